This is an optimization exercise on Yosys and OpenROAD, whose aim is small area, a short achievable clock period and few clock cycles per item, not a production implementation.
RTL that was checked went through simulation tests only; none was proved equivalent to the original.
Order is by start time. A run may have started before the one above it ended, and the first run may already hold edits.
The series may have gaps, and a smaller design here may also do less where the tests do not look.
Only the layout flow was run in runs 1 to 9, 17 and 19; the RTL was not checked for function there.
Power and IR drop assume default switching activity.

==> design.v <==
module spread_hash (
    input  wire          clk,
    input  wire          rst,         
    input  wire          start,       
    input  wire          kind,        
    input  wire [63:0]   mask,        
    input  wire [1023:0] words,       
    input  wire [31:0]   seed,        
    input  wire [319:0]  key,         
    output reg           done,        
    output reg  [31:0]   hash
);
    localparam [31:0] CRC32C_POLY = 32'h82F63B78;    
    reg          busy;
    reg  [5:0]   idx;
    reg          kind_r;
    reg  [31:0]  acc;         
    reg  [319:0] kwin;        
    wire [15:0]  cur_word = words[idx*16 +: 16];
    wire         cur_sel  = mask[idx];
    reg  [31:0]  crc_next;
    reg  [15:0]  crc_bits;    
    integer      i;
    always @* begin
        crc_bits = {cur_word[7:0], cur_word[15:8]};
        crc_next = acc;
        for (i = 0; i < 16; i = i + 1) begin
            if (crc_next[0] ^ crc_bits[i])
                crc_next = (crc_next >> 1) ^ CRC32C_POLY;
            else
                crc_next = crc_next >> 1;
        end
    end
    reg  [31:0]  tpz_next;
    integer      j;
    always @* begin
        tpz_next = acc;
        for (j = 0; j < 16; j = j + 1) begin
            if (cur_word[15-j])
                tpz_next = tpz_next ^ kwin[319-j -: 32];
        end
    end
    always @(posedge clk) begin
        if (rst) begin
            busy <= 1'b0;
            done <= 1'b0;
            idx  <= 6'd0;
        end else begin
            done <= 1'b0;
            if (!busy) begin
                if (start) begin
                    busy   <= 1'b1;
                    idx    <= 6'd0;
                    kind_r <= kind;
                    acc    <= kind ? 32'd0 : seed;
                    kwin   <= key;
                end
            end else begin
                if (cur_sel) begin
                    if (kind_r) begin
                        acc  <= tpz_next;
                        kwin <= {kwin[303:0], kwin[319:304]};
                    end else begin
                        acc  <= crc_next;
                    end
                end
                idx <= idx + 6'd1;
                if (idx == 6'd63) begin
                    busy <= 1'b0;
                    done <= 1'b1;
                    if (cur_sel)
                        hash <= kind_r ? tpz_next : crc_next;
                    else
                        hash <= acc;
                end
            end
        end
    end
endmodule
==> run.sh <==
#!/bin/bash
# synth_recipe.tcl (not shown) runs the flow's synth.tcl, then flattens the netlist and writes it again
# the make line also repeats each setting of config.mk as NAME=value (left out here)
make -C /OpenROAD-flow-scripts/flow DESIGN_CONFIG=/design/flow/config.mk WORK_HOME=/design/flow/orfs CLKGATE_MAP_FILE= SYNTH_SCRIPT=/design/flow/synth_recipe.tcl finish
==> config.mk <==
export PLATFORM = sky130hd
export DESIGN_NAME = spread_hash
export DESIGN_NICKNAME = spread_hash
export VERILOG_FILES = /design/flow/design.v
export SDC_FILE = /design/flow/constraint.sdc
export NUM_CORES = 4
export LEC_CHECK = 0
export CAP_MARGIN = 35
export CORE_AREA = 10 10 550 550
export DIE_AREA = 0 0 560 560
export SLEW_MARGIN = 35
==> constraint.sdc <==
create_clock -name core_clock -period 7.0 [get_ports {clk}]
set_input_delay 1.4000 -clock core_clock [delete_from_list [all_inputs] [get_ports {clk}]]
set_output_delay 1.4000 -clock core_clock [all_outputs]
set_load 0.01 [all_outputs]
==> results_dict.tcl, run 1 <==
set metrics [dict create \
    io_buffer_count 1476 \
    crit_path_max_fanout 4 \
    cts_made_buffers 48 \
    clock_latency_ns 0.64 \
    drc 0 \
    cts_max_level 2 \
    layout-drive-gt1-share_pct 19.0 \
    cts_root_buffer "clkbuf_16" \
    start_kind "primary input" \
    synthCells 3088 \
    ctsResizeCount 0 \
    postPlaceCellArea_mm2 0.0551 \
    clk_path_buf_depth 3 \
    synth_area_per_cell_um2 11.2 \
    drt_iter0_drc 3792 \
    fin_worst_skew_ns 0.0272 \
    cts_tree "done" \
    postCtsHoldBufs 0 \
    worstPathRequired_ns 7.39 \
    worstSetupPathType "in -> reg" \
    seq_area_frac_synth_pct 33.8 \
    pwr-share-seq_pct 18.1 \
    p_sw_share_pct 40.5 \
    p_clk_share_pct 13.7 \
    post-route-util_pct 19.6 \
    combPwrFrac_pct 68.3 \
    synth_nets 4533 \
    finalSetupTns_ns 0 \
    slew_headroom_pct 33.0 \
    detail-route-antenna-nets 0 \
    post_drt_wl_per_cell_um 35.5 \
    grt-busiest-layer "met2" \
    fin_cells 8548 \
    drt-pass1-iter-count 5 \
    syn_to_final_growth_pct 63.9 \
    cts_sinks 393 \
    cellInternalPower_mw 10.6 \
    ioPinCount 1477 \
    grt_use_met2_pct 30.2 \
    synth_area_leader_cell "edfxtp_1" \
    grt_pass1_vias 34239 \
    post-route-period-util_pct 88.1 \
    finalSetupViolCount 0 \
    ys.flop_type "edfxtp_1" \
    yosysUniqueCellTypes 67 \
    coreArea_mm2 0.291 \
    totalWireLength_mm 303 \
    postCtsSetupRepairBufs 0 \
    ir_worst_vdd_uv 733 \
    rows 198 \
    fp.dieW_um 560 \
    die_area_mm2 0.314 \
    synthArstFlopShare_pct 0 \
    syn-cell-area_mm2 0.0347 \
    maxSlewViolCount 0 \
    synth_area_leaders "edfxtp_1 33%, mux4_2 13%, xnor2_1 13%" \
    grt_max_degree 177 \
    end_kind "flop" \
    final.min_clock_period_ns 6.17 \
    whs_ns 0.544 \
    grt_first_pass_wirelength_mm 383 \
    synth_seq_cells 393 \
    nFillCells 31721 \
    synth.top_cell.area_share_pct 33.3 \
    max_freq_mhz 162 \
    path_clk_slew_ns 0.06 \
    netSwitchingPower_mw 7.23 \
    num_vias 34010 \
    dpl.cell_count 8401 \
    p_per_area_mw_per_mm2 314 \
    grt_remaining_overflow 0 \
    track_usage_pct 18.4 \
    start_util_pct 11.9 \
    grt_use_met1_pct 23.7 \
    via_per_inst 3.98 \
    rsz0062_at_grt "false" \
    maxCapViolCount 0 \
    hold_path.class "reg -> reg" \
    antenna_found_initial 222 \
    design_power_total_mw 17.8 \
    layout.nets 5998 \
    p_leak_nw 18.3 \
    die_h_um 560 \
    place_ws_ns 0.282 \
    worst_pin_slew_ns 1.00 \
    dpl.hpwl_mm 264 \
    synth_warnings 1 \
    hold_viol 0 \
    grtUsageMet3_pct 5.92 \
    postLayoutCellArea_mm2 0.0568 \
    timing.final.ws_setup_ns 0.833 \
    cp.arrival_ns 6.56 \
    gp_congestion 1.00 \
    status "complete, no violations" \
    synth-edff-count 385 \
]
==> final timing paths <==
path	startpoint	endpoint	slack [ns]	depth (start not counted)
setup reg to reg	idx[1]	acc[3]	0.85	15
hold reg to reg	kwin[212]	kwin[228]	0.54	1
hold / removal	kwin[212]	kwin[228]	0.54	1
setup / recovery	words[801]	acc[3]	0.83	15
==> logic make-up (layout without fill, tap and decap cells) <==
logic type               count (synthesis)  in the layout  share of synthesized area, %
AO/OA/AOI/OAI                          269            269                          5.74
AND/OR/NAND/NOR                        716            716                          8.32
flip-flops                             393            393                          33.8
multiplexers                           762            762                          30.2
XOR/XNOR                               670            670                          18.1
buffers and inverters                  277           1779                          3.85
other                                    0             58                             0
adder cells (fa/ha/maj)                  1              1                        0.0361
==> worst max-delay path, cell delays in order <==
cell and delay, ns:
clkdlybuf4s50_1 0.56, mux4_2 0.31, nand2b_1 0.08, a21oi_2 0.61, a311oi_1 0.17, o31ai_4 0.42, xor2_2 0.35, xnor3_1 0.47
xnor2_1 0.33, xnor3_1 0.39, xor3_2 0.51, xnor2_1 0.22, xor2_1 0.32, a221oi_2 0.14, a22o_1 0.25
==> final cells by class <==
cell class	instances	area (µm²)	area share, %
diodes	58	145	0.255
clock buffers	55	1230	2.16
clock inverters	32	288	0.506
inverters	6	22.5	0.0396
multi-input cells	2418	21800	38.4
flip-flops and latches	393	11700	20.7
well taps	3900	4880	8.58
repair buffers	1686	16700	29.4
==> cell usage in the layout (no fill, tap or decap), types with 14 or more instances in the layout <==
| cell | instances |
|---|---|
| diode_2 | 58 |
| nand3_1 | 26 |
| xnor2_1 | 498 |
| mux2_2 | 331 |
| a211oi_1 | 19 |
| nor2b_1 | 19 |
| nor2_1 | 49 |
| clkinv_1 | 14 |
| mux2i_1 | 232 |
| clkbuf_16 | 48 |
| edfxtp_1 | 385 |
| xor2_1 | 140 |
| a22oi_1 | 85 |
| nand2_1 | 575 |
| buf_12 | 17 |
| buf_4 | 173 |
| a21oi_1 | 53 |
| mux4_2 | 194 |
| clkdlybuf4s50_1 | 1476 |
| a22o_1 | 39 |
==> sequential cells by signal (all words and copies together), names as in the netlist <==
signal  flops
acc        32
busy        1
done        1
hash       32
idx         6
kind_r      1
kwin      320
==> power by group through the flow <==
stage,Combinational (mW),Sequential (mW),Clock (mW)
after floorplan,7.48,3.13,0
after global placement,12.2,3.30,0
after detailed placement,12.1,3.29,0
after CTS,12.1,3.24,2.55
after global routing,12.8,3.24,2.61
final,12.2,3.22,2.44
==> synthesized netlist by cell type (3+ instances only) <==
master	n
nand2_1	575
xnor2_1	498
edfxtp_1	385
mux2_2	331
mux2i_1	236
mux4_2	194
clkbuf_1	167
xor2_1	140
a22oi_1	85
a21oi_1	57
nor2_1	53
a22o_1	39
buf_2	38
buf_4	31
nand3_1	26
nor2b_1	23
a211oi_1	19
buf_1	17
buf_6	17
nand2b_1	11
xnor3_1	11
a31oi_1	9
dfxtp_1	8
nor3b_1	7
o22ai_1	7
a2111oi_0	6
a21o_1	6
a21oi_2	6
a311oi_1	6
xnor2_2	6
xor2_2	6
o21ai_0	5
o31ai_1	5
nand3b_1	4
nor3_1	4
and2_1	3
clkinv_1	3
inv_1	3
nor4_1	3
==> routing by layer <==
layer / vias up / part of all wire [%]
met2: 2100 / 46
met1: 17231 / 42
met5: - / 0.17
li1: 14191 / -
met3: 408 / 9.4
met4: 80 / 2.2
==> run 2, diff against run 1 <==
==> design.v (replaced) <==
module spread_hash (
    input  wire          clk,
    input  wire          rst,         
    input  wire          start,       
    input  wire          kind,        
    input  wire [63:0]   mask,        
    input  wire [1023:0] words,       
    input  wire [31:0]   seed,        
    input  wire [319:0]  key,         
    output reg           done,        
    output wire [31:0]   hash
);
    localparam [511:0] CRC_L = 512'h8fc847e423f211f908fc047e8df746fbacb5d992e301fe487f24b05ad7e56bf235f91afc82b6ce93e8817440b5e8d53c6a9eba87d28be68dfc8e7e473f231f91;
    reg          busy;
    reg  [5:0]   idx;         
    reg  [63:0]  rem;         
    reg  [31:0]  acc;         
    reg  [31:0]  kw;          
    reg  [4:0]   kptr;        
    assign hash = acc;
    function [5:0] lowest;
        input [63:0] v;
        integer b;
        begin
            lowest = 6'd0;
            for (b = 63; b >= 0; b = b - 1)
                if (v[b]) lowest = b[5:0];
        end
    endfunction
    wire [15:0]  cur_word = words[idx*16 +: 16];
    reg  [15:0]  kchunk;
    integer      m;
    always @* begin
        for (m = 0; m < 16; m = m + 1)
            kchunk[m] = key[319 - 16*kptr - m];
    end
    wire [47:0]  kwin = {kchunk, kw};
    wire [15:0]  crc_t = acc[15:0] ^ {cur_word[7:0], cur_word[15:8]};
    reg  [31:0]  crc_next;
    integer      o;
    always @* begin
        for (o = 0; o < 32; o = o + 1)
            crc_next[o] = (o < 16 ? acc[o + 16] : 1'b0) ^ (^(crc_t & CRC_L[16*o +: 16]));
    end
    wire [15:0]  tpz_in;
    genvar       gj;
    generate
        for (gj = 0; gj < 16; gj = gj + 1) begin : g_in
            assign tpz_in[gj] = cur_word[15 - gj];
        end
    endgenerate
    reg  [31:0]  tpz_next;
    integer      q;
    always @* begin
        for (q = 0; q < 32; q = q + 1)
            tpz_next[31 - q] = acc[31 - q] ^ (^(tpz_in & kwin[q +: 16]));
    end
    wire [63:0]  rem_next = rem & (rem - 64'd1);
    wire [63:0]  mask_next = mask & (mask - 64'd1);
    always @(posedge clk) begin
        if (rst) begin
            busy <= 1'b0;
            done <= 1'b0;
        end else begin
            done <= 1'b0;
            if (!busy) begin
                if (start) begin
                    acc  <= kind ? 32'd0 : seed;
                    idx  <= lowest(mask);
                    rem  <= mask_next;
                    for (m = 0; m < 32; m = m + 1)
                        kw[m] <= key[319 - m];
                    kptr <= 5'd2;
                    if (mask == 64'd0)
                        done <= 1'b1;
                    else
                        busy <= 1'b1;
                end
            end else begin
                acc  <= kind ? tpz_next : crc_next;
                kw   <= kwin[47:16];
                kptr <= (kptr == 5'd19) ? 5'd0 : kptr + 5'd1;
                idx  <= lowest(rem);
                rem  <= rem_next;
                if (rem == 64'd0) begin
                    busy <= 1'b0;
                    done <= 1'b1;
                end
            end
        end
    end
endmodule
==> run 2 against run 1 <==
  * Critical path depth stayed put
  * Wire length down 0.50%
  * Synthesized cell count grew 8.2%
  * Setup slack better by 0.30 ns
  * Clock power fell by 59%
  * Still clean on timing, DRC and antenna
  * Design area decreased by 13%
  * Flip-flop and latch count decreased by 253
  * Die area unchanged
  * Critical path type is now reg -> reg
  * Synthesized area down 18%
  * Combinational power down 28%
==> results_dict.tcl, run 2 <==
set metrics [dict create \
    place_ws_ns 0.636 \
    r2r_start "idx[0]" \
    layout-drive-gt1-share_pct 10.1 \
    start_kind "flop" \
    worst_pin_slew_ns 1.09 \
    finalSetupViolCount 0 \
    max_freq_mhz 170 \
    yosysMostFrequentCell "nand2_1" \
    crit_path_max_fanout 14 \
    post-route-period-util_pct 83.8 \
    timing.final.ws_setup_ns 1.13 \
    reg2reg_depth 15 \
    cts_tree "done" \
    grt_pass1_vias 34641 \
    combPwrFrac_pct 78.0 \
    largest_registers "rem: 63 flops, acc: 32 flops, kw: 32 flops" \
    synth.top_cell.area_share_pct 16.3 \
    finalSetupTns_ns 0 \
    slew_headroom_pct 27.6 \
    synth_area_leader_cell "mux2i_1" \
    cellInternalPower_mw 5.97 \
    synth_commonest_cells "639 x nand2_1, 462 x mux2i_1, 433 x xnor2_1, 138 x edfxtp_1, 135 x xor2_1" \
    via_per_inst 3.99 \
    totalWireLength_mm 302 \
    cp_cell_sequence "nand4_4 -> buf_4 -> o22ai_1 -> buf_4 -> nor3_1 -> and4_1 -> a31oi_4 -> buf_4 -> xnor2_2 -> xnor2_1 -> xor2_1 -> xnor2_1 -> xnor2_1 -> mux2i_1 -> a22o_1" \
    ir_worst_vdd_uv 344 \
    cp.arrival_ns 6.12 \
    syn_to_final_growth_pct 74.0 \
    synthArstFlopShare_pct 0 \
    end_kind "flop" \
    post_drt_wl_per_cell_um 34.5 \
    p_per_area_mw_per_mm2 227 \
    postCtsSetupRepairBufs 0 \
    path_buf_inv 3 \
    dpl.cell_count 8618 \
    hold_path.class "reg -> reg" \
    antenna_found_initial 209 \
    p_sw_share_pct 46.7 \
    hold_viol 0 \
    start_util_pct 9.76 \
    path_clk_slew_ns 0.07 \
    detail-route-antenna-nets 0 \
    p_clk_share_pct 9.0 \
    num_vias 34908 \
    drt-pass1-iter-count 6 \
    fin_cells 8739 \
    ioPinCount 1477 \
    synth_nets 4789 \
    rsz0062_at_grt "false" \
    drc 0 \
    final.min_clock_period_ns 5.87 \
    synth_area_per_cell_um2 8.48 \
    worstPathRequired_ns 7.26 \
    ys.flop_type "edfxtp_1" \
    coreArea_mm2 0.291 \
    crit_family "XOR/XNOR gates" \
    dpl.hpwl_mm 264 \
    die_area_mm2 0.314 \
    die_h_um 560 \
    track_usage_pct 18.2 \
    crit_slowest_cell "edfxtp_1" \
    mostFrequentLayoutCells "1476 x clkdlybuf4s50_1, 639 x nand2_1, 452 x mux2i_1, 433 x xnor2_1, 144 x buf_4" \
    maxSlewViolCount 0 \
    p_leak_nw 17.0 \
    largest_reg_flops 63 \
    cts_root_buffer "clkbuf_16" \
    timing.rr.end "acc[3]" \
    postPlaceCellArea_mm2 0.0485 \
    clk_path_buf_depth 2 \
    grt_max_degree 115 \
    synth_area_leaders "mux2i_1 16%, edfxtp_1 15%, xnor2_1 13%" \
    cp_slowest_stage_delay_ns 0.93 \
    gp_congestion 0.972 \
    cts_sinks 140 \
    netSwitchingPower_mw 5.23 \
    synth-edff-count 138 \
    synth_warnings 1 \
    rows 198 \
    synth_seq_cells 140 \
    cts_max_level 4 \
    regMostFlops "rem" \
    worstSetupPathType "reg -> reg" \
    syn-cell-area_mm2 0.0284 \
    ctsResizeCount 0 \
    worst-r2r-setup-slack_ns 1.13 \
    fp.dieW_um 560 \
    cts_made_buffers 17 \
    yosysUniqueCellTypes 75 \
    postCtsHoldBufs 0 \
    seq_area_frac_synth_pct 14.8 \
    endpoint "acc[3]" \
    postLayoutCellArea_mm2 0.0494 \
    path_depth 15 \
    pwr-share-seq_pct 13.0 \
    final_common_cell "clkdlybuf4s50_1" \
    io_buffer_count 1476 \
    nFillCells 32804 \
    maxCapViolCount 0 \
    fin_worst_skew_ns 0.0198 \
    drt_iter0_drc 3745 \
    layout.nets 6186 \
    grt_remaining_overflow 0 \
    status "complete, no violations" \
    synthCells 3342 \
    crit_start "idx[0]" \
    grt_first_pass_wirelength_mm 378 \
    clock_latency_ns 0.51 \
]
-- run 2: how the worst min path moves through the flow --
stage	startpoint	endpoint	slack (ns)	cells past startpoint
6_report	rem[61]	rem[61]	0.63	2
5_1_grt	rem[61]	rem[61]	0.67	2
4_1_cts	rem[61]	rem[61]	0.63	2
3_5_place_dp	rem[61]	rem[61]	0.61	2
3_3_place_gp	rem[29]	rem[29]	0.60	2
2_1_floorplan	rem[51]	rem[51]	0.57	2
-- run 2: power groups by stage --
stage                     Combinational, mW  Sequential, mW  Clock, mW
after global routing                   9.19            1.45       1.05
after floorplan                        5.56            1.28          0
final                                  8.73            1.46       1.00
after CTS                              8.68            1.44       1.03
after global placement                 8.62            1.48          0
after detailed placement               8.60            1.46          0
-- run 2: area by class of cell --
| class | instances | area (µm²) | share of cell area [%] |
|---|---|---|---|
| Clock inverter | 15 | 161 | 0.327 |
| Multi-Input combinational cell | 2899 | 22900 | 46.5 |
| Inverter | 29 | 109 | 0.221 |
| Clock buffer | 17 | 425 | 0.862 |
| Tap cell | 3900 | 4880 | 9.89 |
| Timing Repair Buffer | 1652 | 16400 | 33.3 |
| Sequential cell | 140 | 4190 | 8.49 |
| Antenna cell | 87 | 218 | 0.441 |
-- run 2: through the flow --
stage	util (%)	hold slack, ns	total power, mW
floorplan	-	0.566	6.84
global route	17.0	0.674	11.7
CTS	16.9	0.631	11.2
finish	17.0	0.629	11.2
detailed placement	16.7	0.615	10.1
global placement	16.6	0.600	10.1
-- run 2: cells by family after synthesis --
group | share of synthesized area (%)
AOI/OAI and AO/OA | 13.6
xor gates and xnor gates | 21.7
adders and majority gates | 0.132
buffers and inverters | 5.44
DFF | 14.8
muxes | 28.1
and+or+nand+nor | 16.3
-- run 2: tightest hold or removal path, cell delays in order (launching register included) --
cell and delay [ns]:
edfxtp_1 0.36, o211ai_1 0.09, o21ai_0 0.07
-- run 2: per-layer routing --
layer / vias to the layer above / global-route usage [%] / routed length, µm
met5: - / 0 / 349
met4: 54 / 8.85 / 17600
met3: 569 / 4.57 / 24500
met2: 2434 / 31.4 / 145000
met1: 16822 / 20.9 / 114000
li1: 15029 / - / -
==> run 3, diff against run 2 <==
==> design.v (replaced) <==
module spread_hash (
    input  wire          clk,
    input  wire          rst,         
    input  wire          start,       
    input  wire          kind,        
    input  wire [63:0]   mask,        
    input  wire [1023:0] words,       
    input  wire [31:0]   seed,        
    input  wire [319:0]  key,         
    output reg           done,        
    output wire [31:0]   hash
);
    localparam [511:0] CRC_L = 512'h8fc847e423f211f908fc047e8df746fbacb5d992e301fe487f24b05ad7e56bf235f91afc82b6ce93e8817440b5e8d53c6a9eba87d28be68dfc8e7e473f231f91;
    reg          busy;        
    reg          st1;         
    reg          lh;          
    reg  [63:0]  rem;         
    reg  [15:0]  w1, w2;      
    reg          v2;          
    reg  [31:0]  acc;         
    reg  [63:0]  kw;          
    reg  [3:0]   kptr;        
    assign hash = acc;
    wire [63:0]  sel1 = rem & ~(rem - 64'd1);         
    wire [63:0]  rem2 = rem & (rem - 64'd1);
    wire [63:0]  sel2 = rem2 & ~(rem2 - 64'd1);       
    wire [63:0]  rem4 = rem2 & (rem2 - 64'd1);
    reg  [15:0]  rd1, rd2;
    integer      i;
    always @* begin
        rd1 = 16'd0;
        rd2 = 16'd0;
        for (i = 0; i < 64; i = i + 1) begin
            rd1 = rd1 | (words[16*i +: 16] & {16{sel1[i]}});
            rd2 = rd2 | (words[16*i +: 16] & {16{sel2[i]}});
        end
    end
    reg  [31:0]  kpair;       
    reg  [63:0]  kinit;       
    integer      m;
    always @* begin
        for (m = 0; m < 32; m = m + 1)
            kpair[m] = key[319 - 32*kptr - m];
        for (m = 0; m < 64; m = m + 1)
            kinit[m] = key[319 - m];
    end
    function [31:0] crc_step;
        input [31:0] c;
        input [15:0] w;
        reg   [15:0] t;
        integer      o;
        begin
            t = c[15:0] ^ {w[7:0], w[15:8]};
            for (o = 0; o < 32; o = o + 1)
                crc_step[o] = (o < 16 ? c[o + 16] : 1'b0) ^ (^(t & CRC_L[16*o +: 16]));
        end
    endfunction
    wire [31:0]  crc_a = crc_step(acc, w1);
    wire [31:0]  crc_b = crc_step(crc_a, w2);
    wire [31:0]  crc_next = v2 ? crc_b : crc_a;
    wire [31:0]  tin;
    genvar       gj;
    generate
        for (gj = 0; gj < 16; gj = gj + 1) begin : g_in
            assign tin[gj]      = w1[15 - gj];
            assign tin[16 + gj] = w2[15 - gj];
        end
    endgenerate
    reg  [31:0]  tpz_next;
    integer      q;
    always @* begin
        for (q = 0; q < 32; q = q + 1)
            tpz_next[31 - q] = acc[31 - q] ^ (^(tin & kw[q +: 32]));
    end
    always @(posedge clk) begin
        rem  <= start ? mask : rem4;
        w1   <= rd1;
        w2   <= rd2;
        v2   <= rem2 != 64'd0;
        acc  <= st1 ? (kind ? 32'd0 : seed) : (kind ? tpz_next : crc_next);
        kw   <= st1 ? kinit : {kpair, kw[63:32]};
        kptr <= st1 ? 4'd2 : ((kptr == 4'd9) ? 4'd0 : kptr + 4'd1);
        if (rst) begin
            busy <= 1'b0;
            st1  <= 1'b0;
            lh   <= 1'b0;
            done <= 1'b0;
        end else begin
            st1  <= start;
            lh   <= busy && rem != 64'd0 && rem4 == 64'd0;
            done <= lh || (st1 && rem == 64'd0);
            busy <= start || (busy && !(lh || (st1 && rem == 64'd0)));
        end
    end
endmodule
==> run 3 against run 2 <==
  * Register-to-register slack worse by 0.53 ns
  * Sequential share of layout area shrank 2.0 points
  * Clock-buffer cell count is 27 higher
  * Clock skew rose by 0.017 ns
  * Critical path type unchanged
  * Critical endpoint is now w2[14]
==> results_dict.tcl, run 3 <==
set metrics [dict create \
    holdPathEnd "kw[31]" \
    nFillCells 32554 \
    synth_nets 7250 \
    crit_path_max_fanout 14 \
    synth_area_leader_cell "xnor2_1" \
    cp_cell_sequence "nor4_1 -> nand3_1 -> o21ai_0 -> and4_1 -> and4_1 -> nand3_1 -> nor3_4 -> and2_1 -> a22oi_1 -> and4_1 -> nand3_1" \
    mostFrequentLayoutCells "1473 x clkdlybuf4s50_1, 1386 x nand2_1, 949 x xnor2_1, 333 x xor2_1, 332 x a22oi_1" \
    cts_sinks 201 \
    hold_path.class "reg -> reg" \
    ctsResizeCount 0 \
    die_h_um 560 \
    syn-cell-area_mm2 0.0411 \
    detail-route-antenna-nets 0 \
    cp.arrival_ns 7.02 \
    grt_remaining_overflow 0 \
    grt_max_degree 91 \
    synth-edff-count 0 \
    largest_registers "kw: 64 flops, rem: 64 flops, acc: 32 flops" \
    maxCapViolCount 0 \
    worst-r2r-setup-slack_ns 0.60 \
    max_freq_mhz 156 \
    worstPathRequired_ns 7.63 \
    slew_headroom_pct 17.8 \
    hold_viol 0 \
    cts_tree "done" \
    crit_slowest_cell "and2_1" \
    whs_path_depth 1 \
    synthCells 5804 \
    synthArstFlopShare_pct 0 \
    path_clk_slew_ns 0.06 \
    worst_pin_slew_ns 1.22 \
    synth_seq_cells 201 \
    synth_warnings 1 \
    totalWireLength_mm 574 \
    synth.top_cell.area_share_pct 20.3 \
    antenna_found_initial 544 \
    finalSetupViolCount 0 \
    die_area_mm2 0.314 \
    hold_start "kw[63]" \
    start_kind "flop" \
    yosysMostFrequentCell "nand2_1" \
    ioPinCount 1477 \
    synth_area_per_cell_um2 7.09 \
    end_kind "flop" \
    clk_path_buf_depth 3 \
    cts_max_level 1 \
    final.min_clock_period_ns 6.40 \
    layout-drive-gt1-share_pct 8.80 \
    finalSetupTns_ns 0 \
    rows 198 \
    syn_to_final_growth_pct 53.4 \
    layout.nets 8537 \
    postCtsHoldBufs 0 \
    synth_area_leaders "xnor2_1 20%, nand2_1 13%, dfxtp_1 9.8%" \
    worstSetupPathType "reg -> reg" \
    postCtsSetupRepairBufs 0 \
    post_drt_wl_per_cell_um 51.0 \
    fp.dieW_um 560 \
    final_common_cell "clkdlybuf4s50_1" \
    drt-pass1-iter-count 12 \
    clock_latency_ns 0.72 \
    r2r_start "rem[8]" \
    dpl.hpwl_mm 492 \
    cp_slowest_stage_delay_ns 0.87 \
    seq_area_frac_synth_pct 9.79 \
    coreArea_mm2 0.291 \
    status "complete, no violations" \
    grt_pass1_vias 57188 \
    num_vias 63828 \
    cts_root_buffer "clkbuf_16" \
    start_util_pct 14.2 \
    grt_first_pass_wirelength_mm 705 \
    via_per_inst 5.68 \
    gp_congestion 1.07 \
    io_buffer_count 1476 \
    drc 0 \
    reg2reg_depth 11 \
    maxSlewViolCount 0 \
    track_usage_pct 34.3 \
    synth_commonest_cells "1386 x nand2_1, 952 x xnor2_1, 426 x clkbuf_1, 333 x a22oi_1, 333 x xor2_1" \
    cts_made_buffers 31 \
    drt_iter0_drc 13096 \
    post-route-period-util_pct 91.4 \
    fin_worst_skew_ns 0.0364 \
    ys.flop_type "dfxtp_1" \
    yosysUniqueCellTypes 99 \
    timing.rr.end "w2[14]" \
    rsz0062_at_grt "false" \
]
run 3: worst max path at each step:
stage	startpoint	endpoint	slack (ns)	cells after the start
floorplan	rem[2]	lh	2.82	14
global placement	rem[8]	w2[14]	0.95	11
detailed placement	rem[8]	w2[14]	0.85	11
CTS	rem[8]	w2[14]	0.83	11
global route	rem[3]	w2[8]	0.37	12
finish	rem[8]	w2[14]	0.60	11
run 3: final cells by class:
cell class	count	area, µm²	share of cell area (%)
Multi-Input combinational cell	5036	35400	56.1
Clock buffer	44	865	1.37
Clock inverter	14	103	0.163
Inverter	54	203	0.321
Antenna cell	225	563	0.892
Tap cell	3900	4880	7.73
Sequential cell	201	4090	6.49
Timing Repair Buffer	1767	17000	26.9
run 3: per-layer routing:
metal / wire length [µm] / GRT usage [%] / up-vias
li1: - / - / 23995
met1: 211000 / 40.0 / 31069
met2: 233000 / 50.1 / 6688
met3: 78500 / 15.9 / 1854
met4: 49100 / 22.2 / 222
met5: 1530 / 0 / -
run 3: through the flow:
step	hold slack, ns	setup WS, ns	cells	cell area, µm²	util [%]
floorplan	0.424	2.82	5804	41100	-
global placement	0.442	0.954	10948	61400	21.1
detailed placement	0.467	0.854	10956	61500	21.2
CTS	0.481	0.829	11014	62500	21.5
global route	0.494	0.374	11158	62900	21.6
finish	0.479	0.601	11241	63100	21.7
run 3: cells by family (layout without fill, tap and decap cells):
family / count (synthesis) / in the layout / synth area share (%)
and+or+nand+nor: 2214 / 2214 / 24.5
AOI/OAI and AO/OA: 1355 / 1355 / 25.5
xor gates and xnor gates: 1317 / 1317 / 29.1
buffers and inverters: 567 / 1879 / 5.37
DFF: 201 / 201 / 9.79
muxes: 142 / 142 / 5.53
adders and majority gates: 8 / 8 / 0.207
other: 0 / 225 / 0
run 3: critical path: cells and delay by family (launching register included):
kind	cells	cell delay [ns]
AND/OR/NAND/NOR	9	4.91
flip-flops	1	0.44
AO/OA/AOI/OAI	2	0.95
Power of run 3 is not shown: the default activity estimate is doubtful for this run.
==> run 4, diff against run 3 <==
--- a/config.mk
+++ b/config.mk
@@ -9,3 +9,4 @@
 export CORE_AREA = 10 10 550 550
 export DIE_AREA = 0 0 560 560
+export SETUP_SLACK_MARGIN = 4.5
 export SLEW_MARGIN = 35
==> run 4 against run 3 <==
  * Still clean on timing, DRC and antenna
  * Synthesized area unchanged
  * Critical endpoint is now w2[9]
  * Cell count up 4.8%
  * Sequential share of layout area down 0.57 points
  * Register-to-register slack better by 1.9 ns
==> results_dict.tcl, run 4 <==
set metrics [dict create \
    synth_area_per_cell_um2 7.09 \
    antenna_found_initial 527 \
    worst-r2r-setup-slack_ns 2.46 \
    cp.arrival_ns 5.07 \
    grt_pass1_vias 60095 \
    io_buffer_count 1476 \
    num_vias 67383 \
    synth_seq_cells 201 \
    worstPathRequired_ns 7.51 \
    die_area_mm2 0.314 \
    grtUsageMet3_pct 17.8 \
    mostFrequentLayoutCells "1404 x clkdlybuf4s50_1, 1360 x nand2_1, 857 x xnor2_1, 556 x buf_4, 324 x a22oi_1" \
    fin_worst_skew_ns 0.0825 \
    totalWireLength_mm 593 \
    synth_nets 7250 \
    cts_root_buffer "clkbuf_16" \
    start_kind "primary input" \
    grt_first_pass_wirelength_mm 727 \
    maxCapViolCount 0 \
    rows 198 \
    crit_path_max_fanout 2 \
    fp.dieW_um 560 \
    largest_registers "kw: 64 flops, rem: 64 flops, acc: 32 flops" \
    status "complete, no violations" \
    post-route-period-util_pct 65.1 \
    grt_use_met1_pct 41.1 \
    synth_commonest_cells "1386 x nand2_1, 952 x xnor2_1, 426 x clkbuf_1, 333 x a22oi_1, 333 x xor2_1" \
    clock_latency_ns 0.68 \
    drt-pass1-iter-count 13 \
    syn-cell-area_mm2 0.0411 \
    dpl.hpwl_mm 495 \
    cts_made_buffers 35 \
    cts_max_level 2 \
    end_kind "flop" \
    synth-edff-count 0 \
    ioPinCount 1477 \
    coreArea_mm2 0.291 \
    drt_iter0_drc 13288 \
    finalSetupTns_ns 0 \
    final_common_cell "clkdlybuf4s50_1" \
    grt_remaining_overflow 0 \
    drc 0 \
    synth.top_cell.area_share_pct 20.3 \
    yosysMostFrequentCell "nand2_1" \
    postCtsHoldBufs 0 \
    grt_max_degree 70 \
    layout-drive-gt1-share_pct 22.5 \
    post_drt_wl_per_cell_um 50.3 \
    path_clk_slew_ns 0.06 \
    detail-route-antenna-nets 0 \
    yosysUniqueCellTypes 99 \
    finalSetupViolCount 0 \
    clk_path_buf_depth 3 \
    rsz0062_at_grt "true" \
    grt-busiest-layer "met2" \
    max_freq_mhz 219 \
    worstSetupPathType "in -> reg" \
    synth_area_leader_cell "xnor2_1" \
    grt_use_met2_pct 51.5 \
    synth_warnings 1 \
    seq_area_frac_synth_pct 9.79 \
    hold_path.class "reg -> reg" \
    ys.flop_type "dfxtp_1" \
    hold_viol 0 \
    post-route-util_pct 25.2 \
    die_h_um 560 \
    cts_sinks 201 \
    start_util_pct 14.2 \
    layout.nets 9054 \
    final.min_clock_period_ns 4.56 \
    cts_tree "done" \
    synth_area_leaders "xnor2_1 20%, nand2_1 13%, dfxtp_1 9.8%" \
    syn_to_final_growth_pct 78.2 \
    gp_congestion 1.09 \
    synthArstFlopShare_pct 0 \
    track_usage_pct 35.3 \
    via_per_inst 5.72 \
    maxSlewViolCount 0 \
    synthCells 5804 \
    slew_headroom_pct 24.9 \
    worst_pin_slew_ns 1.13 \
]
## run 4: metrics by stage
step	worst slack [ns]	instance area (µm²)	hold slack (ns)	cells
3_3_place_gp	1.07	62300	0.448	10906
6_report	2.44	73300	0.458	11777
5_1_grt	2.36	73000	0.471	11675
3_5_place_dp	1.23	62400	0.445	10911
2_1_floorplan	2.94	42600	0.424	5804
4_1_cts	2.52	70800	0.458	11413
## run 4: cell type report
class / count / area, µm²
Antenna cell: 245 / 613
Multi-Input combinational cell: 5040 / 39600
Fill cell: 31660 / 217000
Clock buffer: 46 / 967
Sequential cell: 201 / 4340
Clock inverter: 15 / 173
Inverter: 54 / 206
Tap cell: 3900 / 4880
Timing Repair Buffer: 2276 / 22500
## run 4: cell families after synthesis
logic type                 count (synthesis)  synth area share (%)
AOI/OAI and AO/OA                       1355                  25.5
xor gates and xnor gates                1317                  29.1
adders and majority gates                  8                 0.207
buffers and inverters                    567                  5.37
DFF                                      201                  9.79
muxes                                    142                  5.53
and+or+nand+nor                         2214                  24.5
## run 4: critical path, stage by stage
cell	delay, ns
clkdlybuf4s50_1	0.60
a221o_1	0.40
a221o_1	0.27
a221oi_2	0.26
nand3_1	0.28
a2111o_1	0.46
nor3_1	0.37
nand4_1	0.51
and4b_1	0.42
nand3_1	0.08
## run 4: worst paths after layout
kind	start	to	cells past startpoint
hold / removal	kw[63]	kw[31]	1
setup reg to reg	rem[20]	w2[12]	15
hold reg to reg	kw[63]	kw[31]	1
setup / recovery	words[57]	w2[9]	10
## run 4: layer usage
| metal | share of wire, % | wire (µm) |
|---|---|---|
| met5 | 0.26 | 1520 |
| met1 | 37 | 218000 |
| met3 | 15 | 86100 |
| met4 | 8.3 | 49000 |
| met2 | 40 | 238000 |
## run 4: timing repair
action                                  in CTS  in global routing
gates cloned                                11                  2
setup buffers                              430                117
pin swaps                                  281                155
endpoints found under the hold margin        0                  0
resized for setup                          973                224
endpoints found under the setup margin     189                171
Power of run 4 is not shown: the default activity estimate is doubtful for this run.
==> run 5, diff against run 4 <==
==> design.v (replaced) <==
module spread_hash (
    input  wire          clk,
    input  wire          rst,         
    input  wire          start,       
    input  wire          kind,        
    input  wire [63:0]   mask,        
    input  wire [1023:0] words,       
    input  wire [31:0]   seed,        
    input  wire [319:0]  key,         
    output reg           done,        
    output wire [31:0]   hash
);
    localparam [511:0] CRC_L16 = 512'h8fc847e423f211f908fc047e8df746fbacb5d992e301fe487f24b05ad7e56bf235f91afc82b6ce93e8817440b5e8d53c6a9eba87d28be68dfc8e7e473f231f91;
    localparam [1023:0] CRC_L32 = 1024'h8fc8e57b47e472bd23f2395e11f91caf08fc8e57047e472b8df7c6ee46fbe377acb514c0d9926f1be301d2f6fe480c007f240600b05ae67bd7e596466bf2cb2335f965911afcb2c882b6bc1fce93bb74e88138c174409c60b5e8ab4bd53cb0de6a9e586fba87c94cd28b01dde68d6595fc8e57b17e472bd83f2395ec1f91caf6;
    reg          busy;        
    reg          st1;         
    reg          lh;          
    reg  [63:0]  used;        
    reg  [63:0]  l1, l2;      
    reg  [7:0]   g1, g2;      
    reg  [15:0]  w1, w2;      
    reg          v2;          
    reg  [31:0]  acc;         
    reg  [63:0]  kw;          
    reg  [9:0]   kptr;        
    assign hash = acc;
    reg  [7:0]   gb1, gb2;    
    reg  [63:0]  s1, s2;      
    integer      g, k;
    always @* begin
        gb1[0] = 1'b0;
        gb2[0] = 1'b0;
        for (g = 1; g < 8; g = g + 1) begin
            gb1[g] = gb1[g-1] | g1[g-1];
            gb2[g] = gb2[g-1] | g2[g-1] | (gb1[g-1] & g1[g-1]);
        end
        for (g = 0; g < 8; g = g + 1)
            for (k = 0; k < 8; k = k + 1) begin
                s1[8*g+k] = l1[8*g+k] & ~gb1[g];
                s2[8*g+k] = (l2[8*g+k] & ~gb1[g]) | (l1[8*g+k] & gb1[g] & ~gb2[g]);
            end
    end
    wire [63:0]  used_next = used | s1 | s2;
    wire [63:0]  pend = mask & ~used_next;
    reg  [63:0]  nl1, nl2;
    reg  [7:0]   ng1, ng2;
    reg          e1, e2;
    always @* begin
        for (g = 0; g < 8; g = g + 1) begin
            e1 = 1'b0;
            e2 = 1'b0;
            for (k = 0; k < 8; k = k + 1) begin
                nl1[8*g+k] = pend[8*g+k] & ~e1;
                nl2[8*g+k] = pend[8*g+k] & e1 & ~e2;
                e2 = e2 | (e1 & pend[8*g+k]);
                e1 = e1 | pend[8*g+k];
            end
            ng1[g] = e1;
            ng2[g] = e2;
        end
    end
    reg  [15:0]  rd1, rd2;
    integer      i;
    always @* begin
        rd1 = 16'd0;
        rd2 = 16'd0;
        for (i = 0; i < 64; i = i + 1) begin
            rd1 = rd1 | (words[16*i +: 16] & {16{s1[i]}});
            rd2 = rd2 | (words[16*i +: 16] & {16{s2[i]}});
        end
    end
    reg  [31:0]  kpair;       
    reg  [63:0]  kinit;       
    integer      m, c;
    always @* begin
        kpair = 32'd0;
        for (c = 0; c < 10; c = c + 1)
            for (m = 0; m < 32; m = m + 1)
                kpair[m] = kpair[m] | (key[319 - 32*c - m] & kptr[c]);
        for (m = 0; m < 64; m = m + 1)
            kinit[m] = key[319 - m];
    end
    wire [15:0]  b1 = {w1[7:0], w1[15:8]};
    wire [15:0]  b2 = {w2[7:0], w2[15:8]};
    wire [15:0]  t1 = acc[15:0] ^ b1;
    wire [31:0]  t2 = acc ^ {b2, b1};
    reg  [31:0]  crc_a, crc_b;
    integer      o;
    always @* begin
        for (o = 0; o < 32; o = o + 1) begin
            crc_a[o] = (o < 16 ? acc[o + 16] : 1'b0) ^ (^(t1 & CRC_L16[16*o +: 16]));
            crc_b[o] = ^(t2 & CRC_L32[32*o +: 32]);
        end
    end
    wire [31:0]  crc_next = v2 ? crc_b : crc_a;
    wire [31:0]  tin;
    genvar       gj;
    generate
        for (gj = 0; gj < 16; gj = gj + 1) begin : g_in
            assign tin[gj]      = w1[15 - gj];
            assign tin[16 + gj] = w2[15 - gj];
        end
    endgenerate
    function [7:0] hank8;                     
        input [7:0]  x;
        input [14:0] h;
        integer      qq;
        begin
            for (qq = 0; qq < 8; qq = qq + 1)
                hank8[qq] = ^(x & h[qq +: 8]);
        end
    endfunction
    function [15:0] hank16;
        input [15:0] x;
        input [30:0] h;
        reg   [7:0]  p;
        begin
            p = hank8(x[7:0] ^ x[15:8], h[22:8]);
            hank16[7:0]  = p ^ hank8(x[7:0],  h[14:0]  ^ h[22:8]);
            hank16[15:8] = p ^ hank8(x[15:8], h[30:16] ^ h[22:8]);
        end
    endfunction
    wire [15:0]  tp  = hank16(tin[15:0] ^ tin[31:16], kw[46:16]);
    wire [15:0]  ty0 = tp ^ hank16(tin[15:0],  kw[30:0]  ^ kw[46:16]);
    wire [15:0]  ty1 = tp ^ hank16(tin[31:16], kw[62:32] ^ kw[46:16]);
    wire [31:0]  ty  = {ty1, ty0};            
    reg  [31:0]  tpz_next;
    integer      q;
    always @* begin
        for (q = 0; q < 32; q = q + 1)
            tpz_next[31 - q] = acc[31 - q] ^ ty[q];
    end
    always @(posedge clk) begin
        w1   <= rd1;
        w2   <= rd2;
        v2   <= s2 != 64'd0;
        acc  <= st1 ? (kind ? 32'd0 : seed) : (kind ? tpz_next : crc_next);
        kw   <= st1 ? kinit : {kpair, kw[63:32]};
        kptr <= st1 ? 10'd4 : {kptr[8:0], kptr[9]};
        if (rst || lh || !(start || busy))
            used <= 64'd0;
        else
            used <= used_next;
        if (rst || !(start || busy)) begin
            l1 <= 64'd0;
            l2 <= 64'd0;
            g1 <= 8'd0;
            g2 <= 8'd0;
        end else begin
            l1 <= nl1;
            l2 <= nl2;
            g1 <= ng1;
            g2 <= ng2;
        end
        if (rst) begin
            busy <= 1'b0;
            st1  <= 1'b0;
            lh   <= 1'b0;
            done <= 1'b0;
        end else begin
            st1  <= start;
            lh   <= busy && g1 != 8'd0 && pend == 64'd0;
            done <= lh || (st1 && g1 == 8'd0);
            busy <= start || (busy && !(lh || (st1 && g1 == 8'd0)));
        end
    end
endmodule
==> run 5 against run 4 <==
  * Clock-buffer cell count grew 17
  * Non-clock buffer count up 272
  * Cell count decreased by 2.7%
  * Setup slack improved by 0.90 ns
  * Core utilization rose by 2.5 points
  * Sequential share of layout area is 3.0 points higher
  * Wire length is 9.1% lower
  * Synthesized cell count decreased by 13%
  * First-iteration DRC count decreased by 22%
  * Global-route usage down 3.6 points
  * Clock skew increased by 0.012 ns
  * Maximum frequency increased by 25%
  * Critical path type is now reg -> reg
==> results_dict.tcl, run 5 <==
set metrics [dict create \
    grt_remaining_overflow 0 \
    syn-cell-area_mm2 0.0391 \
    crit_path_max_fanout 5 \
    synth_nets 6508 \
    largest_registers "kw: 64 flops, l1: 64 flops, used: 64 flops" \
    grt_first_pass_wirelength_mm 657 \
    num_vias 62560 \
    p_clk_share_pct 5.2 \
    start_util_pct 13.5 \
    synth_area_leader_cell "xnor2_1" \
    synth.top_cell.area_share_pct 17.7 \
    hold_path.class "reg -> reg" \
    cts_made_buffers 49 \
    synth_commonest_cells "788 x xnor2_1, 549 x nand2_1, 530 x a22oi_1, 437 x nor2_1, 345 x clkbuf_1" \
    cts_max_level 2 \
    totalWireLength_mm 539 \
    pwr-share-seq_pct 5.5 \
    p_sw_share_pct 49.3 \
    synth-edff-count 0 \
    grt_use_met2_pct 49.5 \
    drt_iter0_drc 10400 \
    end_kind "flop" \
    track_usage_pct 31.7 \
    postCtsHoldBufs 0 \
    start_kind "flop" \
    maxCapViolCount 0 \
    rows 198 \
    fin_worst_skew_ns 0.0947 \
    via_per_inst 5.46 \
    detail-route-antenna-nets 0 \
    rsz0062_at_grt "true" \
    slew_headroom_pct 30.0 \
    status "complete, no violations" \
    finalSetupTns_ns 0 \
    cts_sinks 342 \
    die_h_um 560 \
    max_freq_mhz 274 \
    combPwrFrac_pct 89.3 \
    p_leak_nw 29.8 \
    finalSetupViolCount 0 \
    grt_pass1_vias 57408 \
    coreArea_mm2 0.291 \
    synthCells 5064 \
    hold_viol 0 \
    cp.arrival_ns 4.19 \
    netSwitchingPower_mw 26.7 \
    ir_worst_vdd_uv 1560 \
    cellInternalPower_mw 27.5 \
    ioPinCount 1477 \
    gp_congestion 1.06 \
    yosysUniqueCellTypes 96 \
    drc 0 \
    syn_to_final_growth_pct 106 \
    grtUsageMet3_pct 12.9 \
    worstSetupPathType "reg -> reg" \
    clock_latency_ns 0.77 \
    synth_seq_cells 342 \
    grt_use_met1_pct 34.4 \
    layout-drive-gt1-share_pct 32.9 \
    final.min_clock_period_ns 3.65 \
    cts_tree "done" \
    grt-busiest-layer "met2" \
    seq_area_frac_synth_pct 17.5 \
    grt_max_degree 64 \
    synth_warnings 1 \
    worstPathRequired_ns 7.54 \
    drt-pass1-iter-count 13 \
    nFillCells 30467 \
    yosysMostFrequentCell "xnor2_1" \
    ys.flop_type "dfxtp_1" \
    synthArstFlopShare_pct 0 \
    antenna_found_initial 425 \
    worst_pin_slew_ns 1.05 \
    worst-r2r-setup-slack_ns 3.35 \
    path_clk_slew_ns 0.07 \
    synth_area_leaders "xnor2_1 18%, dfxtp_1 18%, a22oi_1 10%" \
    dpl.hpwl_mm 434 \
    io_buffer_count 1476 \
    post_drt_wl_per_cell_um 47.0 \
    cts_root_buffer "clkbuf_16" \
    whs_ns 0.459 \
    mostFrequentLayoutCells "1273 x clkdlybuf4s50_1, 650 x buf_4, 536 x xnor2_1, 488 x nand2_1, 461 x a22oi_1" \
    final_common_cell "clkdlybuf4s50_1" \
    clk_path_buf_depth 3 \
    synth_area_per_cell_um2 7.72 \
    fp.dieW_um 560 \
    p_per_area_mw_per_mm2 674 \
    layout.nets 8723 \
    design_power_total_mw 54.2 \
    maxSlewViolCount 0 \
    die_area_mm2 0.314 \
    post-route-period-util_pct 52.2 \
]
run 5: changes by cell type after synthesis, moves of 81 or more:
cell / previous run / this run
a221oi_1: 97 / 189
a22oi_1: 333 / 530
clkbuf_1: 426 / 345
dfxtp_1: 201 / 342
nand2_1: 1386 / 549
nor2_1: 144 / 437
xnor2_1: 952 / 788
xor2_1: 333 / 233
run 5: cell families (layout without fill, tap and decap cells):
kind of cell / count (synthesis) / in the layout / share of synthesized area [%]
multiplexers: 40 / 40 / 1.13
buffers and inverters: 429 / 2680 / 4.35
AO/OA/AOI/OAI: 1489 / 1491 / 29.9
AND/OR/NAND/NOR: 1662 / 1663 / 19.9
flip-flops: 342 / 342 / 17.5
other: 0 / 245 / 0
XOR/XNOR: 1094 / 1094 / 27.0
adder cells (fa/ha/maj): 8 / 8 / 0.205
run 5: per-layer routing:
layer  vias to the layer above  part of all wire, %
met5                         -                 0.17
met4                       150                  9.6
met3                      1902                   12
met2                      5946                   44
met1                     30601                   34
li1                      23961                    -
run 5: what timing repair did:
action                                   CTS  global route
endpoints found under the setup margin   316           218
pin swaps                                455           393
gates resized for setup                 1694           525
setup buffers                            575           275
gates cloned                               7             7
run 5: critical path, stage by stage, from the launching register on:
cell and delay, ns:
dfxtp_4 0.35, buf_12 0.12, or4_4 0.64, buf_6 0.17
buf_6 0.12, o21ai_4 0.16, o31ai_4 0.08, buf_6 0.15
buf_12 0.13, a222oi_1 0.74, nand4_1 0.40, nand4b_1 0.40
run 5: worst paths after layout:
path	depth (start not counted)	endpoint	start
max	11	w2[10]	g1[1]
min	2	used[57]	used[57]
max reg2reg	11	w2[10]	g1[1]
min reg2reg	2	used[57]	used[57]
run 5: final cells by class:
type / count / area (µm²) / area share (%)
Clock buffer: 63 / 1330 / 1.65
Inverter: 42 / 164 / 0.204
Sequential cell: 342 / 7210 / 8.96
Antenna cell: 245 / 613 / 0.762
Tap cell: 3900 / 4880 / 6.07
Clock inverter: 27 / 355 / 0.442
Timing Repair Buffer: 2548 / 26200 / 32.6
Multi-Input combinational cell: 4296 / 39700 / 49.4
run 5: per-stage QoR:
step                      setup slack [ns]  util (%)  cells  cell area (µm²)
after detailed placement              1.92      21.1  10263            61300
after CTS                             3.50      25.7  10935            74700
after global routing                  3.41      27.6  11352            80100
after floorplan                       3.84         -   5064            41500
final                                 3.35      27.7  11463            80400
after global placement                1.88      21.0  10254            61200
run 5: power by group through the flow:
stage	combinational, mW	sequential [mW]	clock [mW]
floorplan	24.4	2.68	0
global placement	35.6	3.05	0
detailed placement	35.4	3.04	0
CTS	42.8	2.94	2.85
global route	49.3	2.99	2.92
finish	48.4	2.97	2.81
==> run 6, diff against run 5 <==
--- a/design.v
+++ b/design.v
@@ -60,14 +60,7 @@
         end
     end
-    reg  [15:0]  rd1, rd2;
-    integer      i;
-    always @* begin
-        rd1 = 16'd0;
-        rd2 = 16'd0;
-        for (i = 0; i < 64; i = i + 1) begin
-            rd1 = rd1 | (words[16*i +: 16] & {16{s1[i]}});
-            rd2 = rd2 | (words[16*i +: 16] & {16{s2[i]}});
-        end
-    end
+    wire [15:0]  rd1, rd2;
+    spread_hash_rd u_rd1 (.sel(s1), .words(words), .y(rd1));
+    spread_hash_rd u_rd2 (.sel(s2), .words(words), .y(rd2));
     reg  [31:0]  kpair;       
     reg  [63:0]  kinit;       
@@ -166,2 +159,14 @@
     end
 endmodule
+module spread_hash_rd (
+    input  wire [63:0]   sel,
+    input  wire [1023:0] words,
+    output reg  [15:0]   y
+);
+    integer i;
+    always @* begin
+        y = 16'd0;
+        for (i = 0; i < 64; i = i + 1)
+            y = y | (words[16*i +: 16] & {16{sel[i]}});
+    end
+endmodule
--- a/config.mk
+++ b/config.mk
@@ -11,2 +11,3 @@
 export SETUP_SLACK_MARGIN = 4.5
 export SLEW_MARGIN = 35
+export SYNTH_HIERARCHICAL = 1
==> run 6 against run 5 <==
  * Total power is 1.7% higher
  * Die area did not move
  * Still clean on timing, DRC and antenna
  * Largest cell class unchanged
  * Clock skew down 0.046 ns
  * Synthesized area up 2.7%
  * Sequential power is 2% higher
  * Critical path depth stayed put
  * Non-clock buffer count fell by 248
  * Design area shrank 4.7%
==> results_dict.tcl, run 6 <==
set metrics [dict create \
    drt_iter0_drc 8805 \
    pwr-share-seq_pct 5.5 \
    grt_remaining_overflow 0 \
    antenna_found_initial 640 \
    yosysMostFrequentCell "xnor2_1" \
    hold_path.class "reg -> reg" \
    synth_area_leaders "xnor2_1 18%, dfxtp_1 17%, a22o_1 12%" \
    synth.top_cell.area_share_pct 18.4 \
    clk_path_buf_depth 3 \
    synth-compound-area-share_pct 32.2 \
    worstPathRequired_ns 7.55 \
    fp.dieW_um 560 \
    postLayoutCellArea_mm2 0.0767 \
    rsz0062_at_grt "true" \
    fin_worst_skew_ns 0.0485 \
    whs_ns 0.455 \
    yosysUniqueCellTypes 84 \
    seq_area_frac_synth_pct 17.1 \
    synth_comb_area_leader "compound AO/OA/AOI/OAI gates" \
    die_h_um 560 \
    synth_area_per_cell_um2 8.10 \
    status "complete, no violations" \
    cellInternalPower_mw 28.3 \
    drc 0 \
    post-route-period-util_pct 54.4 \
    finalSetupViolCount 0 \
    crit_path_max_fanout 7 \
    largest_registers "kw: 64 flops, l1: 64 flops, used: 64 flops" \
    p_sw_share_pct 48.6 \
    start_kind "flop" \
    synthAdderAreaFrac_pct 0.256 \
    synthXorXnorAreaFrac_pct 27.0 \
    path_buf_inv 4 \
    place_ws_ns 2.03 \
    p_clk_share_pct 5.0 \
    worst-r2r-setup-slack_ns 3.19 \
    cts_made_buffers 47 \
    syn-cell-area_mm2 0.0401 \
    dpl.hpwl_mm 426 \
    design_power_total_mw 55.2 \
    path_depth 11 \
    coreArea_mm2 0.291 \
    synth_mux_area_share_pct 0.997 \
    postPlaceCellArea_mm2 0.0612 \
    maxCapViolCount 0 \
    slew_headroom_pct 33.0 \
    io_buffer_count 1476 \
    r2r_start "g1[0]" \
    ioPinCount 1477 \
    synth_simple_gate_area_share_pct 16.5 \
    layout.nets 8334 \
    hold_start "used[23]" \
    endpoint "w2[4]" \
    num_vias 59160 \
    synth-edff-count 0 \
    gp_congestion 1.01 \
    max_freq_mhz 262 \
    crit_family "simple AND/OR/NAND/NOR gates" \
    grt_pass1_vias 53007 \
    worst_pin_slew_ns 1.00 \
    dpl.cell_count 10098 \
    cts_max_level 2 \
    timing.final.ws_setup_ns 3.19 \
    synthCells 4958 \
    combPwrFrac_pct 89.5 \
    start_util_pct 13.8 \
    p_leak_nw 28.0 \
    synth_seq_cells 342 \
    synth_commonest_cells "843 x xnor2_1, 537 x a22o_1, 534 x a221oi_1, 426 x nor2_1, 423 x nand2_1" \
    cp.arrival_ns 4.36 \
    synth_nets 6402 \
    clock_latency_ns 0.71 \
    path_clk_slew_ns 0.06 \
    drt-pass1-iter-count 10 \
    synth_area_leader_cell "xnor2_1" \
    mostFrequentLayoutCells "1414 x clkdlybuf4s50_1, 552 x xnor2_1, 544 x buf_4, 521 x a22o_1, 396 x nor2_1" \
    die_area_mm2 0.314 \
    crit_start "g1[0]" \
    post-route-util_pct 26.4 \
    synth_warnings 8 \
    hold_viol 0 \
    post_drt_wl_per_cell_um 46.1 \
    cts_sinks 342 \
    grt_max_degree 76 \
    netSwitchingPower_mw 26.8 \
    reg2reg_depth 11 \
    cp_cell_sequence "buf_12 -> or4_4 -> nor4_4 -> buf_6 -> nor3_4 -> buf_4 -> a21o_4 -> buf_8 -> a221oi_2 -> nand4_1 -> or4_1" \
    rows 198 \
    layout-drive-gt1-share_pct 29.5 \
    crit_slowest_cell "or4_1" \
    maxSlewViolCount 0 \
    cp_slowest_stage_delay_ns 0.70 \
    timing.rr.end "w2[4]" \
    totalWireLength_mm 510 \
    grt_first_pass_wirelength_mm 625 \
    finalSetupTns_ns 0 \
    ir_worst_vdd_uv 1310 \
    cts_root_buffer "clkbuf_16" \
    cts_tree "done" \
    worstSetupPathType "reg -> reg" \
    syn_to_final_growth_pct 90.9 \
    final_common_cell "clkdlybuf4s50_1" \
    p_per_area_mw_per_mm2 719 \
    via_per_inst 5.34 \
    track_usage_pct 30.3 \
    postCtsHoldBufs 0 \
    ys.flop_type "dfxtp_1" \
    final.min_clock_period_ns 3.81 \
    end_kind "flop" \
    synthArstFlopShare_pct 0 \
    fin_cells 11071 \
    detail-route-antenna-nets 0 \
]
-- run 6: cell count changes after synthesis, moves of 124 or more --
cell and change:
a22o_1 +415, nand2_1 -126, a22oi_1 -453, a221oi_1 +345, nand3_1 -124, a222oi_1 -138
-- run 6: logic make-up (layout without fill, tap and decap cells) --
kind of cell / after synthesis / after routing
compound gates: 1583 / 1586
buf+inv: 460 / 2424
simple gates: 1396 / 1399
xor+xnor: 1130 / 1130
other cells: 1 / 244
fa+ha+maj: 10 / 10
flops: 342 / 342
mux: 36 / 36
-- run 6: worst register-to-register path, cell delays in order, from the launching register on --
cell and delay, ns:
dfxtp_4 0.35, buf_12 0.12, or4_4 0.56, nor4_4 0.22
buf_6 0.16, nor3_4 0.05, buf_4 0.15, a21o_4 0.28
buf_8 0.19, a221oi_2 0.24, nand4_1 0.65, or4_1 0.70
-- run 6: cell type report --
cell class	instances	area, µm²
diodes	243	608
clock buffers	62	1320
clock inverters	25	362
fillers	30695	214000
inverters	37	149
multi-input cells	4162	39000
flip-flops and latches	342	7210
well taps	3900	4880
repair buffers	2300	23200
-- run 6: how the worst min path moves through the flow --
stage,endpoint,cells past startpoint,slack [ns]
floorplan,used[0],2,0.42
global placement,used[0],2,0.43
detailed placement,used[0],2,0.44
CTS,used[21],2,0.46
global route,used[21],2,0.48
finish,used[23],2,0.46
-- run 6: what timing repair did --
action | 4_1_cts | 5_1_grt
pin swaps | 339 | 311
gates resized for setup | 1203 | 399
setup endpoints to repair | 263 | 227
gates cloned | 10 | 2
setup buffers | 442 | 189
-- run 6: power by group through the flow --
stage	clock [mW]	sequential, mW	combinational [mW]
floorplan	0	2.69	24.6
global placement	0	3.12	35.6
detailed placement	0	3.11	35.5
CTS	2.81	3.01	42.7
global route	2.87	3.05	50.1
finish	2.76	3.03	49.4
-- run 6: metal layers --
layer	vias up	wire length [µm]	global-route usage (%)
li1	23102	-	-
met1	28406	178000	33.6
met2	5560	228000	49.3
met3	1830	67000	13.4
met4	262	35000	14.7
met5	-	1700	0
-- run 6: modules after synthesis (local to each module, per instance) --
module	times used	cells	flops+latches
spread_hash	1	3518	342
spread_hash_rd	2	720	0
==> run 7, diff against run 6 <==
--- a/design.v
+++ b/design.v
@@ -60,7 +60,14 @@
         end
     end
-    wire [15:0]  rd1, rd2;
-    spread_hash_rd u_rd1 (.sel(s1), .words(words), .y(rd1));
-    spread_hash_rd u_rd2 (.sel(s2), .words(words), .y(rd2));
+    reg  [15:0]  rd1, rd2;
+    integer      i;
+    always @* begin
+        rd1 = 16'd0;
+        rd2 = 16'd0;
+        for (i = 0; i < 64; i = i + 1) begin
+            rd1 = rd1 | (words[16*i +: 16] & {16{s1[i]}});
+            rd2 = rd2 | (words[16*i +: 16] & {16{s2[i]}});
+        end
+    end
     reg  [31:0]  kpair;       
     reg  [63:0]  kinit;       
@@ -159,14 +166,2 @@
     end
 endmodule
-module spread_hash_rd (
-    input  wire [63:0]   sel,
-    input  wire [1023:0] words,
-    output reg  [15:0]   y
-);
-    integer i;
-    always @* begin
-        y = 16'd0;
-        for (i = 0; i < 64; i = i + 1)
-            y = y | (words[16*i +: 16] & {16{sel[i]}});
-    end
-endmodule
--- a/config.mk
+++ b/config.mk
@@ -7,7 +7,6 @@
 export LEC_CHECK = 0
 export CAP_MARGIN = 35
-export CORE_AREA = 10 10 550 550
-export DIE_AREA = 0 0 560 560
-export SETUP_SLACK_MARGIN = 4.5
+export CORE_AREA = 10 10 390 390
+export DIE_AREA = 0 0 400 400
+export SETUP_SLACK_MARGIN = 3.8
 export SLEW_MARGIN = 35
-export SYNTH_HIERARCHICAL = 1
==> run 7 against run 6 <==
  * The run now fails in I/O pin placement
  * Synthesized area fell by 2.6%
  * Synthesized cell count rose by 2.1%
==> results_dict.tcl, run 7 <==
set metrics [dict create \
    synth_seq_cells 342 \
    syn-cell-area_mm2 0.0391 \
    synthCells 5064 \
    synth-edff-count 0 \
    yosysMostFrequentCell "xnor2_1" \
    start_util_pct 27.2 \
    synth_warnings 1 \
    stop_stage "I/O pin placement" \
    synth_nets 6508 \
    tool.error "[ERROR PPL-0024] Number of IO pins (1477) exceeds maximum number of available positions (1446). Increase the die perimeter from 1600.00um to 2008.72um." \
    rows 139 \
    seq_area_frac_synth_pct 17.5 \
    synth_area_leader_cell "xnor2_1" \
    synth_area_per_cell_um2 7.72 \
    yosysUniqueCellTypes 96 \
    synth_area_leaders "xnor2_1 18%, dfxtp_1 18%, a22oi_1 10%" \
    synthArstFlopShare_pct 0 \
    status "stopped before the end" \
    synth_commonest_cells "788 x xnor2_1, 549 x nand2_1, 530 x a22oi_1, 437 x nor2_1, 345 x clkbuf_1" \
    fp.dieW_um 400 \
    synth.top_cell.area_share_pct 17.7 \
    ys.flop_type "dfxtp_1" \
    die_h_um 400 \
]
-- run 7: changes by cell type after synthesis, sizes merged, moves of 43 or more --
| cell | change |
|---|---|
| a22oi | +453 |
| a22o | -427 |
| a221oi | -358 |
| a222oi | +138 |
| nand2 | +127 |
| nand3 | +125 |
| buf | -107 |
| clkbuf | +71 |
| xnor2 | -59 |
| nor3 | +43 |
-- run 7: cells by family after synthesis --
logic type	Yosys count	share of synthesized area, %
simple gates	1662	19.9
compound gates	1489	29.9
xor+xnor	1094	27.0
buf+inv	429	4.35
flops	342	17.5
mux	40	1.13
fa+ha+maj	8	0.205
==> run 8, diff against run 7 <==
--- a/config.mk
+++ b/config.mk
@@ -9,4 +9,4 @@
 export CORE_AREA = 10 10 390 390
 export DIE_AREA = 0 0 400 400
-export SETUP_SLACK_MARGIN = 3.8
+export SETUP_SLACK_MARGIN = 4.5
 export SLEW_MARGIN = 35
==> run 8 against run 7 <==
  * The run again fails in I/O pin placement
  * Synthesized cell count unchanged
  * Synthesized area unchanged
==> results_dict.tcl, run 8 <==
set metrics [dict create \
    status "stopped before the end" \
    stop_stage "I/O pin placement" \
    tool.error "[ERROR PPL-0024] Number of IO pins (1477) exceeds maximum number of available positions (1446). Increase the die perimeter from 1600.00um to 2008.72um." \
    seq_area_frac_synth_pct 17.5 \
    synth_commonest_cells "788 x xnor2_1, 549 x nand2_1, 530 x a22oi_1, 437 x nor2_1, 345 x clkbuf_1" \
    yosysUniqueCellTypes 96 \
    synth-edff-count 0 \
    ys.flop_type "dfxtp_1" \
    start_util_pct 27.2 \
    synth_warnings 1 \
    synth_area_leaders "xnor2_1 18%, dfxtp_1 18%, a22oi_1 10%" \
    yosysMostFrequentCell "xnor2_1" \
    synth_nets 6508 \
    synthCells 5064 \
    synth_area_per_cell_um2 7.72 \
    fp.dieW_um 400 \
    synthArstFlopShare_pct 0 \
    synth.top_cell.area_share_pct 17.7 \
    synth_seq_cells 342 \
    die_h_um 400 \
    syn-cell-area_mm2 0.0391 \
    rows 139 \
    synth_area_leader_cell "xnor2_1" \
]
[run 8: cell counts after synthesis]
Identical to the previous run, type by type.
[run 8: logic make-up after synthesis]
kind of cell,Yosys count,synth area share (%)
muxes,40,1.13
AOI/OAI and AO/OA,1489,29.9
DFF,342,17.5
adders and majority gates,8,0.205
and+or+nand+nor,1662,19.9
xor gates and xnor gates,1094,27.0
buffers and inverters,429,4.35
==> run 9, diff against run 8 <==
--- a/design.v
+++ b/design.v
@@ -16,7 +16,5 @@
     reg          st1;         
     reg          lh;          
-    reg  [63:0]  used;        
-    reg  [63:0]  l1, l2;      
-    reg  [7:0]   g1, g2;      
+    reg  [63:0]  pend;        
     reg  [15:0]  w1, w2;      
     reg          v2;          
@@ -25,13 +23,30 @@
     reg  [9:0]   kptr;        
     assign hash = acc;
+    reg  [63:0]  l1, l2;
+    reg  [7:0]   h1, h2;
+    reg          e1, e2;
+    integer      g, k;
+    always @* begin
+        for (g = 0; g < 8; g = g + 1) begin
+            e1 = 1'b0;
+            e2 = 1'b0;
+            for (k = 0; k < 8; k = k + 1) begin
+                l1[8*g+k] = pend[8*g+k] & ~e1;
+                l2[8*g+k] = pend[8*g+k] & e1 & ~e2;
+                e2 = e2 | (e1 & pend[8*g+k]);
+                e1 = e1 | pend[8*g+k];
+            end
+            h1[g] = e1;
+            h2[g] = e2;
+        end
+    end
     reg  [7:0]   gb1, gb2;    
     reg  [63:0]  s1, s2;      
-    integer      g, k;
     always @* begin
         gb1[0] = 1'b0;
         gb2[0] = 1'b0;
         for (g = 1; g < 8; g = g + 1) begin
-            gb1[g] = gb1[g-1] | g1[g-1];
-            gb2[g] = gb2[g-1] | g2[g-1] | (gb1[g-1] & g1[g-1]);
+            gb1[g] = gb1[g-1] | h1[g-1];
+            gb2[g] = gb2[g-1] | h2[g-1] | (gb1[g-1] & h1[g-1]);
         end
         for (g = 0; g < 8; g = g + 1)
@@ -41,33 +56,8 @@
             end
     end
-    wire [63:0]  used_next = used | s1 | s2;
-    wire [63:0]  pend = mask & ~used_next;
-    reg  [63:0]  nl1, nl2;
-    reg  [7:0]   ng1, ng2;
-    reg          e1, e2;
-    always @* begin
-        for (g = 0; g < 8; g = g + 1) begin
-            e1 = 1'b0;
-            e2 = 1'b0;
-            for (k = 0; k < 8; k = k + 1) begin
-                nl1[8*g+k] = pend[8*g+k] & ~e1;
-                nl2[8*g+k] = pend[8*g+k] & e1 & ~e2;
-                e2 = e2 | (e1 & pend[8*g+k]);
-                e1 = e1 | pend[8*g+k];
-            end
-            ng1[g] = e1;
-            ng2[g] = e2;
-        end
-    end
-    reg  [15:0]  rd1, rd2;
-    integer      i;
-    always @* begin
-        rd1 = 16'd0;
-        rd2 = 16'd0;
-        for (i = 0; i < 64; i = i + 1) begin
-            rd1 = rd1 | (words[16*i +: 16] & {16{s1[i]}});
-            rd2 = rd2 | (words[16*i +: 16] & {16{s2[i]}});
-        end
-    end
+    wire [63:0]  pend_next = pend & ~s1 & ~s2;
+    wire [15:0]  rd1, rd2;
+    spread_hash_rd u_rd1 (.sel(s1), .words(words), .y(rd1));
+    spread_hash_rd u_rd2 (.sel(s2), .words(words), .y(rd2));
     reg  [31:0]  kpair;       
     reg  [63:0]  kinit;       
@@ -132,4 +122,5 @@
     end
     always @(posedge clk) begin
+        pend <= start ? mask : pend_next;
         w1   <= rd1;
         w2   <= rd2;
@@ -138,19 +129,4 @@
         kw   <= st1 ? kinit : {kpair, kw[63:32]};
         kptr <= st1 ? 10'd4 : {kptr[8:0], kptr[9]};
-        if (rst || lh || !(start || busy))
-            used <= 64'd0;
-        else
-            used <= used_next;
-        if (rst || !(start || busy)) begin
-            l1 <= 64'd0;
-            l2 <= 64'd0;
-            g1 <= 8'd0;
-            g2 <= 8'd0;
-        end else begin
-            l1 <= nl1;
-            l2 <= nl2;
-            g1 <= ng1;
-            g2 <= ng2;
-        end
         if (rst) begin
             busy <= 1'b0;
@@ -160,8 +136,20 @@
         end else begin
             st1  <= start;
-            lh   <= busy && g1 != 8'd0 && pend == 64'd0;
-            done <= lh || (st1 && g1 == 8'd0);
-            busy <= start || (busy && !(lh || (st1 && g1 == 8'd0)));
+            lh   <= busy && pend != 64'd0 && pend_next == 64'd0;
+            done <= lh || (st1 && pend == 64'd0);
+            busy <= start || (busy && !(lh || (st1 && pend == 64'd0)));
         end
     end
 endmodule
+module spread_hash_rd (
+    input  wire [63:0]   sel,
+    input  wire [1023:0] words,
+    output reg  [15:0]   y
+);
+    integer i;
+    always @* begin
+        y = 16'd0;
+        for (i = 0; i < 64; i = i + 1)
+            y = y | (words[16*i +: 16] & {16{sel[i]}});
+    end
+endmodule
--- a/config.mk
+++ b/config.mk
@@ -7,6 +7,7 @@
 export LEC_CHECK = 0
 export CAP_MARGIN = 35
-export CORE_AREA = 10 10 390 390
-export DIE_AREA = 0 0 400 400
+export CORE_AREA = 10 10 550 550
+export DIE_AREA = 0 0 560 560
 export SETUP_SLACK_MARGIN = 4.5
 export SLEW_MARGIN = 35
+export SYNTH_HIERARCHICAL = 1
==> run 9 against run 8 <==
  * Now clean on timing, DRC and antenna
  * Synthesized cell count fell by 1.3%
  * Synthesized area fell by 3.8%
==> results_dict.tcl, run 9 <==
set metrics [dict create \
    synth_area_leaders "xnor2_1 22%, a221oi_1 12%, a22o_1 12%" \
    drt_iter0_drc 9182 \
    crit_slowest_cell "nand4_1" \
    maxCapViolCount 0 \
    coreArea_mm2 0.291 \
    syn_to_final_growth_pct 95.1 \
    synth_area_leader_cell "xnor2_1" \
    clock_latency_ns 0.64 \
    synth.top_cell.area_share_pct 22.1 \
    end_kind "flop" \
    synth_commonest_cells "947 x xnor2_1, 535 x a221oi_1, 524 x nand2_1, 501 x a22o_1, 419 x nor2_1" \
    synth_seq_cells 207 \
    grt_remaining_overflow 0 \
    worstSetupPathType "reg -> reg" \
    drc 0 \
    start_kind "flop" \
    synth_area_per_cell_um2 7.52 \
    drt-pass1-iter-count 6 \
    cts_tree "done" \
    via_per_inst 5.28 \
    crit_family "simple AND/OR/NAND/NOR gates" \
    rows 198 \
    cts_root_buffer "clkbuf_16" \
    cts_made_buffers 35 \
    totalWireLength_mm 494 \
    gp_congestion 1.03 \
    die_area_mm2 0.314 \
    start_util_pct 12.9 \
    layout.nets 8293 \
    rsz0062_at_grt "true" \
    crit_path_max_fanout 8 \
    yosysUniqueCellTypes 93 \
    hold_viol 0 \
    antenna_found_initial 595 \
    grt_max_degree 84 \
    synth_nets 6444 \
    syn-cell-area_mm2 0.0376 \
    layout-drive-gt1-share_pct 28.5 \
    path_clk_slew_ns 0.06 \
    p_per_area_mw_per_mm2 680 \
    dpl.hpwl_mm 413 \
    cp.arrival_ns 5.17 \
    cts_sinks 207 \
    design_power_total_mw 49.9 \
    cts_max_level 2 \
    clk_path_buf_depth 3 \
    max_freq_mhz 214 \
    num_vias 58401 \
    synthArstFlopShare_pct 0 \
    pwr-share-seq_pct 4.6 \
    maxSlewViolCount 0 \
    p_clk_share_pct 4.1 \
    p_sw_share_pct 49.6 \
    fp.dieW_um 560 \
    finalSetupViolCount 0 \
    final.min_clock_period_ns 4.67 \
    netSwitchingPower_mw 24.7 \
    final_common_cell "clkdlybuf4s50_1" \
    largest_registers "kw: 64 flops, pend: 64 flops, acc: 32 flops" \
    seq_area_frac_synth_pct 11.0 \
    ys.flop_type "dfxtp_1" \
    die_h_um 560 \
    cp_cell_sequence "buf_12 -> or4_4 -> nor4_4 -> buf_4 -> buf_6 -> buf_6 -> nand2_4 -> nor2_4 -> buf_6 -> nor4_2 -> a31oi_1 -> buf_4 -> nor2_4 -> buf_12 -> buf_16 -> a22o_1 -> a221oi_1 -> nand4_1 -> or4_1" \
    mostFrequentLayoutCells "1432 x clkdlybuf4s50_1, 642 x xnor2_1, 531 x buf_4, 501 x a22o_1, 492 x nand2_1" \
    fin_worst_skew_ns 0.0411 \
    cellInternalPower_mw 25.1 \
    p_leak_nw 25.8 \
    ir_worst_vdd_uv 1360 \
    worst_pin_slew_ns 0.980 \
    post-route-period-util_pct 66.7 \
    finalSetupTns_ns 0 \
    track_usage_pct 29.0 \
    synthCells 5000 \
    io_buffer_count 1476 \
    post_drt_wl_per_cell_um 44.7 \
    hold_path.class "reg -> reg" \
    postCtsHoldBufs 0 \
    crit_path_frequent_cell "buf_6" \
    yosysMostFrequentCell "xnor2_1" \
    synth_warnings 8 \
    detail-route-antenna-nets 0 \
    status "complete, no violations" \
    combPwrFrac_pct 91.3 \
    path_buf_inv 8 \
    grt_pass1_vias 50837 \
    slew_headroom_pct 34.6 \
    worstPathRequired_ns 7.50 \
    grt_first_pass_wirelength_mm 600 \
    cp_slowest_stage_delay_ns 0.65 \
    synth-edff-count 0 \
    ioPinCount 1477 \
]
-- run 9: cell count changes after synthesis, sizes merged, moves of 27 or more --
cell	before	now
a222oi	170	32
or4	11	51
dfxtp	342	207
buf	42	152
a211oi	65	38
o21ai	116	166
a22oi	530	68
xnor2	793	948
a22o	122	513
xnor3	66	5
a221oi	190	549
nand3	174	57
nor3	121	41
-- run 9: worst paths after layout --
check | to | slack, ns | from | depth (start not counted)
worst max register to register | w2[15] | 2.33 | pend[9] | 19
worst max-delay path | w2[15] | 2.33 | pend[9] | 19
worst min-delay path | busy | 0.51 | busy | 2
worst min register to register | busy | 0.51 | busy | 2
-- run 9: logic make-up after synthesis --
logic type / share of synthesized area, %
other cells: 0.00997
compound gates: 35.3
buf+inv: 7.02
simple gates: 17.5
fa+ha+maj: 0.482
mux: 1.24
flops: 11.0
xor+xnor: 27.5
-- run 9: area by class of cell --
type                       count  area (µm²)
multi-input combinational   4279       38500
clock inverter                20         285
inverter                      31         128
tap                         3900        4880
clock buffer                  43         968
fill                       31012      217000
timing repair buffer        2295       23300
antenna                      277         693
sequential                   207        4540
-- run 9: what timing repair did --
item	CTS	global route
gates resized for setup	840	799
endpoints found under the setup margin	160	163
setup buffers	266	352
cloned	11	2
pin swaps	207	333
-- run 9: power by group through the flow --
| stage | clock (mW) | sequential (mW) | combinational, mW |
|---|---|---|---|
| 6_report | 2.05 | 2.30 | 45.5 |
| 3_3_place_gp | 0 | 2.23 | 30.3 |
| 3_5_place_dp | 0 | 2.23 | 30.4 |
| 2_1_floorplan | 0 | 1.84 | 21.3 |
| 4_1_cts | 2.11 | 2.18 | 31.2 |
| 5_1_grt | 2.13 | 2.31 | 46.6 |
-- run 9: Yosys stat by module (local to each module, per instance) --
| module | copies in the design | area [µm²] | flops+latches |
|---|---|---|---|
| spread_hash | 1 | 25900 | 207 |
| spread_hash_rd | 2 | 5880 | 0 |
-- run 9: worst reg2reg max path: cells and delay by family, from the launching register on --
family,cells,cell delay (ns)
flops,1,0.35
buf+inv,8,1.14
compound gates,3,0.75
simple gates,8,2.31
-- run 9: stage by stage --
stage               cell area, µm²  setup slack [ns]  cells  util [%]  hold slack, ns
finish                       73400              2.33  11052      25.3           0.505
global route                 73000              2.38  10902      25.1           0.541
CTS                          64300              2.71  10420      22.1           0.489
detailed placement           57600              1.35  10080      19.8           0.472
global placement             57500              1.27  10076      19.8           0.472
floorplan                    38900              3.28   5000         -           0.424
-- run 9: metal layers --
| metal | track usage [%] | wire length [µm] |
|---|---|---|
| met1 | 32.8 | 173000 |
| met2 | 45.6 | 215000 |
| met3 | 13.2 | 67400 |
| met4 | 15.3 | 37000 |
| met5 | 0 | 1900 |
==> run 10, diff against run 9 <==
--- a/design.v
+++ b/design.v
@@ -17,4 +17,6 @@
     reg          lh;          
     reg  [63:0]  pend;        
+    reg  [63:0]  l1, l2;      
+    reg  [7:0]   h1, h2;      
     reg  [15:0]  w1, w2;      
     reg          v2;          
@@ -23,24 +25,8 @@
     reg  [9:0]   kptr;        
     assign hash = acc;
-    reg  [63:0]  l1, l2;
-    reg  [7:0]   h1, h2;
-    reg          e1, e2;
+    reg  [7:0]   gb1, gb2;    
+    reg  [7:0]   f1;          
+    reg  [7:0]   f2a, f2b;    
     integer      g, k;
-    always @* begin
-        for (g = 0; g < 8; g = g + 1) begin
-            e1 = 1'b0;
-            e2 = 1'b0;
-            for (k = 0; k < 8; k = k + 1) begin
-                l1[8*g+k] = pend[8*g+k] & ~e1;
-                l2[8*g+k] = pend[8*g+k] & e1 & ~e2;
-                e2 = e2 | (e1 & pend[8*g+k]);
-                e1 = e1 | pend[8*g+k];
-            end
-            h1[g] = e1;
-            h2[g] = e2;
-        end
-    end
-    reg  [7:0]   gb1, gb2;    
-    reg  [63:0]  s1, s2;      
     always @* begin
         gb1[0] = 1'b0;
@@ -50,14 +36,48 @@
             gb2[g] = gb2[g-1] | h2[g-1] | (gb1[g-1] & h1[g-1]);
         end
-        for (g = 0; g < 8; g = g + 1)
+        for (g = 0; g < 8; g = g + 1) begin
+            f1[g]  = h1[g] & ~gb1[g];
+            f2a[g] = h2[g] & ~gb1[g];
+            f2b[g] = h1[g] & gb1[g] & ~gb2[g];
+        end
+    end
+    reg  [15:0]  ga [0:7];    
+    reg  [15:0]  gb [0:7];    
+    reg  [15:0]  rd1, rd2;
+    reg  [63:0]  s1, s2;      
+    always @* begin
+        rd1 = 16'd0;
+        rd2 = 16'd0;
+        for (g = 0; g < 8; g = g + 1) begin
+            ga[g] = 16'd0;
+            gb[g] = 16'd0;
             for (k = 0; k < 8; k = k + 1) begin
-                s1[8*g+k] = l1[8*g+k] & ~gb1[g];
-                s2[8*g+k] = (l2[8*g+k] & ~gb1[g]) | (l1[8*g+k] & gb1[g] & ~gb2[g]);
+                ga[g] = ga[g] | (words[16*(8*g+k) +: 16] & {16{l1[8*g+k]}});
+                gb[g] = gb[g] | (words[16*(8*g+k) +: 16] & {16{l2[8*g+k]}});
+                s1[8*g+k] = l1[8*g+k] & f1[g];
+                s2[8*g+k] = (l2[8*g+k] & f2a[g]) | (l1[8*g+k] & f2b[g]);
             end
+            rd1 = rd1 | (ga[g] & {16{f1[g]}});
+            rd2 = rd2 | (gb[g] & {16{f2a[g]}}) | (ga[g] & {16{f2b[g]}});
+        end
     end
-    wire [63:0]  pend_next = pend & ~s1 & ~s2;
-    wire [15:0]  rd1, rd2;
-    spread_hash_rd u_rd1 (.sel(s1), .words(words), .y(rd1));
-    spread_hash_rd u_rd2 (.sel(s2), .words(words), .y(rd2));
+    wire [63:0]  pend_next = start ? mask : (pend & ~s1 & ~s2);
+    reg  [63:0]  nl1, nl2;
+    reg  [7:0]   nh1, nh2;
+    reg          e1, e2;
+    always @* begin
+        for (g = 0; g < 8; g = g + 1) begin
+            e1 = 1'b0;
+            e2 = 1'b0;
+            for (k = 0; k < 8; k = k + 1) begin
+                nl1[8*g+k] = pend_next[8*g+k] & ~e1;
+                nl2[8*g+k] = pend_next[8*g+k] & e1 & ~e2;
+                e2 = e2 | (e1 & pend_next[8*g+k]);
+                e1 = e1 | pend_next[8*g+k];
+            end
+            nh1[g] = e1;
+            nh2[g] = e2;
+        end
+    end
     reg  [31:0]  kpair;       
     reg  [63:0]  kinit;       
@@ -122,8 +142,12 @@
     end
     always @(posedge clk) begin
-        pend <= start ? mask : pend_next;
+        pend <= pend_next;
+        l1   <= nl1;
+        l2   <= nl2;
+        h1   <= nh1;
+        h2   <= nh2;
         w1   <= rd1;
         w2   <= rd2;
-        v2   <= s2 != 64'd0;
+        v2   <= f2a != 8'd0 || f2b != 8'd0;
         acc  <= st1 ? (kind ? 32'd0 : seed) : (kind ? tpz_next : crc_next);
         kw   <= st1 ? kinit : {kpair, kw[63:32]};
@@ -136,20 +160,8 @@
         end else begin
             st1  <= start;
-            lh   <= busy && pend != 64'd0 && pend_next == 64'd0;
-            done <= lh || (st1 && pend == 64'd0);
-            busy <= start || (busy && !(lh || (st1 && pend == 64'd0)));
+            lh   <= busy && h1 != 8'd0 && pend_next == 64'd0;
+            done <= lh || (st1 && h1 == 8'd0);
+            busy <= start || (busy && !(lh || (st1 && h1 == 8'd0)));
         end
     end
 endmodule
-module spread_hash_rd (
-    input  wire [63:0]   sel,
-    input  wire [1023:0] words,
-    output reg  [15:0]   y
-);
-    integer i;
-    always @* begin
-        y = 16'd0;
-        for (i = 0; i < 64; i = i + 1)
-            y = y | (words[16*i +: 16] & {16{sel[i]}});
-    end
-endmodule
==> flow/run.sh (new file) <==
#!/bin/bash
# The standard layout (standard.sh: standard synthesis unchanged), with two changes
# to how the layout is made:
#  - the buffer that buffer_ports puts on every input and output port is the smallest
#    buffer cell instead of the default choice (every port still gets its own buffer);
#  - pins on the top and bottom edges may use met4 as well as met2, so that the
#    1477 pins fit on the edges of a smaller die at the usual two-track spacing.
set -euo pipefail
export BUFFER_PORTS_ARGS="-buffer_cell sky130_fd_sc_hd__buf_1"
export IO_PLACER_V="met2 met4"
bash standard.sh finish > standard_flow.log 2>&1
==> standard.sh (new file) <==
#!/bin/bash
# synth_recipe.tcl (not shown) runs the flow's synth.tcl, then flattens the netlist and writes it again
# the make line also repeats each setting of config.mk as NAME=value (left out here)
make -C /OpenROAD-flow-scripts/flow DESIGN_CONFIG=/design/flow/config.mk WORK_HOME=/design/flow/orfs CLKGATE_MAP_FILE= SYNTH_SCRIPT=/design/flow/synth_recipe.tcl "${@:-finish}"
--- a/config.mk
+++ b/config.mk
@@ -7,7 +7,6 @@
 export LEC_CHECK = 0
 export CAP_MARGIN = 35
-export CORE_AREA = 10 10 550 550
-export DIE_AREA = 0 0 560 560
+export CORE_AREA = 10 10 370 370
+export DIE_AREA = 0 0 380 380
 export SETUP_SLACK_MARGIN = 4.5
 export SLEW_MARGIN = 35
-export SYNTH_HIERARCHICAL = 1
removed: run.sh
==> run 10 against run 9 <==
  * Still clean on timing, DRC and antenna
  * Core utilization increased by 24 points
  * Global-route usage increased by 17 points
  * Worst hold slack lost 0.021 ns
  * Sequential share of layout area increased by 4.9 points
  * Clock skew up 0.0065 ns
  * Clock-buffer cell count increased by 17
==> results_dict.tcl, run 10 <==
set metrics [dict create \
    status "complete, no violations" \
    gp_congestion 1.10 \
    wl_met1_mm 117 \
    rows 132 \
    fin_cells 8934 \
    grt_max_degree 74 \
    cts_root_buffer "clkbuf_16" \
    dpl.hpwl_mm 279 \
    synth_area_leaders "dfxtp_1 17%, a22oi_1 17%, xnor2_1 17%" \
    synthArstFlopShare_pct 0 \
    dpl.cell_count 7950 \
    grt_pass1_vias 55765 \
    cp_cell_sequence "buf_1 -> a22oi_1 -> nand4_1 -> a2111oi_4 -> nand4_1 -> a211oi_2 -> nand2_1" \
    path_clk_slew_ns 0.07 \
    max_freq_mhz 314 \
    yosysUniqueCellTypes 98 \
    whs_path_depth 1 \
    detail-route-antenna-nets 0 \
    io_buffer_count 1476 \
    cp_slowest_stage_delay_ns 0.67 \
    reg2reg_depth 11 \
    largest_registers "kw: 64 flops, l1: 64 flops" \
    drt_iter0_drc 9917 \
    slew_headroom_pct 29.7 \
    post-route-period-util_pct 45.5 \
    synthXorXnorAreaFrac_pct 28.6 \
    crit_slowest_cell "a2111oi_4" \
    mostFrequentLayoutCells "1412 x buf_1, 852 x a22oi_1, 562 x buf_4, 515 x xnor2_1, 436 x nand2_1" \
    start_util_pct 30.5 \
    rsz0062_at_grt "true" \
    clk_path_buf_depth 3 \
    clock_latency_ns 0.64 \
    synth_comb_area_leader "compound AO/OA/AOI/OAI gates" \
    worst_pin_slew_ns 1.05 \
    worst-r2r-setup-slack_ns 3.94 \
    nFillCells 12168 \
    fp.dieW_um 380 \
    ioPinCount 1477 \
    synth_mux_area_share_pct 1.20 \
    post_drt_wl_per_cell_um 40.7 \
    layout.nets 8413 \
    finalSetupTns_ns 0 \
    final.min_clock_period_ns 3.18 \
    hold_path.class "reg -> reg" \
    layout-drive-gt1-share_pct 28.8 \
    grt_remaining_overflow 0 \
    fin_worst_skew_ns 0.0477 \
    wl_met3_mm 46.7 \
    synth_seq_cells 335 \
    seq_area_frac_synth_pct 17.0 \
    maxSlewViolCount 0 \
    synth_commonest_cells "880 x a22oi_1, 745 x xnor2_1, 478 x nand2_1, 435 x nor2_1, 352 x clkbuf_1" \
    cp.arrival_ns 3.64 \
    hold_viol 0 \
    ys.flop_type "dfxtp_1" \
    die_h_um 380 \
    highest_layer "met5" \
    track_usage_pct 45.9 \
    synth-edff-count 0 \
    cts_tree "done" \
    maxCapViolCount 0 \
    synth_warnings 3 \
    wl_met2_mm 153 \
    syn_to_final_growth_pct 62.2 \
    synth.top_cell.area_share_pct 17.0 \
    yosysMostFrequentCell "a22oi_1" \
    crit_path_max_fanout 2 \
    end_kind "flop" \
    drt-pass1-iter-count 10 \
    synth_area_leader_cell "dfxtp_1" \
    num_vias 58866 \
    synth_simple_gate_area_share_pct 15.7 \
    synthCells 5045 \
    coreArea_mm2 0.129 \
    via_per_inst 6.59 \
    antenna_found_initial 227 \
    die_area_mm2 0.144 \
    cts_max_level 2 \
    syn-cell-area_mm2 0.0394 \
    postCtsHoldBufs 0 \
    crit_path_frequent_cell "nand4_1" \
    synth_area_per_cell_um2 7.82 \
    drc 0 \
    start_kind "primary input" \
    synth-compound-area-share_pct 32.3 \
    synth_nets 6489 \
    worstPathRequired_ns 7.45 \
    totalWireLength_mm 363 \
    grt_first_pass_wirelength_mm 474 \
    synthAdderAreaFrac_pct 0.105 \
    worstSetupPathType "in -> reg" \
    finalSetupViolCount 0 \
    cts_made_buffers 40 \
    final_common_cell "buf_1" \
    cts_sinks 335 \
]
run 10: cell count changes in the layout (fill, tap and decap cells not counted), sizes merged, moves of 47 or more:
cell	change
a221oi	-503
a222oi	+134
a22o	-509
a22oi	+814
a31oi	+110
buf	+1435
clkdlybuf4s50	-1432
dfxtp	+128
diode	-84
inv	+57
nand2	-47
o21ai	-50
xnor2	-130
xnor3	+53
run 10: cell families (layout without fill, tap and decap cells):
| logic type | Yosys count | in the layout |
|---|---|---|
| adder cells (fa/ha/maj) | 4 | 4 |
| XOR/XNOR | 1109 | 1109 |
| flip-flops | 335 | 335 |
| buffers and inverters | 509 | 2462 |
| AND/OR/NAND/NOR | 1341 | 1342 |
| other | 0 | 193 |
| multiplexers | 43 | 43 |
| AO/OA/AOI/OAI | 1704 | 1704 |
run 10: stage by stage:
stage,util [%],instance area [µm²],worst slack [ns],hold WS [ns]
after floorplan,-,40400,3.78,0.424
after global placement,36.5,47100,2.89,0.461
after detailed placement,36.6,47300,2.84,0.468
after CTS,46.2,59600,3.95,0.480
after global routing,49.5,63900,3.91,0.502
final,49.5,63900,3.82,0.485
run 10: final timing paths:
path / start / endpoint
max: words[603] / w2[11]
min: kw[63] / kw[31]
max reg2reg: w1[7] / acc[31]
min reg2reg: kw[63] / kw[31]
run 10: per-layer routing:
| metal | track usage [%] | up-vias |
|---|---|---|
| li1 | - | 23067 |
| met1 | 49.4 | 28002 |
| met3 | 16.2 | 1943 |
| met4 | 43.6 | 44 |
| met5 | 1.35 | - |
| met2 | 69.6 | 5810 |
run 10: cell type report:
cell class / instances / area, µm² / share of cell area (%)
antenna: 193 / 483 / 0.755
clock buffer: 60 / 1200 / 1.87
clock inverter: 12 / 156 / 0.245
inverter: 86 / 365 / 0.571
multi-input combinational: 4202 / 38000 / 59.3
sequential: 335 / 7070 / 11.1
tap: 1742 / 2180 / 3.41
timing repair buffer: 2301 / 14500 / 22.7
timing repair inverter: 3 / 36.3 / 0.0567
run 10: worst max-delay path, delay by kind of cell:
kind                   cells  cell delay (ns)
AND/OR/NAND/NOR            3             0.97
AO/OA/AOI/OAI              3             1.13
buffers and inverters      1             0.12
run 10: repair_timing:
action / in CTS / in global routing
gates resized for setup: 1078 / 429
setup buffers: 506 / 196
pin swaps: 414 / 357
endpoints found under the setup margin: 233 / 170
cloned: 13 / 4
Testbench counts for the RTL of run 10, summed over its fixed seeds: cycles 20,313, items 1,920.
Power of run 10 is not shown: the default activity estimate is doubtful for this run.
==> run 11, diff against run 10 <==
==> run.sh (new file) <==
#!/bin/bash
# synth_recipe.tcl (not shown) runs the flow's synth.tcl, then flattens the netlist and writes it again
# the make line also repeats each setting of config.mk as NAME=value (left out here)
make -C /OpenROAD-flow-scripts/flow DESIGN_CONFIG=/design/flow/config.mk WORK_HOME=/design/flow/orfs CLKGATE_MAP_FILE= SYNTH_SCRIPT=/design/flow/synth_recipe.tcl finish
--- a/config.mk
+++ b/config.mk
@@ -7,6 +7,6 @@
 export LEC_CHECK = 0
 export CAP_MARGIN = 35
-export CORE_AREA = 10 10 370 370
-export DIE_AREA = 0 0 380 380
+export CORE_AREA = 10 10 550 550
+export DIE_AREA = 0 0 560 560
 export SETUP_SLACK_MARGIN = 4.5
 export SLEW_MARGIN = 35
removed: flow/run.sh
removed: standard.sh
==> run 11 against run 10 <==
  * Wire length rose by 29%
  * Sequential share of layout area fell by 2.0 points
  * Non-clock buffer count rose by 160
  * Flip-flop and latch count did not move
  * Design area rose by 21%
  * Core utilization fell by 23 points
  * Synthesized cell count did not move
  * Via count rose by 1.4%
==> results_dict.tcl, run 11 <==
set metrics [dict create \
    cts_tree "done" \
    synthCells 5045 \
    post_drt_wl_per_cell_um 41.4 \
    slew_headroom_pct 27.2 \
    seq_area_frac_synth_pct 17.0 \
    r2r_start "h1[0]" \
    whs_path_depth 1 \
    wl_met1_mm 161 \
    cp.arrival_ns 3.98 \
    path_clk_slew_ns 0.08 \
    synth_area_per_cell_um2 7.82 \
    nFillCells 30451 \
    whs_ns 0.526 \
    drc 0 \
    num_vias 59672 \
    wl_met3_mm 53.6 \
    die_area_mm2 0.314 \
    hold_viol 0 \
    fin_worst_skew_ns 0.0644 \
    hold_path.class "reg -> reg" \
    synth_warnings 3 \
    track_usage_pct 27.3 \
    grt_pass1_vias 55383 \
    io_buffer_count 1476 \
    cts_sinks 335 \
    cp_cell_sequence "buf_6 -> or4_4 -> a21oi_4 -> buf_6 -> buf_6 -> buf_6 -> buf_6 -> buf_6 -> buf_6 -> buf_6 -> buf_6 -> buf_6 -> nand4b_1 -> buf_6 -> o211ai_1" \
    mostFrequentLayoutCells "1249 x clkdlybuf4s50_1, 801 x a22oi_1, 685 x buf_4, 542 x xnor2_1, 445 x nand2_1" \
    cts_root_buffer "clkbuf_16" \
    ioPinCount 1477 \
    synth_area_leaders "dfxtp_1 17%, a22oi_1 17%, xnor2_1 17%" \
    clk_path_buf_depth 3 \
    finalSetupTns_ns 0 \
    synth.top_cell.area_share_pct 17.0 \
    totalWireLength_mm 467 \
    end_kind "flop" \
    layout-drive-gt1-share_pct 31.5 \
    worstSetupPathType "reg -> reg" \
    rsz0062_at_grt "true" \
    maxSlewViolCount 0 \
    highest_layer "met5" \
    yosysUniqueCellTypes 98 \
    p_per_area_mw_per_mm2 704 \
    largest_registers "kw: 64 flops, l1: 64 flops" \
    post-route-period-util_pct 49.5 \
    cts_max_level 2 \
    timing.rr.end "w2[2]" \
    hold_start "kw[63]" \
    detail-route-antenna-nets 0 \
    worst-r2r-setup-slack_ns 3.53 \
    drt-pass1-iter-count 13 \
    crit_slowest_cell "o211ai_1" \
    rows 198 \
    grt_max_degree 81 \
    cts_made_buffers 48 \
    synth-edff-count 0 \
    post-route-util_pct 26.6 \
    final_common_cell "clkdlybuf4s50_1" \
    max_freq_mhz 288 \
    fp.dieW_um 560 \
    die_h_um 560 \
    holdPathEnd "kw[31]" \
    synth_nets 6489 \
    gp_congestion 1.07 \
    reg2reg_depth 15 \
    antenna_found_initial 328 \
    synth_seq_cells 335 \
    grt_first_pass_wirelength_mm 578 \
    coreArea_mm2 0.291 \
    drt_iter0_drc 9478 \
    yosysMostFrequentCell "a22oi_1" \
    worst_pin_slew_ns 1.09 \
    grt_remaining_overflow 0 \
    dpl.hpwl_mm 378 \
    wl_met2_mm 211 \
    p_leak_nw 27.8 \
    fin_cells 11290 \
    worstPathRequired_ns 7.51 \
    synthArstFlopShare_pct 0 \
    start_kind "flop" \
    synth_area_leader_cell "dfxtp_1" \
    cp_slowest_stage_delay_ns 0.73 \
    ir_worst_vdd_uv 1210 \
    start_util_pct 13.6 \
    layout.nets 8578 \
    maxCapViolCount 0 \
    ys.flop_type "dfxtp_1" \
    syn_to_final_growth_pct 96.2 \
    dpl.cell_count 10200 \
    synth_commonest_cells "880 x a22oi_1, 745 x xnor2_1, 478 x nand2_1, 435 x nor2_1, 352 x clkbuf_1" \
    finalSetupViolCount 0 \
    status "complete, no violations" \
    via_per_inst 5.29 \
    syn-cell-area_mm2 0.0394 \
    crit_path_frequent_cell "buf_6" \
    clock_latency_ns 0.74 \
    final.min_clock_period_ns 3.47 \
    crit_path_max_fanout 8 \
]
==> run 11: cell counts after synthesis <==
Identical to the previous run, type by type.
==> run 11: what timing repair did <==
action	CTS	global route
setup buffers	565	214
pin swaps	513	360
gates cloned	4	0
hold buffers	0	0
endpoints found under the setup margin	238	209
gates resized for setup	1523	478
endpoints found under the hold margin	0	0
==> run 11: worst max-delay path by stage <==
| stage | startpoint | endpoint | slack, ns | cells past startpoint |
|---|---|---|---|---|
| after detailed placement | start | lh | 2.05 | 10 |
| after global placement | start | lh | 2.11 | 10 |
| after floorplan | start | lh | 3.78 | 10 |
| after global routing | h1[0] | l2[39] | 3.58 | 12 |
| after CTS | h1[1] | lh | 3.66 | 10 |
| final | h1[0] | w2[2] | 3.53 | 15 |
==> run 11: cells by family after synthesis <==
kind of cell,after synthesis,synth area share [%]
muxes,43,1.20
xor gates and xnor gates,1109,28.6
adders and majority gates,4,0.105
buffers and inverters,509,5.16
and+or+nand+nor,1341,15.7
AOI/OAI and AO/OA,1704,32.3
DFF,335,17.0
==> run 11: report_power, final <==
group          internal (mW)  switching (mW)
registers               2.42           0.592
clock network           1.65            1.26
logic                   23.3            25.2
total                   27.4            27.0
==> run 11: worst max-delay path: cells and delay by family (launching register included) <==
kind | cells | cell delay, ns
AND/OR/NAND/NOR | 2 | 0.76
flip-flops | 1 | 0.41
AO/OA/AOI/OAI | 2 | 0.92
buffers and inverters | 11 | 1.13
==> run 11: area by class of cell <==
type,count,area [µm²],share of cell area (%)
tap,3900,4880,6.31
clock buffer,57,1310,1.69
sequential,335,7030,9.09
timing repair buffer,2461,24400,31.6
antenna,217,543,0.702
clock inverter,32,467,0.603
multi-input combinational,4202,38300,49.6
inverter,86,377,0.487
==> run 11: metal layers <==
metal / up-vias / track usage, %
li1: 23461 / -
met3: 1868 / 9.49
met2: 5648 / 45.1
met5: - / 0
met1: 28597 / 29.9
met4: 98 / 17.1
==> run 11: stage by stage <==
stage	setup slack, ns	cell area [µm²]	total power [mW]
floorplan	3.78	40400	26.9
global placement	2.11	59700	37.4
detailed placement	2.05	60000	37.6
CTS	3.66	72600	48.2
global route	3.58	77100	55.2
finish	3.53	77300	54.4
==> run 12, diff against run 11 <==
==> flow/run.sh (new file) <==
#!/bin/bash
# The standard layout (standard.sh: standard synthesis unchanged), except that the
# buffer that buffer_ports puts on every input and output port is the smallest buffer
# cell instead of the default choice (every port still gets its own buffer).
set -euo pipefail
export BUFFER_PORTS_ARGS="-buffer_cell sky130_fd_sc_hd__buf_1"
bash standard.sh finish > standard_flow.log 2>&1
==> standard.sh (new file) <==
#!/bin/bash
# synth_recipe.tcl (not shown) runs the flow's synth.tcl, then flattens the netlist and writes it again
# the make line also repeats each setting of config.mk as NAME=value (left out here)
make -C /OpenROAD-flow-scripts/flow DESIGN_CONFIG=/design/flow/config.mk WORK_HOME=/design/flow/orfs CLKGATE_MAP_FILE= SYNTH_SCRIPT=/design/flow/synth_recipe.tcl "${@:-finish}"
--- a/config.mk
+++ b/config.mk
@@ -7,6 +7,6 @@
 export LEC_CHECK = 0
 export CAP_MARGIN = 35
-export CORE_AREA = 10 10 550 550
-export DIE_AREA = 0 0 560 560
+export CORE_AREA = 10 10 500 500
+export DIE_AREA = 0 0 510 510
 export SETUP_SLACK_MARGIN = 4.5
 export SLEW_MARGIN = 35
removed: run.sh
==> run 12 against run 11 <==
  * First-iteration DRC count down 0.49%
  * Sequential power grew 9.3%
  * Clock power shrank 11%
  * Clock skew down 0.016 ns
  * Register-to-register slack improved by 0.26 ns
  * Global-route usage up 2.7 points
  * Via count decreased by 3.2%
  * Flip-flop and latch count unchanged
  * Critical path type is now in -> reg
==> results_dict.tcl, run 12 <==
set metrics [dict create \
    grt_first_pass_wirelength_mm 532 \
    grt_pass1_vias 54419 \
    syn_to_final_growth_pct 65.9 \
    p_per_area_mw_per_mm2 773 \
    die_area_mm2 0.260 \
    cts_root_buffer "clkbuf_16" \
    synthArstFlopShare_pct 0 \
    io_buffer_count 1476 \
    track_usage_pct 30.1 \
    slew_headroom_pct 30.8 \
    cts_max_level 2 \
    ioPinCount 1477 \
    clk_path_buf_depth 3 \
    clock_latency_ns 0.71 \
    postCtsHoldBufs 0 \
    p_leak_nw 22.4 \
    worst_pin_slew_ns 1.04 \
    timing.final.ws_setup_ns 3.78 \
    synth_seq_cells 335 \
    maxCapViolCount 0 \
    drt_iter0_drc 9432 \
    final.min_clock_period_ns 3.22 \
    max_freq_mhz 311 \
    cp.arrival_ns 3.66 \
    via_per_inst 5.56 \
    layout-drive-gt1-share_pct 28.4 \
    mostFrequentLayoutCells "1421 x buf_1, 848 x a22oi_1, 602 x buf_4, 555 x xnor2_1, 447 x nand2_1" \
    totalWireLength_mm 421 \
    place_ws_ns 2.20 \
    yosysMostFrequentCell "a22oi_1" \
    worstPathRequired_ns 7.44 \
    num_vias 57739 \
    gp_congestion 1.04 \
    multi_input_area_mm2 0.0377 \
    grt_max_degree 64 \
    rows 179 \
    rsz0062_at_grt "true" \
    synth_area_per_cell_um2 7.82 \
    synth_area_leader_cell "dfxtp_1" \
    die_h_um 510 \
    synth_commonest_cells "880 x a22oi_1, 745 x xnor2_1, 478 x nand2_1, 435 x nor2_1, 352 x clkbuf_1" \
    layout.nets 8450 \
    register_area_mm2 0.00706 \
    ys.flop_type "dfxtp_1" \
    worstSetupPathType "in -> reg" \
    nFillCells 25661 \
    fp.dieW_um 510 \
    yosysUniqueCellTypes 98 \
    wl_met1_mm 144 \
    synthCells 5045 \
    crit_path_max_fanout 7 \
    grt_remaining_overflow 0 \
    maxSlewViolCount 0 \
    coreArea_mm2 0.238 \
    synth_warnings 3 \
    synth.top_cell.area_share_pct 17.0 \
    synth_area_leaders "dfxtp_1 17%, a22oi_1 17%, xnor2_1 17%" \
    status "complete, no violations" \
    wl_met2_mm 186 \
    drt-pass1-iter-count 11 \
    final_common_cell "buf_1" \
    finalSetupTns_ns 0 \
    fin_worst_skew_ns 0.0483 \
    highest_layer "met5" \
    end_kind "flop" \
    start_util_pct 16.5 \
    post_drt_wl_per_cell_um 40.5 \
    post-route-period-util_pct 45.9 \
    cts_sinks 335 \
    finalSetupViolCount 0 \
    largest_registers "kw: 64 flops, l1: 64 flops" \
    synth-edff-count 0 \
    hold_path.class "reg -> reg" \
    drc 0 \
    hold_viol 0 \
    detail-route-antenna-nets 0 \
    syn-cell-area_mm2 0.0394 \
    antenna_found_initial 221 \
    synth_nets 6489 \
    cts_tree "done" \
    ir_worst_vdd_uv 919 \
    start_kind "primary input" \
    seq_area_frac_synth_pct 17.0 \
    wl_met3_mm 50.3 \
    cts_made_buffers 46 \
    path_clk_slew_ns 0.06 \
    dpl.hpwl_mm 342 \
]
-- run 12: cell types whose count changed in the layout (fill, tap and decap cells not counted), sizes merged, moves of 3 or more --
cell / previous run / this run
clkinv: 15 / 9
bufinv: 8 / 4
clkdlybuf4s50: 1249 / 0
diode: 217 / 186
clkdlybuf4s15: 10 / 0
clkbuf: 58 / 71
dlygate4sd2: 109 / 0
bufbuf: 3 / 0
inv: 88 / 93
buf: 1035 / 2320
dlymetal6s2s: 54 / 0
-- run 12: worst paths after layout --
kind | from | end | slack, ns | depth (start not counted)
min reg2reg | kw[63] | kw[31] | 0.47 | 1
max reg2reg | w1[3] | acc[7] | 3.79 | 14
min | kw[63] | kw[31] | 0.47 | 1
max | words[68] | w1[4] | 3.78 | 5
-- run 12: cell families after synthesis --
group | share of synthesized area, %
AO/OA/AOI/OAI | 32.3
XOR/XNOR | 28.6
adder cells (fa/ha/maj) | 0.105
buffers and inverters | 5.16
flip-flops | 17.0
multiplexers | 1.20
AND/OR/NAND/NOR | 15.7
-- run 12: metal layers --
metal	vias to the layer above	global-route usage [%]
met5	-	0
met4	82	20.9
met3	1450	11.0
met2	5034	48.3
met1	27990	33.0
li1	23183	-
-- run 12: critical path: stages --
cell	delay (ns)
buf_1	0.10
a22oi_1	0.19
nand4_1	0.67
a222oi_1	0.90
o2111ai_2	0.38
-- run 12: repair_timing --
action	in CTS	in global routing
setup buffers	503	182
pin swaps	378	273
endpoints found under the setup margin	245	184
gates resized for setup	1086	364
cloned	7	4
-- run 12: area by class of cell --
type | instances | area share, %
inverter | 86 | 0.532
timing repair buffer | 2332 | 21.8
tap | 3167 | 6.06
clock buffer | 59 | 1.96
sequential | 335 | 10.8
clock inverter | 24 | 0.482
timing repair inverter | 3 | 0.0612
antenna | 186 | 0.711
multi-input combinational | 4202 | 57.6
-- run 12: where the power goes --
part | switching, mW | internal [mW]
registers | 0.866 | 2.42
clock network | 1.15 | 1.46
logic | 22.7 | 22.0
-- run 12: through the flow --
stage | cells | hold WS [ns] | instance area, µm² | utilization, % | total power [mW]
after floorplan | 5045 | 0.424 | 40400 | - | 26.9
after global placement | 9421 | 0.448 | 49300 | 20.7 | 36.4
after CTS | 10020 | 0.463 | 61500 | 25.8 | 46.8
after detailed placement | 9427 | 0.452 | 49600 | 20.8 | 36.4
after global routing | 10341 | 0.492 | 65300 | 27.4 | 52.0
final | 10394 | 0.469 | 65400 | 27.5 | 50.6
==> run 13, diff against run 12 <==
--- a/config.mk
+++ b/config.mk
@@ -9,4 +9,4 @@
 export CORE_AREA = 10 10 500 500
 export DIE_AREA = 0 0 510 510
-export SETUP_SLACK_MARGIN = 4.5
+export SETUP_SLACK_MARGIN = 4.0
 export SLEW_MARGIN = 35
==> run 13 against run 12 <==
  * Clock power about the same
  * First-iteration DRC count is 2.5% higher
  * Maximum frequency decreased by 0.83%
  * Sequential share of layout area is 1.1 points higher
  * Combinational power decreased by 11%
  * Die area is the same
  * Cell count is 3.7% lower
==> results_dict.tcl, run 13 <==
set metrics [dict create \
    p_per_area_mw_per_mm2 782 \
    synth_area_leader_cell "dfxtp_1" \
    status "complete, no violations" \
    post_drt_wl_per_cell_um 40.1 \
    synth.top_cell.area_share_pct 17.0 \
    mostFrequentLayoutCells "1463 x buf_1, 873 x a22oi_1, 615 x xnor2_1, 469 x nand2_1, 426 x nor2_1" \
    synth_warnings 3 \
    ys.flop_type "dfxtp_1" \
    io_buffer_count 1476 \
    largest_registers "kw: 64 flops, l1: 64 flops" \
    grt_pass1_vias 51449 \
    worstSetupPathType "reg -> reg" \
    synth_commonest_cells "880 x a22oi_1, 745 x xnor2_1, 478 x nand2_1, 435 x nor2_1, 352 x clkbuf_1" \
    grt_first_pass_wirelength_mm 504 \
    slew_headroom_pct 31.5 \
    worst_pin_slew_ns 1.03 \
    r2r_start "h1[3]" \
    hold_path.class "reg -> reg" \
    endpoint "lh" \
    clock_latency_ns 0.72 \
    cp.arrival_ns 3.82 \
    cts_root_buffer "clkbuf_16" \
    layout-drive-gt1-share_pct 18.5 \
    start_kind "flop" \
    max_freq_mhz 308 \
    postPlaceCellArea_mm2 0.0490 \
    fp.dieW_um 510 \
    synth_area_per_cell_um2 7.82 \
    yosysUniqueCellTypes 98 \
    synthArstFlopShare_pct 0 \
    rsz0062_at_grt "true" \
    synth-edff-count 0 \
    cts_made_buffers 46 \
    crit_start "h1[3]" \
    layout.nets 8101 \
    timing.rr.end "lh" \
    yosysMostFrequentCell "a22oi_1" \
    synth_nets 6489 \
    grt_max_degree 62 \
    post-route-period-util_pct 46.3 \
    synth_seq_cells 335 \
    ir_worst_vdd_uv 885 \
    cts_sinks 335 \
    grt_remaining_overflow 0 \
    fin_worst_skew_ns 0.0701 \
    start_util_pct 16.5 \
    cts_tree "done" \
    cts_max_level 2 \
    die_h_um 510 \
    drt_iter0_drc 9671 \
    p_leak_nw 19.4 \
    worst-r2r-setup-slack_ns 3.76 \
    finalSetupTns_ns 0 \
    num_vias 55652 \
    maxCapViolCount 0 \
    register_area_mm2 0.00693 \
    rows 179 \
    die_area_mm2 0.260 \
    finalSetupViolCount 0 \
    crit_path_max_fanout 13 \
    dpl.hpwl_mm 332 \
    totalWireLength_mm 402 \
    nFillCells 26334 \
    reg2reg_depth 11 \
    antenna_found_initial 252 \
    drt-pass1-iter-count 14 \
    multi_input_area_mm2 0.0347 \
    gp_congestion 1.05 \
    ioPinCount 1477 \
    detail-route-antenna-nets 0 \
    synth_area_leaders "dfxtp_1 17%, a22oi_1 17%, xnor2_1 17%" \
    path_clk_slew_ns 0.06 \
    drc 0 \
    maxSlewViolCount 0 \
    worstPathRequired_ns 7.58 \
    final.min_clock_period_ns 3.24 \
    track_usage_pct 28.6 \
    synthCells 5045 \
    syn-cell-area_mm2 0.0394 \
    end_kind "flop" \
    via_per_inst 5.56 \
    postLayoutCellArea_mm2 0.0584 \
    seq_area_frac_synth_pct 17.0 \
    design_power_total_mw 45.7 \
    coreArea_mm2 0.238 \
    hold_viol 0 \
    syn_to_final_growth_pct 48.2 \
    final_common_cell "buf_1" \
    clk_path_buf_depth 3 \
]
run 13: changes by cell type in the layout (fill, tap and decap cells not counted), sizes merged:
| cell | change |
|---|---|
| buf | -348 |
| diode | -35 |
| nand2 | -1 |
| clkinvlp | -3 |
| inv | +6 |
| bufinv | -2 |
| bufbuf | +2 |
run 13: routing by layer:
metal  global-route usage (%)  up-vias  part of all wire (%)
li1                         -    22420                     -
met1                     31.3    26645                    34
met2                     46.6     5195                    45
met3                     10.9     1310                    12
met4                     17.7       82                   8.1
met5                    0.475        -                  0.14
run 13: worst min path at each step:
stage                  from       to  slack [ns]  cells after the start
global placement    kptr[8]  kptr[9]        0.44                      1
global route        kptr[8]  kptr[9]        0.48                      1
floorplan                lh     done        0.42                      2
detailed placement   kw[63]   kw[31]        0.44                      1
CTS                 kptr[8]  kptr[9]        0.46                      1
finish              kptr[8]  kptr[9]        0.46                      1
run 13: repair_timing:
| item | CTS | global route |
|---|---|---|
| pin swaps | 84 | 175 |
| gates resized for setup | 429 | 279 |
| gates cloned | 8 | 5 |
| hold buffers | 0 | 0 |
| setup endpoints to repair | 163 | 63 |
| setup buffers | 123 | 201 |
run 13: layout make-up:
type | instances | share of cell area, %
inverter | 86 | 0.585
timing repair inverter | 3 | 0.0771
multi-input combinational | 4201 | 59.4
clock buffer | 61 | 2.26
tap | 3167 | 6.78
timing repair buffer | 1984 | 18.0
sequential | 335 | 11.9
clock inverter | 25 | 0.456
antenna | 151 | 0.647
run 13: power by group:
part           total [mW]  switching [mW]  internal (mW)
clock network        2.61            1.18           1.43
logic                39.8            21.1           18.7
registers            3.32           0.946           2.38
run 13: logic make-up (layout without fill, tap and decap cells):
| kind of cell | Yosys count | count (layout) | synth area share (%) |
|---|---|---|---|
| DFF | 335 | 335 | 17.0 |
| and+or+nand+nor | 1341 | 1341 | 15.7 |
| other | 0 | 151 | 0 |
| xor gates and xnor gates | 1109 | 1109 | 28.6 |
| buffers and inverters | 509 | 2159 | 5.16 |
| adders and majority gates | 4 | 4 | 0.105 |
| muxes | 43 | 43 | 1.20 |
| AOI/OAI and AO/OA | 1704 | 1704 | 32.3 |
run 13: per-stage QoR:
stage,hold WS [ns],instances,worst slack (ns),utilization [%]
3_5_place_dp,0.443,9436,2.17,20.6
4_1_cts,0.457,9653,3.87,22.9
2_1_floorplan,0.424,5045,3.78,-
3_3_place_gp,0.439,9432,1.73,20.5
5_1_grt,0.479,9951,3.69,24.5
6_report,0.455,10013,3.76,24.5
run 13: critical path: stages, from the launching register on:
cell,delay [ns]
dfxtp_4,0.41
buf_12,0.17
or4_4,0.61
buf_4,0.19
nor2_4,0.15
a21o_4,0.17
a32oi_2,0.14
or3_4,0.46
nor3_4,0.16
and2_4,0.17
nand4_1,0.28
nor4_4,0.24
==> run 14, diff against run 13 <==
--- a/config.mk
+++ b/config.mk
@@ -11,2 +11,3 @@
 export SETUP_SLACK_MARGIN = 4.0
 export SLEW_MARGIN = 35
+export TNS_END_PERCENT = 30
==> run 14 against run 13 <==
  * Still clean on timing, DRC and antenna
  * Maximum frequency hardly changed
  * Synthesized area unchanged
  * Cell count fell by 0.45%
  * Core utilization decreased by 0.41 points
  * Setup slack got worse by 0.0026 ns
  * Clock skew rose by 0.0016 ns
  * Non-clock buffer count down 52
  * Combinational power decreased by 2%
  * Critical endpoint unchanged
  * Largest cell class unchanged
  * Largest power group unchanged
==> results_dict.tcl, run 14 <==
set metrics [dict create \
    netSwitchingPower_mw 23.0 \
    rows 179 \
    postLayoutCellArea_mm2 0.0575 \
    post-route-util_pct 24.1 \
    finalSetupViolCount 0 \
    crit_path_max_fanout 25 \
    grt_max_degree 62 \
    place_ws_ns 2.17 \
    post_drt_wl_per_cell_um 40.2 \
    fin_worst_skew_ns 0.0717 \
    synth_seq_cells 335 \
    worst-r2r-setup-slack_ns 3.75 \
    dpl.cell_count 9436 \
    maxSlewViolCount 0 \
    seq_area_frac_synth_pct 17.0 \
    cp.arrival_ns 3.83 \
    totalWireLength_mm 400 \
    drt-pass1-iter-count 13 \
    synth_area_leader_cell "dfxtp_1" \
    slew_headroom_pct 30.6 \
    drt_iter0_drc 9326 \
    yosysMostFrequentCell "a22oi_1" \
    end_kind "flop" \
    largest_registers "kw: 64 flops, l1: 64 flops" \
    start_kind "flop" \
    die_h_um 510 \
    io_buffer_count 1476 \
    design_power_total_mw 45.1 \
    ys.flop_type "dfxtp_1" \
    fp.dieW_um 510 \
    gp_congestion 1.05 \
    num_vias 55009 \
    worst_pin_slew_ns 1.04 \
    worstPathRequired_ns 7.58 \
    yosysUniqueCellTypes 98 \
    fin_cells 9968 \
    maxCapViolCount 0 \
    combPwrFrac_pct 86.9 \
    max_freq_mhz 308 \
    grt_pass1_vias 51327 \
    p_per_area_mw_per_mm2 785 \
    nFillCells 26520 \
    start_util_pct 16.5 \
    p_clk_share_pct 5.8 \
    cts_sinks 335 \
    postCtsHoldBufs 0 \
    final.min_clock_period_ns 3.25 \
    synth_area_leaders "dfxtp_1 17%, a22oi_1 17%, xnor2_1 17%" \
    synth.top_cell.area_share_pct 17.0 \
    grt_remaining_overflow 0 \
    cts_tree "done" \
    pwr-share-seq_pct 7.4 \
    mostFrequentLayoutCells "1472 x buf_1, 875 x a22oi_1, 626 x xnor2_1, 470 x nand2_1, 427 x nor2_1" \
    layout-drive-gt1-share_pct 16.8 \
    cts_max_level 2 \
    via_per_inst 5.52 \
    grt_first_pass_wirelength_mm 504 \
    ioPinCount 1477 \
    drc 0 \
    p_sw_share_pct 51.0 \
    synthCells 5045 \
    dpl.hpwl_mm 332 \
    hold_path.class "reg -> reg" \
    p_leak_nw 19.0 \
    synth-edff-count 0 \
    timing.final.ws_setup_ns 3.75 \
    cellInternalPower_mw 22.1 \
    track_usage_pct 28.6 \
    cts_root_buffer "clkbuf_16" \
    postPlaceCellArea_mm2 0.0490 \
    hold_viol 0 \
    worstSetupPathType "reg -> reg" \
    coreArea_mm2 0.238 \
    syn_to_final_growth_pct 45.7 \
    layout.nets 8049 \
    clock_latency_ns 0.72 \
    detail-route-antenna-nets 0 \
    clk_path_buf_depth 3 \
    antenna_found_initial 255 \
    rsz0062_at_grt "true" \
    cts_made_buffers 46 \
    syn-cell-area_mm2 0.0394 \
    final_common_cell "buf_1" \
    synth_warnings 3 \
    whs_ns 0.456 \
    ir_worst_vdd_uv 877 \
    synthArstFlopShare_pct 0 \
    die_area_mm2 0.260 \
    synth_nets 6489 \
    path_clk_slew_ns 0.06 \
    post-route-period-util_pct 46.4 \
    status "complete, no violations" \
    synth_area_per_cell_um2 7.82 \
    finalSetupTns_ns 0 \
    synth_commonest_cells "880 x a22oi_1, 745 x xnor2_1, 478 x nand2_1, 435 x nor2_1, 352 x clkbuf_1" \
]
## run 14: worst paths after layout
check | end | cells after the start | startpoint
max | lh | 11 | h1[3]
min | kptr[9] | 1 | kptr[8]
max reg2reg | lh | 11 | h1[3]
min reg2reg | kptr[9] | 1 | kptr[8]
## run 14: what timing repair did
action,CTS,global route
pin swaps,82,119
endpoints found under the setup margin,163,78
gates cloned,8,3
resized for setup,406,191
setup buffers,121,153
## run 14: cell families after synthesis
family                   synth area share (%)
XOR/XNOR                                 28.6
flip-flops                               17.0
AO/OA/AOI/OAI                            32.3
multiplexers                             1.20
AND/OR/NAND/NOR                          15.7
buffers and inverters                    5.16
adder cells (fa/ha/maj)                 0.105
## run 14: worst max-delay path, cell delays in order (launching register included)
cell and delay, ns:
dfxtp_2 0.37, buf_12 0.18, or4_4 0.62, buf_4 0.19, nor2_4 0.15, a21o_4 0.16, a32oi_2 0.14, or3_4 0.46
nor3_4 0.16, and2_4 0.17, nand4_1 0.29, nor4_4 0.25
## run 14: power groups by stage
stage	combinational, mW	clock, mW	sequential [mW]
after floorplan	24.1	0	2.68
after CTS	35.8	2.64	3.26
after global routing	40.4	2.71	3.32
after detailed placement	33.3	0	3.22
final	39.2	2.60	3.32
after global placement	33.3	0	3.23
## run 14: layout make-up
type                       instances  area [µm²]  area share, %
clock buffer                      61        1320           2.30
inverter                          86         342          0.595
timing repair buffer            1932        9940           17.3
clock inverter                    25         267          0.464
multi-input combinational       4201       34300           59.7
timing repair inverter             3        45.0         0.0784
tap                             3167        3960           6.90
antenna                          158         395          0.688
sequential                       335        6900           12.0
## run 14: routing by layer
layer	part of all wire [%]	routed length, µm	track usage, %	vias up
li1	-	-	-	22318
met1	34	137000	31.5	26273
met2	45	181000	46.8	5090
met3	12	49700	10.7	1248
met4	7.8	31400	17.3	80
met5	0.13	532	0.475	-
==> run 15, diff against run 14 <==
--- a/config.mk
+++ b/config.mk
@@ -9,5 +9,4 @@
 export CORE_AREA = 10 10 500 500
 export DIE_AREA = 0 0 510 510
-export SETUP_SLACK_MARGIN = 4.0
+export SETUP_SLACK_MARGIN = 0
 export SLEW_MARGIN = 35
-export TNS_END_PERCENT = 30
==> run 15 against run 14 <==
  * Combinational power is 13% lower
  * Setup slack worse by 1.3 ns
  * Flip-flop and latch count stayed put
  * Design area is 11% lower
  * Non-clock buffer count is 281 lower
  * Total power is 11% lower
  * Core utilization is 2.6 points lower
  * Global-route usage is 0.19 points lower
  * Critical endpoint is now w2[11]
==> results_dict.tcl, run 15 <==
set metrics [dict create \
    via_per_inst 5.46 \
    path_clk_slew_ns 0.08 \
    timing.final.ws_setup_ns 2.42 \
    maxSlewViolCount 0 \
    mostFrequentLayoutCells "1475 x buf_1, 880 x a22oi_1, 735 x xnor2_1, 477 x nand2_1, 435 x nor2_1" \
    synth-edff-count 0 \
    largest_registers "kw: 64 flops, l1: 64 flops" \
    ys.flop_type "dfxtp_1" \
    clk_path_buf_depth 3 \
    synth.top_cell.area_share_pct 17.0 \
    hold_start "kw[63]" \
    layout-drive-gt1-share_pct 7.92 \
    gp_congestion 1.05 \
    grt_remaining_overflow 0 \
    whs_path_depth 1 \
    cts_made_buffers 49 \
    synth_area_leaders "dfxtp_1 17%, a22oi_1 17%, xnor2_1 17%" \
    grt_max_degree 89 \
    place_ws_ns 2.17 \
    synth_seq_cells 335 \
    synth_commonest_cells "880 x a22oi_1, 745 x xnor2_1, 478 x nand2_1, 435 x nor2_1, 352 x clkbuf_1" \
    clock_latency_ns 0.73 \
    cts_tree "done" \
    dpl.cell_count 9436 \
    cts_max_level 2 \
    worst_pin_slew_ns 1.05 \
    hold_viol 0 \
    synth_warnings 3 \
    crit_path_frequent_cell "nand2_1" \
    finalSetupViolCount 0 \
    fin_worst_skew_ns 0.0918 \
    nFillCells 27227 \
    drc 0 \
    post-route-period-util_pct 65.4 \
    dpl.hpwl_mm 339 \
    crit_slowest_cell "a2111oi_0" \
    layout.nets 7768 \
    ioPinCount 1477 \
    slew_headroom_pct 30.1 \
    fp.dieW_um 510 \
    path_depth 9 \
    ir_worst_vdd_uv 746 \
    synth_area_per_cell_um2 7.82 \
    drt-pass1-iter-count 12 \
    cp_cell_sequence "or3_1 -> nor2_1 -> nand2_1 -> a31oi_1 -> buf_4 -> a2111oi_0 -> nand4_1 -> a211oi_1 -> nand2_1" \
    reg2reg_depth 9 \
    yosysMostFrequentCell "a22oi_1" \
    seq_area_frac_synth_pct 17.0 \
    p_leak_nw 16.2 \
    post_drt_wl_per_cell_um 40.4 \
    track_usage_pct 28.4 \
    hold_path.class "reg -> reg" \
    p_per_area_mw_per_mm2 780 \
    cts_root_buffer "clkbuf_16" \
    finalSetupTns_ns 0 \
    maxCapViolCount 0 \
    antenna_found_initial 246 \
    worstSetupPathType "reg -> reg" \
    grt_pass1_vias 50371 \
    crit_family "simple AND/OR/NAND/NOR gates" \
    worstPathRequired_ns 7.62 \
    yosysUniqueCellTypes 98 \
    path_buf_inv 1 \
    max_freq_mhz 218 \
    start_kind "flop" \
    status "complete, no violations" \
    crit_start "h1[2]" \
    num_vias 53116 \
    final_common_cell "buf_1" \
    ctsResizeCount 0 \
    synth_area_leader_cell "dfxtp_1" \
    postCtsSetupRepairBufs 0 \
    synthArstFlopShare_pct 0 \
    register_area_mm2 0.00674 \
    coreArea_mm2 0.238 \
    syn-cell-area_mm2 0.0394 \
    die_h_um 510 \
    r2r_start "h1[2]" \
    synthCells 5045 \
    crit_path_max_fanout 14 \
    drt_iter0_drc 8972 \
    synth_nets 6489 \
    cp_slowest_stage_delay_ns 0.83 \
    rows 179 \
    timing.rr.end "w2[11]" \
    worst-r2r-setup-slack_ns 2.42 \
    rsz0062_at_grt "false" \
    grt_first_pass_wirelength_mm 500 \
    cts_sinks 335 \
    totalWireLength_mm 394 \
    syn_to_final_growth_pct 29.9 \
    holdPathEnd "kw[31]" \
    postCtsHoldBufs 0 \
    detail-route-antenna-nets 0 \
    multi_input_area_mm2 0.0311 \
    io_buffer_count 1476 \
    die_area_mm2 0.260 \
    cp.arrival_ns 5.20 \
    fin_cells 9737 \
    start_util_pct 16.5 \
    final.min_clock_period_ns 4.58 \
    end_kind "flop" \
]
[run 15: cell counts after synthesis]
No cell type changed its count.
[run 15: final cells by class]
| type | instances | area share, % |
|---|---|---|
| Clock inverter | 26 | 0.638 |
| Sequential cell | 335 | 13.2 |
| Multi-Input combinational cell | 4201 | 60.7 |
| Timing Repair Buffer | 1651 | 13.4 |
| Antenna cell | 207 | 1.01 |
| Clock buffer | 64 | 2.70 |
| Inverter | 86 | 0.635 |
| Tap cell | 3167 | 7.74 |
[run 15: kinds of logic (layout without fill, tap and decap cells)]
family / count (synthesis) / after routing / share of synthesized area, %
and+or+nand+nor: 1341 / 1341 / 15.7
muxes: 43 / 43 / 1.20
other: 0 / 207 / 0
buffers and inverters: 509 / 1827 / 5.16
DFF: 335 / 335 / 17.0
xor gates and xnor gates: 1109 / 1109 / 28.6
adders and majority gates: 4 / 4 / 0.105
AOI/OAI and AO/OA: 1704 / 1704 / 32.3
[run 15: power breakdown]
group | switching (mW) | total (mW) | internal (mW) | leakage (nW)
registers | 0.892 | 3.23 | 2.34 | 2.79
clock network | 1.17 | 2.73 | 1.56 | 0.821
logic | 18.8 | 34.0 | 15.2 | 12.6
[run 15: how the worst max path moves through the flow]
stage                  end  slack, ns
CTS                     lh       2.63
detailed placement      lh       2.17
global route            lh       2.49
finish              w2[11]       2.42
floorplan           l2[31]       3.27
global placement        lh       2.21
[run 15: routing by layer]
layer | up-vias | track usage [%] | wire [µm]
met5 | - | 0 | 554
met4 | 82 | 20.8 | 34700
met3 | 1110 | 11.1 | 47600
li1 | 21816 | - | -
met1 | 25496 | 30.8 | 136000
met2 | 4612 | 45.1 | 175000
[run 15: per-stage QoR]
stage	cell area, µm²	utilization [%]	total power, mW	hold slack, ns
floorplan	39400	-	26.7	0.424
global placement	48600	20.4	36.3	0.448
detailed placement	48800	20.5	36.3	0.459
CTS	50600	21.2	39.2	0.511
global route	51100	21.4	41.4	0.537
finish	51200	21.5	40.0	0.539
==> run 16, diff against run 15 <==
--- a/config.mk
+++ b/config.mk
@@ -9,4 +9,4 @@
 export CORE_AREA = 10 10 500 500
 export DIE_AREA = 0 0 510 510
-export SETUP_SLACK_MARGIN = 0
+export SETUP_SLACK_MARGIN = 3.2
 export SLEW_MARGIN = 35
==> run 16 against run 15 <==
  * Synthesized cell count stayed put
  * Total power increased by 0.31%
  * Clock power about the same
  * Die area is the same
  * Critical path depth unchanged
  * Combinational power is essentially flat
  * Setup slack better by 0.80 ns
  * Flip-flop and latch count stayed put
  * Non-clock buffer count grew 6
  * Wire length barely moved
  * Highest routed layer unchanged
==> results_dict.tcl, run 16 <==
set metrics [dict create \
    grt_first_pass_wirelength_mm 500 \
    ioPinCount 1477 \
    design_power_total_mw 40.1 \
    synth_area_per_cell_um2 7.82 \
    mostFrequentLayoutCells "1475 x buf_1, 880 x a22oi_1, 730 x xnor2_1, 475 x nand2_1, 435 x nor2_1" \
    detail-route-antenna-nets 0 \
    antenna_found_initial 248 \
    synth_comb_area_leader "compound AO/OA/AOI/OAI gates" \
    finalSetupTns_ns 0 \
    synth_commonest_cells "880 x a22oi_1, 745 x xnor2_1, 478 x nand2_1, 435 x nor2_1, 352 x clkbuf_1" \
    rows 179 \
    p_per_area_mw_per_mm2 779 \
    drt-pass1-iter-count 13 \
    clock_latency_ns 0.73 \
    max_freq_mhz 265 \
    layout-drive-gt1-share_pct 8.37 \
    synthAdderAreaFrac_pct 0.105 \
    cp.arrival_ns 4.36 \
    die_h_um 510 \
    synthArstFlopShare_pct 0 \
    synth_area_leaders "dfxtp_1 17%, a22oi_1 17%, xnor2_1 17%" \
    drc 0 \
    start_util_pct 16.5 \
    hold_viol 0 \
    fp.dieW_um 510 \
    worstSetupPathType "reg -> reg" \
    cts_made_buffers 49 \
    crit_path_frequent_cell "xnor3_1" \
    syn_to_final_growth_pct 30.4 \
    yosysMostFrequentCell "a22oi_1" \
    largest_registers "kw: 64 flops, l1: 64 flops" \
    start_kind "flop" \
    cts_max_level 2 \
    grt_remaining_overflow 0 \
    totalWireLength_mm 394 \
    final_common_cell "buf_1" \
    slew_headroom_pct 24.8 \
    end_kind "flop" \
    crit_path_max_fanout 8 \
    layout.nets 7774 \
    fin_worst_skew_ns 0.0893 \
    synth-edff-count 0 \
    p_sw_share_pct 52.3 \
    crit_slowest_cell "xnor2_1" \
    final.min_clock_period_ns 3.78 \
    syn-cell-area_mm2 0.0394 \
    worst_pin_slew_ns 1.12 \
    synthCells 5045 \
    synth-compound-area-share_pct 32.3 \
    synth_seq_cells 335 \
    seq_area_frac_synth_pct 17.0 \
    pwr-share-seq_pct 8.1 \
    r2r_start "kw[37]" \
    postLayoutCellArea_mm2 0.0514 \
    p_clk_share_pct 6.8 \
    clk_path_buf_depth 3 \
    post-route-period-util_pct 54.0 \
    io_buffer_count 1476 \
    synthXorXnorAreaFrac_pct 28.6 \
    synth_simple_gate_area_share_pct 15.7 \
    synth_nets 6489 \
    rsz0062_at_grt "true" \
    p_leak_nw 16.3 \
    post_drt_wl_per_cell_um 40.4 \
    crit_start "kw[37]" \
    worstPathRequired_ns 7.58 \
    maxCapViolCount 0 \
    hold_path.class "reg -> reg" \
    synth_mux_area_share_pct 1.20 \
    postPlaceCellArea_mm2 0.0488 \
    grt_pass1_vias 50305 \
    cp_cell_sequence "xnor2_1 -> xor2_1 -> nand2_1 -> xnor2_1 -> xnor3_1 -> xnor3_1 -> xnor3_1 -> a21oi_1 -> o21ai_1" \
    cts_root_buffer "clkbuf_16" \
    drt_iter0_drc 8700 \
    synth.top_cell.area_share_pct 17.0 \
    cts_tree "done" \
    cp_slowest_stage_delay_ns 0.79 \
    maxSlewViolCount 0 \
    cts_sinks 335 \
    cellInternalPower_mw 19.1 \
    status "complete, no violations" \
    finalSetupViolCount 0 \
    die_area_mm2 0.260 \
    grt_max_degree 89 \
    synth_area_leader_cell "dfxtp_1" \
    ir_worst_vdd_uv 745 \
    coreArea_mm2 0.238 \
    synth_warnings 3 \
    endpoint "acc[22]" \
    yosysUniqueCellTypes 98 \
    netSwitchingPower_mw 20.9 \
    combPwrFrac_pct 85.1 \
    dpl.hpwl_mm 339 \
    via_per_inst 5.45 \
    track_usage_pct 28.4 \
    timing.rr.end "acc[22]" \
    num_vias 53053 \
    reg2reg_depth 9 \
    worst-r2r-setup-slack_ns 3.22 \
    gp_congestion 1.05 \
    path_clk_slew_ns 0.06 \
    ys.flop_type "dfxtp_1" \
]
run 16: changes by cell type in the layout (fill, tap and decap cells not counted), sizes merged:
cell,change
diode,-9
clkbuf,+2
buf,+4
run 16: kinds of logic (layout without fill, tap and decap cells):
group / count (synthesis) / in the layout
buf+inv: 509 / 1833
xor+xnor: 1109 / 1109
fa+ha+maj: 4 / 4
mux: 43 / 43
flops: 335 / 335
compound gates: 1704 / 1704
other cells: 0 / 198
simple gates: 1341 / 1341
run 16: worst min path at each step:
stage	end	from	cells past startpoint	slack (ns)
final	kw[31]	kw[63]	1	0.53
after global routing	kw[31]	kw[63]	1	0.54
after CTS	kw[31]	kw[63]	1	0.51
after detailed placement	kw[31]	kw[63]	1	0.46
after global placement	kw[31]	kw[63]	1	0.45
after floorplan	done	lh	2	0.42
run 16: per-layer routing:
metal	wire [µm]	part of all wire [%]	track usage, %	vias to the layer above
met5	647	0.16	0	-
met4	36300	9.2	21.0	96
met3	47800	12	11.0	1215
met2	173000	44	45.0	4613
met1	136000	34	30.9	25315
li1	-	-	-	21814
run 16: cell type report:
type	count	area, µm²
flip-flops and latches	335	6750
clock buffers	64	1380
well taps	3167	3960
repair buffers	1657	6930
multi-input cells	4201	31300
diodes	198	495
fillers	27193	187000
inverters	86	325
clock inverters	26	327
run 16: what timing repair did:
item,in CTS,in global routing
endpoints found under the setup margin,19,14
pin swaps,1,3
hold buffers,0,0
resized for setup,15,24
gates cloned,0,0
setup buffers,1,4
run 16: power by group through the flow:
stage                     Combinational [mW]  Clock (mW)  Sequential, mW
after floorplan                         24.1           0            2.68
final                                   34.1        2.74            3.23
after global placement                  33.0           0            3.22
after detailed placement                33.1           0            3.22
after global routing                    35.4        2.86            3.23
after CTS                               33.3        2.80            3.19
run 16: per-stage QoR:
step,cells,setup WS (ns),utilization [%],hold WS (ns)
after floorplan,5045,3.27,-,0.424
after global placement,9430,2.21,20.4,0.448
after detailed placement,9436,2.17,20.5,0.459
after CTS,9527,3.08,21.2,0.511
after global routing,9686,3.10,21.5,0.537
final,9734,3.22,21.6,0.533
run 16: critical path, delay by kind of cell (launching register included):
kind / cells / cell delay [ns]
flops: 1 / 0.50
simple gates: 1 / 0.15
compound gates: 2 / 0.31
xor+xnor: 6 / 2.69
==> run 17, diff against run 16 <==
--- a/design.v
+++ b/design.v
@@ -18,5 +18,5 @@
     reg  [63:0]  pend;        
     reg  [63:0]  l1, l2;      
-    reg  [7:0]   h1, h2;      
+    reg  [7:0]   h1, h2, h3;  
     reg  [15:0]  w1, w2;      
     reg          v2;          
@@ -64,13 +64,15 @@
     wire [63:0]  pend_next = start ? mask : (pend & ~s1 & ~s2);
     reg  [63:0]  nl1, nl2;
-    reg  [7:0]   nh1, nh2;
-    reg          e1, e2;
+    reg  [7:0]   nh1, nh2, nh3;
+    reg          e1, e2, e3;
     always @* begin
         for (g = 0; g < 8; g = g + 1) begin
             e1 = 1'b0;
             e2 = 1'b0;
+            e3 = 1'b0;
             for (k = 0; k < 8; k = k + 1) begin
                 nl1[8*g+k] = pend_next[8*g+k] & ~e1;
                 nl2[8*g+k] = pend_next[8*g+k] & e1 & ~e2;
+                e3 = e3 | (e2 & pend_next[8*g+k]);
                 e2 = e2 | (e1 & pend_next[8*g+k]);
                 e1 = e1 | pend_next[8*g+k];
@@ -78,6 +80,19 @@
             nh1[g] = e1;
             nh2[g] = e2;
+            nh3[g] = e3;
         end
     end
+    reg          a1, a2, a3;  
+    always @* begin
+        a1 = 1'b0;
+        a2 = 1'b0;
+        a3 = 1'b0;
+        for (g = 0; g < 8; g = g + 1) begin
+            a3 = a3 | h3[g] | (a2 & h1[g]) | (a1 & h2[g]);
+            a2 = a2 | h2[g] | (a1 & h1[g]);
+            a1 = a1 | h1[g];
+        end
+    end
+    wire         last_read = ~a3;
     reg  [31:0]  kpair;       
     reg  [63:0]  kinit;       
@@ -147,4 +162,5 @@
         h1   <= nh1;
         h2   <= nh2;
+        h3   <= nh3;
         w1   <= rd1;
         w2   <= rd2;
@@ -160,5 +176,5 @@
         end else begin
             st1  <= start;
-            lh   <= busy && h1 != 8'd0 && pend_next == 64'd0;
+            lh   <= busy && h1 != 8'd0 && last_read;
             done <= lh || (st1 && h1 == 8'd0);
             busy <= start || (busy && !(lh || (st1 && h1 == 8'd0)));
--- a/config.mk
+++ b/config.mk
@@ -9,4 +9,4 @@
 export CORE_AREA = 10 10 500 500
 export DIE_AREA = 0 0 510 510
-export SETUP_SLACK_MARGIN = 3.2
+export SETUP_SLACK_MARGIN = 3.6
 export SLEW_MARGIN = 35
==> run 17 against run 16 <==
  * Critical path type unchanged
  * Synthesized area up 1.3%
  * Combinational power up 3%
  * Largest cell class unchanged
  * Highest routed layer unchanged
  * Worst hold slack worse by 0.060 ns
  * Clock skew down 0.028 ns
  * Clock-buffer cell count down 3
  * Sequential power up 5%
  * Clock power down 5%
  * Sequential share of layout area down 0.086 points
  * Critical path depth down 1
  * Die area unchanged
  * Maximum frequency up 6.5%
==> results_dict.tcl, run 17 <==
set metrics [dict create \
    dpl.hpwl_mm 333 \
    layout.nets 7907 \
    seq_area_frac_synth_pct 17.2 \
    maxSlewViolCount 0 \
    detail-route-antenna-nets 0 \
    gp_congestion 1.05 \
    rows 179 \
    p_per_area_mw_per_mm2 769 \
    die_area_mm2 0.260 \
    ys.flop_type "dfxtp_1" \
    via_per_inst 5.60 \
    synth.top_cell.area_share_pct 17.2 \
    register_area_mm2 0.00694 \
    synth_nets 6597 \
    largest_registers "kw: 64 flops, l1: 64 flops" \
    synth_seq_cells 343 \
    worst-r2r-setup-slack_ns 3.45 \
    fin_cells 9810 \
    syn-cell-area_mm2 0.0399 \
    synth_commonest_cells "890 x a22oi_1, 754 x xnor2_1, 489 x nand2_1, 428 x nor2_1, 357 x clkbuf_1" \
    yosysMostFrequentCell "a22oi_1" \
    cp.arrival_ns 4.21 \
    grt_max_degree 62 \
    track_usage_pct 28.2 \
    synthArstFlopShare_pct 0 \
    totalWireLength_mm 393 \
    clock_latency_ns 0.73 \
    io_buffer_count 1476 \
    postPlaceCellArea_mm2 0.0494 \
    layout-drive-gt1-share_pct 10.2 \
    p_leak_nw 17.3 \
    start_kind "flop" \
    worstPathRequired_ns 7.66 \
    nFillCells 26963 \
    whs_path_depth 2 \
    worst_pin_slew_ns 1.23 \
    yosysUniqueCellTypes 96 \
    r2r_start "acc[21]" \
    grt_remaining_overflow 0 \
    finalSetupViolCount 0 \
    drt_iter0_drc 9551 \
    mostFrequentLayoutCells "1474 x buf_1, 887 x a22oi_1, 687 x xnor2_1, 484 x nand2_1, 423 x nor2_1" \
    grt_first_pass_wirelength_mm 500 \
    worstSetupPathType "reg -> reg" \
    wl_met3_mm 50.2 \
    cts_made_buffers 49 \
    max_freq_mhz 282 \
    wl_met2_mm 173 \
    postCtsHoldBufs 0 \
    syn_to_final_growth_pct 33.3 \
    synth_area_leaders "dfxtp_1 17%, a22oi_1 17%, xnor2_1 17%" \
    cts_root_buffer "clkbuf_16" \
    post_drt_wl_per_cell_um 40.0 \
    post-route-period-util_pct 50.7 \
    dpl.cell_count 9537 \
    multi_input_area_mm2 0.0328 \
    cts_max_level 2 \
    maxCapViolCount 0 \
    hold_path.class "reg -> reg" \
    synth-edff-count 0 \
    drc 0 \
    drt-pass1-iter-count 10 \
    post-route-util_pct 22.3 \
    reg2reg_depth 8 \
    grt_pass1_vias 51442 \
    final_common_cell "buf_1" \
    synth_area_per_cell_um2 7.75 \
    status "complete, no violations" \
    crit_path_max_fanout 4 \
    synthCells 5153 \
    coreArea_mm2 0.238 \
    num_vias 54964 \
    finalSetupTns_ns 0 \
    highest_layer "met5" \
    die_h_um 510 \
    ioPinCount 1477 \
    ir_worst_vdd_uv 704 \
    synth_warnings 3 \
    postLayoutCellArea_mm2 0.0533 \
    holdPathEnd "done" \
    hold_viol 0 \
    rsz0062_at_grt "true" \
    wl_met1_mm 139 \
    synth_area_leader_cell "dfxtp_1" \
    start_util_pct 16.8 \
    hold_start "lh" \
    clk_path_buf_depth 3 \
    cts_tree "done" \
    final.min_clock_period_ns 3.55 \
    timing.rr.end "acc[16]" \
    end_kind "flop" \
    fp.dieW_um 510 \
    antenna_found_initial 232 \
    path_clk_slew_ns 0.07 \
    cts_sinks 343 \
    fin_worst_skew_ns 0.0617 \
    slew_headroom_pct 17.9 \
]
-- run 17: cell types whose count changed in the layout (fill, tap and decap cells not counted), sizes merged, moves of 18 or more --
cell	delta
a211oi	+19
and4	-30
buf	+32
xnor2	-18
nand4	+20
diode	-55
o21ai	+36
-- run 17: cell families after synthesis --
| group | count (synthesis) | share of synthesized area, % |
|---|---|---|
| XOR/XNOR | 1093 | 27.5 |
| buffers and inverters | 521 | 5.16 |
| flip-flops | 343 | 17.2 |
| AO/OA/AOI/OAI | 1800 | 33.7 |
| multiplexers | 40 | 1.10 |
| AND/OR/NAND/NOR | 1350 | 15.2 |
| adder cells (fa/ha/maj) | 6 | 0.150 |
-- run 17: critical path, stage by stage, from the launching register on --
cell and delay [ns]:
dfxtp_1 0.67, xnor2_1 0.35, xnor2_1 0.62, xnor2_1 0.32, xnor2_1 0.49, xnor2_1 0.13, a211oi_1 0.59, a21oi_1 0.16
o21ai_1 0.16
-- run 17: report_power, final --
part           internal (mW)  total, mW  switching (mW)
sequential              2.39       3.39           0.996
combinational           15.7       35.0            19.3
clock                   1.41       2.61            1.20
total                   19.5       41.0            21.5
-- run 17: layout make-up --
type / instances / share of cell area (%)
timing repair buffer: 1689 / 13.6
multi-input combinational: 4289 / 61.6
clock buffer: 61 / 2.42
antenna: 143 / 0.672
sequential: 343 / 13.0
inverter: 91 / 0.667
clock inverter: 27 / 0.554
tap: 3167 / 7.44
-- run 17: routing by layer --
metal  vias to the layer above  global-route usage (%)
met5                         -                       0
met4                        84                    16.6
met3                      1305                    11.4
met2                      5089                    45.0
met1                     26192                    31.5
li1                      22294                       -
-- run 17: how the worst max path moves through the flow --
stage / to / depth (start not counted) / start / slack (ns)
floorplan: l2[23] / 11 / start / 3.56
global placement: h2[0] / 11 / start / 2.20
detailed placement: h2[1] / 10 / start / 2.18
CTS: acc[16] / 9 / kw[28] / 3.43
global route: acc[6] / 9 / kw[37] / 3.46
finish: acc[16] / 8 / acc[21] / 3.45
-- run 17: stage by stage --
step	setup slack, ns	power, mW	hold slack [ns]
4_1_cts	3.43	39.4	0.472
5_1_grt	3.46	42.3	0.507
6_report	3.45	41.0	0.473
2_1_floorplan	3.56	26.4	0.424
3_5_place_dp	2.18	36.2	0.470
3_3_place_gp	2.20	36.2	0.468
-- run 17: repair_timing --
| item | CTS | global route |
|---|---|---|
| pin swaps | 7 | 9 |
| endpoints found under the hold margin | 0 | 0 |
| setup buffers | 11 | 29 |
| setup endpoints to repair | 151 | 69 |
| resized for setup | 136 | 94 |
==> run 18, diff against run 17 <==
--- a/design.v
+++ b/design.v
@@ -18,5 +18,5 @@
     reg  [63:0]  pend;        
     reg  [63:0]  l1, l2;      
-    reg  [7:0]   h1, h2, h3;  
+    reg  [7:0]   h1, h2;      
     reg  [15:0]  w1, w2;      
     reg          v2;          
@@ -64,15 +64,13 @@
     wire [63:0]  pend_next = start ? mask : (pend & ~s1 & ~s2);
     reg  [63:0]  nl1, nl2;
-    reg  [7:0]   nh1, nh2, nh3;
-    reg          e1, e2, e3;
+    reg  [7:0]   nh1, nh2;
+    reg          e1, e2;
     always @* begin
         for (g = 0; g < 8; g = g + 1) begin
             e1 = 1'b0;
             e2 = 1'b0;
-            e3 = 1'b0;
             for (k = 0; k < 8; k = k + 1) begin
                 nl1[8*g+k] = pend_next[8*g+k] & ~e1;
                 nl2[8*g+k] = pend_next[8*g+k] & e1 & ~e2;
-                e3 = e3 | (e2 & pend_next[8*g+k]);
                 e2 = e2 | (e1 & pend_next[8*g+k]);
                 e1 = e1 | pend_next[8*g+k];
@@ -80,19 +78,6 @@
             nh1[g] = e1;
             nh2[g] = e2;
-            nh3[g] = e3;
         end
     end
-    reg          a1, a2, a3;  
-    always @* begin
-        a1 = 1'b0;
-        a2 = 1'b0;
-        a3 = 1'b0;
-        for (g = 0; g < 8; g = g + 1) begin
-            a3 = a3 | h3[g] | (a2 & h1[g]) | (a1 & h2[g]);
-            a2 = a2 | h2[g] | (a1 & h1[g]);
-            a1 = a1 | h1[g];
-        end
-    end
-    wire         last_read = ~a3;
     reg  [31:0]  kpair;       
     reg  [63:0]  kinit;       
@@ -162,5 +147,4 @@
         h1   <= nh1;
         h2   <= nh2;
-        h3   <= nh3;
         w1   <= rd1;
         w2   <= rd2;
@@ -176,5 +160,5 @@
         end else begin
             st1  <= start;
-            lh   <= busy && h1 != 8'd0 && last_read;
+            lh   <= busy && h1 != 8'd0 && pend_next == 64'd0;
             done <= lh || (st1 && h1 == 8'd0);
             busy <= start || (busy && !(lh || (st1 && h1 == 8'd0)));
==> run 18 against run 17 <==
  * Still clean
  * Setup slack better by 0.11 ns
  * Sequential share of layout area is 0.23 points lower
  * Synthesized cell count is 2.1% lower
  * Critical endpoint is now acc[3]
  * Largest cell class unchanged
  * Highest routed layer unchanged
==> results_dict.tcl, run 18 <==
set metrics [dict create \
    synth_area_leaders "dfxtp_1 17%, a22oi_1 17%, xnor2_1 17%" \
    slew_headroom_pct 26.8 \
    synth_warnings 3 \
    layout.nets 7810 \
    finalSetupViolCount 0 \
    coreArea_mm2 0.238 \
    worst-r2r-setup-slack_ns 3.56 \
    layout-drive-gt1-share_pct 10.6 \
    grt_remaining_overflow 0 \
    num_vias 53701 \
    fp.dieW_um 510 \
    post-route-period-util_pct 49.1 \
    clk_path_buf_depth 3 \
    cts_max_level 2 \
    pwr-share-seq_pct 8.1 \
    ioPinCount 1477 \
    hold_path.class "reg -> reg" \
    synthArstFlopShare_pct 0 \
    max_freq_mhz 291 \
    p_clk_share_pct 6.5 \
    ys.flop_type "dfxtp_1" \
    maxSlewViolCount 0 \
    io_buffer_count 1476 \
    dpl.cell_count 9413 \
    nFillCells 26987 \
    via_per_inst 5.49 \
    track_usage_pct 28.3 \
    cellInternalPower_mw 19.4 \
    drc 0 \
    grt_first_pass_wirelength_mm 499 \
    timing.rr.end "acc[3]" \
    ir_worst_vdd_uv 807 \
    synth_area_leader_cell "dfxtp_1" \
    synth-edff-count 0 \
    totalWireLength_mm 396 \
    fin_cells 9774 \
    seq_area_frac_synth_pct 17.0 \
    largest_registers "kw: 64 flops, l1: 64 flops" \
    gp_congestion 1.05 \
    p_sw_share_pct 52.4 \
    final_common_cell "buf_1" \
    cts_sinks 335 \
    cts_tree "done" \
    crit_start "w1[3]" \
    clock_latency_ns 0.71 \
    netSwitchingPower_mw 21.3 \
    grt_max_degree 77 \
    worst_pin_slew_ns 1.09 \
    yosysUniqueCellTypes 98 \
    p_per_area_mw_per_mm2 770 \
    crit_path_max_fanout 11 \
    reg2reg_depth 9 \
    synth_seq_cells 335 \
    postCtsHoldBufs 0 \
    die_h_um 510 \
    worstPathRequired_ns 7.58 \
    synth_area_per_cell_um2 7.82 \
    mostFrequentLayoutCells "1474 x buf_1, 878 x a22oi_1, 696 x xnor2_1, 475 x nand2_1, 433 x nor2_1" \
    yosysMostFrequentCell "a22oi_1" \
    synth_nets 6489 \
    cts_made_buffers 48 \
    start_util_pct 16.5 \
    drt-pass1-iter-count 13 \
    detail-route-antenna-nets 0 \
    combPwrFrac_pct 85.3 \
    dpl.hpwl_mm 336 \
    r2r_start "w1[3]" \
    syn_to_final_growth_pct 34.2 \
    path_clk_slew_ns 0.07 \
    cp.arrival_ns 4.02 \
    synth.top_cell.area_share_pct 17.0 \
    antenna_found_initial 250 \
    rsz0062_at_grt "true" \
    endpoint "acc[3]" \
    synthCells 5045 \
    grt_pass1_vias 50135 \
    final.min_clock_period_ns 3.44 \
    hold_viol 0 \
    syn-cell-area_mm2 0.0394 \
    start_kind "flop" \
    post_drt_wl_per_cell_um 40.5 \
    rows 179 \
    maxCapViolCount 0 \
    drt_iter0_drc 9287 \
    worstSetupPathType "reg -> reg" \
    finalSetupTns_ns 0 \
    die_area_mm2 0.260 \
    cts_root_buffer "clkbuf_16" \
    p_leak_nw 16.9 \
    synth_commonest_cells "880 x a22oi_1, 745 x xnor2_1, 478 x nand2_1, 435 x nor2_1, 352 x clkbuf_1" \
    status "complete, no violations" \
    fin_worst_skew_ns 0.0673 \
    end_kind "flop" \
]
## run 18: repair_timing
action                     CTS  global route
gates cloned                 1             5
setup buffers               20            42
setup endpoints to repair   86            43
pin swaps                   11            24
gates resized for setup    118            99
## run 18: cell families (layout without fill, tap and decap cells)
kind of cell | count (synthesis) | in the layout | synth area share, %
xor gates and xnor gates | 1109 | 1110 | 28.6
and+or+nand+nor | 1341 | 1341 | 15.7
buffers and inverters | 509 | 1866 | 5.16
AOI/OAI and AO/OA | 1704 | 1704 | 32.3
muxes | 43 | 43 | 1.20
DFF | 335 | 335 | 17.0
other | 0 | 204 | 0
adders and majority gates | 4 | 4 | 0.105
## run 18: area by class of cell
cell class,instances,area [µm²],share of cell area (%)
clock buffers,57,1300,2.45
inverters,86,333,0.629
clock inverters,30,343,0.648
multi-input cells,4202,32200,60.9
well taps,3167,3960,7.49
diodes,204,510,0.965
flip-flops and latches,335,6780,12.8
repair buffers,1693,7480,14.1
## run 18: worst min path at each step
stage | depth (start not counted) | slack, ns | from | endpoint
detailed placement | 1 | 0.46 | kw[63] | kw[31]
finish | 1 | 0.48 | kw[63] | kw[31]
floorplan | 2 | 0.42 | lh | done
global route | 1 | 0.48 | kw[63] | kw[31]
CTS | 1 | 0.47 | kw[63] | kw[31]
global placement | 1 | 0.45 | kw[63] | kw[31]
## run 18: per-layer routing
layer	global-route usage (%)	part of all wire (%)	vias to the layer above
li1	-	-	21884
met3	10.8	12	1180
met4	17.9	7.9	74
met5	0	0.12	-
met2	45.8	45	4847
met1	31.2	35	25716
## run 18: metrics by stage
stage	hold slack (ns)	power, mW	instance area, µm²	util (%)	setup WS [ns]
4_1_cts	0.475	39.6	51200	21.5	3.50
5_1_grt	0.480	42.2	52800	22.1	3.54
2_1_floorplan	0.424	26.7	39500	-	3.60
3_5_place_dp	0.458	36.4	48700	20.4	2.10
3_3_place_gp	0.450	36.4	48400	20.3	2.12
6_report	0.476	40.7	52900	22.2	3.56
## run 18: power groups by stage
stage / logic, mW / registers (mW) / clock network, mW
finish: 34.8 / 3.32 / 2.66
detailed placement: 33.2 / 3.27 / 0
global route: 36.1 / 3.31 / 2.78
CTS: 33.6 / 3.25 / 2.72
global placement: 33.1 / 3.28 / 0
floorplan: 24.1 / 2.68 / 0
## run 18: critical path: stages (launching register included)
cell      delay (ns)
dfxtp_2         0.46
xnor2_2         0.78
xnor2_2         0.33
xnor2_1         0.61
xnor2_1         0.25
xnor2_1         0.18
nor2_1          0.18
a211oi_1        0.09
a31oi_1         0.33
o21ai_1         0.09
Testbench counts for the RTL of run 18, summed over its fixed seeds: cycles 20,313, items 1,920.
==> run 19, diff against run 18 <==
--- a/design.v
+++ b/design.v
@@ -18,5 +18,5 @@
     reg  [63:0]  pend;        
     reg  [63:0]  l1, l2;      
-    reg  [7:0]   h1, h2;      
+    reg  [7:0]   h1, h2, h3;  
     reg  [15:0]  w1, w2;      
     reg          v2;          
@@ -64,13 +64,15 @@
     wire [63:0]  pend_next = start ? mask : (pend & ~s1 & ~s2);
     reg  [63:0]  nl1, nl2;
-    reg  [7:0]   nh1, nh2;
-    reg          e1, e2;
+    reg  [7:0]   nh1, nh2, nh3;
+    reg          e1, e2, e3;
     always @* begin
         for (g = 0; g < 8; g = g + 1) begin
             e1 = 1'b0;
             e2 = 1'b0;
+            e3 = 1'b0;
             for (k = 0; k < 8; k = k + 1) begin
                 nl1[8*g+k] = pend_next[8*g+k] & ~e1;
                 nl2[8*g+k] = pend_next[8*g+k] & e1 & ~e2;
+                e3 = e3 | (e2 & pend_next[8*g+k]);
                 e2 = e2 | (e1 & pend_next[8*g+k]);
                 e1 = e1 | pend_next[8*g+k];
@@ -78,6 +80,19 @@
             nh1[g] = e1;
             nh2[g] = e2;
+            nh3[g] = e3;
         end
     end
+    reg          a1, a2, a3;  
+    always @* begin
+        a1 = 1'b0;
+        a2 = 1'b0;
+        a3 = 1'b0;
+        for (g = 0; g < 8; g = g + 1) begin
+            a3 = a3 | h3[g] | (a2 & h1[g]) | (a1 & h2[g]);
+            a2 = a2 | h2[g] | (a1 & h1[g]);
+            a1 = a1 | h1[g];
+        end
+    end
+    wire         last_read = ~a3;
     reg  [31:0]  kpair;       
     reg  [63:0]  kinit;       
@@ -147,4 +162,5 @@
         h1   <= nh1;
         h2   <= nh2;
+        h3   <= nh3;
         w1   <= rd1;
         w2   <= rd2;
@@ -160,5 +176,5 @@
         end else begin
             st1  <= start;
-            lh   <= busy && h1 != 8'd0 && pend_next == 64'd0;
+            lh   <= busy && h1 != 8'd0 && last_read;
             done <= lh || (st1 && h1 == 8'd0);
             busy <= start || (busy && !(lh || (st1 && h1 == 8'd0)));
--- a/config.mk
+++ b/config.mk
@@ -9,4 +9,4 @@
 export CORE_AREA = 10 10 500 500
 export DIE_AREA = 0 0 510 510
-export SETUP_SLACK_MARGIN = 3.6
+export SETUP_SLACK_MARGIN = 3.8
 export SLEW_MARGIN = 35
==> run 19 against run 18 <==
  * Clock power increased by 6%
  * Combinational power grew 8.0%
  * Wire length is 2.1% higher
  * Critical endpoint unchanged
  * Highest routed layer unchanged
==> results_dict.tcl, run 19 <==
set metrics [dict create \
    status "complete, no violations" \
    dpl.hpwl_mm 340 \
    antenna_found_initial 255 \
    grt-busiest-layer "met2" \
    drc 0 \
    mostFrequentLayoutCells "1473 x buf_1, 887 x a22oi_1, 648 x xnor2_1, 481 x nand2_1, 414 x nor2_1" \
    r2r_start "acc[31]" \
    synth_area_leader_cell "dfxtp_1" \
    worst-r2r-setup-slack_ns 3.69 \
    hold_start "busy" \
    synth.top_cell.area_share_pct 17.2 \
    cts_sinks 343 \
    clk_path_buf_depth 3 \
    yosysMostFrequentCell "a22oi_1" \
    multi_input_area_mm2 0.0339 \
    gp_congestion 1.07 \
    synthArstFlopShare_pct 0 \
    ys.flop_type "dfxtp_1" \
    cts_made_buffers 49 \
    drt_iter0_drc 10562 \
    grt_use_met2_pct 45.3 \
    combPwrFrac_pct 85.7 \
    synth_area_leaders "dfxtp_1 17%, a22oi_1 17%, xnor2_1 17%" \
    totalWireLength_mm 404 \
    syn_to_final_growth_pct 40.0 \
    synth_nets 6597 \
    register_area_mm2 0.00702 \
    die_h_um 510 \
    pwr-share-seq_pct 7.9 \
    post_drt_wl_per_cell_um 40.7 \
    seq_area_frac_synth_pct 17.2 \
    rows 179 \
    num_vias 56071 \
    synth-edff-count 0 \
    design_power_total_mw 43.9 \
    reg2reg_depth 9 \
    hold_viol 0 \
    fp.dieW_um 510 \
    p_clk_share_pct 6.4 \
    netSwitchingPower_mw 23.1 \
    endpoint "acc[3]" \
    grt_first_pass_wirelength_mm 509 \
    nFillCells 26791 \
    start_kind "flop" \
    crit_path_max_fanout 4 \
    synth_area_per_cell_um2 7.75 \
    ioPinCount 1477 \
    finalSetupViolCount 0 \
    layout-drive-gt1-share_pct 13.7 \
    postLayoutCellArea_mm2 0.0559 \
    rsz0062_at_grt "true" \
    grt_max_degree 79 \
    worst_pin_slew_ns 1.20 \
    maxSlewViolCount 0 \
    start_util_pct 16.8 \
    maxCapViolCount 0 \
    end_kind "flop" \
    fin_worst_skew_ns 0.0427 \
    postCtsHoldBufs 0 \
    cp.arrival_ns 3.87 \
    slew_headroom_pct 19.2 \
    io_buffer_count 1476 \
    via_per_inst 5.64 \
    layout.nets 8032 \
    synth_seq_cells 343 \
    synthCells 5153 \
    post-route-period-util_pct 47.3 \
    final.min_clock_period_ns 3.31 \
    postPlaceCellArea_mm2 0.0497 \
    cts_max_level 2 \
    clock_latency_ns 0.72 \
    coreArea_mm2 0.238 \
    die_area_mm2 0.260 \
    grtUsageMet3_pct 12.0 \
    largest_registers "kw: 64 flops, l1: 64 flops" \
    hold_path.class "reg -> reg" \
    p_leak_nw 18.4 \
    detail-route-antenna-nets 0 \
    max_freq_mhz 302 \
    track_usage_pct 28.8 \
    crit_start "acc[31]" \
    yosysUniqueCellTypes 96 \
    synth_commonest_cells "890 x a22oi_1, 754 x xnor2_1, 489 x nand2_1, 428 x nor2_1, 357 x clkbuf_1" \
    timing.rr.end "acc[3]" \
    syn-cell-area_mm2 0.0399 \
    grt_use_met1_pct 32.5 \
    cts_tree "done" \
    drt-pass1-iter-count 13 \
    worstPathRequired_ns 7.56 \
    finalSetupTns_ns 0 \
    synth_warnings 3 \
    grt_remaining_overflow 0 \
    ir_worst_vdd_uv 791 \
    cellInternalPower_mw 20.8 \
    whs_ns 0.488 \
    final_common_cell "buf_1" \
    worstSetupPathType "reg -> reg" \
    grt_pass1_vias 51770 \
    path_clk_slew_ns 0.08 \
    cts_root_buffer "clkbuf_16" \
    p_per_area_mw_per_mm2 784 \
    p_sw_share_pct 52.6 \
]
==> run 19: layout make-up <==
| type | count | share of cell area (%) |
|---|---|---|
| clock inverters | 33 | 0.754 |
| multi-input cells | 4290 | 60.6 |
| inverters | 91 | 0.640 |
| repair buffers | 1813 | 15.4 |
| flip-flops and latches | 343 | 12.5 |
| well taps | 3167 | 7.09 |
| clock buffers | 59 | 2.37 |
| diodes | 140 | 0.626 |
==> run 19: worst min path at each step <==
stage | cells after the start | to | slack, ns
after floorplan | 2 | done | 0.42
after global placement | 2 | busy | 0.46
after detailed placement | 2 | busy | 0.48
after CTS | 2 | busy | 0.49
after global routing | 2 | busy | 0.53
final | 2 | busy | 0.49
==> run 19: logic make-up (layout without fill, tap and decap cells) <==
group / count (synthesis) / in the layout / share of synthesized area (%)
xor gates and xnor gates: 1093 / 1094 / 27.5
adders and majority gates: 6 / 6 / 0.150
other: 0 / 140 / 0
buffers and inverters: 521 / 1996 / 5.16
and+or+nand+nor: 1350 / 1350 / 15.2
muxes: 40 / 40 / 1.10
AOI/OAI and AO/OA: 1800 / 1800 / 33.7
DFF: 343 / 343 / 17.2
==> run 19: through the flow <==
step | util (%) | instances | setup slack (ns)
3_5_place_dp | 20.9 | 9567 | 2.18
2_1_floorplan | - | 5153 | 3.78
4_1_cts | 22.4 | 9700 | 3.61
3_3_place_gp | 20.8 | 9564 | 2.17
5_1_grt | 23.4 | 9871 | 3.72
6_report | 23.5 | 9936 | 3.69
==> run 19: power groups by stage <==
stage	registers, mW	logic [mW]	clock network, mW
floorplan	2.70	23.7	0
global placement	3.34	33.8	0
detailed placement	3.33	33.8	0
CTS	3.36	35.0	2.90
global route	3.42	38.5	2.94
finish	3.45	37.6	2.82
==> run 19: worst max-delay path, cell delays in order, from the launching register on <==
cell,delay (ns)
dfxtp_1,0.82
xnor2_2,0.29
xnor2_2,0.43
xnor2_1,0.26
xnor2_1,0.14
xnor2_1,0.21
xor2_1,0.35
a21oi_1,0.13
a22oi_1,0.29
o21ai_1,0.24
==> run 19: repair_timing <==
item                       CTS  global route
setup buffers               41            92
resized for setup          251           214
pin swaps                   20            62
cloned                       0             2
setup endpoints to repair  176            75
==> run 19: routing by layer <==
| metal | up-vias | share of wire, % | wire length (µm) |
|---|---|---|---|
| met5 | - | 0.16 | 637 |
| met4 | 90 | 8.2 | 33000 |
| met3 | 1267 | 13 | 54400 |
| met2 | 5115 | 43 | 175000 |
| met1 | 27047 | 35 | 141000 |
| li1 | 22552 | - | - |
==> run 20, diff against run 19 <==
--- a/design.v
+++ b/design.v
@@ -18,5 +18,5 @@
     reg  [63:0]  pend;        
     reg  [63:0]  l1, l2;      
-    reg  [7:0]   h1, h2, h3;  
+    reg  [7:0]   h1, h2;      
     reg  [15:0]  w1, w2;      
     reg          v2;          
@@ -64,15 +64,13 @@
     wire [63:0]  pend_next = start ? mask : (pend & ~s1 & ~s2);
     reg  [63:0]  nl1, nl2;
-    reg  [7:0]   nh1, nh2, nh3;
-    reg          e1, e2, e3;
+    reg  [7:0]   nh1, nh2;
+    reg          e1, e2;
     always @* begin
         for (g = 0; g < 8; g = g + 1) begin
             e1 = 1'b0;
             e2 = 1'b0;
-            e3 = 1'b0;
             for (k = 0; k < 8; k = k + 1) begin
                 nl1[8*g+k] = pend_next[8*g+k] & ~e1;
                 nl2[8*g+k] = pend_next[8*g+k] & e1 & ~e2;
-                e3 = e3 | (e2 & pend_next[8*g+k]);
                 e2 = e2 | (e1 & pend_next[8*g+k]);
                 e1 = e1 | pend_next[8*g+k];
@@ -80,19 +78,6 @@
             nh1[g] = e1;
             nh2[g] = e2;
-            nh3[g] = e3;
         end
     end
-    reg          a1, a2, a3;  
-    always @* begin
-        a1 = 1'b0;
-        a2 = 1'b0;
-        a3 = 1'b0;
-        for (g = 0; g < 8; g = g + 1) begin
-            a3 = a3 | h3[g] | (a2 & h1[g]) | (a1 & h2[g]);
-            a2 = a2 | h2[g] | (a1 & h1[g]);
-            a1 = a1 | h1[g];
-        end
-    end
-    wire         last_read = ~a3;
     reg  [31:0]  kpair;       
     reg  [63:0]  kinit;       
@@ -162,5 +147,4 @@
         h1   <= nh1;
         h2   <= nh2;
-        h3   <= nh3;
         w1   <= rd1;
         w2   <= rd2;
@@ -176,5 +160,5 @@
         end else begin
             st1  <= start;
-            lh   <= busy && h1 != 8'd0 && last_read;
+            lh   <= busy && h1 != 8'd0 && pend_next == 64'd0;
             done <= lh || (st1 && h1 == 8'd0);
             busy <= start || (busy && !(lh || (st1 && h1 == 8'd0)));
==> flow/run.sh (replaced) <==
#!/bin/bash
# The standard layout (standard.sh: standard synthesis unchanged), with two changes
# to how the layout is made:
#  - the buffer that buffer_ports puts on every input and output port is the smallest
#    buffer cell instead of the default choice (every port still gets its own buffer);
#  - pins on the top and bottom edges may use met4 as well as met2, so that the
#    1477 pins fit on the edges of a smaller die at the usual two-track spacing.
set -euo pipefail
export BUFFER_PORTS_ARGS="-buffer_cell sky130_fd_sc_hd__buf_1"
export IO_PLACER_V="met2 met4"
bash standard.sh finish > standard_flow.log 2>&1
--- a/config.mk
+++ b/config.mk
@@ -7,6 +7,6 @@
 export LEC_CHECK = 0
 export CAP_MARGIN = 35
-export CORE_AREA = 10 10 500 500
-export DIE_AREA = 0 0 510 510
-export SETUP_SLACK_MARGIN = 3.8
+export CORE_AREA = 10 10 390 390
+export DIE_AREA = 0 0 400 400
+export SETUP_SLACK_MARGIN = 3.6
 export SLEW_MARGIN = 35
==> run 20 against run 19 <==
  * Non-clock buffer count fell by 152
  * Wire length fell by 12%
  * Die area down 38%
  * Critical endpoint is now w2[15]
  * Combinational power shrank 7.4%
  * Flip-flop and latch count shrank 8
  * Cell count shrank 15%
  * Core utilization increased by 12 points
  * Setup slack got worse by 0.35 ns
  * Clock-buffer cell count fell by 4
  * Highest routed layer unchanged
  * Design area is 9.9% lower
  * Still clean on timing, DRC and antenna
==> results_dict.tcl, run 20 <==
set metrics [dict create \
    finalSetupViolCount 0 \
    netSwitchingPower_mw 21.1 \
    synth_area_per_cell_um2 7.82 \
    p_sw_share_pct 52.4 \
    dpl.cell_count 8147 \
    cts_max_level 2 \
    start_kind "flop" \
    fin_worst_skew_ns 0.0258 \
    die_area_mm2 0.160 \
    synthCells 5045 \
    ir_worst_vdd_uv 1190 \
    worstPathRequired_ns 7.43 \
    rsz0062_at_grt "true" \
    synth_area_leaders "dfxtp_1 17%, a22oi_1 17%, xnor2_1 17%" \
    synth_commonest_cells "880 x a22oi_1, 745 x xnor2_1, 478 x nand2_1, 435 x nor2_1, 352 x clkbuf_1" \
    crit_path_max_fanout 12 \
    status "complete, no violations" \
    fp.dieW_um 400 \
    cp.arrival_ns 4.09 \
    postPlaceCellArea_mm2 0.0469 \
    antenna_found_initial 260 \
    layout-drive-gt1-share_pct 9.35 \
    worst_pin_slew_ns 1.11 \
    cts_sinks 335 \
    io_buffer_count 1476 \
    cts_tree "done" \
    gp_congestion 1.06 \
    dpl.hpwl_mm 291 \
    detail-route-antenna-nets 0 \
    ys.flop_type "dfxtp_1" \
    clock_latency_ns 0.65 \
    final_common_cell "buf_1" \
    finalSetupTns_ns 0 \
    post-route-period-util_pct 52.3 \
    multi_input_area_mm2 0.0320 \
    die_h_um 400 \
    fin_cells 8469 \
    combPwrFrac_pct 86.4 \
    post_drt_wl_per_cell_um 41.8 \
    grt_pass1_vias 51409 \
    design_power_total_mw 40.3 \
    worstSetupPathType "reg -> reg" \
    maxCapViolCount 0 \
    coreArea_mm2 0.143 \
    ioPinCount 1477 \
    p_per_area_mw_per_mm2 800 \
    yosysMostFrequentCell "a22oi_1" \
    clk_path_buf_depth 3 \
    drc 0 \
    register_area_mm2 0.00677 \
    synth_warnings 3 \
    p_leak_nw 16.5 \
    pwr-share-seq_pct 8.1 \
    synth_nets 6489 \
    nFillCells 15686 \
    largest_registers "kw: 64 flops, l1: 64 flops" \
    synth.top_cell.area_share_pct 17.0 \
    layout.nets 7772 \
    drt_iter0_drc 9571 \
    max_freq_mhz 273 \
    synth-edff-count 0 \
    seq_area_frac_synth_pct 17.0 \
    yosysUniqueCellTypes 98 \
    whs_ns 0.512 \
    num_vias 54380 \
    drt-pass1-iter-count 12 \
    mostFrequentLayoutCells "1474 x buf_1, 879 x a22oi_1, 689 x xnor2_1, 477 x nand2_1, 434 x nor2_1" \
    path_clk_slew_ns 0.06 \
    start_util_pct 27.5 \
    hold_viol 0 \
    slew_headroom_pct 25.3 \
    p_clk_share_pct 5.5 \
    synth_seq_cells 335 \
    grt_remaining_overflow 0 \
    postLayoutCellArea_mm2 0.0504 \
    end_kind "flop" \
    final.min_clock_period_ns 3.66 \
    maxSlewViolCount 0 \
    hold_path.class "reg -> reg" \
    grt_first_pass_wirelength_mm 457 \
    totalWireLength_mm 354 \
    cts_made_buffers 42 \
    rows 139 \
    track_usage_pct 41.1 \
    syn-cell-area_mm2 0.0394 \
    cellInternalPower_mw 19.2 \
    postCtsHoldBufs 0 \
    via_per_inst 6.42 \
    cts_root_buffer "clkbuf_16" \
    syn_to_final_growth_pct 27.8 \
    synth_area_leader_cell "dfxtp_1" \
    synthArstFlopShare_pct 0 \
    grt_max_degree 68 \
]
## run 20: changes by cell type after synthesis, sizes merged, moves of 13 or more
cell,previous run,this run
a2111oi,18,4
a211oi,76,57
a31oi,105,121
a41o,14,0
and4,14,44
nand4,113,93
nor3,63,49
o21ai,152,116
xnor2,800,818
xnor3,71,58
## run 20: worst max-delay path: stages, from the launching register on
cell,delay (ns)
dfxtp_1,0.69
nor3_2,0.20
nand3_2,0.46
buf_4,0.34
a31oi_1,0.15
nor4_1,0.47
o21ai_0,0.20
nor3_1,0.58
nand2_1,0.31
## run 20: final cells by class
cell class | instances | share of cell area, %
Inverter | 86 | 0.656
Sequential cell | 335 | 13.4
Tap cell | 1903 | 4.73
Clock inverter | 17 | 0.293
Timing Repair Buffer | 1661 | 14.0
Multi-Input combinational cell | 4202 | 63.5
Antenna cell | 210 | 1.04
Clock buffer | 55 | 2.32
## run 20: what timing repair did
action                     CTS  global route
setup buffers                0            37
gates resized for setup     87            91
gates cloned                 0             2
pin swaps                    2            16
setup endpoints to repair  111            45
## run 20: power by group through the flow
stage / registers [mW] / logic [mW] / clock network [mW]
after floorplan: 2.68 / 24.1 / 0
after global placement: 3.21 / 33.2 / 0
after detailed placement: 3.21 / 33.2 / 0
after CTS: 3.20 / 33.8 / 2.23
after global routing: 3.26 / 36.3 / 2.30
final: 3.26 / 34.8 / 2.23
## run 20: metal layers
layer  vias up  part of all wire (%)  routed length [µm]  global-route usage, %
li1      21803                     -                   -                      -
met1     25764                    32              114000                   43.7
met2      5134                    44              156000                   65.5
met3      1627                    11               39900                   11.5
met4        52                    12               43600                   38.7
met5         -                  0.10                 358                  0.212
## run 20: worst paths after layout
| path | startpoint | to | slack, ns | cells past startpoint |
|---|---|---|---|---|
| worst max-delay path | h1[5] | w2[15] | 3.34 | 8 |
| worst min-delay path | kw[62] | kw[30] | 0.51 | 1 |
| worst max register to register | h1[5] | w2[15] | 3.34 | 8 |
| worst min register to register | kw[62] | kw[30] | 0.51 | 1 |
## run 20: kinds of logic after synthesis
family / after synthesis / synth area share [%]
muxes: 43 / 1.20
AOI/OAI and AO/OA: 1704 / 32.3
DFF: 335 / 17.0
adders and majority gates: 4 / 0.105
and+or+nand+nor: 1341 / 15.7
xor gates and xnor gates: 1109 / 28.6
buffers and inverters: 509 / 5.16
## run 20: metrics by stage
step                      util, %  setup WS (ns)
after global routing         35.0           3.47
final                        35.1           3.34
after global placement       32.6           2.14
after detailed placement     32.7           2.12
after CTS                    34.0           3.44
after floorplan                 -           3.60
Testbench counts for the RTL of run 20, summed over its fixed seeds: cycles 20,313, items 1,920.
==> run 21, diff against run 20 <==
==> flow/run.sh (replaced) <==
#!/bin/bash
# The standard layout (standard.sh: standard synthesis unchanged), except that the
# buffer that buffer_ports puts on every input and output port is the smallest buffer
# cell instead of the default choice (every port still gets its own buffer).
set -euo pipefail
export BUFFER_PORTS_ARGS="-buffer_cell sky130_fd_sc_hd__buf_1"
bash standard.sh finish > standard_flow.log 2>&1
--- a/config.mk
+++ b/config.mk
@@ -7,6 +7,7 @@
 export LEC_CHECK = 0
 export CAP_MARGIN = 35
-export CORE_AREA = 10 10 390 390
-export DIE_AREA = 0 0 400 400
+export CORE_AREA = 10 10 500 500
+export DIE_AREA = 0 0 510 510
+export PLACE_DENSITY = 0.7
 export SETUP_SLACK_MARGIN = 3.6
 export SLEW_MARGIN = 35
==> run 21 against run 20 <==
  * Clock skew increased by 0.029 ns
  * Synthesized cell count stayed put
  * Critical path depth decreased by 1
  * Combinational power up 1%
  * Cell count increased by 16%
  * Setup slack improved by 0.14 ns
  * Core utilization decreased by 13 points
  * Critical endpoint is now w1[15]
  * Largest power group unchanged
==> results_dict.tcl, run 21 <==
set metrics [dict create \
    clock_latency_ns 0.68 \
    synth_area_per_cell_um2 7.82 \
    finalSetupTns_ns 0 \
    syn_to_final_growth_pct 34.8 \
    yosysUniqueCellTypes 98 \
    synthArstFlopShare_pct 0 \
    track_usage_pct 31.0 \
    synth_mux_area_share_pct 1.20 \
    final.min_clock_period_ns 3.52 \
    via_per_inst 5.56 \
    num_vias 54500 \
    postPlaceCellArea_mm2 0.0488 \
    worstSetupPathType "reg -> reg" \
    cts_root_buffer "clkbuf_16" \
    totalWireLength_mm 431 \
    synth_nets 6489 \
    hold_start "lh" \
    maxSlewViolCount 0 \
    grt_max_degree 62 \
    syn-cell-area_mm2 0.0394 \
    maxCapViolCount 0 \
    start_kind "flop" \
    synthAdderAreaFrac_pct 0.105 \
    postCtsHoldBufs 0 \
    drc 0 \
    post-route-period-util_pct 50.3 \
    cts_sinks 335 \
    p_per_area_mw_per_mm2 773 \
    design_power_total_mw 41.1 \
    crit_path_frequent_cell "nand2_1" \
    reg2reg_depth 7 \
    crit_family "simple AND/OR/NAND/NOR gates" \
    rows 179 \
    synth_area_leader_cell "dfxtp_1" \
    dpl.hpwl_mm 373 \
    synth_seq_cells 335 \
    fp.dieW_um 510 \
    status "complete, no violations" \
    register_area_mm2 0.00677 \
    cts_made_buffers 44 \
    synth_simple_gate_area_share_pct 15.7 \
    cp_slowest_stage_delay_ns 0.89 \
    fin_worst_skew_ns 0.0550 \
    worst-r2r-setup-slack_ns 3.48 \
    finalSetupViolCount 0 \
    synth_comb_area_leader "compound AO/OA/AOI/OAI gates" \
    crit_start "h1[1]" \
    rsz0062_at_grt "true" \
    layout.nets 7840 \
    whs_path_depth 2 \
    p_leak_nw 17.1 \
    synth-edff-count 0 \
    cts_tree "done" \
    hold_viol 0 \
    nFillCells 26983 \
    grt_remaining_overflow 0 \
    yosysMostFrequentCell "a22oi_1" \
    hold_path.class "reg -> reg" \
    start_util_pct 16.5 \
    die_area_mm2 0.260 \
    synth_commonest_cells "880 x a22oi_1, 745 x xnor2_1, 478 x nand2_1, 435 x nor2_1, 352 x clkbuf_1" \
    slew_headroom_pct 29.8 \
    antenna_found_initial 383 \
    synthCells 5045 \
    worstPathRequired_ns 7.60 \
    layout-drive-gt1-share_pct 11.0 \
    holdPathEnd "done" \
    grt_pass1_vias 50350 \
    path_buf_inv 1 \
    die_h_um 510 \
    ir_worst_vdd_uv 798 \
    synth-compound-area-share_pct 32.3 \
    timing.rr.end "w1[15]" \
    max_freq_mhz 284 \
    synth.top_cell.area_share_pct 17.0 \
    cp.arrival_ns 4.12 \
    detail-route-antenna-nets 0 \
    seq_area_frac_synth_pct 17.0 \
    gp_congestion 1.05 \
    postLayoutCellArea_mm2 0.0532 \
    crit_path_max_fanout 24 \
    clk_path_buf_depth 3 \
    coreArea_mm2 0.238 \
    multi_input_area_mm2 0.0322 \
    drt_iter0_drc 9156 \
    synth_warnings 3 \
    ys.flop_type "dfxtp_1" \
    synth_area_leaders "dfxtp_1 17%, a22oi_1 17%, xnor2_1 17%" \
    largest_registers "kw: 64 flops, l1: 64 flops" \
    synthXorXnorAreaFrac_pct 28.6 \
    io_buffer_count 1476 \
    final_common_cell "buf_1" \
    r2r_start "h1[1]" \
    end_kind "flop" \
    mostFrequentLayoutCells "1474 x buf_1, 878 x a22oi_1, 691 x xnor2_1, 475 x nand2_1, 431 x nor2_1" \
    post_drt_wl_per_cell_um 44.0 \
    crit_slowest_cell "a41oi_1" \
    worst_pin_slew_ns 1.05 \
    drt-pass1-iter-count 13 \
    cp_cell_sequence "buf_6 -> or4_4 -> nor2_2 -> nand2_1 -> a41oi_1 -> nor4_1 -> nand2_1" \
    cts_max_level 2 \
    ioPinCount 1477 \
    path_clk_slew_ns 0.07 \
    grt_first_pass_wirelength_mm 537 \
]
[run 21: changes by cell type in the layout (fill, tap and decap cells not counted), sizes merged, moves of 2 or more]
cell      change
bufinv        +6
inv           -2
diode        -10
clkinvlp      +2
buf          +65
[run 21: timing repair]
action                     4_1_cts  5_1_grt
setup endpoints to repair       79       43
gates cloned                     1        1
resized for setup              155       79
pin swaps                       12       30
setup buffers                   23       47
[run 21: report_power, final]
group	switching (mW)	internal (mW)	leakage, nW
combinational	19.4	15.9	13.5
sequential	0.916	2.34	2.79
clock	1.07	1.51	0.762
total	21.4	19.7	17.1
[run 21: layout make-up]
class / count / share of cell area (%)
Multi-Input combinational cell: 4201 / 60.6
Antenna cell: 200 / 0.941
Timing Repair Buffer: 1728 / 14.6
Clock inverter: 24 / 0.683
Tap cell: 3167 / 7.45
Inverter: 86 / 0.635
Sequential cell: 335 / 12.7
Clock buffer: 55 / 2.30
[run 21: worst max-delay path by stage]
stage,to,slack [ns],cells past startpoint
2_1_floorplan,l2[31],3.60,10
4_1_cts,w2[11],3.50,8
3_3_place_gp,lh,2.00,10
3_5_place_dp,lh,2.03,10
6_report,w1[15],3.48,7
5_1_grt,acc[16],3.53,9
[run 21: worst reg2reg max path, stage by stage, from the launching register on]
cell and delay (ns):
dfxtp_2 0.36, buf_6 0.22, or4_4 0.67, nor2_2 0.25, nand2_1 0.55, a41oi_1 0.89, nor4_1 0.30, nand2_1 0.21
[run 21: kinds of logic after synthesis]
family / count (synthesis)
AOI/OAI and AO/OA: 1704
xor gates and xnor gates: 1109
adders and majority gates: 4
buffers and inverters: 509
DFF: 335
muxes: 43
and+or+nand+nor: 1341
[run 21: stage by stage]
stage          hold slack, ns  worst slack (ns)  utilization [%]  cells
6_report                0.542              3.48             22.3   9796
5_1_grt                 0.565              3.53             22.2   9709
4_1_cts                 0.536              3.50             21.7   9545
3_5_place_dp            0.506              2.03             20.5   9442
3_3_place_gp            0.511              2.00             20.4   9440
2_1_floorplan           0.424              3.60                -   5045
[run 21: layer usage]
layer	track usage, %	vias to the layer above	wire, µm
met5	0	-	935
met4	16.4	142	28100
met2	50.3	4794	194000
li1	-	21956	-
met3	11.9	1252	52500
met1	35.3	26356	155000

==> separate check: timing with driven ports <==
The results above use ideal ports. As a check the final layouts listed here were re-extracted and re-timed, cells and wires unchanged. Step 1: set_driving_cell puts a clkbuf_16 on clk and a buf_2 on each other input, an assumption about the parent block. Step 2 also shifts input and output timing later by t, the mid clock arrival at the registers, as if the neighbouring blocks saw the same clock. Three values: ideal ports, drivers, drivers and shift; two values: the first two.
| run | t (ns) | setup slack, ns | worst setup path at the end | worst data-port slew with drivers (ns) | pins driven straight from the clock port |
|---|---|---|---|---|---|
| run 1 | 0.715 | 0.833 / 0.850 / 0.152 | input to register | 0.62 | 1 |
| run 2 | 0.566 | 1.132 / 1.132 / 0.754 | input to register | 0.53 | 1 |
| run 3 | 0.789 | 0.601 / 0.601 / 0.601 | register to register | 0.57 | 1 |
| run 4 | 0.742 | 2.444 / 2.456 / 1.749 | input to register | 0.65 | 1 |
| run 5 | 0.811 | 3.346 / 3.346 / 2.682 | input to register | 0.42 | 1 |
| run 6 | 0.776 | 3.189 / 3.189 / 2.884 | input to register | 0.52 | 1 |
| run 9 | 0.703 | 2.328 / 2.328 / 2.328 | register to register | 0.45 | 1 |
| run 10 | 0.690 | 3.817 / 3.814 / 3.124 | input to register | 0.40 | 1 |
| run 11 | 0.794 | 3.532 / 3.532 / 2.813 | input to register | 0.51 | 1 |
| run 12 | 0.784 | 3.784 / 3.674 / 2.889 | input to register | 0.48 | 1 |
| run 13 | 0.786 | 3.757 / 3.627 / 2.841 | input to register | 0.45 | 1 |
| run 14 | 0.776 | 3.755 / 3.602 / 2.826 | input to register | 0.44 | 1 |
| run 15 | 0.790 | 2.419 / 2.419 / 2.167 | input to register | 0.47 | 1 |
| run 16 | 0.789 | 3.221 / 3.221 / 2.535 | input to register | 0.49 | 1 |
| run 17 | 0.812 | 3.450 / 3.450 / 2.935 | input to register | 0.42 | 1 |
| run 18 | 0.774 | 3.561 / 3.561 / 2.829 | input to register | 0.48 | 1 |
| run 19 | 0.806 | 3.690 / 3.680 / 2.978 | input to register | 0.44 | 1 |
| run 20 | 0.711 | 3.337 / 3.337 / 2.715 | input to register | 0.34 | 1 |
| run 21 | 0.760 | 3.480 / 3.476 / 2.715 | input to register | 0.54 | 1 |
After both steps every run listed still meets setup and hold. For run 14, which loses most, drivers alone change the setup slack by -0.153 ns; drivers and shift together by -0.929 ns.
